What follows belongs to an exercise in optimizing a design on an open flow for small area; a production flow would make more cautious choices. At most, simulation tests tie the RTL to the original design; equivalence was not proved. Order is by start time. A run may have started before the one above it ended, and the first run may already hold edits. Not every run is shown, and edits may drop behaviour that the tests do not exercise. The RTL of runs 4 and 5 was laid out without a check of its function.

$ cat design.v
module m_long_unit (
    input  wire        clk,
    input  wire        rst,         
    input  wire        issue,
    input  wire [1:0]  op,
    input  wire [63:0] a,
    input  wire [63:0] b,
    input  wire        dvs_we,      
    input  wire [8:0]  dvs_wdata,
    output wire        ready,
    output reg         done,
    output reg  [63:0] qt,
    output reg  [63:0] rm,
    output reg         rd_we,
    output reg  [63:0] rd_data,
    output wire [8:0]  dvs,
    output reg         fault,
    output reg  [1:0]  fault_cause
);
    reg        busy;
    reg        dz, ov, dinv, dcy, dzt;
    reg  [5:0] cnt;                  
    assign dvs   = {dzt, 3'b000, dcy, dinv, ov, dz, busy};
    assign ready = !busy || (cnt == 6'd0);
    wire accept  = issue && ready;
    wire finish  = busy && (cnt == 6'd0);
    wire mtdvs   = dvs_we && ready && !issue;
    wire is_div = !op[1];
    wire sgn    = (op == 2'd1);
    wire        na = sgn && a[63];
    wire        nb = sgn && b[63];
    wire [63:0] n  = na ? (64'd0 - a) : a;
    wire [63:0] d  = nb ? (64'd0 - b) : b;
    reg [6:0] clz_n, clz_d;
    integer i;
    always @* begin
        clz_n = 7'd64;
        for (i = 0; i < 64; i = i + 1)
            if (n[i]) clz_n = 7'd63 - i[6:0];
        clz_d = 7'd64;
        for (i = 0; i < 64; i = i + 1)
            if (d[i]) clz_d = 7'd63 - i[6:0];
    end
    wire signed [7:0] q_raw = $signed({1'b0, clz_d}) - $signed({1'b0, clz_n}) + 8'sd1;
    wire [6:0] q     = q_raw[7] ? 7'd0 : q_raw[6:0];
    wire [4:0] steps = (q + 7'd3) >> 2;      
    wire       bzero = (b == 64'd0);
    reg        dec_bad;
    reg [4:0]  sig_a, sig_b;
    integer j;
    always @* begin
        dec_bad = 1'b0;
        sig_a   = 5'd0;
        sig_b   = 5'd0;
        for (j = 0; j < 16; j = j + 1) begin
            if (a[4*j +: 4] > 4'd9 || b[4*j +: 4] > 4'd9) dec_bad = 1'b1;
            if (a[4*j +: 4] != 4'd0) sig_a = j[4:0] + 5'd1;
            if (b[4*j +: 4] != 4'd0) sig_b = j[4:0] + 5'd1;
        end
    end
    wire [4:0] sig_m = (sig_a > sig_b) ? sig_a : sig_b;
    reg [5:0] lat;
    always @* begin
        if (is_div)
            lat = bzero ? 6'd6 : 6'd6 + {1'b0, steps};
        else
            lat = dec_bad ? 6'd10 : 6'd10 + {sig_m, 1'b0};
    end
    reg        r_div, r_sgn, r_na, r_nb, r_bzero, r_bad, r_sub, r_dzt;
    reg [63:0] r_a, r_b;
    reg [63:0] r_d;
    reg [63:0] nsh;                  
    reg [63:0] rem;
    reg [63:0] quo;
    reg [4:0]  dleft;                
    wire [67:0] rpart = {rem, nsh[63:60]};
    reg  [67:0] mult [1:15];
    reg  [3:0]  digit;
    reg  [67:0] rnext;
    integer k;
    always @* begin
        for (k = 1; k < 16; k = k + 1)
            mult[k] = {4'd0, r_d} * k;
        digit = 4'd0;
        rnext = rpart;
        for (k = 1; k < 16; k = k + 1)
            if (rpart >= mult[k]) begin
                digit = k[3:0];
                rnext = rpart - mult[k];
            end
    end
    reg  [63:0] dec_res;             
    reg         dec_c;               
    reg  [3:0]  dec_left;            
    reg  [7:0]  pair_sum;
    reg         pair_c;
    reg  [4:0]  ds;
    reg  [3:0]  bd;
    integer m;
    always @* begin
        pair_c = dec_c;
        for (m = 0; m < 2; m = m + 1) begin
            bd = r_sub ? (4'd9 - r_b[4*m +: 4]) : r_b[4*m +: 4];
            ds = {1'b0, r_a[4*m +: 4]} + {1'b0, bd} + {4'd0, pair_c};
            if (ds > 5'd9) begin
                ds     = ds - 5'd10;
                pair_c = 1'b1;
            end else begin
                pair_c = 1'b0;
            end
            pair_sum[4*m +: 4] = ds[3:0];
        end
    end
    always @(posedge clk) begin
        if (rst) begin
            busy        <= 1'b0;
            cnt         <= 6'd0;
            dleft       <= 5'd0;
            dec_left    <= 4'd0;
            done        <= 1'b0;
            rd_we       <= 1'b0;
            fault       <= 1'b0;
            fault_cause <= 2'd0;
            qt          <= 64'd0;
            rm          <= 64'd0;
            rd_data     <= 64'd0;
            dz          <= 1'b0;
            ov          <= 1'b0;
            dinv        <= 1'b0;
            dcy         <= 1'b0;
            dzt         <= 1'b0;
        end else begin
            done  <= 1'b0;
            rd_we <= 1'b0;
            fault <= 1'b0;
            if (dleft != 5'd0) begin
                rem   <= rnext[63:0];
                quo   <= {quo[59:0], digit};
                nsh   <= {nsh[59:0], 4'd0};
                dleft <= dleft - 5'd1;
            end
            if (dec_left != 4'd0) begin
                dec_res  <= {pair_sum, dec_res[63:8]};
                dec_c    <= pair_c;
                r_a      <= {8'd0, r_a[63:8]};
                r_b      <= {8'd0, r_b[63:8]};
                dec_left <= dec_left - 4'd1;
            end
            if (busy && cnt != 6'd0)
                cnt <= cnt - 6'd1;
            if (finish) begin
                busy <= 1'b0;
                done <= 1'b1;
                if (r_div) begin
                    if (r_bzero) begin
                        qt <= 64'hFFFF_FFFF_FFFF_FFFF;
                        rm <= r_a;
                        dz <= 1'b1;
                        if (r_dzt) begin
                            fault       <= 1'b1;
                            fault_cause <= 2'd1;
                        end
                    end else begin
                        qt <= (r_na != r_nb) ? (64'd0 - quo) : quo;
                        rm <= r_na ? (64'd0 - rem) : rem;
                        if (r_sgn && r_a == 64'h8000_0000_0000_0000 &&
                            r_b == 64'hFFFF_FFFF_FFFF_FFFF)
                            ov <= 1'b1;
                    end
                end else begin
                    if (r_bad) begin
                        dinv        <= 1'b1;
                        fault       <= 1'b1;
                        fault_cause <= 2'd2;
                    end else begin
                        rd_data <= dec_res;
                        rd_we   <= 1'b1;
                        dcy     <= r_sub ? !dec_c : dec_c;
                    end
                end
            end
            if (mtdvs) begin
                dz   <= dvs_wdata[1];
                ov   <= dvs_wdata[2];
                dinv <= dvs_wdata[3];
                dcy  <= dvs_wdata[4];
                dzt  <= dvs_wdata[8];
            end
            if (accept) begin
                busy    <= 1'b1;
                cnt     <= lat - 6'd1;
                r_div   <= is_div;
                r_sgn   <= sgn;
                r_sub   <= op[0];
                r_na    <= na;
                r_nb    <= nb;
                r_bzero <= bzero;
                r_bad   <= dec_bad;
                r_dzt   <= dzt;
                r_a     <= a;
                r_b     <= b;
                r_d     <= d;
                rem     <= n >> {steps, 2'b00};
                quo     <= 64'd0;
                nsh     <= n << (7'd64 - {steps, 2'b00});
                dleft   <= (is_div && !bzero) ? steps : 5'd0;
                dec_c   <= op[0];
                dec_left <= (!is_div && !dec_bad) ? 4'd8 : 4'd0;
            end
        end
    end
endmodule
$ cat run.sh
#!/bin/bash
# synth_recipe.tcl (not shown) runs the flow's synth.tcl, then flattens the netlist and writes it again
# the make line also repeats each setting of config.mk as NAME=value (left out here)
make -C /OpenROAD-flow-scripts/flow DESIGN_CONFIG=/design/flow/config.mk WORK_HOME=/design/flow/orfs CLKGATE_MAP_FILE= SYNTH_SCRIPT=/design/flow/synth_recipe.tcl finish
$ cat config.mk
export PLATFORM = sky130hd
export DESIGN_NAME = m_long_unit
export DESIGN_NICKNAME = m_long_unit
export VERILOG_FILES = /design/flow/design.v
export SDC_FILE = /design/flow/constraint.sdc
export NUM_CORES = 4
export LEC_CHECK = 0
export CAP_MARGIN = 20
export CORE_MARGIN = 2
export CORE_UTILIZATION = 30
export PLACE_DENSITY = 0.4
export SLEW_MARGIN = 20
$ cat constraint.sdc
create_clock -name core_clock -period 16.0 [get_ports {clk}]
set_input_delay 3.2000 -clock core_clock [delete_from_list [all_inputs] [get_ports {clk}]]
set_output_delay 3.2000 -clock core_clock [all_outputs]
set_load 0.01 [all_outputs]
==> results of run 1 <==
==> sequential cells by signal, summed over array words and instances (netlist names), 2 cells and up <==
register,count
dec_left,4
rd_data,64
cnt,6
qt,64
r_a,64
nsh,64
dleft,5
fault_cause,2
rm,64
r_b,64
dec_res,64
quo,64
r_d,64
rem,64
==> metrics by stage <==
step	hold slack [ns]	instance area [µm²]	util
finish	0.444	143000	0.337
global route	0.448	143000	0.337
CTS	0.448	143000	0.337
detailed placement	0.434	140000	0.330
global placement	0.430	140000	0.330
floorplan	0.426	128000	-
==> area by class of cell <==
type	count	area share
antenna	31	0.000543
clock buffer	100	0.0150
clock inverter	49	0.00478
inverter	983	0.0258
multi-input combinational	14600	0.728
sequential	675	0.127
tap	5663	0.0496
timing repair buffer	813	0.0493
==> routing by layer <==
| metal | up-vias | routed length [µm] |
|---|---|---|
| met3 | 992 | 54900 |
| met1 | 68100 | 331000 |
| li1 | 62900 | - |
| met5 | - | 77 |
| met2 | 5634 | 327000 |
| met4 | 12 | 46400 |
==> path summary, 6_finish.rpt <==
check / slack, ns / to / cells past startpoint / startpoint
worst max-delay path: 2.69 / rem[46] / 33 / a[0]
worst min-delay path: 0.44 / dec_res[33] / 0 / dec_res[41]
worst max register to register: 2.73 / rem[24] / 34 / r_d[1]
worst min register to register: 0.44 / dec_res[33] / 0 / dec_res[41]
==> cell usage after synthesis (224+ instances only) <==
| library cell | n | share of area |
|---|---|---|
| nand2_1 | 1787 | 0.053 |
| inv_1 | 976 | 0.029 |
| nor3_1 | 302 | 0.012 |
| clkbuf_1 | 536 | 0.016 |
| xor2_1 | 664 | 0.046 |
| nand2b_1 | 237 | 0.012 |
| fa_1 | 326 | 0.051 |
| a21o_1 | 852 | 0.050 |
| o21ai_0 | 1183 | 0.046 |
| nand3_1 | 338 | 0.013 |
| xnor2_1 | 867 | 0.059 |
| ha_1 | 1586 | 0.16 |
| edfxtp_1 | 457 | 0.11 |
| nor2_1 | 1128 | 0.033 |
| a211oi_1 | 244 | 0.014 |
| o21bai_1 | 224 | 0.013 |
| a21oi_1 | 1796 | 0.070 |
==> worst max-delay path, delay by kind of cell <==
family	cells	cell delay [ns]
xor gates and xnor gates	2	0.91
AOI/OAI and AO/OA	12	3.70
buffers and inverters	4	1.58
adders and majority gates	4	1.14
and+or+nand+nor	11	3.23
==> kinds of logic after synthesis <==
family                   synth area share
AO/OA/AOI/OAI                       0.303
AND/OR/NAND/NOR                     0.188
adder cells (fa/ha/maj)             0.207
buffers and inverters              0.0468
XOR/XNOR                            0.105
flip-flops                          0.142
multiplexers                      0.00818
other                           0.0000294
==> key figures, run 1 <==
Status
  • Status: no timing/DRC/antenna violations

Critical path
  • Slowest stage delay, CP: 0.90 ns
  • Critical Path Source Type: input pin
  • Crit Path Max Fanout: 56
  • Arr. time, crit path: roughly 14 ns
  • CP most frequent cell: a21oi_1
  • Slowest-stage cell, CP: a22oi_1
  • Critical Path RT: 16.49 ns
  • CP Class: in -> reg
  • CP Capture Type: register

Min path
  • Min-delay worst type: reg -> reg

Clocking
  • CTS H-tree depth: 3
  • Setup Fix Bufs, Post-CTS: 0
  • Root Driver: clkbuf_16
  • Worst-path clk slew: 0.09 ns
  • CTS max path bufs: 3
  • Worst-Skew Late Latency: 0.74 ns
  • TritonCTS clock tree: done
  • Sink Count: 675
  • Post-CTS sizing: 0
  • Total CTS buffers: 80
  • Cts hold-fix bufs: 0

Timing
  • Final hold viol count: 0
  • Endpoints failing setup: 0
  • Final WS setup: about 2.7 ns
  • Worst clock skew: 0.0774 ns
  • TNS Setup: 0 ns
  • Slew @ Worst Pin: 1.35 ns
  • Max-slew headroom: 0.0943
  • RSZ-0062 raised after global routing: false
  • Final period util: 0.832
  • FMAX: 0.0751 GHz
  • Final min period: 13.31 ns
  • Slew Viols, Final: 0

Layout
  • Reg area: 18100 µm²
  • Layout fillers: 46300
  • Most common cell after layout, fill and taps aside: a21oi_1
  • Synthesis-to-finish area growth: 11.9%
  • Multi-input gate area: between 100000 and 150000 µm²
  • Layout Cells excl Fill: 23000
  • Nets@finish: around 19000
  • Share of layout cells above drive strength 1: 0.0498
  • Most frequent cells in the layout: 1793 x a21oi_1, 1784 x nand2_1, 1586 x ha_1

Placed design
  • Input/output buffers: 342
  • Post-DP HPWL: 637000 µm
  • DP Worst Slack: ~2.2 ns
  • Placed Instances: 22800
  • Routability cong.: 1.02

Drt
  • Starting DRT DRC Count: 14900
  • # DRC: 0
  • Total Wirelength: roughly 760000 µm
  • Vias per cell: 6.00
  • Detailed Routing Iterations Pass 1: 6
  • Routed length per instance: 33.1 µm
  • Detailed-route via count: around 140k
  • Post-route ant nets: 0

Synthesis
  • Post-synth EDFFs: 457
  • Avg Cell Area, Syn: 7.55 µm²
  • Warnings from Yosys: 2
  • Async SR Flop Fraction: 0
  • Post-synthesis cell type count: 106
  • Syn Std Cell Area: 128000 µm²
  • Mapped Cells: 16900
  • Top_reg_cell synth: edfxtp_1
  • Post-synthesis sequential area ratio: 0.142
  • Seq cells post-synth: 675

Global route
  • All-Layer GR Usage: 0.337
  • Met1 Usage GRT: 0.454
  • Largest net degree at the start of global routing: 131
  • First-pass GRT wire length: 1030000 µm
  • Grt ovf: 0
  • Initial antenna violation count: 60
  • Met3 Use GR: 0.0450
  • Vias in the first global route: 133000
  • Gr busiest metal: met2
  • Met2 Usage GRT: 0.524

Run
  • Max Cap Viol: 0

Floorplanning
  • Row Count: 239
  • Height of the die: 656 µm
  • Core box area: 424000 µm²
  • Die area: 431000 µm²
  • Initial cell density of the core: 0.301
  • Die X: roughly 660 µm
  • # IOs: 350
Power of run 1 is not shown: the default activity estimate is doubtful for this run.
==> run 2, diff against run 1 <==
==> design.v (replaced) <==
module m_long_unit (
    input  wire        clk,
    input  wire        rst,         
    input  wire        issue,
    input  wire [1:0]  op,
    input  wire [63:0] a,
    input  wire [63:0] b,
    input  wire        dvs_we,      
    input  wire [8:0]  dvs_wdata,
    output wire        ready,
    output reg         done,
    output reg  [63:0] qt,
    output reg  [63:0] rm,
    output reg         rd_we,
    output reg  [63:0] rd_data,
    output wire [8:0]  dvs,
    output reg         fault,
    output reg  [1:0]  fault_cause
);
    reg        busy;
    reg        dz, ov, dinv, dcy, dzt;
    reg  [5:0] cnt;                  
    assign dvs   = {dzt, 3'b000, dcy, dinv, ov, dz, busy};
    assign ready = !busy || (cnt == 6'd0);
    wire accept  = issue && ready;
    wire finish  = busy && (cnt == 6'd0);
    wire mtdvs   = dvs_we && ready && !issue;
    wire is_div = !op[1];
    wire sgn    = (op == 2'd1);
    wire        na = sgn && a[63];
    wire        nb = sgn && b[63];
    wire [63:0] n  = na ? (64'd0 - a) : a;
    wire [63:0] d  = nb ? (64'd0 - b) : b;
    reg [6:0] clz_n, clz_d;
    integer i;
    always @* begin
        clz_n = 7'd64;
        for (i = 0; i < 64; i = i + 1)
            if (n[i]) clz_n = 7'd63 - i[6:0];
        clz_d = 7'd64;
        for (i = 0; i < 64; i = i + 1)
            if (d[i]) clz_d = 7'd63 - i[6:0];
    end
    wire signed [7:0] q_raw = $signed({1'b0, clz_d}) - $signed({1'b0, clz_n}) + 8'sd1;
    wire [6:0] q     = q_raw[7] ? 7'd0 : q_raw[6:0];
    wire       bzero = (b == 64'd0);
    wire [4:0] steps = (bzero || !is_div) ? 5'd0 : ((q + 7'd3) >> 2);
    reg        dec_bad;
    reg [4:0]  sig_a, sig_b;
    integer j;
    always @* begin
        dec_bad = 1'b0;
        sig_a   = 5'd0;
        sig_b   = 5'd0;
        for (j = 0; j < 16; j = j + 1) begin
            if (a[4*j +: 4] > 4'd9 || b[4*j +: 4] > 4'd9) dec_bad = 1'b1;
            if (a[4*j +: 4] != 4'd0) sig_a = j[4:0] + 5'd1;
            if (b[4*j +: 4] != 4'd0) sig_b = j[4:0] + 5'd1;
        end
    end
    wire [4:0] sig_m = (sig_a > sig_b) ? sig_a : sig_b;
    reg [5:0] lat;
    always @* begin
        if (is_div)
            lat = 6'd6 + {1'b0, steps};
        else
            lat = dec_bad ? 6'd10 : 6'd10 + {sig_m, 1'b0};
    end
    reg        r_div, r_sgn, r_na, r_negq, r_bzero, r_bad, r_sub, r_dzt;
    reg [63:0] rr;                   
    reg [63:0] nq;                   
    reg [63:0] dd;                   
    reg        dec_c;
    reg [63:0] rs [0:4];
    reg [3:0]  qd;
    reg [64:0] x, t;
    integer k;
    always @* begin
        rs[0] = rr;
        for (k = 0; k < 4; k = k + 1) begin
            x = {rs[k], nq[63-k]};
            t = x - {1'b0, dd};
            qd[3-k] = !t[64];
            rs[k+1] = t[64] ? x[63:0] : t[63:0];
        end
    end
    reg  [7:0]  pair_sum;
    reg         pair_c;
    reg  [4:0]  ds;
    reg  [3:0]  bd;
    integer m;
    always @* begin
        pair_c = dec_c;
        for (m = 0; m < 2; m = m + 1) begin
            bd = r_sub ? (4'd9 - dd[4*m +: 4]) : dd[4*m +: 4];
            ds = {1'b0, rr[4*m +: 4]} + {1'b0, bd} + {4'd0, pair_c};
            if (ds > 5'd9) begin
                ds     = ds - 5'd10;
                pair_c = 1'b1;
            end else begin
                pair_c = 1'b0;
            end
            pair_sum[4*m +: 4] = ds[3:0];
        end
    end
    wire div_step = busy && r_div && (cnt >= 6'd6);
    wire dec_step = busy && !r_div && (cnt != 6'd0) && (cnt <= 6'd8);
    always @(posedge clk) begin
        if (rst) begin
            busy        <= 1'b0;
            cnt         <= 6'd0;
            done        <= 1'b0;
            rd_we       <= 1'b0;
            fault       <= 1'b0;
            fault_cause <= 2'd0;
            qt          <= 64'd0;
            rm          <= 64'd0;
            rd_data     <= 64'd0;
            dz          <= 1'b0;
            ov          <= 1'b0;
            dinv        <= 1'b0;
            dcy         <= 1'b0;
            dzt         <= 1'b0;
        end else begin
            done  <= 1'b0;
            rd_we <= 1'b0;
            fault <= 1'b0;
            if (busy && cnt != 6'd0)
                cnt <= cnt - 6'd1;
            if (finish) begin
                busy <= 1'b0;
                done <= 1'b1;
                if (r_div) begin
                    if (r_bzero) begin
                        qt <= 64'hFFFF_FFFF_FFFF_FFFF;
                        dz <= 1'b1;
                        if (r_dzt) begin
                            fault       <= 1'b1;
                            fault_cause <= 2'd1;
                        end
                    end else begin
                        qt <= r_negq ? (64'd0 - nq) : nq;
                        if (r_sgn && !r_negq && nq[63])
                            ov <= 1'b1;
                    end
                    rm <= r_na ? (64'd0 - rr) : rr;
                end else begin
                    if (r_bad) begin
                        dinv        <= 1'b1;
                        fault       <= 1'b1;
                        fault_cause <= 2'd2;
                    end else begin
                        rd_data <= rr;
                        rd_we   <= 1'b1;
                        dcy     <= r_sub ? !dec_c : dec_c;
                    end
                end
            end
            if (mtdvs) begin
                dz   <= dvs_wdata[1];
                ov   <= dvs_wdata[2];
                dinv <= dvs_wdata[3];
                dcy  <= dvs_wdata[4];
                dzt  <= dvs_wdata[8];
            end
            if (accept) begin
                busy    <= 1'b1;
                cnt     <= lat - 6'd1;
            end
        end
    end
    always @(posedge clk) begin
        if (accept) begin
            r_div   <= is_div;
            r_sgn   <= sgn;
            r_sub   <= op[0];
            r_na    <= na;
            r_negq  <= na ^ nb;
            r_bzero <= bzero;
            r_bad   <= dec_bad;
            r_dzt   <= dzt;
            rr      <= n >> {steps, 2'b00};
            nq      <= (steps == 5'd0) ? 64'd0 : (n << (7'd64 - {steps, 2'b00}));
            dd      <= d;
            dec_c   <= op[0];
        end else if (div_step) begin
            rr      <= rs[4];
            nq      <= {nq[59:0], qd};
        end else if (dec_step) begin
            rr      <= {pair_sum, rr[63:8]};
            dd      <= {8'd0, dd[63:8]};
            dec_c   <= pair_c;
        end
    end
endmodule
==> key figures, run 2 <==
Placed design
  • DP Area: 57300 µm² (-59%)
  • Routability cong.: 0.968 (-5.4%)
  • Input/output buffers: 342 (unchanged)
  • Post-DP HPWL: 190000 µm (-70%)
  • DP Worst Slack: -1.45 ns (-3.62 ns)
  • Placed Instances: 8969 (-61%)

Critical path
  • Reg-to-Reg End: rr[49]
  • CP most frequent cell: buf_4
  • Slowest-stage cell, CP: edfxtp_1
  • Crit. Startpoint: dd[31]
  • Arr. time, crit path: 15.90 ns (+2.10 ns)
  • Critical Path RT: 16.32 ns (-0.17 ns)
  • Critical Path Source Type: register
  • Crit Path Max Fanout: 11 (-80%)
  • Flop2flop setup slack: 0.42 ns (-2.31 ns)
  • CP Capture Type: register
  • Worst R2R Start: dd[31]
  • R2r worst-path depth: 72 (+110%)
  • Slowest stage delay, CP: 0.53 ns (-0.37 ns)
  • CP Class: reg -> reg

Timing
  • Worst clock skew: 0.0832 ns (+0.00580 ns)
  • Slew @ Worst Pin: 1.20 ns (-0.148 ns)
  • Final min period: 15.58 ns (+2.27 ns)
  • Endpoints failing setup: 0 (unchanged)
  • FMAX: 0.0642 GHz (-15%)
  • TNS Setup: 0 ns (unchanged)
  • Max-slew headroom: 0.193 (+0.0984)
  • Slew Viols, Final: 0 (unchanged)
  • Final hold viol count: 0 (unchanged)
  • Final period util: 0.974 (+0.142)
  • Final WS setup: 0.417 ns (-2.27 ns)

Floorplanning
  • Height of the die: 391 µm (-40%)
  • Row Count: 141 (-41%)
  • Die X: 391 µm (-40%)
  • Die area: 153000 µm² (-65%)
  • # IOs: 350 (unchanged)
  • Core box area: 148000 µm² (-65%)
  • Initial cell density of the core: 0.303 (+0.00164)

Min path
  • Hold Path Stages: 2 (+2)
  • Hold path startpoint: rd_data[45]
  • Hold EP: rd_data[45]
  • Min-delay worst type: reg -> reg

Clocking
  • Cts hold-fix bufs: 0 (unchanged)
  • Sink Count: 410 (-39%)
  • Total CTS buffers: 54 (-33%)
  • Worst-Skew Late Latency: 0.70 ns (-0.04 ns)
  • Root Driver: clkbuf_16
  • CTS H-tree depth: 2 (-1)
  • Worst-path clk slew: 0.07 ns (-0.02 ns)
  • TritonCTS clock tree: done
  • CTS max path bufs: 3 (unchanged)

Synthesis
  • Post-synthesis cell type count: 91 (-14%)
  • Syn Std Cell Area: 44900 µm² (-65%)
  • Largest area contributor in the netlist: edfxtp_1
  • Avg Cell Area, Syn: 7.47 µm² (-1.1%)
  • Warnings from Yosys: 2 (unchanged)
  • Synth top area cells: edfxtp_1 13%, dfxtp_1 9.3%, ha_1 8.3%, a21oi_1 6.3%, nand2_1 6.1%
  • Top cells by count, synth: 732 x nand2_1, 620 x nor2_1, 562 x a21oi_1
  • Post-synthesis sequential area ratio: 0.228 (+0.0860)
  • Seq cells post-synth: 410 (-39%)
  • Async SR Flop Fraction: 0 (unchanged)
  • Count leader, synth: nand2_1
  • Top_reg_cell synth: dfxtp_1
  • Post-synth EDFFs: 201 (-56%)
  • Mapped Cells: 6007 (-64%)
  • Top-area cell type share of the netlist area: 0.134 (-0.0210)

Global route
  • Vias in the first global route: 47700 (-64%)
  • Initial antenna violation count: 18 (-70%)
  • Largest net degree at the start of global routing: 189 (+44%)
  • Grt ovf: 0 (unchanged)
  • All-Layer GR Usage: 0.292 (-0.0454)
  • First-pass GRT wire length: 331000 µm (-68%)

Layout
  • Layout Cells excl Fill: 9099 (-60%)
  • Fin area: 59700 µm² (-58%)
  • Share of layout cells above drive strength 1: 0.187 (+0.137)
  • Nets@finish: 7563 (-61%)
  • Most frequent cells in the layout: 1010 x buf_4, 728 x nand2_1, 616 x nor2_1
  • Synthesis-to-finish area growth: 32.9%
  • Most common cell after layout, fill and taps aside: buf_4

Run
  • Max Cap Viol: 0 (unchanged)

Status
  • Status: no timing/DRC/antenna violations

Drt
  • Vias per cell: 5.55 (-7.4%)
  • Total Wirelength: 231000 µm (-70%)
  • Starting DRT DRC Count: 4814 (-68%)
  • Routed length per instance: 25.3 µm (-23%)
  • # DRC: 0 (unchanged)
  • Detailed-route via count: 50500 (-63%)
  • Post-route ant nets: 0 (unchanged)
  • Detailed Routing Iterations Pass 1: 8 (+2)
==> run 2: changes by cell type after synthesis, sizes merged, moves of 198 or more <==
cell and delta:
o21ai -675, xor2 -426, nor3 -198, ha -1287, fa -317, edfxtp -256
clkbuf -271, a21o -684, xnor2 -600, nand2 -1056, a21oi -1235, nand3 -237
inv -765, nor2 -508
==> run 2: cells by family (layout without fill, tap and decap cells) <==
| group | Yosys count | after routing | synth area share |
|---|---|---|---|
| other | 1 | 14 | 0.0000836 |
| xor gates and xnor gates | 505 | 505 | 0.0987 |
| muxes | 240 | 240 | 0.0568 |
| DFF | 410 | 410 | 0.228 |
| adders and majority gates | 308 | 308 | 0.0874 |
| buffers and inverters | 538 | 1687 | 0.0471 |
| and+or+nand+nor | 2006 | 2006 | 0.202 |
| AOI/OAI and AO/OA | 1999 | 1999 | 0.280 |
==> run 2: layout make-up <==
| cell class | count | area, µm² |
|---|---|---|
| Fill cell | 15400 | 88500 |
| Inverter | 213 | 805 |
| Multi-Input combinational cell | 5061 | 33000 |
| Sequential cell | 410 | 10200 |
| Antenna cell | 11 | 27.5 |
| Clock inverter | 24 | 338 |
| Clock buffer | 78 | 1530 |
| Tap cell | 1930 | 2410 |
| Timing Repair Buffer | 1372 | 11400 |
==> run 2: worst max path at each step <==
stage / to / slack (ns) / cells after the start
floorplan: rr[13] / 1.72 / 62
global placement: rr[44] / -1.52 / 71
detailed placement: rr[44] / -1.45 / 72
CTS: rr[43] / 0.02 / 71
global route: rr[49] / -0.02 / 74
finish: rr[49] / 0.42 / 72
==> run 2: critical path, delay by kind of cell, from the launching register on <==
kind                       cells  cell delay (ns)
DFF                            1             0.53
and+or+nand+nor               17             3.74
xor gates and xnor gates       1             0.20
muxes                          3             0.96
AOI/OAI and AO/OA             26             5.16
adders and majority gates      4             1.13
buffers and inverters         21             3.42
==> run 2: per-layer routing <==
metal / share of wire / global-route usage / up-vias
li1: - / - / 24200
met3: 0.065 / 0.0285 / 228
met2: 0.42 / 0.438 / 1748
met1: 0.49 / 0.442 / 24400
met5: 0.00011 / 0 / -
met4: 0.025 / 0.0677 / 4
==> run 2: through the flow <==
step / utilization / hold slack (ns)
after CTS: 0.401 / 0.455
after global routing: 0.402 / 0.471
after detailed placement: 0.387 / 0.447
after floorplan: - / 0.431
final: 0.403 / 0.452
after global placement: 0.387 / 0.443
==> run 2: timing repair <==
| item | CTS | global route |
|---|---|---|
| setup buffers | 10 | 6 |
| endpoints found under the setup margin | 65 | 65 |
| cloned | 0 | 1 |
| gates resized for setup | 22 | 50 |
| pin swaps | 2 | 13 |
Power of run 2 is left out: the tool's default activity adds up to more than one toggle a clock period on the data nets, which glitch-free logic cannot reach.
==> run 3, diff against run 2 <==
--- a/config.mk
+++ b/config.mk
@@ -7,6 +7,7 @@
 export LEC_CHECK = 0
 export CAP_MARGIN = 20
 export CORE_MARGIN = 2
-export CORE_UTILIZATION = 30
-export PLACE_DENSITY = 0.4
+export CORE_UTILIZATION = 60
+export GPL_TIMING_DRIVEN = 0
+export PLACE_DENSITY = 0.7
 export SLEW_MARGIN = 20
==> key figures, run 3 <==
Synthesis
  • Post-synth EDFFs: 201 (unchanged)
  • Top_reg_cell synth: dfxtp_1
  • Mapped Cells: 6007 (unchanged)
  • Async SR Flop Fraction: 0 (unchanged)
  • Warnings from Yosys: 2 (unchanged)
  • Synth top area cells: edfxtp_1 13%, dfxtp_1 9.3%, ha_1 8.3%, a21oi_1 6.3%, nand2_1 6.1%
  • Avg Cell Area, Syn: 7.47 µm² (unchanged)
  • Syn Std Cell Area: 44900 µm² (unchanged)
  • Largest area contributor in the netlist: edfxtp_1
  • Top-area cell type share of the netlist area: 0.134 (unchanged)
  • Top cells by count, synth: 732 x nand2_1, 620 x nor2_1, 562 x a21oi_1
  • Post-synthesis sequential area ratio: 0.228 (unchanged)
  • Seq cells post-synth: 410 (unchanged)
  • Post-synthesis cell type count: 91 (unchanged)
  • Count leader, synth: nand2_1

Critical path
  • CP Capture Type: register
  • Arr. time, crit path: 16.56 ns (+0.66 ns)
  • Worst R2R Start: dd[35]
  • Crit Path Max Fanout: 10 (-1)
  • R2r worst-path depth: 62 (-14%)
  • Flop2flop setup slack: -0.23 ns (-0.64 ns)
  • Slowest stage delay, CP: 0.64 ns (+0.11 ns)
  • Critical Path RT: 16.33 ns (about the same)
  • Reg-to-Reg End: rr[63]
  • Critical Path Source Type: register
  • Slowest-stage cell, CP: o2111ai_1
  • CP Class: reg -> reg

Clocking
  • CTS max path bufs: 3 (unchanged)
  • Total CTS buffers: 46 (-15%)
  • TritonCTS clock tree: done
  • Root Driver: clkbuf_16
  • CTS H-tree depth: 2 (unchanged)
  • Worst-path clk slew: 0.06 ns (about the same)
  • Worst-Skew Late Latency: 0.66 ns (-0.04 ns)
  • Cts hold-fix bufs: 0 (unchanged)
  • Sink Count: 410 (unchanged)

Min path
  • Min-delay worst type: reg -> reg
  • Hold Path Stages: 2 (unchanged)
  • Hold path startpoint: rd_data[39]
  • Hold EP: rd_data[39]

Drt
  • Starting DRT DRC Count: 8780 (+82%)
  • Detailed-route via count: 53100 (+5.1%)
  • Total Wirelength: 209000 µm (-9.5%)
  • Detailed Routing Iterations Pass 1: 12 (+4)
  • Vias per cell: 7.14 (+29%)
  • Post-route ant nets: 0 (unchanged)
  • # DRC: 0 (unchanged)
  • Routed length per instance: 28.1 µm (+11%)

Timing
  • Max-slew headroom: 0.136 (-0.0568)
  • Final hold viol count: 0 (unchanged)
  • Worst clock skew: 0.0616 ns (-0.0216 ns)
  • WHS: 0.457 ns (+0.00446 ns)
  • Endpoints failing setup: 32 (+32)
  • Final min period: 16.23 ns (+0.644 ns)
  • Slew Viols, Final: 0 (unchanged)
  • Slew @ Worst Pin: 1.30 ns (+0.0939 ns)
  • Final period util: 1.01 (+0.0403)
  • Final WS setup: -0.227 ns (-0.644 ns)
  • FMAX: 0.0616 GHz (-4.0%)

Floorplanning
  • Die X: 277 µm (-29%)
  • Row Count: 100 (-29%)
  • Die area: 77000 µm² (-50%)
  • Height of the die: 277 µm (-29%)
  • # IOs: 350 (unchanged)
  • Core box area: 74200 µm² (-50%)
  • Initial cell density of the core: 0.605 (+0.302)

Placed design
  • Post-DP HPWL: 163000 µm (-14%)
  • Input/output buffers: 328 (-4.1%)
  • DP Worst Slack: -6.41 ns (-4.96 ns)
  • Routability cong.: 1.13 (+17%)

Global route
  • Grt ovf: 0 (unchanged)
  • First-pass GRT wire length: 298000 µm (-9.9%)
  • All-Layer GR Usage: 0.509 (+0.218)
  • Vias in the first global route: 48100 (+0.76%)
  • Initial antenna violation count: 13 (-5)
  • Largest net degree at the start of global routing: 65 (-66%)

Layout
  • Synthesis-to-finish area growth: 16.0%
  • Most common cell after layout, fill and taps aside: nand2_1
  • Most frequent cells in the layout: 727 x nand2_1, 617 x nor2_1, 549 x a21oi_1
  • Nets@finish: 6872 (-9.1%)
  • Layout fillers: 5941 (-62%)
  • Share of layout cells above drive strength 1: 0.0602 (-0.127)

Status
  • Status: failed layout checks
  • SO Faults: setup timing

Run
  • Max Cap Viol: 0 (unchanged)
-- run 3: cell counts after synthesis --
No cell type changed its count.
-- run 3: how the worst max path moves through the flow --
stage / start / to / slack, ns / cells after the start
after global routing: dd[31] / rr[13] / -0.32 / 66
after detailed placement: dd[1] / rr[44] / -6.41 / 63
after CTS: nq[63] / rr[13] / 0.02 / 66
after floorplan: dd[1] / rr[13] / 1.72 / 62
final: dd[35] / rr[63] / -0.23 / 62
after global placement: rr[40] / rr[48] / -6.15 / 61
-- run 3: layer usage --
layer / vias to the layer above / wire length (µm) / GRT usage
met5: - / 137 / 0.00375
met1: 24400 / 73900 / 0.646
met2: 4740 / 82600 / 0.735
met4: 12 / 17300 / 0.328
met3: 1161 / 34800 / 0.173
li1: 22800 / - / -
-- run 3: kinds of logic after synthesis --
logic type               count (synthesis)  share of synthesized area
XOR/XNOR                               505                     0.0987
multiplexers                           240                     0.0568
flip-flops                             410                      0.228
AO/OA/AOI/OAI                         1999                      0.280
buffers and inverters                  538                     0.0471
other                                    1                  0.0000836
adder cells (fa/ha/maj)                308                     0.0874
AND/OR/NAND/NOR                       2006                      0.202
-- run 3: worst max-delay path: cells and delay by family (launching register included) --
kind | cells | cell delay (ns)
muxes | 1 | 0.24
adders and majority gates | 4 | 1.07
xor gates and xnor gates | 2 | 0.25
and+or+nand+nor | 12 | 3.38
AOI/OAI and AO/OA | 33 | 8.46
DFF | 1 | 0.53
buffers and inverters | 10 | 1.89
-- run 3: timing repair --
| action | CTS | global route |
|---|---|---|
| cloned | 0 | 1 |
| gates resized for setup | 137 | 100 |
| pin swaps | 10 | 30 |
| setup buffers | 15 | 18 |
| setup endpoints to repair | 66 | 76 |
-- run 3: stage by stage --
stage                     cells  TNS, ns  instance area (µm²)   util
after floorplan            6009        0                44900      -
after global placement     7306  -379.47                49400  0.666
after detailed placement   7311  -397.42                49500  0.667
after CTS                  7409        0                51500  0.695
after global routing       7429    -9.02                52000  0.701
final                      7435    -2.96                52000  0.701
-- run 3: cell type report --
type                       count  area [µm²]  share of cell area
timing repair buffer         366        3660              0.0703
clock buffer                  61        1230              0.0236
clock inverter                23         221             0.00426
buffer                       322        1570              0.0302
sequential                   410       10200               0.196
multi-input combinational   5062       33100               0.636
antenna                        9        22.5            0.000433
tap                          969        1210              0.0233
inverter                     213         806              0.0155
Power of run 3 is left out for the same reason.
==> run 4, diff against run 3 <==
--- a/design.v
+++ b/design.v
@@ -17,6 +17,53 @@
     output reg         fault,
     output reg  [1:0]  fault_cause
 );
+    function [6:0] lzc64(input [63:0] x);
+        reg [63:0] v0;
+        reg [31:0] v1; reg [31:0] c1;
+        reg [15:0] v2; reg [31:0] c2;
+        reg [7:0]  v3; reg [23:0] c3;
+        reg [3:0]  v4; reg [15:0] c4;
+        reg [1:0]  v5; reg [9:0]  c5;
+        integer i;
+        begin
+            v0 = x;
+            for (i = 0; i < 32; i = i + 1) begin
+                v1[i] = v0[2*i+1] | v0[2*i];
+                c1[i] = !v0[2*i+1];
+            end
+            for (i = 0; i < 16; i = i + 1) begin
+                v2[i] = v1[2*i+1] | v1[2*i];
+                c2[2*i +: 2] = v1[2*i+1] ? {1'b0, c1[2*i+1]} : {1'b1, c1[2*i]};
+            end
+            for (i = 0; i < 8; i = i + 1) begin
+                v3[i] = v2[2*i+1] | v2[2*i];
+                c3[3*i +: 3] = v2[2*i+1] ? {1'b0, c2[2*(2*i+1) +: 2]} : {1'b1, c2[2*(2*i) +: 2]};
+            end
+            for (i = 0; i < 4; i = i + 1) begin
+                v4[i] = v3[2*i+1] | v3[2*i];
+                c4[4*i +: 4] = v3[2*i+1] ? {1'b0, c3[3*(2*i+1) +: 3]} : {1'b1, c3[3*(2*i) +: 3]};
+            end
+            for (i = 0; i < 2; i = i + 1) begin
+                v5[i] = v4[2*i+1] | v4[2*i];
+                c5[5*i +: 5] = v4[2*i+1] ? {1'b0, c4[4*(2*i+1) +: 4]} : {1'b1, c4[4*(2*i) +: 4]};
+            end
+            if (!(v5[1] | v5[0]))
+                lzc64 = 7'd64;
+            else
+                lzc64 = v5[1] ? {2'b00, c5[9:5]} : {2'b01, c5[4:0]};
+        end
+    endfunction
+    function [63:0] cneg(input [63:0] x, input s);
+        reg o;
+        integer i;
+        begin
+            o = 1'b0;
+            for (i = 0; i < 64; i = i + 1) begin
+                cneg[i] = x[i] ^ (s & o);
+                o = o | x[i];
+            end
+        end
+    endfunction
     reg        busy;
     reg        dz, ov, dinv, dcy, dzt;
     reg  [5:0] cnt;                  
@@ -29,22 +76,37 @@
     wire sgn    = (op == 2'd1);
     wire        na = sgn && a[63];
     wire        nb = sgn && b[63];
-    wire [63:0] n  = na ? (64'd0 - a) : a;
-    wire [63:0] d  = nb ? (64'd0 - b) : b;
-    reg [6:0] clz_n, clz_d;
-    integer i;
-    always @* begin
-        clz_n = 7'd64;
-        for (i = 0; i < 64; i = i + 1)
-            if (n[i]) clz_n = 7'd63 - i[6:0];
-        clz_d = 7'd64;
-        for (i = 0; i < 64; i = i + 1)
-            if (d[i]) clz_d = 7'd63 - i[6:0];
-    end
-    wire signed [7:0] q_raw = $signed({1'b0, clz_d}) - $signed({1'b0, clz_n}) + 8'sd1;
+    wire [63:0] ax = a ^ {64{na}};       
+    wire [63:0] bx = b ^ {64{nb}};
+    wire [63:0] n  = cneg(a, na);
+    wire pa = na && !(|(ax[63:1] & ~ax[62:0]));
+    wire pb = nb && !(|(bx[63:1] & ~bx[62:0]));
+    wire [6:0] lz_a = lzc64(ax);
+    wire [6:0] lz_b = lzc64(bx);
+    wire [7:0] q_raw = {1'b0, lz_b} - {1'b0, lz_a} + {7'd0, pa} - {7'd0, pb} + 8'd1;
     wire [6:0] q     = q_raw[7] ? 7'd0 : q_raw[6:0];
     wire       bzero = (b == 64'd0);
-    wire [4:0] steps = (bzero || !is_div) ? 5'd0 : ((q + 7'd3) >> 2);
+    wire [4:0] s4    = (q + 7'd3) >> 2;           
+    reg  [4:0] c3;
+    integer u;
+    always @* begin
+        c3 = 5'd0;
+        for (u = 1; u < 64; u = u + 1)
+            if (q == u) c3 = (u + 2) / 3;
+    end
+    wire       divs  = is_div && !bzero;
+    wire       q64   = divs && q[6];
+    wire [4:0] cs    = divs ? c3 : 5'd0;
+    wire [63:0] r1 = cs[0] ? {n[2:0],   n[63:3]}   : n;
+    wire [63:0] r2 = cs[1] ? {r1[5:0],  r1[63:6]}  : r1;
+    wire [63:0] r3 = cs[2] ? {r2[11:0], r2[63:12]} : r2;
+    wire [63:0] r4 = cs[3] ? {r3[23:0], r3[63:24]} : r3;
+    wire [63:0] rot = cs[4] ? {r4[47:0], r4[63:48]} : r4;
+    wire [63:0] l1 = cs[0] ? {3'd0,  64'hFFFF_FFFF_FFFF_FFFF} >> 3  : 64'hFFFF_FFFF_FFFF_FFFF;
+    wire [63:0] l2 = cs[1] ? l1 >> 6  : l1;
+    wire [63:0] l3 = cs[2] ? l2 >> 12 : l2;
+    wire [63:0] l4 = cs[3] ? l3 >> 24 : l3;
+    wire [63:0] lm = q64 ? 64'd0 : (cs[4] ? l4 >> 48 : l4);
     reg        dec_bad;
     reg [4:0]  sig_a, sig_b;
     integer j;
@@ -62,28 +124,26 @@
     reg [5:0] lat;
     always @* begin
         if (is_div)
-            lat = 6'd6 + {1'b0, steps};
+            lat = bzero ? 6'd6 : 6'd6 + {1'b0, s4};
         else
             lat = dec_bad ? 6'd10 : 6'd10 + {sig_m, 1'b0};
     end
-    reg        r_div, r_sgn, r_na, r_negq, r_bzero, r_bad, r_sub, r_dzt;
+    reg        r_div, r_sgn, r_na, r_negq, r_bzero, r_bad, r_sub, r_dzt, r_ci;
     reg [63:0] rr;                   
     reg [63:0] nq;                   
     reg [63:0] dd;                   
     reg        dec_c;
-    reg [63:0] rs [0:4];
-    reg [3:0]  qd;
-    reg [64:0] x, t;
-    integer k;
-    always @* begin
-        rs[0] = rr;
-        for (k = 0; k < 4; k = k + 1) begin
-            x = {rs[k], nq[63-k]};
-            t = x - {1'b0, dd};
-            qd[3-k] = !t[64];
-            rs[k+1] = t[64] ? x[63:0] : t[63:0];
-        end
-    end
+    reg [4:0]  sleft;                
+    wire [63:0] rs [0:3];
+    wire [2:0]  qd;
+    assign rs[0] = rr;
+    genvar gk;
+    generate
+        for (gk = 0; gk < 3; gk = gk + 1) begin : g_st
+            div_step u_st (.rin(rs[gk]), .nb(nq[63-gk]), .dd(dd), .ci(r_ci),
+                           .rout(rs[gk+1]), .q(qd[2-gk]));
+        end
+    endgenerate
     reg  [7:0]  pair_sum;
     reg         pair_c;
     reg  [4:0]  ds;
@@ -92,7 +152,7 @@
     always @* begin
         pair_c = dec_c;
         for (m = 0; m < 2; m = m + 1) begin
-            bd = r_sub ? (4'd9 - dd[4*m +: 4]) : dd[4*m +: 4];
+            bd = r_sub ? (4'd9 - ~dd[4*m +: 4]) : ~dd[4*m +: 4];
             ds = {1'b0, rr[4*m +: 4]} + {1'b0, bd} + {4'd0, pair_c};
             if (ds > 5'd9) begin
                 ds     = ds - 5'd10;
@@ -103,12 +163,12 @@
             pair_sum[4*m +: 4] = ds[3:0];
         end
     end
-    wire div_step = busy && r_div && (cnt >= 6'd6);
-    wire dec_step = busy && !r_div && (cnt != 6'd0) && (cnt <= 6'd8);
+    wire step = (sleft != 5'd0);
     always @(posedge clk) begin
         if (rst) begin
             busy        <= 1'b0;
             cnt         <= 6'd0;
+            sleft       <= 5'd0;
             done        <= 1'b0;
             rd_we       <= 1'b0;
             fault       <= 1'b0;
@@ -127,6 +187,8 @@
             fault <= 1'b0;
             if (busy && cnt != 6'd0)
                 cnt <= cnt - 6'd1;
+            if (step)
+                sleft <= sleft - 5'd1;
             if (finish) begin
                 busy <= 1'b0;
                 done <= 1'b1;
@@ -139,11 +201,11 @@
                             fault_cause <= 2'd1;
                         end
                     end else begin
-                        qt <= r_negq ? (64'd0 - nq) : nq;
+                        qt <= cneg(nq, r_negq);
                         if (r_sgn && !r_negq && nq[63])
                             ov <= 1'b1;
                     end
-                    rm <= r_na ? (64'd0 - rr) : rr;
+                    rm <= cneg(rr, r_na);
                 end else begin
                     if (r_bad) begin
                         dinv        <= 1'b1;
@@ -166,6 +228,7 @@
             if (accept) begin
                 busy    <= 1'b1;
                 cnt     <= lat - 6'd1;
+                sleft   <= is_div ? cs : 5'd8;
             end
         end
     end
@@ -179,17 +242,73 @@
             r_bzero <= bzero;
             r_bad   <= dec_bad;
             r_dzt   <= dzt;
-            rr      <= n >> {steps, 2'b00};
-            nq      <= (steps == 5'd0) ? 64'd0 : (n << (7'd64 - {steps, 2'b00}));
-            dd      <= d;
+            r_ci    <= !nb;
+            rr      <= rot & lm;
+            nq      <= rot & ~lm;
+            dd      <= ~bx;
             dec_c   <= op[0];
-        end else if (div_step) begin
-            rr      <= rs[4];
-            nq      <= {nq[59:0], qd};
-        end else if (dec_step) begin
-            rr      <= {pair_sum, rr[63:8]};
-            dd      <= {8'd0, dd[63:8]};
-            dec_c   <= pair_c;
+        end else if (step) begin
+            if (r_div) begin
+                rr      <= rs[3];
+                nq      <= {nq[60:0], qd};
+            end else begin
+                rr      <= {pair_sum, rr[63:8]};
+                dd      <= {8'hFF, dd[63:8]};
+                dec_c   <= pair_c;
+            end
         end
     end
 endmodule
+module bk65 (
+    input  wire [64:0] p,
+    input  wire [64:0] g,
+    input  wire        cin,
+    output wire [65:0] c
+);
+    wire [65*14-1:0] gu;
+    wire [65*14-1:0] pu;
+    assign gu[64:0] = {g[64:1], g[0] | (p[0] & cin)};
+    assign pu[64:0] = p;
+    genvar l, i;
+    generate
+        for (l = 0; l < 7; l = l + 1) begin : g_up
+            for (i = 0; i < 65; i = i + 1) begin : g_b
+                if (((i + 1) % (2 << l)) == 0) begin : g_n
+                    assign gu[65*(l+1)+i] = gu[65*l+i] | (pu[65*l+i] & gu[65*l+i-(1<<l)]);
+                    assign pu[65*(l+1)+i] = pu[65*l+i] & pu[65*l+i-(1<<l)];
+                end else begin : g_w
+                    assign gu[65*(l+1)+i] = gu[65*l+i];
+                    assign pu[65*(l+1)+i] = pu[65*l+i];
+                end
+            end
+        end
+        for (l = 5; l >= 0; l = l - 1) begin : g_dn
+            for (i = 0; i < 65; i = i + 1) begin : g_b
+                if (i >= (3 << l) - 1 && ((i + 1 - (3 << l)) % (2 << l)) == 0) begin : g_n
+                    assign gu[65*(13-l)+i] = gu[65*(12-l)+i] | (pu[65*(12-l)+i] & gu[65*(12-l)+i-(1<<l)]);
+                    assign pu[65*(13-l)+i] = pu[65*(12-l)+i] & pu[65*(12-l)+i-(1<<l)];
+                end else begin : g_w
+                    assign gu[65*(13-l)+i] = gu[65*(12-l)+i];
+                    assign pu[65*(13-l)+i] = pu[65*(12-l)+i];
+                end
+            end
+        end
+    endgenerate
+    assign c = {gu[65*13 +: 65], cin};
+endmodule
+module div_step (
+    input  wire [63:0] rin,
+    input  wire        nb,
+    input  wire [63:0] dd,
+    input  wire        ci,
+    output wire [63:0] rout,
+    output wire        q
+);
+    wire [64:0] x = {rin, nb};
+    wire [64:0] p = x ^ {1'b1, dd};
+    wire [64:0] g = x & {1'b1, dd};
+    wire [65:0] c;
+    bk65 u_bk (.p(p), .g(g), .cin(ci), .c(c));
+    assign q    = c[65];
+    assign rout = q ? (p[63:0] ^ c[63:0]) : x[63:0];
+endmodule
--- a/config.mk
+++ b/config.mk
@@ -7,7 +7,7 @@
 export LEC_CHECK = 0
 export CAP_MARGIN = 20
 export CORE_MARGIN = 2
-export CORE_UTILIZATION = 60
+export CORE_UTILIZATION = 50
 export GPL_TIMING_DRIVEN = 0
-export PLACE_DENSITY = 0.7
+export PLACE_DENSITY = 0.6
 export SLEW_MARGIN = 20
==> key figures, run 4 <==
Status
  • Status: failed layout checks
  • SO Faults: setup timing

Placed design
  • DP Area: 46400 µm² (-6.2%)
  • Input/output buffers: 273 (-17%)
  • Post-DP HPWL: 174000 µm (+6.8%)
  • Routability cong.: 1.11 (-2.5%)
  • DP Worst Slack: -1.91 ns (+4.50 ns)

Timing
  • Final WS setup: -0.248 ns (-0.0205 ns)
  • Max-slew headroom: 0.0871 (-0.0488)
  • Worst clock skew: 0.0272 ns (-0.0344 ns)
  • Slew @ Worst Pin: 1.36 ns (+0.0641 ns)
  • Final hold viol count: 0 (unchanged)
  • Slew Viols, Final: 0 (unchanged)
  • Endpoints failing setup: 5 (-84%)
  • FMAX: 0.0615 GHz (-0.13%)
  • Final period util: 1.02 (+0.00128)
  • RSZ-0062 raised after global routing: false
  • Final min period: 16.25 ns (+0.0205 ns)

Clocking
  • Total CTS buffers: 46 (unchanged)
  • CTS H-tree depth: 2 (unchanged)
  • CTS max path bufs: 3 (unchanged)
  • Sink Count: 416 (+1.5%)
  • Setup Fix Bufs, Post-CTS: 0 (-15)
  • Worst-Skew Late Latency: 0.62 ns (-0.04 ns)
  • TritonCTS clock tree: done
  • Worst-path clk slew: 0.07 ns (about the same)
  • Root Driver: clkbuf_16

Global route
  • Initial antenna violation count: 15 (+2)
  • All-Layer GR Usage: 0.494 (-0.0148)
  • Largest net degree at the start of global routing: 36 (-45%)
  • First-pass GRT wire length: 310000 µm (+4.0%)
  • Vias in the first global route: 44100 (-8.3%)
  • Grt ovf: 0 (unchanged)

Layout
  • Final core utilization: 0.577 (-0.125)
  • Layout fillers: 7669 (+29%)
  • Multi-input gate area: 29300 µm² (-12%)
  • Share of layout cells above drive strength 1: 0.0611 (+0.000811)
  • Synthesis-to-finish area growth: 14.5%
  • Reg area: 10300 µm² (+1.3%)
  • Nets@finish: 6106 (-11%)
  • Most common cell after layout, fill and taps aside: nand2_1
  • Most frequent cells in the layout: 599 x nand2_1, 492 x nor2_1, 405 x a21oi_1
  • Fin area: 48100 µm² (-7.6%)

Synthesis
  • Post-synth EDFFs: 202 (+0.50%)
  • Syn Std Cell Area: 42000 µm² (-6.4%)
  • Top cells by count, synth: 600 x nand2_1, 492 x nor2_1, 405 x a21oi_1
  • Warnings from Yosys: 1 (-1)
  • Seq cells post-synth: 416 (+1.5%)
  • Top-area cell type share of the netlist area: 0.144 (+0.00986)
  • XOR/XNOR Fraction of Synth Area: 0.0746 (-0.0241)
  • Largest area contributor in the netlist: edfxtp_1
  • Mapped Cells: 5292 (-12%)
  • Adder-Cell Fraction of Synth Area: 0.117 (+0.0301)
  • Top_reg_cell synth: dfxtp_1
  • Simple-gate portion of the synthesized area: 0.178 (-0.0249)
  • Post-synthesis mux area share: 0.0768 (+0.0200)
  • Compound-cell area share of the yosys netlist: 0.247 (-0.0325)
  • Avg Cell Area, Syn: 7.94 µm² (+6.3%)
  • Async SR Flop Fraction: 0 (unchanged)
  • Synth top area cells: edfxtp_1 14%, dfxtp_1 10%, ha_1 6.7%, nand2_1 5.4%, fa_1 5.0%
  • Largest family of logic cells by synthesized area: compound AO/OA/AOI/OAI gates
  • Post-synthesis sequential area ratio: 0.246 (+0.0186)
  • Post-synthesis cell type count: 98 (+7.7%)
  • Count leader, synth: nand2_1

Drt
  • Total Wirelength: 220000 µm (+5.6%)
  • Routed length per instance: 32.6 µm (+16%)
  • Starting DRT DRC Count: 7084 (-19%)
  • Detailed Routing Iterations Pass 1: 10 (-2)
  • Detailed-route via count: 47300 (-11%)
  • Post-route ant nets: 0 (unchanged)
  • Vias per cell: 6.99 (-2.1%)
  • # DRC: 0 (unchanged)

Critical path
  • CP most frequent cell: clkbuf_2
  • Crit. Startpoint: r_ci
  • CP Capture Type: register
  • Crit path max-delay family: compound AO/OA/AOI/OAI gates
  • CP Class: reg -> reg
  • Arr. time, crit path: 16.62 ns (+0.06 ns)
  • CP bufs+invs: 8 (-2)
  • Slowest-stage cell, CP: clkdlybuf4s15_1
  • Crit Path Max Fanout: 10 (unchanged)
  • Critical Path Source Type: register
  • Worst R2R Start: r_ci
  • Slowest stage delay, CP: 0.83 ns (+0.19 ns)
  • Critical Path RT: 16.37 ns (+0.04 ns)

Min path
  • Min-delay worst type: reg -> reg
  • Hold path startpoint: rd_data[57]

Floorplanning
  • Die X: 294 µm (+5.9%)
  • Die area: 86400 µm² (+12%)
  • Row Count: 106 (+6.0%)
  • Initial cell density of the core: 0.504 (-0.101)
  • Core box area: 83400 µm² (+12%)
  • # IOs: 350 (unchanged)
  • Height of the die: 294 µm (+5.9%)

Run
  • Max Cap Viol: 0 (unchanged)
## run 4: kinds of logic after synthesis
logic type,count (synthesis)
AND/OR/NAND/NOR,1654
AO/OA/AOI/OAI,1608
buffers and inverters,631
flip-flops,416
XOR/XNOR,358
adder cells (fa/ha/maj),331
multiplexers,293
other,1
## run 4: routing by layer
layer / vias to the layer above / wire length (µm) / GRT usage
li1: 19900 / - / -
met3: 989 / 31100 / 0.175
met1: 22500 / 81300 / 0.613
met4: 6 / 19200 / 0.351
met5: - / 36 / 0
met2: 3883 / 88700 / 0.710
## run 4: through the flow
| stage | hold slack [ns] | setup TNS (ns) | cells |
|---|---|---|---|
| after floorplan | 0.431 | 0 | 5294 |
| after CTS | 0.456 | 0 | 6745 |
| after global placement | 0.443 | -144.28 | 6647 |
| final | 0.454 | -0.565 | 6762 |
| after global routing | 0.472 | 0 | 6749 |
| after detailed placement | 0.448 | -87.98 | 6663 |
## run 4: worst min-delay path: stages (launching register included)
cell	delay [ns]
dfxtp_1	0.31
nand2_1	0.05
a21oi_1	0.05
## run 4: timing repair
action,CTS,global route
endpoints found under the setup margin,65,51
hold buffers,0,0
resized for setup,16,11
gates cloned,0,0
hold endpoints to repair,0,0
## run 4: path summary, 6_finish.rpt
path	end	slack, ns	depth (start not counted)
max	rr[36]	-0.25	42
min reg2reg	rd_data[57]	0.45	2
max reg2reg	rr[36]	-0.25	42
min	rd_data[57]	0.45	2
## run 4: layout make-up
cell class / instances / share of cell area
Timing Repair Buffer: 292 / 0.0621
Tap cell: 1080 / 0.0281
Inverter: 263 / 0.0205
Clock inverter: 17 / 0.00505
Sequential cell: 416 / 0.215
Antenna cell: 15 / 0.000780
Clock buffer: 65 / 0.0269
Buffer: 367 / 0.0326
Multi-Input combinational cell: 4247 / 0.609
Power of run 4 is left out for the same reason.
==> run 5, diff against run 4 <==
--- a/config.mk
+++ b/config.mk
@@ -8,6 +8,5 @@
 export CAP_MARGIN = 20
 export CORE_MARGIN = 2
 export CORE_UTILIZATION = 50
-export GPL_TIMING_DRIVEN = 0
 export PLACE_DENSITY = 0.6
 export SLEW_MARGIN = 20
==> key figures, run 5 <==
Critical path
  • Crit path max-delay family: compound AO/OA/AOI/OAI gates
  • Critical Path Source Type: register
  • Flop2flop setup slack: 2.23 ns (+2.48 ns)
  • CP bufs+invs: 7 (-1)
  • Worst Setup EP: rr[13]
  • CP Class: reg -> reg
  • CP Capture Type: register
  • WP depth: 41 (-2.4%)
  • Reg-to-Reg End: rr[13]
  • Crit Path Max Fanout: 61 (+51)
  • Slowest-stage cell, CP: or2_4
  • Worst R2R Start: nq[63]
  • CP most frequent cell: buf_4
  • Crit. Startpoint: nq[63]
  • R2r worst-path depth: 41 (-2.4%)
  • Arr. time, crit path: 14.13 ns (-2.49 ns)
  • Slowest stage delay, CP: 0.75 ns (-0.08 ns)
  • Critical Path RT: 16.35 ns (-0.02 ns)

Status
  • Status: no timing/DRC/antenna violations

Timing
  • Final hold viol count: 0 (unchanged)
  • RSZ-0062 raised after global routing: false
  • Final min period: 13.77 ns (-2.48 ns)
  • Slew Viols, Final: 0 (unchanged)
  • Worst clock skew: 0.0181 ns (-0.00918 ns)
  • Endpoints failing setup: 0 (-5)
  • Final period util: 0.861 (-0.155)
  • TNS Setup: 0 ns (+0.565 ns)
  • Max-slew headroom: 0.144 (+0.0570)
  • Slew @ Worst Pin: 1.27 ns (-0.0942 ns)
  • FMAX: 0.0726 GHz (+18%)

Layout
  • Synthesis-to-finish area growth: 13.5%
  • Share of layout cells above drive strength 1: 0.0675 (+0.00648)
  • Most frequent cells in the layout: 597 x nand2_1, 485 x nor2_1, 405 x a21oi_1
  • Most common cell after layout, fill and taps aside: nand2_1
  • Nets@finish: 5884 (-3.6%)

Synthesis
  • Synth top area cells: edfxtp_1 14%, dfxtp_1 10%, ha_1 6.7%, nand2_1 5.4%, fa_1 5.0%
  • Avg Cell Area, Syn: 7.94 µm² (unchanged)
  • Seq cells post-synth: 416 (unchanged)
  • Count leader, synth: nand2_1
  • Warnings from Yosys: 1 (unchanged)
  • Largest area contributor in the netlist: edfxtp_1
  • Top-area cell type share of the netlist area: 0.144 (unchanged)
  • Mapped Cells: 5292 (unchanged)
  • Post-synth EDFFs: 202 (unchanged)
  • Top cells by count, synth: 600 x nand2_1, 492 x nor2_1, 405 x a21oi_1
  • Syn Std Cell Area: 42000 µm² (unchanged)
  • Top_reg_cell synth: dfxtp_1
  • Post-synthesis sequential area ratio: 0.246 (unchanged)
  • Post-synthesis cell type count: 98 (unchanged)
  • Async SR Flop Fraction: 0 (unchanged)

Drt
  • Metal3 WL: 21100 µm (-32%)
  • Routed length per instance: 27.8 µm (-15%)
  • WL met2: 75000 µm (-16%)
  • Starting DRT DRC Count: 5640 (-20%)
  • # DRC: 0 (unchanged)
  • Detailed Routing Iterations Pass 1: 8 (-2)
  • Total Wirelength: 182000 µm (-18%)
  • Post-route ant nets: 0 (unchanged)
  • Vias per cell: 6.62 (-5.3%)
  • Wl on met1: 73100 µm (-10%)
  • Top sig layer: met5
  • Detailed-route via count: 43300 (-8.5%)

Global route
  • First-pass GRT wire length: 264000 µm (-15%)
  • All-Layer GR Usage: 0.409 (-0.0855)
  • Grt ovf: 0 (unchanged)
  • Initial antenna violation count: 8 (-7)
  • Largest net degree at the start of global routing: 111 (+210%)
  • Vias in the first global route: 39600 (-10%)

Floorplanning
  • Die X: 294 µm (unchanged)
  • Row Count: 106 (unchanged)
  • Height of the die: 294 µm (unchanged)
  • Core box area: 83400 µm² (unchanged)
  • Die area: 86400 µm² (unchanged)
  • Initial cell density of the core: 0.504 (unchanged)
  • # IOs: 350 (unchanged)

Clocking
  • Setup Fix Bufs, Post-CTS: 0 (unchanged)
  • Total CTS buffers: 46 (unchanged)
  • CTS H-tree depth: 2 (unchanged)
  • Worst-path clk slew: 0.06 ns (about the same)
  • Post-CTS sizing: 0 (-16)
  • Cts hold-fix bufs: 0 (unchanged)
  • Sink Count: 416 (unchanged)
  • Root Driver: clkbuf_16
  • Worst-Skew Late Latency: 0.60 ns (-0.02 ns)
  • CTS max path bufs: 3 (unchanged)
  • TritonCTS clock tree: done

Min path
  • Min-delay worst type: reg -> reg

Placed design
  • Post-DP HPWL: 142000 µm (-18%)
  • Routability cong.: 1.06 (-4.5%)
  • Input/output buffers: 342 (+25%)

Run
  • Max Cap Viol: 0 (unchanged)
-- run 5: cell counts after synthesis --
Identical to the previous run, type by type.
-- run 5: worst min-delay path by stage --
stage	start	end	slack [ns]	cells after the start
after floorplan	dzt	r_dzt	0.43	0
after global placement	rd_data[47]	rd_data[47]	0.44	2
after detailed placement	rd_data[63]	rd_data[63]	0.45	2
after CTS	rd_data[63]	rd_data[63]	0.46	2
after global routing	rd_data[52]	rd_data[52]	0.47	2
final	rd_data[52]	rd_data[52]	0.45	2
-- run 5: cell type report --
| cell class | instances | area, µm² |
|---|---|---|
| Antenna cell | 3 | 7.51 |
| Clock buffer | 62 | 1320 |
| Clock inverter | 24 | 209 |
| Fill cell | 7930 | 35700 |
| Inverter | 263 | 990 |
| Multi-Input combinational cell | 4247 | 29300 |
| Sequential cell | 416 | 10300 |
| Tap cell | 1080 | 1350 |
| Timing Repair Buffer | 437 | 4170 |
-- run 5: worst min-delay path, stage by stage (launching register included) --
cell,delay (ns)
dfxtp_1,0.31
nand2_1,0.05
a21oi_1,0.05
-- run 5: kinds of logic after synthesis --
logic type,count (synthesis),share of synthesized area
simple gates,1654,0.178
compound gates,1608,0.247
xor+xnor,358,0.0746
flops,416,0.246
other cells,1,0.0000892
buf+inv,631,0.0599
fa+ha+maj,331,0.117
mux,293,0.0768
-- run 5: metal layers --
| metal | GRT usage | up-vias |
|---|---|---|
| met5 | 0 | - |
| met4 | 0.233 | 2 |
| met3 | 0.0795 | 510 |
| met2 | 0.597 | 2813 |
| met1 | 0.562 | 20500 |
| li1 | - | 19500 |
-- run 5: stage by stage --
stage,cells,cell area (µm²),hold slack (ns),worst slack [ns],util
6_report,6532,47700,0.452,2.23,0.572
5_1_grt,6530,47700,0.470,1.77,0.572
4_1_cts,6527,47700,0.455,2.42,0.571
3_5_place_dp,6441,46100,0.446,2.49,0.553
3_3_place_gp,6441,46100,0.442,2.56,0.553
2_1_floorplan,5294,42000,0.431,5.13,-
Power of run 5 is left out for the same reason.
==> run 6, diff against run 5 <==
--- a/design.v
+++ b/design.v
@@ -87,26 +87,43 @@
     wire [6:0] q     = q_raw[7] ? 7'd0 : q_raw[6:0];
     wire       bzero = (b == 64'd0);
     wire [4:0] s4    = (q + 7'd3) >> 2;           
+    reg  [3:0] wsel;
     reg  [4:0] c3;
-    integer u;
+    integer u, mm, kk, lo, hi, best, bsel;
     always @* begin
-        c3 = 5'd0;
-        for (u = 1; u < 64; u = u + 1)
-            if (q == u) c3 = (u + 2) / 3;
+        wsel = 4'd0;
+        c3   = 5'd0;
+        for (u = 1; u < 64; u = u + 1) begin
+            best = 99;
+            bsel = 0;
+            lo   = 3 * ((u + 2) / 3);
+            hi   = 15 + 3 * ((u + 3) / 4);
+            if (hi > 63) hi = 63;
+            for (mm = 0; mm < 16; mm = mm + 1) begin
+                kk = (mm % 2) * 6 + ((mm / 2) % 2) * 12 + ((mm / 4) % 2) * 15 + ((mm / 8) % 2) * 42;
+                if (kk >= lo && kk <= hi && kk < best) begin
+                    best = kk;
+                    bsel = mm;
+                end
+            end
+            if (q == u) begin
+                wsel = bsel[3:0];
+                c3   = best / 3;
+            end
+        end
     end
     wire       divs  = is_div && !bzero;
     wire       q64   = divs && q[6];
+    wire [3:0] ws    = divs ? wsel : 4'd0;
     wire [4:0] cs    = divs ? c3 : 5'd0;
-    wire [63:0] r1 = cs[0] ? {n[2:0],   n[63:3]}   : n;
-    wire [63:0] r2 = cs[1] ? {r1[5:0],  r1[63:6]}  : r1;
-    wire [63:0] r3 = cs[2] ? {r2[11:0], r2[63:12]} : r2;
-    wire [63:0] r4 = cs[3] ? {r3[23:0], r3[63:24]} : r3;
-    wire [63:0] rot = cs[4] ? {r4[47:0], r4[63:48]} : r4;
-    wire [63:0] l1 = cs[0] ? {3'd0,  64'hFFFF_FFFF_FFFF_FFFF} >> 3  : 64'hFFFF_FFFF_FFFF_FFFF;
-    wire [63:0] l2 = cs[1] ? l1 >> 6  : l1;
-    wire [63:0] l3 = cs[2] ? l2 >> 12 : l2;
-    wire [63:0] l4 = cs[3] ? l3 >> 24 : l3;
-    wire [63:0] lm = q64 ? 64'd0 : (cs[4] ? l4 >> 48 : l4);
+    wire [63:0] r1 = ws[0] ? {n[5:0],   n[63:6]}   : n;
+    wire [63:0] r2 = ws[1] ? {r1[11:0], r1[63:12]} : r1;
+    wire [63:0] r3 = ws[2] ? {r2[14:0], r2[63:15]} : r2;
+    wire [63:0] rot = ws[3] ? {r3[41:0], r3[63:42]} : r3;
+    wire [63:0] l1 = ws[0] ? 64'hFFFF_FFFF_FFFF_FFFF >> 6 : 64'hFFFF_FFFF_FFFF_FFFF;
+    wire [63:0] l2 = ws[1] ? l1 >> 12 : l1;
+    wire [63:0] l3 = ws[2] ? l2 >> 15 : l2;
+    wire [63:0] lm = q64 ? 64'd0 : (ws[3] ? l3 >> 42 : l3);
     reg        dec_bad;
     reg [4:0]  sig_a, sig_b;
     integer j;
==> key figures, run 6 <==
Status
  • Status: no timing/DRC/antenna violations

Placed design
  • DP Area: 44700 µm² (-3.1%)
  • Placed Instances: 6181 (-4.0%)
  • Input/output buffers: 342 (unchanged)
  • Routability cong.: 1.08 (+2.2%)
  • Post-DP HPWL: 132000 µm (-7.2%)

Drt
  • Routed length per instance: 26.9 µm (-3.3%)
  • # DRC: 0 (unchanged)
  • Vias per cell: 6.53 (-1.4%)
  • Starting DRT DRC Count: 5667 (+0.48%)
  • Detailed Routing Iterations Pass 1: 7 (-1)
  • Detailed-route via count: 40900 (-5.4%)
  • Total Wirelength: 169000 µm (-7.2%)
  • Post-route ant nets: 0 (unchanged)

Synthesis
  • Adder-Cell Fraction of Synth Area: 0.121 (+0.00403)
  • Top_reg_cell synth: dfxtp_1
  • Post-synth EDFFs: 202 (unchanged)
  • Post-synthesis mux area share: 0.0715 (-0.00537)
  • Top-area cell type share of the netlist area: 0.149 (+0.00488)
  • Simple-gate portion of the synthesized area: 0.172 (-0.00581)
  • Avg Cell Area, Syn: 8.05 µm² (+1.4%)
  • Largest area contributor in the netlist: edfxtp_1
  • Largest family of logic cells by synthesized area: compound AO/OA/AOI/OAI gates
  • Syn Std Cell Area: 40600 µm² (-3.3%)
  • Synth top area cells: edfxtp_1 15%, dfxtp_1 11%, ha_1 6.9%, nand2_1 5.9%, o21ai_0 5.5%
  • XOR/XNOR Fraction of Synth Area: 0.0763 (+0.00166)
  • Top cells by count, synth: 636 x nand2_1, 447 x o21ai_0, 359 x nor2_1
  • Seq cells post-synth: 416 (unchanged)
  • Mapped Cells: 5047 (-4.6%)
  • Compound-cell area share of the yosys netlist: 0.245 (-0.00256)
  • Post-synthesis sequential area ratio: 0.255 (+0.00833)
  • Async SR Flop Fraction: 0 (unchanged)
  • Count leader, synth: nand2_1
  • Warnings from Yosys: 1 (unchanged)
  • Post-synthesis cell type count: 100 (+2.0%)

Clocking
  • Post-CTS sizing: 0 (unchanged)
  • CTS H-tree depth: 2 (unchanged)
  • Cts hold-fix bufs: 0 (unchanged)
  • Root Driver: clkbuf_16
  • CTS max path bufs: 3 (unchanged)
  • Worst-Skew Late Latency: 0.62 ns (+0.02 ns)
  • Total CTS buffers: 47 (+2.2%)
  • Worst-path clk slew: 0.06 ns (about the same)
  • Sink Count: 416 (unchanged)
  • TritonCTS clock tree: done
  • Setup Fix Bufs, Post-CTS: 0 (unchanged)

Layout
  • Most common cell after layout, fill and taps aside: nand2_1
  • Synthesis-to-finish area growth: 13.8%
  • Share of layout cells above drive strength 1: 0.0588 (-0.00877)
  • Fin area: 46300 µm² (-3.0%)
  • Most frequent cells in the layout: 632 x nand2_1, 445 x o21ai_0, 356 x nor2_1
  • Final core utilization: 0.574 (+0.00236)
  • Layout Cells excl Fill: 6269 (-4.0%)
  • Nets@finish: 5644 (-4.1%)

Timing
  • Slew Viols, Final: 0 (unchanged)
  • Final period util: 0.821 (-0.0400)
  • Worst clock skew: 0.0247 ns (+0.00661 ns)
  • Slew @ Worst Pin: 1.29 ns (+0.0287 ns)
  • FMAX: 0.0761 GHz (+4.9%)
  • Final min period: 13.13 ns (-0.639 ns)
  • TNS Setup: 0 ns (unchanged)
  • Final hold viol count: 0 (unchanged)
  • Endpoints failing setup: 0 (unchanged)
  • Max-slew headroom: 0.137 (-0.00727)
  • RSZ-0062 raised after global routing: false

Critical path
  • Critical Path RT: 16.32 ns (-0.03 ns)
  • Critical Path Source Type: input pin
  • R2r worst-path depth: 33 (-20%)
  • Arr. time, crit path: 13.45 ns (-0.68 ns)
  • CP most frequent cell: inv_1
  • CP Class: in -> reg
  • Crit Path Max Fanout: 33 (-46%)
  • Slowest-stage cell, CP: mux2i_1
  • CP Capture Type: register
  • Slowest stage delay, CP: 0.75 ns (about the same)

Min path
  • Hold Path Stages: 2 (unchanged)
  • Min-delay worst type: reg -> reg

Floorplanning
  • Die area: 83600 µm² (-3.2%)
  • Initial cell density of the core: 0.505 (+0.000910)
  • Row Count: 104 (-1.9%)
  • # IOs: 350 (unchanged)
  • Height of the die: 289 µm (-1.6%)
  • Die X: 289 µm (-1.6%)
  • Core box area: 80500 µm² (-3.4%)

Global route
  • Largest net degree at the start of global routing: 106 (-4.5%)
  • Grt ovf: 0 (unchanged)
  • Vias in the first global route: 37600 (-5.2%)
  • First-pass GRT wire length: 247000 µm (-6.5%)
  • All-Layer GR Usage: 0.393 (-0.0163)
  • Initial antenna violation count: 2 (-6)

Run
  • Max Cap Viol: 0 (unchanged)
## run 6: worst paths after layout
check                           slack, ns         from           to
worst max-delay path                 2.87        op[1]       rr[38]
worst min-delay path                 0.45  rd_data[34]  rd_data[34]
worst max register to register       3.07       rr[24]       rr[28]
worst min register to register       0.45  rd_data[34]  rd_data[34]
## run 6: logic make-up after synthesis
kind of cell	count (synthesis)
AO/OA/AOI/OAI	1534
XOR/XNOR	354
adder cells (fa/ha/maj)	331
buffers and inverters	613
flip-flops	416
multiplexers	281
other	1
AND/OR/NAND/NOR	1517
## run 6: cell type report
type / instances / area (µm²)
clock inverters: 28 / 273
well taps: 1060 / 1330
inverters: 270 / 1010
clock buffers: 58 / 1260
fillers: 7641 / 34300
diodes: 2 / 5.00
multi-input cells: 4020 / 28000
flip-flops and latches: 416 / 10300
repair buffers: 415 / 4010
## run 6: per-stage QoR
stage	hold WS, ns	worst slack [ns]
6_report	0.452	2.87
5_1_grt	0.472	2.46
4_1_cts	0.453	3.33
3_5_place_dp	0.445	2.75
3_3_place_gp	0.439	2.70
2_1_floorplan	0.431	5.71
## run 6: critical path: cells and delay by family
family | cells | cell delay (ns)
compound gates | 8 | 3.20
simple gates | 10 | 3.06
buf+inv | 6 | 1.47
mux | 2 | 1.32
fa+ha+maj | 4 | 1.16
## run 6: metal layers
metal | part of all wire | routed length, µm | vias up | GRT usage
met5 | 0 | 0 | - | 0
met4 | 0.060 | 10200 | 0 | 0.203
met3 | 0.11 | 18000 | 399 | 0.0722
met2 | 0.41 | 69300 | 2358 | 0.566
met1 | 0.42 | 71200 | 19500 | 0.558
li1 | - | - | 18600 | -
Power of run 6 is left out for the same reason.
==> run 7, diff against run 6 <==
--- a/config.mk
+++ b/config.mk
@@ -5,6 +5,7 @@
 export SDC_FILE = /design/flow/constraint.sdc
 export NUM_CORES = 4
 export LEC_CHECK = 0
+export ABC_AREA = 1
 export CAP_MARGIN = 20
 export CORE_MARGIN = 2
 export CORE_UTILIZATION = 50
==> key figures, run 7 <==
Drt
  • Total Wirelength: 153000 µm (-9.3%)
  • Post-route ant nets: 0 (unchanged)
  • Routed length per instance: 22.9 µm (-15%)
  • Detailed Routing Iterations Pass 1: 7 (unchanged)
  • # DRC: 0 (unchanged)
  • Detailed-route via count: 39500 (-3.6%)
  • Vias per cell: 5.91 (-9.5%)
  • Starting DRT DRC Count: 5235 (-7.6%)

Timing
  • Final hold viol count: 0 (unchanged)
  • Slew Viols, Final: 0 (unchanged)
  • Final min period: 14.52 ns (+1.39 ns)
  • RSZ-0062 raised after global routing: false
  • Endpoints failing setup: 0 (unchanged)
  • TNS Setup: 0 ns (unchanged)
  • Worst clock skew: 0.0448 ns (+0.0201 ns)
  • Slew @ Worst Pin: 1.36 ns (+0.0636 ns)
  • Max-slew headroom: 0.0868 (-0.0500)
  • FMAX: 0.0689 GHz (-9.6%)
  • Final period util: 0.908 (+0.0869)

Clocking
  • Worst-Skew Late Latency: 0.63 ns (about the same)
  • Cts hold-fix bufs: 0 (unchanged)
  • CTS max path bufs: 3 (unchanged)
  • Worst-path clk slew: 0.06 ns (about the same)
  • Total CTS buffers: 46 (-2.1%)
  • TritonCTS clock tree: done
  • Sink Count: 416 (unchanged)
  • Post-CTS sizing: 0 (unchanged)
  • Root Driver: clkbuf_16
  • CTS H-tree depth: 2 (unchanged)
  • Setup Fix Bufs, Post-CTS: 0 (unchanged)

Placed design
  • Routability cong.: 1.03 (-4.9%)
  • Post-DP HPWL: 124000 µm (-6.6%)
  • Input/output buffers: 342 (unchanged)

Critical path
  • Slowest stage delay, CP: 0.46 ns (-0.29 ns)
  • Flop2flop setup slack: 1.48 ns (-1.59 ns)
  • Critical Path Source Type: register
  • CP Class: reg -> reg
  • Crit Path Max Fanout: 41 (+24%)
  • CP Capture Type: register
  • Reg-to-Reg End: rr[54]
  • R2r worst-path depth: 85 (+160%)
  • Critical Path RT: 16.35 ns (+0.03 ns)
  • Worst R2R Start: dd[0]
  • Slowest-stage cell, CP: fa_1
  • CP most frequent cell: nand2_1
  • Arr. time, crit path: 14.87 ns (+1.42 ns)

Synthesis
  • Post-synthesis sequential area ratio: 0.270 (+0.0152)
  • Post-synthesis cell type count: 70 (-30%)
  • Seq cells post-synth: 416 (unchanged)
  • Syn Std Cell Area: 38400 µm² (-5.6%)
  • Synth top area cells: edfxtp_1 16%, dfxtp_1 11%, nand2_1 9.8%, ha_1 7.3%, o21ai_0 7.2%
  • Top cells by count, synth: 997 x nand2_1, 656 x inv_1, 554 x o21ai_0
  • Avg Cell Area, Syn: 7.19 µm² (-11%)
  • Count leader, synth: nand2_1
  • Top-area cell type share of the netlist area: 0.158 (+0.00893)
  • Warnings from Yosys: 1 (unchanged)
  • Largest area contributor in the netlist: edfxtp_1
  • Post-synth EDFFs: 202 (unchanged)
  • Mapped Cells: 5335 (+5.7%)
  • Async SR Flop Fraction: 0 (unchanged)
  • Top_reg_cell synth: dfxtp_1

Global route
  • Vias in the first global route: 35600 (-5.2%)
  • Largest net degree at the start of global routing: 187 (+76%)
  • Initial antenna violation count: 6 (+4)
  • First-pass GRT wire length: 224000 µm (-9.1%)
  • Grt ovf: 0 (unchanged)
  • All-Layer GR Usage: 0.379 (-0.0139)

Layout
  • Nets@finish: 6085 (+7.8%)
  • Share of layout cells above drive strength 1: 0.0669 (+0.00815)
  • Most common cell after layout, fill and taps aside: nand2_1
  • Synthesis-to-finish area growth: 16.7%
  • Most frequent cells in the layout: 993 x nand2_1, 652 x inv_1, 549 x o21ai_0

Floorplanning
  • Core box area: 75900 µm² (-5.7%)
  • Initial cell density of the core: 0.505 (about the same)
  • Die X: 281 µm (-2.8%)
  • Row Count: 101 (-2.9%)
  • Die area: 78900 µm² (-5.6%)
  • # IOs: 350 (unchanged)
  • Height of the die: 281 µm (-2.8%)

Min path
  • Min-delay worst type: reg -> reg
  • Hold Path Stages: 2 (unchanged)
  • Hold EP: fault_cause[0]
  • Hold path startpoint: fault_cause[0]

Status
  • Status: no timing/DRC/antenna violations

Run
  • Max Cap Viol: 0 (unchanged)
==> run 7: cell count changes after synthesis, moves of 70 or more <==
cell,previous run,this run
a211oi_1,138,15
clkbuf_1,258,174
inv_1,268,656
mux2_2,74,0
mux2i_1,207,9
nand2_1,636,997
nand3_1,86,365
nor2_1,359,431
o211ai_1,37,107
o21ai_0,447,554
xnor2_1,220,122
==> run 7: cell type report <==
type | instances | area [µm²]
clock buffer | 64 | 1370
antenna | 1 | 2.50
clock inverter | 22 | 208
multi-input combinational | 4008 | 24600
inverter | 676 | 2540
timing repair buffer | 463 | 4410
tap | 1030 | 1290
fill | 7332 | 31200
sequential | 416 | 10300
==> run 7: cells by family (layout without fill, tap and decap cells) <==
kind of cell / after synthesis / in the layout / synth area share
compound gates: 1283 / 1283 / 0.197
xor+xnor: 307 / 307 / 0.0701
fa+ha+maj: 331 / 331 / 0.129
buf+inv: 913 / 1225 / 0.0919
flops: 416 / 416 / 0.270
mux: 9 / 9 / 0.00235
other cells: 1 / 4 / 0.0000978
simple gates: 2075 / 2075 / 0.240
==> run 7: layer usage <==
layer | track usage | part of all wire | vias up | routed length [µm]
met5 | 0 | 0.000072 | - | 11
met1 | 0.538 | 0.43 | 18500 | 65400
met4 | 0.159 | 0.047 | 2 | 7190
met2 | 0.563 | 0.42 | 2039 | 64800
met3 | 0.0666 | 0.10 | 270 | 15600
li1 | - | - | 18600 | -
==> run 7: critical path, delay by kind of cell, from the launching register on <==
family / cells / cell delay [ns]
flops: 1 / 0.44
simple gates: 30 / 3.50
fa+ha+maj: 4 / 1.57
buf+inv: 13 / 1.71
compound gates: 38 / 6.99
==> run 7: worst max path at each step <==
stage,start,to,slack (ns),cells past startpoint
after CTS,dd[0],rr[63],1.05,87
after detailed placement,dd[0],rr[63],1.09,87
after global routing,dd[0],rr[59],0.09,86
final,dd[0],rr[54],1.48,85
after floorplan,dd[0],rr[63],2.70,88
after global placement,dd[0],rr[63],1.13,87
==> run 7: through the flow <==
step           std cells  utilization  instance area (µm²)  hold WS, ns  worst slack (ns)
2_1_floorplan       5337            -                38400        0.432              2.70
3_3_place_gp        6593        0.569                43200        0.460              1.13
3_5_place_dp        6593        0.569                43200        0.457              1.09
4_1_cts             6679        0.589                44800        0.467              1.05
5_1_grt             6679        0.589                44800        0.513            0.0874
6_report            6680        0.589                44800        0.468              1.48
Power of run 7 is left out for the same reason.
==> run 8, diff against run 7 <==
--- a/config.mk
+++ b/config.mk
@@ -9,5 +9,6 @@
 export CAP_MARGIN = 20
 export CORE_MARGIN = 2
 export CORE_UTILIZATION = 50
+export CTS_BUF_LIST = sky130_fd_sc_hd__clkbuf_4
 export PLACE_DENSITY = 0.6
 export SLEW_MARGIN = 20
==> key figures, run 8 <==
Global route
  • First-pass GRT wire length: 225000 µm (+0.35%)
  • All-Layer GR Usage: 0.381 (+0.00230)
  • Grt ovf: 0 (unchanged)
  • Vias in the first global route: 36200 (+1.6%)
  • Largest net degree at the start of global routing: 187 (unchanged)
  • Initial antenna violation count: 10 (+4)

Synthesis
  • Top_reg_cell synth: dfxtp_1
  • Post-synthesis mux area share: 0.00235 (unchanged)
  • Largest area contributor in the netlist: edfxtp_1
  • Avg Cell Area, Syn: 7.19 µm² (unchanged)
  • Synth top area cells: edfxtp_1 16%, dfxtp_1 11%, nand2_1 9.8%, ha_1 7.3%, o21ai_0 7.2%
  • Largest family of logic cells by synthesized area: simple AND/OR/NAND/NOR gates
  • Seq cells post-synth: 416 (unchanged)
  • Mapped Cells: 5335 (unchanged)
  • Top-area cell type share of the netlist area: 0.158 (unchanged)
  • Adder-Cell Fraction of Synth Area: 0.129 (unchanged)
  • Post-synth EDFFs: 202 (unchanged)
  • Simple-gate portion of the synthesized area: 0.240 (unchanged)
  • Syn Std Cell Area: 38400 µm² (unchanged)
  • Warnings from Yosys: 1 (unchanged)
  • Async SR Flop Fraction: 0 (unchanged)
  • XOR/XNOR Fraction of Synth Area: 0.0701 (unchanged)
  • Post-synthesis cell type count: 70 (unchanged)
  • Post-synthesis sequential area ratio: 0.270 (unchanged)
  • Compound-cell area share of the yosys netlist: 0.197 (unchanged)
  • Top cells by count, synth: 997 x nand2_1, 656 x inv_1, 554 x o21ai_0
  • Count leader, synth: nand2_1

Critical path
  • CP most frequent cell: nor2_1
  • Reg-to-Reg End: rr[63]
  • Flop2flop setup slack: 1.48 ns (about the same)
  • Critical Path RT: 16.65 ns (+0.30 ns)
  • CP Class: reg -> reg
  • Slowest-stage cell, CP: edfxtp_1
  • Worst R2R Start: dd[0]
  • Critical Path Source Type: register
  • Arr. time, crit path: 15.17 ns (+0.30 ns)
  • Slowest stage delay, CP: 0.46 ns (about the same)
  • CP Capture Type: register
  • R2r worst-path depth: 87 (+2.4%)
  • Crit Path Max Fanout: 8 (-80%)

Layout
  • Reg area: 10300 µm² (unchanged)
  • Fin area: 44700 µm² (-0.14%)
  • Multi-input gate area: 24600 µm² (about the same)
  • Most frequent cells in the layout: 993 x nand2_1, 652 x inv_1, 549 x o21ai_0
  • Most common cell after layout, fill and taps aside: nand2_1
  • Layout Cells excl Fill: 6800 (+1.8%)
  • Share of layout cells above drive strength 1: 0.0850 (+0.0181)
  • Synthesis-to-finish area growth: 16.6%
  • Layout fillers: 7381 (+0.67%)
  • Nets@finish: 6148 (+1.0%)

Run
  • Max Cap Viol: 0 (unchanged)

Floorplanning
  • Initial cell density of the core: 0.505 (unchanged)
  • Height of the die: 281 µm (unchanged)
  • Die area: 78900 µm² (unchanged)
  • Die X: 281 µm (unchanged)
  • # IOs: 350 (unchanged)
  • Core box area: 75900 µm² (unchanged)
  • Row Count: 101 (unchanged)

Drt
  • Detailed Routing Iterations Pass 1: 9 (+2)
  • # DRC: 0 (unchanged)
  • Detailed-route via count: 40000 (+1.2%)
  • Total Wirelength: 154000 µm (+0.58%)
  • Routed length per instance: 22.6 µm (-1.2%)
  • Post-route ant nets: 0 (unchanged)
  • Vias per cell: 5.88 (-0.54%)
  • Starting DRT DRC Count: 4999 (-4.5%)

Placed design
  • Placed Instances: 6593 (unchanged)
  • Input/output buffers: 342 (unchanged)
  • DP Area: 43200 µm² (unchanged)
  • Routability cong.: 1.03 (unchanged)
  • Post-DP HPWL: 124000 µm (unchanged)

Timing
  • Max-slew headroom: 0.169 (+0.0826)
  • Final min period: 14.52 ns (-0.00388 ns)
  • Slew Viols, Final: 0 (unchanged)
  • Worst clock skew: 0.0836 ns (+0.0388 ns)
  • Final period util: 0.907 (about the same)
  • TNS Setup: 0 ns (unchanged)
  • Endpoints failing setup: 0 (unchanged)
  • Slew @ Worst Pin: 1.21 ns (-0.144 ns)
  • FMAX: 0.0689 GHz (about the same)
  • Final hold viol count: 0 (unchanged)
  • RSZ-0062 raised after global routing: false

Clocking
  • TritonCTS clock tree: done
  • Worst-path clk slew: 0.06 ns (about the same)
  • Post-CTS sizing: 0 (unchanged)
  • CTS H-tree depth: 3 (+1)
  • Setup Fix Bufs, Post-CTS: 0 (unchanged)
  • Root Driver: clkbuf_4
  • Sink Count: 416 (unchanged)
  • Total CTS buffers: 109 (+140%)
  • CTS max path bufs: 3 (unchanged)
  • Cts hold-fix bufs: 0 (unchanged)
  • Worst-Skew Late Latency: 0.93 ns (+0.30 ns)

Min path
  • Hold path startpoint: fault_cause[0]
  • Min-delay worst type: reg -> reg
  • Hold EP: fault_cause[0]
  • Hold Path Stages: 2 (unchanged)

Status
  • Status: no timing/DRC/antenna violations
==> run 8: final cells by class <==
type | count | share of cell area
Antenna cell | 8 | 0.000448
Clock buffer | 178 | 0.0299
Clock inverter | 21 | 0.00327
Inverter | 676 | 0.0568
Multi-Input combinational cell | 4008 | 0.551
Sequential cell | 416 | 0.232
Tap cell | 1030 | 0.0288
Timing Repair Buffer | 463 | 0.0986
==> run 8: metrics by stage <==
step / hold WS (ns) / setup slack, ns / util
4_1_cts: 0.467 / 1.05 / 0.588
6_report: 0.470 / 1.48 / 0.589
2_1_floorplan: 0.432 / 2.70 / -
5_1_grt: 0.514 / 0.0684 / 0.588
3_5_place_dp: 0.457 / 1.09 / 0.569
3_3_place_gp: 0.460 / 1.13 / 0.569
==> run 8: layer usage <==
metal  up-vias  global-route usage  wire length (µm)
li1      18900                   -                 -
met5         -                   0                52
met3       310              0.0747             16300
met1     18600               0.537             65500
met4         8               0.166              7320
met2      2136               0.564             64800
==> run 8: worst max-delay path by stage <==
stage,startpoint,to,slack [ns],cells after the start
floorplan,dd[0],rr[63],2.70,88
global placement,dd[0],rr[63],1.13,87
detailed placement,dd[0],rr[63],1.09,87
CTS,dd[0],rr[63],1.05,87
global route,dd[0],rr[63],0.07,88
finish,dd[0],rr[63],1.48,87
==> run 8: kinds of logic (layout without fill, tap and decap cells) <==
logic type,after synthesis,count (layout)
multiplexers,9,9
adder cells (fa/ha/maj),331,331
flip-flops,416,416
other,1,11
buffers and inverters,913,1338
XOR/XNOR,307,307
AO/OA/AOI/OAI,1283,1283
AND/OR/NAND/NOR,2075,2075
==> run 8: critical path, delay by kind of cell, from the launching register on <==
family                     cells  cell delay (ns)
and+or+nand+nor               33             3.63
DFF                            1             0.46
adders and majority gates      5             1.94
xor gates and xnor gates       1             0.15
AOI/OAI and AO/OA             37             6.71
buffers and inverters         11             1.33
Power of run 8 is left out for the same reason.
==> run 9, diff against run 8 <==
==> flow/run.sh (new file) <==
#!/bin/bash
set -euo pipefail
bash standard.sh "BUFFER_PORTS_ARGS=-buffer_cell sky130_fd_sc_hd__buf_1" finish > standard_make.log 2>&1
==> standard.sh (new file) <==
#!/bin/bash
# synth_recipe.tcl (not shown) runs the flow's synth.tcl, then flattens the netlist and writes it again
# the make line also repeats each setting of config.mk as NAME=value (left out here)
make -C /OpenROAD-flow-scripts/flow DESIGN_CONFIG=/design/flow/config.mk WORK_HOME=/design/flow/orfs CLKGATE_MAP_FILE= SYNTH_SCRIPT=/design/flow/synth_recipe.tcl "${@:-finish}"
--- a/config.mk
+++ b/config.mk
@@ -9,6 +9,5 @@
 export CAP_MARGIN = 20
 export CORE_MARGIN = 2
 export CORE_UTILIZATION = 50
-export CTS_BUF_LIST = sky130_fd_sc_hd__clkbuf_4
 export PLACE_DENSITY = 0.6
 export SLEW_MARGIN = 20
removed: run.sh
==> key figures, run 9 <==
Drt
  • # DRC: 0 (unchanged)
  • Detailed-route via count: 39400 (-1.3%)
  • Vias per cell: 5.92 (+0.79%)
  • Post-route ant nets: 0 (unchanged)
  • Detailed Routing Iterations Pass 1: 9 (unchanged)
  • Starting DRT DRC Count: 4891 (-2.2%)
  • Total Wirelength: 153000 µm (-0.79%)
  • Routed length per instance: 22.9 µm (+1.3%)

Placed design
  • Input/output buffers: 342 (unchanged)
  • Routability cong.: 1.08 (+4.8%)
  • DP Area: 40900 µm² (-5.4%)
  • Post-DP HPWL: 123000 µm (-0.35%)
  • DP Worst Slack: 0.643 ns (-0.444 ns)

Layout
  • Final core utilization: 0.559 (-0.0296)
  • Synthesis-to-finish area growth: 10.7%
  • Share of layout cells above drive strength 1: 0.0640 (-0.0211)
  • Multi-input gate area: 24600 µm² (+0.14%)
  • Most common cell after layout, fill and taps aside: nand2_1
  • Layout fillers: 7580 (+2.7%)
  • Fin area: 42500 µm² (-5.0%)
  • Reg area: 10300 µm² (unchanged)
  • Nets@finish: 6063 (-1.4%)
  • Most frequent cells in the layout: 993 x nand2_1, 652 x inv_1, 549 x o21ai_0

Timing
  • Endpoints failing setup: 0 (unchanged)
  • Final hold viol count: 0 (unchanged)
  • RSZ-0062 raised after global routing: false
  • Final min period: 14.65 ns (+0.129 ns)
  • Worst clock skew: 0.0318 ns (-0.0518 ns)
  • FMAX: 0.0683 GHz (-0.88%)
  • Final period util: 0.915 (+0.00804)
  • Max-slew headroom: 0.253 (+0.0832)
  • Final WS setup: 1.35 ns (-0.129 ns)
  • Slew @ Worst Pin: 1.11 ns (-0.104 ns)
  • TNS Setup: 0 ns (unchanged)
  • Slew Viols, Final: 0 (unchanged)

Floorplanning
  • Die area: 78900 µm² (unchanged)
  • Initial cell density of the core: 0.505 (unchanged)
  • # IOs: 350 (unchanged)
  • Height of the die: 281 µm (unchanged)
  • Row Count: 101 (unchanged)
  • Die X: 281 µm (unchanged)
  • Core box area: 75900 µm² (unchanged)

Critical path
  • CP Class: reg -> reg
  • Critical Path Source Type: register
  • CP Capture Type: register
  • Critical Path RT: 16.36 ns (-0.29 ns)
  • Arr. time, crit path: 15.00 ns (-0.17 ns)
  • Crit Path Max Fanout: 13 (+5)
  • Slowest stage delay, CP: 0.47 ns (about the same)
  • Slowest-stage cell, CP: fa_1

Synthesis
  • Seq cells post-synth: 416 (unchanged)
  • Largest area contributor in the netlist: edfxtp_1
  • Post-synth EDFFs: 202 (unchanged)
  • Post-synthesis cell type count: 70 (unchanged)
  • Top cells by count, synth: 997 x nand2_1, 656 x inv_1, 554 x o21ai_0
  • Count leader, synth: nand2_1
  • Mapped Cells: 5335 (unchanged)
  • Post-synthesis sequential area ratio: 0.270 (unchanged)
  • Warnings from Yosys: 1 (unchanged)
  • Async SR Flop Fraction: 0 (unchanged)
  • Syn Std Cell Area: 38400 µm² (unchanged)
  • Top_reg_cell synth: dfxtp_1
  • Synth top area cells: edfxtp_1 16%, dfxtp_1 11%, nand2_1 9.8%, ha_1 7.3%, o21ai_0 7.2%
  • Top-area cell type share of the netlist area: 0.158 (unchanged)
  • Avg Cell Area, Syn: 7.19 µm² (unchanged)

Global route
  • All-Layer GR Usage: 0.378 (-0.00269)
  • Largest net degree at the start of global routing: 99 (-47%)
  • Vias in the first global route: 35400 (-2.2%)
  • Initial antenna violation count: 5 (-5)
  • First-pass GRT wire length: 224000 µm (-0.41%)
  • Grt ovf: 0 (unchanged)

Clocking
  • Sink Count: 416 (unchanged)
  • Total CTS buffers: 48 (-56%)
  • CTS max path bufs: 3 (unchanged)
  • TritonCTS clock tree: done
  • Worst-Skew Late Latency: 0.61 ns (-0.32 ns)
  • Worst-path clk slew: 0.06 ns (about the same)
  • Setup Fix Bufs, Post-CTS: 0 (unchanged)
  • Post-CTS sizing: 0 (unchanged)
  • Root Driver: clkbuf_16
  • CTS H-tree depth: 2 (-1)
  • Cts hold-fix bufs: 0 (unchanged)

Min path
  • Min-delay worst type: reg -> reg

Status
  • Status: no timing/DRC/antenna violations

Run
  • Max Cap Viol: 0 (unchanged)
[run 9: worst max-delay path: cells and delay by family, from the launching register on]
kind | cells | cell delay, ns
AO/OA/AOI/OAI | 35 | 6.51
AND/OR/NAND/NOR | 36 | 4.01
adder cells (fa/ha/maj) | 5 | 1.85
buffers and inverters | 10 | 1.41
flip-flops | 1 | 0.45
XOR/XNOR | 1 | 0.14
[run 9: cell families after synthesis]
family	share of synthesized area
simple gates	0.240
xor+xnor	0.0701
compound gates	0.197
fa+ha+maj	0.129
buf+inv	0.0919
mux	0.00235
flops	0.270
other cells	0.0000978
[run 9: area by class of cell]
cell class,count,share of cell area
clock buffer,74,0.0340
inverter,676,0.0598
clock inverter,15,0.00239
multi-input combinational,4008,0.581
timing repair buffer,439,0.0490
antenna,2,0.000118
tap,1030,0.0304
sequential,416,0.244
[run 9: worst paths after layout]
kind / to / slack [ns] / depth (start not counted) / start
worst max-delay path: rr[63] / 1.35 / 87 / dd[0]
worst min-delay path: fault_cause[0] / 0.48 / 2 / fault_cause[0]
worst max register to register: rr[63] / 1.35 / 87 / dd[0]
worst min register to register: fault_cause[0] / 0.48 / 2 / fault_cause[0]
[run 9: routing by layer]
| layer | GRT usage | part of all wire | up-vias |
|---|---|---|---|
| li1 | - | - | 18600 |
| met1 | 0.542 | 0.43 | 18600 |
| met2 | 0.552 | 0.42 | 1949 |
| met3 | 0.0696 | 0.10 | 274 |
| met4 | 0.167 | 0.049 | 0 |
| met5 | 0 | 0 | - |
[run 9: stage by stage]
| step | instances | hold WS [ns] |
|---|---|---|
| 2_1_floorplan | 5337 | 0.432 |
| 3_3_place_gp | 6569 | 0.459 |
| 3_5_place_dp | 6569 | 0.470 |
| 5_1_grt | 6658 | 0.512 |
| 6_report | 6660 | 0.478 |
| 4_1_cts | 6658 | 0.479 |
Power of run 9 is left out for the same reason.
==> run 10, diff against run 9 <==
--- a/design.v
+++ b/design.v
@@ -124,28 +124,15 @@
     wire [63:0] l2 = ws[1] ? l1 >> 12 : l1;
     wire [63:0] l3 = ws[2] ? l2 >> 15 : l2;
     wire [63:0] lm = q64 ? 64'd0 : (ws[3] ? l3 >> 42 : l3);
-    reg        dec_bad;
-    reg [4:0]  sig_a, sig_b;
-    integer j;
-    always @* begin
-        dec_bad = 1'b0;
-        sig_a   = 5'd0;
-        sig_b   = 5'd0;
-        for (j = 0; j < 16; j = j + 1) begin
-            if (a[4*j +: 4] > 4'd9 || b[4*j +: 4] > 4'd9) dec_bad = 1'b1;
-            if (a[4*j +: 4] != 4'd0) sig_a = j[4:0] + 5'd1;
-            if (b[4*j +: 4] != 4'd0) sig_b = j[4:0] + 5'd1;
-        end
-    end
-    wire [4:0] sig_m = (sig_a > sig_b) ? sig_a : sig_b;
     reg [5:0] lat;
     always @* begin
         if (is_div)
             lat = bzero ? 6'd6 : 6'd6 + {1'b0, s4};
         else
-            lat = dec_bad ? 6'd10 : 6'd10 + {sig_m, 1'b0};
+            lat = 6'd10;                 
     end
-    reg        r_div, r_sgn, r_na, r_negq, r_bzero, r_bad, r_sub, r_dzt, r_ci;
+    reg        r_div, r_na, r_negq, r_bzero, r_bad, r_sub, r_dzt, r_ci, r_ov;
+    reg [4:0]  r_m;                  
     reg [63:0] rr;                   
     reg [63:0] nq;                   
     reg [63:0] dd;                   
@@ -181,6 +168,14 @@
         end
     end
     wire step = (sleft != 5'd0);
+    wire [7:0] da = rr[7:0];
+    wire [7:0] db = ~dd[7:0];
+    wire       pbad = (da[3] & (da[2] | da[1])) | (da[7] & (da[6] | da[5])) |
+                      (db[3] & (db[2] | db[1])) | (db[7] & (db[6] | db[5]));
+    wire [4:0] pos  = 5'd16 - {sleft[3:0], 1'b0};       
+    wire [4:0] m_nx = (|da[7:4] | |db[7:4]) ? pos + 5'd2 :
+                      (|da[3:0] | |db[3:0]) ? pos + 5'd1 : r_m;
+    wire       b_nx = r_bad | pbad;
     always @(posedge clk) begin
         if (rst) begin
             busy        <= 1'b0;
@@ -204,24 +199,24 @@
             fault <= 1'b0;
             if (busy && cnt != 6'd0)
                 cnt <= cnt - 6'd1;
+            if (step && !r_div && sleft == 5'd1 && !b_nx)
+                cnt <= {m_nx, 1'b1};
             if (step)
                 sleft <= sleft - 5'd1;
             if (finish) begin
                 busy <= 1'b0;
                 done <= 1'b1;
                 if (r_div) begin
+                    qt <= cneg(nq, r_negq);
                     if (r_bzero) begin
-                        qt <= 64'hFFFF_FFFF_FFFF_FFFF;
                         dz <= 1'b1;
                         if (r_dzt) begin
                             fault       <= 1'b1;
                             fault_cause <= 2'd1;
                         end
-                    end else begin
-                        qt <= cneg(nq, r_negq);
-                        if (r_sgn && !r_negq && nq[63])
-                            ov <= 1'b1;
                     end
+                    if (r_ov)
+                        ov <= 1'b1;
                     rm <= cneg(rr, r_na);
                 end else begin
                     if (r_bad) begin
@@ -252,16 +247,17 @@
     always @(posedge clk) begin
         if (accept) begin
             r_div   <= is_div;
-            r_sgn   <= sgn;
             r_sub   <= op[0];
             r_na    <= na;
-            r_negq  <= na ^ nb;
+            r_negq  <= (na ^ nb) | bzero;
             r_bzero <= bzero;
-            r_bad   <= dec_bad;
+            r_bad   <= 1'b0;
+            r_m     <= 5'd0;
+            r_ov    <= q64 && na && nb;
             r_dzt   <= dzt;
             r_ci    <= !nb;
             rr      <= rot & lm;
-            nq      <= rot & ~lm;
+            nq      <= (rot & ~lm) | {63'd0, bzero};
             dd      <= ~bx;
             dec_c   <= op[0];
         end else if (step) begin
@@ -270,6 +266,8 @@
                 nq      <= {nq[60:0], qd};
             end else begin
                 rr      <= {pair_sum, rr[63:8]};
+                r_bad   <= b_nx;
+                r_m     <= m_nx;
                 dd      <= {8'hFF, dd[63:8]};
                 dec_c   <= pair_c;
             end
==> key figures, run 10 <==
Drt
  • Routed length per instance: 22.1 µm (-3.8%)
  • Detailed-route via count: 39200 (-0.75%)
  • # DRC: 0 (unchanged)
  • Total Wirelength: 149000 µm (-2.6%)
  • Post-route ant nets: 0 (unchanged)
  • Vias per cell: 5.81 (-1.9%)
  • Detailed Routing Iterations Pass 1: 6 (-3)
  • Starting DRT DRC Count: 4491 (-8.2%)

Floorplanning
  • Die area: 78500 µm² (-0.49%)
  • Die X: 280 µm (-0.25%)
  • Row Count: 101 (unchanged)
  • Core box area: 75700 µm² (-0.33%)
  • Height of the die: 280 µm (-0.25%)
  • # IOs: 350 (unchanged)
  • Initial cell density of the core: 0.504 (-0.000826)

Status
  • Status: no timing/DRC/antenna violations

Global route
  • Largest net degree at the start of global routing: 140 (+41%)
  • First-pass GRT wire length: 218000 µm (-2.9%)
  • All-Layer GR Usage: 0.368 (-0.0100)
  • Grt ovf: 0 (unchanged)
  • Initial antenna violation count: 8 (+3)
  • Vias in the first global route: 34700 (-2.0%)

Layout
  • Most common cell after layout, fill and taps aside: nand2_1
  • Layout Cells excl Fill: 6739 (+1.2%)
  • Multi-input gate area: 24400 µm² (-1.1%)
  • Nets@finish: 6196 (+2.2%)
  • Synthesis-to-finish area growth: 13.7%
  • Diodes inserted: 0 (-2)
  • Most frequent cells in the layout: 1088 x nand2_1, 701 x inv_1, 572 x o21ai_0
  • Share of layout cells above drive strength 1: 0.0838 (+0.0199)
  • Reg area: 10400 µm² (+0.87%)
  • Layout fillers: 7435 (-1.9%)

Synthesis
  • Mapped Cells: 5353 (+0.34%)
  • Top cells by count, synth: 1098 x nand2_1, 703 x inv_1, 582 x o21ai_0
  • Top_reg_cell synth: dfxtp_1
  • Largest area contributor in the netlist: edfxtp_1
  • Async SR Flop Fraction: 0 (unchanged)
  • Post-synthesis cell type count: 66 (-5.7%)
  • Seq cells post-synth: 421 (+1.2%)
  • Syn Std Cell Area: 38200 µm² (-0.50%)
  • Top-area cell type share of the netlist area: 0.158 (about the same)
  • Post-synthesis sequential area ratio: 0.274 (+0.00371)
  • Synth top area cells: edfxtp_1 16%, dfxtp_1 12%, nand2_1 11%, o21ai_0 7.6%, ha_1 7.3%
  • Post-synth EDFFs: 201 (-0.50%)
  • Avg Cell Area, Syn: 7.13 µm² (-0.83%)
  • Warnings from Yosys: 1 (unchanged)
  • Count leader, synth: nand2_1

Critical path
  • Slowest-stage cell, CP: edfxtp_1
  • Slowest stage delay, CP: 0.44 ns (-0.03 ns)
  • CP Class: reg -> reg
  • Flop2flop setup slack: 1.27 ns (-0.08 ns)
  • R2r worst-path depth: 109 (+25%)
  • CP Capture Type: register
  • Reg-to-Reg End: rr[63]
  • Critical Path Source Type: register
  • Crit Path Max Fanout: 19 (+6)
  • Critical Path RT: 16.34 ns (-0.02 ns)
  • Crit. Startpoint: dd[0]
  • Arr. time, crit path: 15.07 ns (+0.07 ns)
  • CP most frequent cell: nand2_1
  • Worst R2R Start: dd[0]

Clocking
  • CTS H-tree depth: 2 (unchanged)
  • Cts hold-fix bufs: 0 (unchanged)
  • TritonCTS clock tree: done
  • Total CTS buffers: 49 (+2.1%)
  • Root Driver: clkbuf_16
  • Worst-path clk slew: 0.06 ns (about the same)
  • CTS max path bufs: 3 (unchanged)
  • Worst-Skew Late Latency: 0.62 ns (about the same)
  • Sink Count: 421 (+1.2%)

Timing
  • FMAX: 0.0679 GHz (-0.57%)
  • Max-slew headroom: 0.138 (-0.114)
  • Worst clock skew: 0.0280 ns (-0.00380 ns)
  • Final period util: 0.921 (+0.00528)
  • Final hold viol count: 0 (unchanged)
  • Slew Viols, Final: 0 (unchanged)
  • Endpoints failing setup: 0 (unchanged)
  • Final min period: 14.73 ns (+0.0845 ns)
  • Slew @ Worst Pin: 1.29 ns (+0.182 ns)

Min path
  • Hold Path Stages: 2 (unchanged)
  • Hold path startpoint: dz
  • Hold EP: dz
  • Min-delay worst type: reg -> reg

Run
  • Max Cap Viol: 0 (unchanged)

Placed design
  • Routability cong.: 1.05 (-2.3%)
  • Placed Instances: 6636 (+1.0%)
  • Input/output buffers: 342 (unchanged)
  • Post-DP HPWL: 119000 µm (-3.0%)
run 10: area by class of cell:
cell class              count  area share
well taps                 978      0.0282
clock inverters            20     0.00507
multi-input cells        3980       0.562
flip-flops and latches    421       0.241
inverters                 713      0.0618
repair buffers            558      0.0691
clock buffers              69      0.0335
run 10: cell families (layout without fill, tap and decap cells):
family,count (synthesis),after routing,share of synthesized area
compound gates,1268,1268,0.194
xor+xnor,274,274,0.0629
fa+ha+maj,330,330,0.129
buf+inv,955,1360,0.0968
flops,421,421,0.274
mux,30,30,0.00787
other cells,1,3,0.0000983
simple gates,2074,2075,0.235
run 10: worst max path at each step:
stage             end  depth (start not counted)
4_1_cts        rr[39]                        110
3_3_place_gp   rr[39]                        108
5_1_grt        rr[61]                        111
3_5_place_dp   rr[39]                        108
2_1_floorplan  rr[61]                        110
6_report       rr[63]                        109
run 10: repair_timing:
action | in CTS | in global routing
setup endpoints to repair | 65 | 65
setup buffers | 0 | 13
cloned | 0 | 1
pin swaps | 0 | 18
resized for setup | 6 | 61
run 10: metrics by stage:
stage / cell area [µm²] / util / worst slack [ns] / hold WS [ns] / setup TNS (ns)
after global placement: 41300 / 0.546 / -0.263 / 0.448 / -6.82
after floorplan: 38200 / - / 1.02 / 0.432 / 0
final: 43400 / 0.573 / 1.27 / 0.463 / 0
after detailed placement: 41300 / 0.546 / -0.353 / 0.457 / -12.63
after global routing: 43400 / 0.573 / -0.0545 / 0.493 / -0.282
after CTS: 43000 / 0.569 / 0.00763 / 0.467 / 0
run 10: critical path, delay by kind of cell (launching register included):
kind / cells / cell delay (ns)
DFF: 1 / 0.44
and+or+nand+nor: 52 / 4.98
xor gates and xnor gates: 1 / 0.14
adders and majority gates: 5 / 1.63
buffers and inverters: 16 / 1.86
AOI/OAI and AO/OA: 35 / 5.29
run 10: per-layer routing:
metal | share of wire | routed length, µm | GRT usage
met5 | 0.00025 | 37 | 0
met4 | 0.047 | 6970 | 0.148
met3 | 0.10 | 15000 | 0.0682
met1 | 0.45 | 67100 | 0.549
met2 | 0.40 | 59600 | 0.519
Power of run 10 is left out for the same reason.
==> run 11, diff against run 10 <==
--- a/config.mk
+++ b/config.mk
@@ -8,6 +8,6 @@
 export ABC_AREA = 1
 export CAP_MARGIN = 20
 export CORE_MARGIN = 2
-export CORE_UTILIZATION = 50
-export PLACE_DENSITY = 0.6
+export CORE_UTILIZATION = 65
+export PLACE_DENSITY = 0.75
 export SLEW_MARGIN = 20
==> key figures, run 11 <==
Synthesis
  • Warnings from Yosys: 1 (unchanged)
  • Count leader, synth: nand2_1
  • Synth top area cells: edfxtp_1 16%, dfxtp_1 12%, nand2_1 11%, o21ai_0 7.6%, ha_1 7.3%
  • Top-area cell type share of the netlist area: 0.158 (unchanged)
  • Seq cells post-synth: 421 (unchanged)
  • Async SR Flop Fraction: 0 (unchanged)
  • Top cells by count, synth: 1098 x nand2_1, 703 x inv_1, 582 x o21ai_0
  • Post-synth EDFFs: 201 (unchanged)
  • Top_reg_cell synth: dfxtp_1
  • Post-synthesis cell type count: 66 (unchanged)
  • Syn Std Cell Area: 38200 µm² (unchanged)
  • Post-synthesis sequential area ratio: 0.274 (unchanged)
  • Avg Cell Area, Syn: 7.13 µm² (unchanged)
  • Largest area contributor in the netlist: edfxtp_1
  • Mapped Cells: 5353 (unchanged)

Critical path
  • Crit path max-delay family: simple AND/OR/NAND/NOR gates
  • CP most frequent cell: nand2_1
  • Flop2flop setup slack: 0.70 ns (-0.57 ns)
  • Slowest-stage cell, CP: edfxtp_1
  • Arr. time, crit path: 15.64 ns (+0.57 ns)
  • Crit Path Max Fanout: 9 (-10)
  • Critical Path RT: 16.34 ns (about the same)
  • Slowest stage delay, CP: 0.45 ns (about the same)
  • CP Class: reg -> reg
  • CP bufs+invs: 15 (-1)
  • CP Capture Type: register
  • Critical Path Source Type: register

Min path
  • Min-delay worst type: reg -> reg

Layout
  • Most common cell after layout, fill and taps aside: nand2_1
  • Most frequent cells in the layout: 1091 x nand2_1, 699 x inv_1, 570 x o21ai_0
  • Fin area: 42500 µm² (-2.1%)
  • Share of layout cells above drive strength 1: 0.0717 (-0.0122)
  • Layout fillers: 4500 (-39%)
  • Synthesis-to-finish area growth: 11.3%
  • Nets@finish: 6130 (-1.1%)

Timing
  • Final WS setup: 0.696 ns (-0.572 ns)
  • TNS Setup: 0 ns (unchanged)
  • Slew @ Worst Pin: 1.69 ns (+0.396 ns)
  • Final period util: 0.957 (+0.0357)
  • Final min period: 15.30 ns (+0.572 ns)
  • Max-slew headroom: -0.125 (-0.264)
  • Worst clock skew: 0.0154 ns (-0.0126 ns)
  • FMAX: 0.0653 GHz (-3.7%)
  • Endpoints failing setup: 0 (unchanged)
  • Final hold viol count: 0 (unchanged)
  • Slew Viols, Final: 3 (+3)
  • WHS: 0.478 ns (+0.0150 ns)

Clocking
  • Total CTS buffers: 45 (-8.2%)
  • CTS max path bufs: 3 (unchanged)
  • Worst-Skew Late Latency: 0.61 ns (about the same)
  • Sink Count: 421 (unchanged)
  • TritonCTS clock tree: done
  • CTS H-tree depth: 2 (unchanged)
  • Root Driver: clkbuf_16
  • Worst-path clk slew: 0.07 ns (about the same)

Floorplanning
  • Die X: 246 µm (-12%)
  • Row Count: 88 (-13%)
  • Core box area: 57900 µm² (-23%)
  • Initial cell density of the core: 0.659 (+0.155)
  • Die area: 60700 µm² (-23%)
  • # IOs: 350 (unchanged)
  • Height of the die: 246 µm (-12%)

Drt
  • Starting DRT DRC Count: 5944 (+32%)
  • Post-route ant nets: 0 (unchanged)
  • Detailed Routing Iterations Pass 1: 10 (+4)
  • Detailed-route via count: 41000 (+4.8%)
  • Vias per cell: 6.35 (+9.4%)
  • Total Wirelength: 147000 µm (-1.0%)
  • # DRC: 0 (unchanged)
  • Routed length per instance: 22.8 µm (+3.2%)

Placed design
  • DP Area: 40600 µm² (-1.9%)
  • Input/output buffers: 342 (unchanged)
  • DP Worst Slack: -0.276 ns (+0.0768 ns)
  • Routability cong.: 1.08 (+2.7%)
  • Post-DP HPWL: 113000 µm (-5.4%)

Run
  • Max Cap Viol: 0 (unchanged)

Global route
  • Largest net degree at the start of global routing: 141 (+0.71%)
  • All-Layer GR Usage: 0.464 (+0.0954)
  • Vias in the first global route: 36800 (+6.3%)
  • Initial antenna violation count: 6 (-2)
  • First-pass GRT wire length: 213000 µm (-2.0%)
  • Grt ovf: 0 (unchanged)

Status
  • SO Faults: slew limit
  • Status: failed layout checks
[run 11: final timing paths]
check | startpoint | end | cells after the start
setup / recovery | dd[0] | rr[29] | 109
hold / removal | ov | ov | 2
setup reg to reg | dd[0] | rr[29] | 109
hold reg to reg | ov | ov | 2
[run 11: final cells by class]
cell class                      instances  area (µm²)  share of cell area
Antenna cell                            1        2.50           0.0000589
Inverter                              713        2690              0.0633
Sequential cell                       421       10400               0.246
Multi-Input combinational cell       3981       24300               0.573
Timing Repair Buffer                  495        2510              0.0591
Clock inverter                         23         219             0.00515
Tap cell                              765         957              0.0225
Clock buffer                           61        1320              0.0311
[run 11: tightest hold or removal path: stages, from the launching register on]
cell and delay [ns]:
dfxtp_1 0.31, inv_1 0.05, a31oi_1 0.07
[run 11: logic make-up after synthesis]
group	count (synthesis)	synth area share
fa+ha+maj	330	0.129
flops	421	0.274
mux	30	0.00787
compound gates	1268	0.194
other cells	1	0.0000983
buf+inv	955	0.0968
simple gates	2074	0.235
xor+xnor	274	0.0629
[run 11: stage by stage]
stage,util,std cells
after floorplan,-,5355
after global placement,0.701,6359
after detailed placement,0.701,6359
after CTS,0.727,6443
after global routing,0.734,6460
final,0.734,6460
[run 11: timing repair]
action	in CTS	in global routing
hold buffers	0	0
pin swaps	0	19
cloned	0	3
setup buffers	0	11
gates resized for setup	4	52
endpoints found under the setup margin	46	65
[run 11: routing by layer]
metal,global-route usage,share of wire,up-vias,wire [µm]
met4,0.241,0.064,6,9440
li1,-,-,18600,-
met5,0,0.00028,-,41
met2,0.671,0.41,2997,60100
met1,0.622,0.38,18900,55200
met3,0.142,0.15,536,22400
Power of run 11 is left out for the same reason.
==> run 12, diff against run 11 <==
--- a/config.mk
+++ b/config.mk
@@ -6,8 +6,8 @@
 export NUM_CORES = 4
 export LEC_CHECK = 0
 export ABC_AREA = 1
-export CAP_MARGIN = 20
+export CAP_MARGIN = 5
 export CORE_MARGIN = 2
-export CORE_UTILIZATION = 65
-export PLACE_DENSITY = 0.75
-export SLEW_MARGIN = 20
+export CORE_UTILIZATION = 50
+export PLACE_DENSITY = 0.6
+export SLEW_MARGIN = 5
==> key figures, run 12 <==
Status
  • Status: no timing/DRC/antenna violations

Synthesis
  • Largest area contributor in the netlist: edfxtp_1
  • Warnings from Yosys: 1 (unchanged)
  • Top cells by count, synth: 1098 x nand2_1, 703 x inv_1, 582 x o21ai_0
  • Post-synth EDFFs: 201 (unchanged)
  • XOR/XNOR Fraction of Synth Area: 0.0629 (unchanged)
  • Compound-cell area share of the yosys netlist: 0.194 (unchanged)
  • Post-synthesis mux area share: 0.00787 (unchanged)
  • Synth top area cells: edfxtp_1 16%, dfxtp_1 12%, nand2_1 11%, o21ai_0 7.6%, ha_1 7.3%
  • Post-synthesis cell type count: 66 (unchanged)
  • Mapped Cells: 5353 (unchanged)
  • Largest family of logic cells by synthesized area: simple AND/OR/NAND/NOR gates
  • Seq cells post-synth: 421 (unchanged)
  • Adder-Cell Fraction of Synth Area: 0.129 (unchanged)
  • Top_reg_cell synth: dfxtp_1
  • Simple-gate portion of the synthesized area: 0.235 (unchanged)
  • Count leader, synth: nand2_1
  • Avg Cell Area, Syn: 7.13 µm² (unchanged)
  • Post-synthesis sequential area ratio: 0.274 (unchanged)
  • Async SR Flop Fraction: 0 (unchanged)
  • Top-area cell type share of the netlist area: 0.158 (unchanged)
  • Syn Std Cell Area: 38200 µm² (unchanged)

Placed design
  • Placed Instances: 6636 (+4.4%)
  • Routability cong.: 1.05 (-2.7%)
  • Input/output buffers: 342 (unchanged)
  • DP Area: 41300 µm² (+1.9%)
  • Post-DP HPWL: 119000 µm (+5.7%)

Layout
  • Fin area: 43400 µm² (+2.2%)
  • Diodes inserted: 0 (-1)
  • Share of layout cells above drive strength 1: 0.0838 (+0.0122)
  • Final core utilization: 0.573 (-0.160)
  • Layout Cells excl Fill: 6739 (+4.3%)
  • Most common cell after layout, fill and taps aside: nand2_1
  • Synthesis-to-finish area growth: 13.7%
  • Nets@finish: 6196 (+1.1%)
  • Most frequent cells in the layout: 1088 x nand2_1, 701 x inv_1, 572 x o21ai_0

Critical path
  • CP Capture Type: register
  • Crit path max-delay family: compound AO/OA/AOI/OAI gates
  • R2r worst-path depth: 109 (unchanged)
  • CP most frequent cell: nand2_1
  • CP bufs+invs: 16 (+1)
  • Crit. Startpoint: dd[0]
  • Worst R2R Start: dd[0]
  • Critical Path RT: 16.34 ns (about the same)
  • Arr. time, crit path: 15.07 ns (-0.57 ns)
  • Crit Path Max Fanout: 19 (+10)
  • Slowest-stage cell, CP: edfxtp_1
  • Slowest stage delay, CP: 0.44 ns (about the same)
  • Critical Path Source Type: register
  • CP Class: reg -> reg
  • WP depth: 109 (unchanged)

Drt
  • # DRC: 0 (unchanged)
  • Post-route ant nets: 0 (unchanged)
  • Routed length per instance: 22.1 µm (-3.1%)
  • Detailed Routing Iterations Pass 1: 6 (-4)
  • Detailed-route via count: 39200 (-4.6%)
  • Vias per cell: 5.81 (-8.6%)
  • Starting DRT DRC Count: 4491 (-24%)
  • Total Wirelength: 149000 µm (+1.1%)

Clocking
  • Cts hold-fix bufs: 0 (unchanged)
  • Root Driver: clkbuf_16
  • Total CTS buffers: 49 (+8.9%)
  • TritonCTS clock tree: done
  • Worst-path clk slew: 0.06 ns (about the same)
  • Worst-Skew Late Latency: 0.62 ns (about the same)
  • CTS max path bufs: 3 (unchanged)
  • CTS H-tree depth: 2 (unchanged)
  • Sink Count: 421 (unchanged)

Global route
  • Initial antenna violation count: 8 (+2)
  • All-Layer GR Usage: 0.368 (-0.0954)
  • Grt ovf: 0 (unchanged)
  • Vias in the first global route: 34700 (-5.9%)
  • Largest net degree at the start of global routing: 140 (-0.71%)
  • First-pass GRT wire length: 218000 µm (+2.1%)

Timing
  • Max-slew headroom: 0.138 (+0.264)
  • Final period util: 0.921 (-0.0357)
  • Final min period: 14.73 ns (-0.572 ns)
  • Final hold viol count: 0 (unchanged)
  • Endpoints failing setup: 0 (unchanged)
  • Slew @ Worst Pin: 1.29 ns (-0.396 ns)
  • FMAX: 0.0679 GHz (+3.9%)
  • Slew Viols, Final: 0 (-3)
  • Worst clock skew: 0.0280 ns (+0.0126 ns)

Run
  • Max Cap Viol: 0 (unchanged)

Floorplanning
  • Row Count: 101 (+15%)
  • Height of the die: 280 µm (+14%)
  • Die X: 280 µm (+14%)
  • Core box area: 75700 µm² (+31%)
  • # IOs: 350 (unchanged)
  • Initial cell density of the core: 0.504 (-0.155)
  • Die area: 78500 µm² (+29%)

Min path
  • Min-delay worst type: reg -> reg
  • Hold Path Stages: 2 (unchanged)
  • Hold path startpoint: dz
==> run 12: cell count changes in the layout (fill, tap and decap cells not counted), sizes merged <==
cell      change
clkbuf        +8
bufinv        +1
inv           +3
diode         -1
buf          +63
nand3         -1
clkinvlp      -2
clkinv        -5
==> run 12: tightest hold or removal path: cells and delay by family, from the launching register on <==
family | cells | cell delay (ns)
buffers and inverters | 1 | 0.05
AOI/OAI and AO/OA | 1 | 0.06
DFF | 1 | 0.31
==> run 12: cell families (layout without fill, tap and decap cells) <==
kind of cell	Yosys count	in the layout
simple gates	2074	2075
compound gates	1268	1268
buf+inv	955	1360
flops	421	421
fa+ha+maj	330	330
xor+xnor	274	274
mux	30	30
other cells	1	3
==> run 12: final timing paths <==
path | to | slack [ns]
worst max-delay path | rr[63] | 1.27
worst min-delay path | dz | 0.46
worst max register to register | rr[63] | 1.27
worst min register to register | dz | 0.46
==> run 12: timing repair <==
action,in CTS,in global routing
setup endpoints to repair,65,65
pin swaps,0,18
cloned,0,1
setup buffers,0,13
resized for setup,6,61
==> run 12: per-stage QoR <==
stage | TNS, ns | hold slack [ns] | setup WS [ns]
floorplan | 0 | 0.432 | 1.02
global placement | -6.82 | 0.448 | -0.263
detailed placement | -12.63 | 0.457 | -0.353
CTS | 0 | 0.467 | 0.00763
global route | -0.282 | 0.493 | -0.0545
finish | 0 | 0.463 | 1.27
==> run 12: layout make-up <==
type                    count  area [µm²]
clock inverters            20         220
fillers                  7435       32300
repair buffers            558        3000
well taps                 978        1220
multi-input cells        3980       24400
inverters                 713        2680
clock buffers              69        1450
flip-flops and latches    421       10400
==> run 12: metal layers <==
metal  wire length, µm  GRT usage  part of all wire  vias to the layer above
met5                37          0           0.00025                        -
met4              6970      0.148             0.047                        6
met3             15000     0.0682              0.10                      251
met2             59600      0.519              0.40                     1796
met1             67100      0.549              0.45                    18400
li1                  -          -                 -                    18700
Power of run 12 is left out for the same reason.
==> run 13, diff against run 12 <==
--- a/design.v
+++ b/design.v
@@ -53,14 +53,14 @@
                 lzc64 = v5[1] ? {2'b00, c5[9:5]} : {2'b01, c5[4:0]};
         end
     endfunction
-    function [63:0] cneg(input [63:0] x, input s);
-        reg o;
+    function [63:0] xinc(input [63:0] x, input s, input c);
+        reg z;
         integer i;
         begin
-            o = 1'b0;
+            z = 1'b0;
             for (i = 0; i < 64; i = i + 1) begin
-                cneg[i] = x[i] ^ (s & o);
-                o = o | x[i];
+                xinc[i] = x[i] ^ s ^ (c & !z);
+                z = z | (x[i] ~^ s);
             end
         end
     endfunction
@@ -78,7 +78,7 @@
     wire        nb = sgn && b[63];
     wire [63:0] ax = a ^ {64{na}};       
     wire [63:0] bx = b ^ {64{nb}};
-    wire [63:0] n  = cneg(a, na);
+    wire        negq = na ^ nb;
     wire pa = na && !(|(ax[63:1] & ~ax[62:0]));
     wire pb = nb && !(|(bx[63:1] & ~bx[62:0]));
     wire [6:0] lz_a = lzc64(ax);
@@ -89,22 +89,32 @@
     wire [4:0] s4    = (q + 7'd3) >> 2;           
     reg  [3:0] wsel;
     reg  [4:0] c3;
-    integer u, mm, kk, lo, hi, best, bsel;
+    integer u, mm, kk, lo, hi, best, bsel, best2, bsel2;
     always @* begin
         wsel = 4'd0;
         c3   = 5'd0;
         for (u = 1; u < 64; u = u + 1) begin
-            best = 99;
-            bsel = 0;
-            lo   = 3 * ((u + 2) / 3);
-            hi   = 15 + 3 * ((u + 3) / 4);
+            best  = 99;
+            bsel  = 0;
+            best2 = 99;
+            bsel2 = 0;
+            lo    = 3 * ((u + 2) / 3);
+            hi    = 15 + 3 * ((u + 3) / 4);
             if (hi > 63) hi = 63;
             for (mm = 0; mm < 16; mm = mm + 1) begin
-                kk = (mm % 2) * 6 + ((mm / 2) % 2) * 12 + ((mm / 4) % 2) * 15 + ((mm / 8) % 2) * 42;
+                kk = (mm % 2) * 6 + ((mm / 2) % 2) * 21 + ((mm / 4) % 2) * 24 + ((mm / 8) % 2) * 33;
                 if (kk >= lo && kk <= hi && kk < best) begin
                     best = kk;
                     bsel = mm;
                 end
+                if (kk > u && kk <= hi && kk < best2) begin
+                    best2 = kk;
+                    bsel2 = mm;
+                end
+            end
+            if (best2 != 99) begin
+                best = best2;
+                bsel = bsel2;
             end
             if (q == u) begin
                 wsel = bsel[3:0];
@@ -116,14 +126,16 @@
     wire       q64   = divs && q[6];
     wire [3:0] ws    = divs ? wsel : 4'd0;
     wire [4:0] cs    = divs ? c3 : 5'd0;
-    wire [63:0] r1 = ws[0] ? {n[5:0],   n[63:6]}   : n;
-    wire [63:0] r2 = ws[1] ? {r1[11:0], r1[63:12]} : r1;
-    wire [63:0] r3 = ws[2] ? {r2[14:0], r2[63:15]} : r2;
-    wire [63:0] rot = ws[3] ? {r3[41:0], r3[63:42]} : r3;
+    wire [63:0] r1 = ws[0] ? {a[5:0],   a[63:6]}   : a;
+    wire [63:0] r2 = ws[1] ? {r1[20:0], r1[63:21]} : r1;
+    wire [63:0] r3 = ws[2] ? {r2[23:0], r2[63:24]} : r2;
+    wire [63:0] rot = ws[3] ? {r3[32:0], r3[63:33]} : r3;
     wire [63:0] l1 = ws[0] ? 64'hFFFF_FFFF_FFFF_FFFF >> 6 : 64'hFFFF_FFFF_FFFF_FFFF;
-    wire [63:0] l2 = ws[1] ? l1 >> 12 : l1;
-    wire [63:0] l3 = ws[2] ? l2 >> 15 : l2;
-    wire [63:0] lm = q64 ? 64'd0 : (ws[3] ? l3 >> 42 : l3);
+    wire [63:0] l2 = ws[1] ? l1 >> 21 : l1;
+    wire [63:0] l3 = ws[2] ? l2 >> 24 : l2;
+    wire [63:0] lm = q64 ? 64'd0 : (ws[3] ? l3 >> 33 : l3);
+    wire       d1    = (lz_b == 7'd63 && !pb) || (lz_b == 7'd64 && pb);
+    wire       sp0   = na && d1;
     reg [5:0] lat;
     always @* begin
         if (is_div)
@@ -131,7 +143,8 @@
         else
             lat = 6'd10;                 
     end
-    reg        r_div, r_na, r_negq, r_bzero, r_bad, r_sub, r_dzt, r_ci, r_ov;
+    reg        r_div, r_na, r_negq, r_bzero, r_bad, r_sub, r_dzt, r_ci, r_ov, r_q64;
+    reg        r_sp;                 
     reg [4:0]  r_m;                  
     reg [63:0] rr;                   
     reg [63:0] nq;                   
@@ -140,12 +153,16 @@
     reg [4:0]  sleft;                
     wire [63:0] rs [0:3];
     wire [2:0]  qd;
-    assign rs[0] = rr;
+    wire [3:0]  spc;
+    wire [2:0]  zs;
+    assign rs[0]  = rr;
+    assign spc[0] = r_sp;
     genvar gk;
     generate
         for (gk = 0; gk < 3; gk = gk + 1) begin : g_st
-            div_step u_st (.rin(rs[gk]), .nb(nq[63-gk]), .dd(dd), .ci(r_ci),
-                           .rout(rs[gk+1]), .q(qd[2-gk]));
+            div_step u_st (.rin(rs[gk]), .nb(nq[63-gk]), .dd(dd), .ci(r_ci), .cm(r_na),
+                           .rout(rs[gk+1]), .q(qd[2-gk]), .z(zs[gk]));
+            assign spc[gk+1] = qd[2-gk] ? (spc[gk] & !nq[63-gk]) : zs[gk];
         end
     endgenerate
     reg  [7:0]  pair_sum;
@@ -207,7 +224,8 @@
                 busy <= 1'b0;
                 done <= 1'b1;
                 if (r_div) begin
-                    qt <= cneg(nq, r_negq);
+                    qt <= xinc(nq, r_bzero | (r_negq ^ (r_q64 & r_na)),
+                               !r_bzero & (r_negq ^ (r_na & r_sp)));
                     if (r_bzero) begin
                         dz <= 1'b1;
                         if (r_dzt) begin
@@ -217,7 +235,7 @@
                     end
                     if (r_ov)
                         ov <= 1'b1;
-                    rm <= cneg(rr, r_na);
+                    rm <= (r_na && r_sp && !r_bzero) ? 64'd0 : rr;
                 end else begin
                     if (r_bad) begin
                         dinv        <= 1'b1;
@@ -249,21 +267,24 @@
             r_div   <= is_div;
             r_sub   <= op[0];
             r_na    <= na;
-            r_negq  <= (na ^ nb) | bzero;
+            r_negq  <= negq;
+            r_q64   <= q64;
+            r_sp    <= sp0;
             r_bzero <= bzero;
             r_bad   <= 1'b0;
             r_m     <= 5'd0;
             r_ov    <= q64 && na && nb;
             r_dzt   <= dzt;
-            r_ci    <= !nb;
-            rr      <= rot & lm;
-            nq      <= (rot & ~lm) | {63'd0, bzero};
-            dd      <= ~bx;
+            r_ci    <= !negq;
+            rr      <= (rot & lm) | (~lm & {64{na}});
+            nq      <= rot & ~lm;
+            dd      <= b ^ {64{!negq}};
             dec_c   <= op[0];
         end else if (step) begin
             if (r_div) begin
                 rr      <= rs[3];
                 nq      <= {nq[60:0], qd};
+                r_sp    <= spc[3];
             end else begin
                 rr      <= {pair_sum, rr[63:8]};
                 r_bad   <= b_nx;
@@ -316,14 +337,18 @@
     input  wire        nb,
     input  wire [63:0] dd,
     input  wire        ci,
+    input  wire        cm,           
     output wire [63:0] rout,
-    output wire        q
+    output wire        q,
+    output wire        z             
 );
     wire [64:0] x = {rin, nb};
-    wire [64:0] p = x ^ {1'b1, dd};
-    wire [64:0] g = x & {1'b1, dd};
+    wire [64:0] p = x ^ {!cm, dd};
+    wire [64:0] g = x & {!cm, dd};
     wire [65:0] c;
     bk65 u_bk (.p(p), .g(g), .cin(ci), .c(c));
-    assign q    = c[65];
-    assign rout = q ? (p[63:0] ^ c[63:0]) : x[63:0];
+    wire [64:0] s = p ^ c[64:0];
+    assign q    = c[65] ^ cm;
+    assign z    = ~|s;
+    assign rout = q ? s[63:0] : x[63:0];
 endmodule
--- a/config.mk
+++ b/config.mk
@@ -6,8 +6,8 @@
 export NUM_CORES = 4
 export LEC_CHECK = 0
 export ABC_AREA = 1
-export CAP_MARGIN = 5
+export CAP_MARGIN = 20
 export CORE_MARGIN = 2
 export CORE_UTILIZATION = 50
 export PLACE_DENSITY = 0.6
-export SLEW_MARGIN = 5
+export SLEW_MARGIN = 20
==> key figures, run 13 <==
Status
  • Status: failed layout checks
  • SO Faults: setup timing

Critical path
  • Arr. time, crit path: 17.87 ns (+2.80 ns)
  • CP Class: reg -> reg
  • Critical Path Source Type: register
  • CP Capture Type: register
  • CP most frequent cell: buf_4
  • Crit Path Max Fanout: 7 (-12)
  • Critical Path RT: 16.49 ns (+0.15 ns)
  • Slowest stage delay, CP: 0.46 ns (+0.02 ns)
  • Slowest-stage cell, CP: nor4_1

Synthesis
  • Post-synthesis sequential area ratio: 0.281 (+0.00703)
  • Post-synth EDFFs: 203 (+1.0%)
  • Largest area contributor in the netlist: edfxtp_1
  • Count leader, synth: nand2_1
  • Seq cells post-synth: 423 (+0.48%)
  • Top-area cell type share of the netlist area: 0.163 (+0.00474)
  • Top_reg_cell synth: dfxtp_1
  • Mapped Cells: 5055 (-5.6%)
  • Async SR Flop Fraction: 0 (unchanged)
  • Post-synthesis cell type count: 62 (-6.1%)
  • Synth top area cells: edfxtp_1 16%, dfxtp_1 12%, o21ai_0 9.8%, nand2_1 9.4%, ha_1 7.5%
  • Warnings from Yosys: 1 (unchanged)
  • Top cells by count, synth: 942 x nand2_1, 733 x o21ai_0, 574 x inv_1
  • Syn Std Cell Area: 37400 µm² (-1.9%)
  • Avg Cell Area, Syn: 7.40 µm² (+3.8%)

Timing
  • FMAX: 0.0575 GHz (-15%)
  • Final min period: 17.38 ns (+2.65 ns)
  • WHS: 0.460 ns (-0.00349 ns)
  • Worst clock skew: 0.0251 ns (-0.00294 ns)
  • Max-slew headroom: 0.261 (+0.122)
  • Final WS setup: -1.38 ns (-2.65 ns)
  • Slew Viols, Final: 0 (unchanged)
  • Slew @ Worst Pin: 1.10 ns (-0.192 ns)
  • RSZ-0062 raised after global routing: true
  • Final hold viol count: 0 (unchanged)
  • Endpoints failing setup: 66 (+66)
  • Final period util: 1.09 (+0.166)

Global route
  • Vias in the first global route: 36400 (+5.0%)
  • Grt ovf: 0 (unchanged)
  • First-pass GRT wire length: 226000 µm (+3.8%)
  • Initial antenna violation count: 1 (-7)
  • Largest net degree at the start of global routing: 119 (-15%)
  • All-Layer GR Usage: 0.387 (+0.0185)

Floorplanning
  • Row Count: 100 (-0.99%)
  • Die X: 278 µm (-0.96%)
  • Height of the die: 278 µm (-0.96%)
  • # IOs: 350 (unchanged)
  • Core box area: 74300 µm² (-1.8%)
  • Die area: 77000 µm² (-1.9%)
  • Initial cell density of the core: 0.503 (-0.000656)

Clocking
  • TritonCTS clock tree: done
  • Total CTS buffers: 53 (+8.2%)
  • Cts hold-fix bufs: 0 (unchanged)
  • Worst-path clk slew: 0.06 ns (about the same)
  • CTS max path bufs: 3 (unchanged)
  • Root Driver: clkbuf_16
  • CTS H-tree depth: 2 (unchanged)
  • Sink Count: 423 (+0.48%)
  • Worst-Skew Late Latency: 0.64 ns (+0.02 ns)

Layout
  • Final core utilization: 0.625 (+0.0514)
  • Nets@finish: 6193 (-0.048%)
  • Share of layout cells above drive strength 1: 0.153 (+0.0692)
  • Reg area: 10500 µm² (+0.58%)
  • Synthesis-to-finish area growth: 24.1%
  • Multi-input gate area: 25000 µm² (+2.8%)
  • Fin area: 46400 µm² (+7.0%)
  • Most common cell after layout, fill and taps aside: nand2_1
  • Layout fillers: 6853 (-7.8%)
  • Most frequent cells in the layout: 910 x nand2_1, 664 x o21ai_0, 561 x inv_1

Drt
  • Starting DRT DRC Count: 4887 (+8.8%)
  • Detailed Routing Iterations Pass 1: 6 (unchanged)
  • # DRC: 0 (unchanged)
  • Total Wirelength: 155000 µm (+4.3%)
  • Detailed-route via count: 39400 (+0.67%)
  • Post-route ant nets: 0 (unchanged)
  • Routed length per instance: 23.0 µm (+4.3%)
  • Vias per cell: 5.85 (+0.75%)

Min path
  • Min-delay worst type: reg -> reg

Run
  • Max Cap Viol: 0 (unchanged)

Placed design
  • DP Worst Slack: -1.91 ns (-1.56 ns)
  • Post-DP HPWL: 120000 µm (+0.84%)
  • DP Area: 42100 µm² (+1.8%)
  • Input/output buffers: 342 (unchanged)
  • Routability cong.: 1.05 (-0.16%)
[run 13: changes by cell type in the layout (fill, tap and decap cells not counted), moves of 30 or more]
cell      delta
buf_4      +262
inv_1      -140
nand2_1    -178
nand3_1    -118
nand4_1     +30
nor2_1     -156
o211ai_1    -78
o21ai_0     +92
o221ai_1    -53
o22ai_1     +53
or2_2       -35
xor2_1     +105
[run 13: area by class of cell]
class | count | area share
multi-input combinational | 3806 | 0.539
sequential | 423 | 0.226
timing repair buffer | 847 | 0.117
inverter | 584 | 0.0481
clock buffer | 72 | 0.0367
tap | 969 | 0.0261
clock inverter | 28 | 0.00544
timing repair inverter | 3 | 0.000674
antenna | 2 | 0.000108
[run 13: logic make-up after synthesis]
group / Yosys count / share of synthesized area
compound gates: 1356 / 0.203
xor+xnor: 398 / 0.0932
fa+ha+maj: 332 / 0.133
buf+inv: 829 / 0.0845
flops: 423 / 0.281
mux: 39 / 0.0104
other cells: 1 / 0.000100
simple gates: 1677 / 0.196
[run 13: worst paths after layout]
check	start	to	slack, ns	depth (start not counted)
worst min register to register	rm[16]	rm[16]	0.46	2
worst min-delay path	rm[16]	rm[16]	0.46	2
worst max register to register	nq[63]	r_sp	-1.38	121
worst max-delay path	nq[63]	r_sp	-1.38	121
[run 13: repair_timing]
| action | CTS | global route |
|---|---|---|
| setup buffers | 104 | 32 |
| setup endpoints to repair | 66 | 66 |
| pin swaps | 92 | 134 |
| gates resized for setup | 123 | 160 |
| endpoints found under the hold margin | 0 | 0 |
| gates cloned | 9 | 8 |
[run 13: critical path, delay by kind of cell, from the launching register on]
kind	cells	cell delay, ns
AO/OA/AOI/OAI	38	6.12
XOR/XNOR	1	0.17
adder cells (fa/ha/maj)	7	2.35
buffers and inverters	39	4.20
flip-flops	1	0.40
AND/OR/NAND/NOR	36	3.96
[run 13: metal layers]
| layer | up-vias | part of all wire | GRT usage |
|---|---|---|---|
| li1 | 18600 | - | - |
| met1 | 18500 | 0.42 | 0.540 |
| met2 | 2008 | 0.42 | 0.571 |
| met3 | 361 | 0.11 | 0.0834 |
| met4 | 0 | 0.054 | 0.179 |
| met5 | - | 0 | 0 |
[run 13: per-stage QoR]
stage | TNS [ns] | cells
after floorplan | -15.89 | 5057
after detailed placement | -118.68 | 6484
after global placement | -104.36 | 6484
final | -75.47 | 6734
after global routing | -149.44 | 6733
after CTS | -48.36 | 6697
Power of run 13 is left out for the same reason.
==> run 14, diff against run 13 <==
--- a/config.mk
+++ b/config.mk
@@ -8,6 +8,6 @@
 export ABC_AREA = 1
 export CAP_MARGIN = 20
 export CORE_MARGIN = 2
-export CORE_UTILIZATION = 50
-export PLACE_DENSITY = 0.6
+export CORE_UTILIZATION = 58
+export PLACE_DENSITY = 0.68
 export SLEW_MARGIN = 20
==> key figures, run 14 <==
Status
  • Status: failed layout checks
  • SO Faults: setup timing

Global route
  • Largest net degree at the start of global routing: 194 (+63%)
  • First-pass GRT wire length: 215000 µm (-4.6%)
  • Grt ovf: 0 (unchanged)
  • Vias in the first global route: 35900 (-1.2%)
  • Initial antenna violation count: 6 (+5)
  • All-Layer GR Usage: 0.425 (+0.0379)

Critical path
  • CP Capture Type: register
  • Crit Path Max Fanout: 7 (unchanged)
  • Arr. time, crit path: 18.27 ns (+0.40 ns)
  • CP most frequent cell: buf_4
  • Slowest-stage cell, CP: fa_2
  • Critical Path Source Type: register
  • Slowest stage delay, CP: 0.59 ns (+0.13 ns)
  • CP Class: reg -> reg
  • Critical Path RT: 16.46 ns (-0.03 ns)

Drt
  • Detailed-route via count: 39900 (+1.3%)
  • # DRC: 0 (unchanged)
  • Starting DRT DRC Count: 5945 (+22%)
  • Detailed Routing Iterations Pass 1: 9 (+3)
  • Total Wirelength: 149000 µm (-3.9%)
  • Post-route ant nets: 0 (unchanged)
  • Routed length per instance: 22.7 µm (-1.6%)
  • Vias per cell: 6.07 (+3.7%)

Layout
  • Fin area: 45200 µm² (-2.6%)
  • Most common cell after layout, fill and taps aside: nand2_1
  • Most frequent cells in the layout: 910 x nand2_1, 665 x o21ai_0, 560 x inv_1
  • Diodes inserted: 0 (-2)
  • Nets@finish: 6158 (-0.57%)
  • Synthesis-to-finish area growth: 20.9%
  • Layout fillers: 5472 (-20%)
  • Share of layout cells above drive strength 1: 0.140 (-0.0134)

Floorplanning
  • Initial cell density of the core: 0.584 (+0.0801)
  • Height of the die: 258 µm (-7.0%)
  • Row Count: 93 (-7.0%)
  • # IOs: 350 (unchanged)
  • Core box area: 64100 µm² (-14%)
  • Die area: 66600 µm² (-14%)
  • Die X: 258 µm (-7.0%)

Synthesis
  • Top_reg_cell synth: dfxtp_1
  • Syn Std Cell Area: 37400 µm² (unchanged)
  • Top cells by count, synth: 942 x nand2_1, 733 x o21ai_0, 574 x inv_1
  • Seq cells post-synth: 423 (unchanged)
  • Warnings from Yosys: 1 (unchanged)
  • Largest area contributor in the netlist: edfxtp_1
  • Synth top area cells: edfxtp_1 16%, dfxtp_1 12%, o21ai_0 9.8%, nand2_1 9.4%, ha_1 7.5%
  • Count leader, synth: nand2_1
  • Post-synthesis sequential area ratio: 0.281 (unchanged)
  • Avg Cell Area, Syn: 7.40 µm² (unchanged)
  • Async SR Flop Fraction: 0 (unchanged)
  • Top-area cell type share of the netlist area: 0.163 (unchanged)
  • Post-synth EDFFs: 203 (unchanged)
  • Post-synthesis cell type count: 62 (unchanged)
  • Mapped Cells: 5055 (unchanged)

Timing
  • Final period util: 1.11 (+0.0272)
  • Final WS setup: -1.82 ns (-0.435 ns)
  • Slew Viols, Final: 0 (unchanged)
  • Max-slew headroom: 0.211 (-0.0500)
  • Worst clock skew: 0.0376 ns (+0.0125 ns)
  • Final min period: 17.82 ns (+0.435 ns)
  • RSZ-0062 raised after global routing: true
  • Slew @ Worst Pin: 1.15 ns (+0.0536 ns)
  • Endpoints failing setup: 66 (unchanged)
  • FMAX: 0.0561 GHz (-2.4%)
  • Final hold viol count: 0 (unchanged)

Clocking
  • Total CTS buffers: 46 (-13%)
  • CTS H-tree depth: 2 (unchanged)
  • Root Driver: clkbuf_16
  • Cts hold-fix bufs: 0 (unchanged)
  • Worst-Skew Late Latency: 0.61 ns (-0.03 ns)
  • TritonCTS clock tree: done
  • Sink Count: 423 (unchanged)
  • CTS max path bufs: 3 (unchanged)
  • Worst-path clk slew: 0.07 ns (about the same)

Min path
  • Min-delay worst type: reg -> reg

Run
  • Max Cap Viol: 0 (unchanged)

Placed design
  • Input/output buffers: 342 (unchanged)
  • DP Area: 41800 µm² (-0.77%)
  • Post-DP HPWL: 114000 µm (-5.7%)
  • Routability cong.: 1.08 (+3.1%)
## run 14: cell families after synthesis
group | after synthesis | synth area share
AO/OA/AOI/OAI | 1356 | 0.203
other | 1 | 0.000100
AND/OR/NAND/NOR | 1677 | 0.196
XOR/XNOR | 398 | 0.0932
adder cells (fa/ha/maj) | 332 | 0.133
multiplexers | 39 | 0.0104
flip-flops | 423 | 0.281
buffers and inverters | 829 | 0.0845
## run 14: worst max-delay path: cells and delay by family, from the launching register on
| family | cells | cell delay [ns] |
|---|---|---|
| AND/OR/NAND/NOR | 38 | 4.04 |
| buffers and inverters | 55 | 6.40 |
| flip-flops | 1 | 0.38 |
| adder cells (fa/ha/maj) | 7 | 2.72 |
| AO/OA/AOI/OAI | 25 | 4.08 |
## run 14: stage by stage
| step | hold slack (ns) | setup TNS [ns] | worst slack, ns | std cells | utilization |
|---|---|---|---|---|---|
| 6_report | 0.463 | -94.16 | -1.82 | 6575 | 0.706 |
| 5_1_grt | 0.481 | -148.46 | -2.51 | 6575 | 0.706 |
| 3_5_place_dp | 0.454 | -111.88 | -1.89 | 6343 | 0.651 |
| 2_1_floorplan | 0.432 | -15.89 | -0.336 | 5057 | - |
| 3_3_place_gp | 0.447 | -89.91 | -1.48 | 6343 | 0.651 |
| 4_1_cts | 0.464 | -32.29 | -0.730 | 6541 | 0.694 |
## run 14: timing repair
| item | in CTS | in global routing |
|---|---|---|
| gates resized for setup | 84 | 131 |
| gates cloned | 1 | 6 |
| pin swaps | 80 | 92 |
| setup buffers | 112 | 29 |
| endpoints found under the hold margin | 0 | 0 |
| setup endpoints to repair | 66 | 66 |
## run 14: layout make-up
cell class                      instances  area (µm²)  share of cell area
Clock buffer                           64        1290              0.0286
Clock inverter                         21         224             0.00495
Inverter                              584        2220              0.0492
Multi-Input combinational cell       3805       24700               0.547
Sequential cell                       423       10500               0.232
Tap cell                              855        1070              0.0236
Timing Repair Buffer                  822        5180               0.114
Timing Repair inverter                  1        11.3            0.000249
## run 14: worst paths after layout
check	to	from	slack, ns	cells after the start
setup reg to reg	r_sp	r_ci	-1.82	125
hold reg to reg	rm[59]	rm[59]	0.46	2
hold / removal	rm[59]	rm[59]	0.46	2
setup / recovery	r_sp	r_ci	-1.82	125
## run 14: routing by layer
layer,track usage,wire length [µm]
met5,0,42
met4,0.214,9050
met3,0.118,20300
met2,0.612,61600
met1,0.582,58000
Power of run 14 is left out for the same reason.
==> run 15, diff against run 14 <==
==> design.v: back to that of run 10 <==
--- a/config.mk
+++ b/config.mk
@@ -8,6 +8,6 @@
 export ABC_AREA = 1
 export CAP_MARGIN = 20
 export CORE_MARGIN = 2
-export CORE_UTILIZATION = 58
-export PLACE_DENSITY = 0.68
+export CORE_UTILIZATION = 45
+export PLACE_DENSITY = 0.55
 export SLEW_MARGIN = 20
==> key figures, run 15 <==
Status
  • Status: no timing/DRC/antenna violations

Timing
  • Final hold viol count: 0 (unchanged)
  • Max-slew headroom: 0.171 (-0.0397)
  • Slew @ Worst Pin: 1.24 ns (+0.0894 ns)
  • Final period util: 0.933 (-0.181)
  • Slew Viols, Final: 0 (unchanged)
  • Final min period: 14.93 ns (-2.89 ns)
  • Endpoints failing setup: 0 (-100%)
  • Worst clock skew: 0.0252 ns (-0.0124 ns)
  • FMAX: 0.0670 GHz (+19%)

Synthesis
  • Synth top area cells: edfxtp_1 16%, dfxtp_1 12%, nand2_1 11%, o21ai_0 7.6%, ha_1 7.3%
  • Largest area contributor in the netlist: edfxtp_1
  • Post-synthesis cell type count: 66 (+6.5%)
  • Top cells by count, synth: 1098 x nand2_1, 703 x inv_1, 582 x o21ai_0
  • Post-synthesis sequential area ratio: 0.274 (-0.00703)
  • Async SR Flop Fraction: 0 (unchanged)
  • Mapped Cells: 5353 (+5.9%)
  • Post-synth EDFFs: 201 (-0.99%)
  • Syn Std Cell Area: 38200 µm² (+2.0%)
  • Top-area cell type share of the netlist area: 0.158 (-0.00474)
  • Warnings from Yosys: 1 (unchanged)
  • Avg Cell Area, Syn: 7.13 µm² (-3.7%)
  • Count leader, synth: nand2_1
  • Seq cells post-synth: 421 (-0.47%)
  • Top_reg_cell synth: dfxtp_1

Global route
  • Vias in the first global route: 34500 (-4.0%)
  • Initial antenna violation count: 10 (+4)
  • All-Layer GR Usage: 0.344 (-0.0809)
  • Largest net degree at the start of global routing: 226 (+16%)
  • Grt ovf: 0 (unchanged)
  • First-pass GRT wire length: 224000 µm (+3.9%)

Clocking
  • Cts hold-fix bufs: 0 (unchanged)
  • Worst-path clk slew: 0.06 ns (about the same)
  • TritonCTS clock tree: done
  • CTS max path bufs: 3 (unchanged)
  • Total CTS buffers: 50 (+8.7%)
  • Sink Count: 421 (-0.47%)
  • CTS H-tree depth: 2 (unchanged)
  • Worst-Skew Late Latency: 0.62 ns (about the same)
  • Root Driver: clkbuf_16

Drt
  • # DRC: 0 (unchanged)
  • Starting DRT DRC Count: 4261 (-28%)
  • Total Wirelength: 154000 µm (+3.0%)
  • Vias per cell: 5.62 (-7.4%)
  • Routed length per instance: 22.3 µm (-1.7%)
  • Post-route ant nets: 0 (unchanged)
  • Detailed-route via count: 38700 (-2.9%)
  • Detailed Routing Iterations Pass 1: 6 (-3)

Critical path
  • Crit Path Max Fanout: 12 (+5)
  • CP Class: reg -> reg
  • Critical Path RT: 16.35 ns (-0.11 ns)
  • Slowest stage delay, CP: 0.44 ns (-0.15 ns)
  • Critical Path Source Type: register
  • CP most frequent cell: nand2_1
  • Arr. time, crit path: 15.27 ns (-3.00 ns)
  • Slowest-stage cell, CP: edfxtp_1
  • CP Capture Type: register

Run
  • Max Cap Viol: 0 (unchanged)

Floorplanning
  • # IOs: 350 (unchanged)
  • Initial cell density of the core: 0.455 (-0.128)
  • Die X: 295 µm (+14%)
  • Die area: 87100 µm² (+31%)
  • Row Count: 106 (+14%)
  • Core box area: 83800 µm² (+31%)
  • Height of the die: 295 µm (+14%)

Min path
  • Min-delay worst type: reg -> reg

Layout
  • Most frequent cells in the layout: 1087 x nand2_1, 700 x inv_1, 570 x o21ai_0
  • Layout Cells excl Fill: 6895 (+4.9%)
  • Most common cell after layout, fill and taps aside: nand2_1
  • Nets@finish: 6189 (+0.50%)
  • Share of layout cells above drive strength 1: 0.0827 (-0.0570)
  • Synthesis-to-finish area growth: 14.2%

Placed design
  • Routability cong.: 1.02 (-6.0%)
  • Post-DP HPWL: 124000 µm (+9.2%)
  • Input/output buffers: 342 (unchanged)
  • Placed Instances: 6787 (+7.0%)
-- run 15: per-stage QoR --
stage | hold slack (ns) | setup slack, ns | utilization | instance area [µm²] | setup TNS, ns
after global placement | 0.450 | -0.356 | 0.496 | 41500 | -7.31
after CTS | 0.463 | 0.0328 | 0.516 | 43300 | 0
after floorplan | 0.432 | 1.02 | - | 38200 | 0
after detailed placement | 0.454 | -0.495 | 0.496 | 41500 | -15.47
final | 0.462 | 1.07 | 0.520 | 43600 | 0
after global routing | 0.482 | -0.104 | 0.520 | 43600 | -0.308
-- run 15: cells by family (layout without fill, tap and decap cells) --
family	Yosys count	in the layout	share of synthesized area
and+or+nand+nor	2074	2075	0.235
muxes	30	30	0.00787
AOI/OAI and AO/OA	1268	1268	0.194
DFF	421	421	0.274
buffers and inverters	955	1356	0.0968
xor gates and xnor gates	274	274	0.0629
adders and majority gates	330	330	0.129
other	1	7	0.0000983
-- run 15: worst paths after layout --
| path | startpoint | to | slack [ns] | cells past startpoint |
|---|---|---|---|---|
| min reg2reg | dz | dz | 0.46 | 2 |
| min | dz | dz | 0.46 | 2 |
| max | dd[0] | rr[39] | 1.07 | 108 |
| max reg2reg | dd[0] | rr[39] | 1.07 | 108 |
-- run 15: per-layer routing --
metal | share of wire | wire (µm) | GRT usage
met1 | 0.48 | 73000 | 0.531
met2 | 0.40 | 61600 | 0.489
met3 | 0.084 | 12900 | 0.0383
met4 | 0.039 | 6020 | 0.119
met5 | 0.00013 | 20 | 0
-- run 15: what timing repair did --
action                                  CTS  global route
endpoints found under the setup margin   65            65
resized for setup                         9            63
setup buffers                             0            10
gates cloned                              0             1
pin swaps                                 0            28
-- run 15: critical path, delay by kind of cell, from the launching register on --
| family | cells | cell delay, ns |
|---|---|---|
| AO/OA/AOI/OAI | 37 | 6.49 |
| buffers and inverters | 19 | 2.22 |
| AND/OR/NAND/NOR | 48 | 4.22 |
| flip-flops | 1 | 0.44 |
| adder cells (fa/ha/maj) | 4 | 1.21 |
-- run 15: area by class of cell --
class                           instances  area (µm²)
Fill cell                            8594       40300
Multi-Input combinational cell       3980       24400
Sequential cell                       421       10400
Timing Repair Buffer                  550        2980
Inverter                              713        2690
Clock buffer                           73        1490
Tap cell                             1134        1420
Clock inverter                         20         186
Antenna cell                            4        10.0
Power of run 15 is left out for the same reason.
==> run 16, diff against run 15 <==
--- a/config.mk
+++ b/config.mk
@@ -8,6 +8,8 @@
 export ABC_AREA = 1
 export CAP_MARGIN = 20
 export CORE_MARGIN = 2
-export CORE_UTILIZATION = 45
-export PLACE_DENSITY = 0.55
+export CORE_UTILIZATION = 55
+export CTS_BUF_LIST = sky130_fd_sc_hd__clkbuf_8
+export CTS_CLUSTER_SIZE = 30
+export PLACE_DENSITY = 0.65
 export SLEW_MARGIN = 20
==> key figures, run 16 <==
Status
  • Status: no timing/DRC/antenna violations

Synthesis
  • Largest area contributor in the netlist: edfxtp_1
  • Top_reg_cell synth: dfxtp_1
  • Largest family of logic cells by synthesized area: simple AND/OR/NAND/NOR gates
  • XOR/XNOR Fraction of Synth Area: 0.0629 (unchanged)
  • Async SR Flop Fraction: 0 (unchanged)
  • Post-synthesis sequential area ratio: 0.274 (unchanged)
  • Adder-Cell Fraction of Synth Area: 0.129 (unchanged)
  • Avg Cell Area, Syn: 7.13 µm² (unchanged)
  • Compound-cell area share of the yosys netlist: 0.194 (unchanged)
  • Synth top area cells: edfxtp_1 16%, dfxtp_1 12%, nand2_1 11%, o21ai_0 7.6%, ha_1 7.3%
  • Post-synth EDFFs: 201 (unchanged)
  • Post-synthesis cell type count: 66 (unchanged)
  • Seq cells post-synth: 421 (unchanged)
  • Top cells by count, synth: 1098 x nand2_1, 703 x inv_1, 582 x o21ai_0
  • Syn Std Cell Area: 38200 µm² (unchanged)
  • Simple-gate portion of the synthesized area: 0.235 (unchanged)
  • Top-area cell type share of the netlist area: 0.158 (unchanged)
  • Count leader, synth: nand2_1
  • Mapped Cells: 5353 (unchanged)
  • Post-synthesis mux area share: 0.00787 (unchanged)
  • Warnings from Yosys: 1 (unchanged)

Floorplanning
  • # IOs: 350 (unchanged)
  • Core box area: 68600 µm² (-18%)
  • Initial cell density of the core: 0.556 (+0.101)
  • Row Count: 96 (-9.4%)
  • Die area: 71500 µm² (-18%)
  • Height of the die: 267 µm (-9.4%)
  • Die X: 267 µm (-9.4%)

Layout
  • Most common cell after layout, fill and taps aside: nand2_1
  • Nets@finish: 6170 (-0.31%)
  • Most frequent cells in the layout: 1092 x nand2_1, 723 x inv_1, 571 x o21ai_0
  • Synthesis-to-finish area growth: 11.6%
  • Layout fillers: 6499 (-24%)
  • Share of layout cells above drive strength 1: 0.0763 (-0.00636)

Timing
  • Endpoints failing setup: 0 (unchanged)
  • Slew Viols, Final: 0 (unchanged)
  • Slew @ Worst Pin: 1.39 ns (+0.149 ns)
  • FMAX: 0.0671 GHz (+0.14%)
  • Final min period: 14.90 ns (-0.0214 ns)
  • RSZ-0062 raised after global routing: false
  • Final hold viol count: 0 (unchanged)
  • Final WS setup: 1.10 ns (+0.0214 ns)
  • Worst clock skew: 0.0346 ns (+0.00938 ns)
  • Max-slew headroom: 0.0717 (-0.0992)
  • Final period util: 0.932 (-0.00134)

Clocking
  • Sink Count: 421 (unchanged)
  • Root Driver: clkbuf_8
  • CTS H-tree depth: 3 (+1)
  • CTS max path bufs: 3 (unchanged)
  • TritonCTS clock tree: done
  • Worst-path clk slew: 0.06 ns (about the same)
  • Total CTS buffers: 72 (+44%)
  • Worst-Skew Late Latency: 0.68 ns (+0.06 ns)

Drt
  • Starting DRT DRC Count: 5190 (+22%)
  • Detailed Routing Iterations Pass 1: 8 (+2)
  • Total Wirelength: 146000 µm (-5.0%)
  • # DRC: 0 (unchanged)
  • Routed length per instance: 21.8 µm (-2.0%)
  • Post-route ant nets: 0 (unchanged)
  • Vias per cell: 5.90 (+5.1%)
  • Detailed-route via count: 39500 (+1.9%)

Min path
  • Hold path startpoint: ov
  • Min-delay worst type: reg -> reg

Critical path
  • CP Capture Type: register
  • Crit. Startpoint: dd[0]
  • CP bufs+invs: 14 (-5)
  • Slowest stage delay, CP: 0.47 ns (+0.03 ns)
  • Worst R2R Start: dd[0]
  • Critical Path Source Type: register
  • Critical Path RT: 16.41 ns (+0.06 ns)
  • Crit path max-delay family: compound AO/OA/AOI/OAI gates
  • Arr. time, crit path: 15.31 ns (+0.04 ns)
  • CP most frequent cell: nand2_1
  • CP Class: reg -> reg
  • Crit Path Max Fanout: 17 (+5)
  • Slowest-stage cell, CP: edfxtp_1

Global route
  • Largest net degree at the start of global routing: 121 (-46%)
  • Vias in the first global route: 34700 (+0.64%)
  • All-Layer GR Usage: 0.398 (+0.0538)
  • First-pass GRT wire length: 213000 µm (-4.7%)
  • Initial antenna violation count: 10 (unchanged)
  • Grt ovf: 0 (unchanged)

Placed design
  • Post-DP HPWL: 116000 µm (-6.0%)
  • Routability cong.: 1.03 (+1.6%)
  • Input/output buffers: 342 (unchanged)
  • DP Worst Slack: -0.126 ns (+0.370 ns)

Run
  • Max Cap Viol: 0 (unchanged)
run 16: cell counts after synthesis:
No cell type changed its count.
run 16: cell type report:
type | instances | area (µm²) | share of cell area
clock inverter | 48 | 319 | 0.00749
antenna | 4 | 10.0 | 0.000235
sequential | 421 | 10400 | 0.245
multi-input combinational | 3980 | 24300 | 0.570
clock buffer | 81 | 1110 | 0.0262
timing repair buffer | 509 | 2600 | 0.0610
inverter | 713 | 2680 | 0.0630
tap | 931 | 1160 | 0.0273
run 16: worst min-delay path: stages, from the launching register on:
cell,delay (ns)
dfxtp_1,0.31
inv_1,0.05
a31oi_1,0.06
run 16: timing repair:
item / in CTS / in global routing
resized for setup: 4 / 38
hold endpoints to repair: 0 / 0
pin swaps: 0 / 8
setup buffers: 0 / 7
hold buffers: 0 / 0
cloned: 0 / 1
endpoints found under the setup margin: 14 / 65
run 16: stage by stage:
step | hold slack, ns | util | cells | setup TNS [ns] | instance area (µm²)
4_1_cts | 0.467 | 0.618 | 6675 | 0 | 42400
3_5_place_dp | 0.457 | 0.597 | 6546 | -0.476 | 41000
5_1_grt | 0.502 | 0.621 | 6685 | 0 | 42600
3_3_place_gp | 0.452 | 0.597 | 6546 | 0 | 41000
6_report | 0.470 | 0.621 | 6687 | 0 | 42600
2_1_floorplan | 0.432 | - | 5355 | 0 | 38200
run 16: layer usage:
layer / vias to the layer above / wire length, µm / track usage
li1: 18700 / - / -
met1: 18400 / 62600 / 0.585
met2: 2116 / 58900 / 0.557
met3: 290 / 17000 / 0.0755
met4: 4 / 7340 / 0.187
met5: - / 14 / 0
run 16: logic make-up (layout without fill, tap and decap cells):
| logic type | count (synthesis) | in the layout |
|---|---|---|
| and+or+nand+nor | 2074 | 2075 |
| buffers and inverters | 955 | 1351 |
| other | 1 | 7 |
| adders and majority gates | 330 | 330 |
| muxes | 30 | 30 |
| xor gates and xnor gates | 274 | 274 |
| AOI/OAI and AO/OA | 1268 | 1268 |
| DFF | 421 | 421 |
run 16: path summary, 6_finish.rpt:
kind	cells past startpoint	slack, ns	to
hold / removal	2	0.47	ov
setup reg to reg	107	1.10	rr[39]
setup / recovery	107	1.10	rr[39]
hold reg to reg	2	0.47	ov
Power of run 16 is left out for the same reason.
==> run 17, diff against run 16 <==
--- a/config.mk
+++ b/config.mk
@@ -8,8 +8,8 @@
 export ABC_AREA = 1
 export CAP_MARGIN = 20
 export CORE_MARGIN = 2
-export CORE_UTILIZATION = 55
+export CORE_UTILIZATION = 60
 export CTS_BUF_LIST = sky130_fd_sc_hd__clkbuf_8
 export CTS_CLUSTER_SIZE = 30
-export PLACE_DENSITY = 0.65
+export PLACE_DENSITY = 0.7
 export SLEW_MARGIN = 20
==> key figures, run 17 <==
Synthesis
  • Largest area contributor in the netlist: edfxtp_1
  • Top_reg_cell synth: dfxtp_1
  • Post-synthesis sequential area ratio: 0.274 (unchanged)
  • Seq cells post-synth: 421 (unchanged)
  • Async SR Flop Fraction: 0 (unchanged)
  • Syn Std Cell Area: 38200 µm² (unchanged)
  • Avg Cell Area, Syn: 7.13 µm² (unchanged)
  • Top-area cell type share of the netlist area: 0.158 (unchanged)
  • Top cells by count, synth: 1098 x nand2_1, 703 x inv_1, 582 x o21ai_0
  • Post-synthesis cell type count: 66 (unchanged)
  • Warnings from Yosys: 1 (unchanged)
  • Post-synth EDFFs: 201 (unchanged)
  • Mapped Cells: 5353 (unchanged)
  • Count leader, synth: nand2_1
  • Synth top area cells: edfxtp_1 16%, dfxtp_1 12%, nand2_1 11%, o21ai_0 7.6%, ha_1 7.3%

Layout
  • Most common cell after layout, fill and taps aside: nand2_1
  • Most frequent cells in the layout: 1091 x nand2_1, 723 x inv_1, 574 x o21ai_0
  • Final core utilization: 0.680 (+0.0584)
  • Multi-input gate area: 24300 µm² (+0.19%)
  • Share of layout cells above drive strength 1: 0.0828 (+0.00644)
  • Nets@finish: 6207 (+0.60%)
  • Layout fillers: 5447 (-16%)
  • Synthesis-to-finish area growth: 12.1%
  • Reg area: 10400 µm² (unchanged)

Global route
  • Initial antenna violation count: 13 (+3)
  • Grt ovf: 0 (unchanged)
  • Largest net degree at the start of global routing: 226 (+87%)
  • Vias in the first global route: 36500 (+5.2%)
  • First-pass GRT wire length: 219000 µm (+2.6%)
  • All-Layer GR Usage: 0.436 (+0.0382)

Drt
  • Routed length per instance: 22.4 µm (+2.7%)
  • Vias per cell: 6.15 (+4.1%)
  • Detailed Routing Iterations Pass 1: 14 (+6)
  • # DRC: 0 (unchanged)
  • Starting DRT DRC Count: 6362 (+23%)
  • Total Wirelength: 149000 µm (+2.0%)
  • Post-route ant nets: 0 (unchanged)
  • Detailed-route via count: 40800 (+3.3%)

Timing
  • Final hold viol count: 0 (unchanged)
  • TNS Setup: 0 ns (unchanged)
  • WHS: 0.482 ns (+0.0114 ns)
  • FMAX: 0.0652 GHz (-2.8%)
  • Final WS setup: 0.671 ns (-0.425 ns)
  • Worst clock skew: 0.0378 ns (+0.00315 ns)
  • Endpoints failing setup: 0 (unchanged)
  • Slew @ Worst Pin: 1.17 ns (-0.224 ns)
  • Slew Viols, Final: 0 (unchanged)
  • Final period util: 0.958 (+0.0265)
  • Final min period: 15.33 ns (+0.425 ns)
  • Max-slew headroom: 0.221 (+0.150)

Floorplanning
  • Initial cell density of the core: 0.606 (+0.0497)
  • Die X: 256 µm (-4.2%)
  • Die area: 65600 µm² (-8.2%)
  • Row Count: 92 (-4.2%)
  • Core box area: 63000 µm² (-8.2%)
  • # IOs: 350 (unchanged)
  • Height of the die: 256 µm (-4.2%)

Min path
  • Hold path startpoint: dz
  • Min-delay worst type: reg -> reg
  • Hold Path Stages: 2 (unchanged)
  • Hold EP: dz

Critical path
  • Crit path max-delay family: compound AO/OA/AOI/OAI gates
  • Slowest stage delay, CP: 0.46 ns (about the same)
  • R2r worst-path depth: 105 (-1.9%)
  • Reg-to-Reg End: rr[15]
  • CP bufs+invs: 16 (+2)
  • CP Class: reg -> reg
  • Arr. time, crit path: 15.75 ns (+0.44 ns)
  • Crit Path Max Fanout: 18 (+1)
  • Flop2flop setup slack: 0.67 ns (-0.42 ns)
  • Crit. Startpoint: dd[0]
  • Critical Path Source Type: register
  • CP most frequent cell: nand2_1
  • Worst R2R Start: dd[0]
  • CP Capture Type: register
  • Slowest-stage cell, CP: edfxtp_1
  • Critical Path RT: 16.42 ns (about the same)

Clocking
  • Root Driver: clkbuf_8
  • TritonCTS clock tree: done
  • CTS max path bufs: 3 (unchanged)
  • Sink Count: 421 (unchanged)
  • Total CTS buffers: 71 (-1.4%)
  • CTS H-tree depth: 3 (unchanged)
  • Worst-path clk slew: 0.06 ns (about the same)
  • Worst-Skew Late Latency: 0.69 ns (about the same)

Placed design
  • DP Worst Slack: -0.238 ns (-0.113 ns)
  • Post-DP HPWL: 117000 µm (+0.43%)
  • Routability cong.: 1.04 (+0.60%)
  • Input/output buffers: 342 (unchanged)

Run
  • Max Cap Viol: 0 (unchanged)

Status
  • Status: no timing/DRC/antenna violations
-- run 17: per-layer routing --
layer	track usage	wire length (µm)	up-vias
met2	0.631	61700	2726
li1	-	-	18800
met5	0	66	-
met3	0.113	20700	380
met1	0.605	58500	18900
met4	0.205	7750	10
-- run 17: logic make-up (layout without fill, tap and decap cells) --
kind of cell | after synthesis | after routing | synth area share
simple gates | 2074 | 2075 | 0.235
compound gates | 1268 | 1268 | 0.194
buf+inv | 955 | 1387 | 0.0968
flops | 421 | 421 | 0.274
fa+ha+maj | 330 | 330 | 0.129
xor+xnor | 274 | 274 | 0.0629
mux | 30 | 30 | 0.00787
other cells | 1 | 7 | 0.0000983
-- run 17: worst min-delay path, stage by stage, from the launching register on --
cell     delay (ns)
dfxtp_1        0.31
inv_1          0.05
a31oi_1        0.07
-- run 17: layout make-up --
class                           count  area share
Sequential cell                   421       0.244
Tap cell                          846      0.0247
Clock inverter                     50     0.00731
Multi-Input combinational cell   3980       0.568
Timing Repair Buffer              547      0.0680
Clock buffer                       77      0.0248
Inverter                          713      0.0627
Antenna cell                        4    0.000234
-- run 17: worst max-delay path by stage --
stage | to | depth (start not counted)
6_report | rr[15] | 105
4_1_cts | rr[63] | 104
3_3_place_gp | rr[61] | 107
2_1_floorplan | rr[61] | 110
3_5_place_dp | rr[15] | 105
5_1_grt | rr[61] | 109
-- run 17: repair_timing --
action                                  CTS  global route
endpoints found under the setup margin   55            65
setup buffers                             0             4
gates resized for setup                   4            50
pin swaps                                 0            11
gates cloned                              0             2
hold buffers                              0             0
-- run 17: metrics by stage --
stage               instances  area (µm²)
finish                   6638       42800
global route             6637       42800
CTS                      6628       42600
detailed placement       6501       41200
global placement         6501       41200
floorplan                5355       38200
Power of run 17 is left out for the same reason.
==> run 18, diff against run 17 <==
--- a/config.mk
+++ b/config.mk
@@ -8,8 +8,9 @@
 export ABC_AREA = 1
 export CAP_MARGIN = 20
 export CORE_MARGIN = 2
-export CORE_UTILIZATION = 60
+export CORE_UTILIZATION = 55
 export CTS_BUF_LIST = sky130_fd_sc_hd__clkbuf_8
 export CTS_CLUSTER_SIZE = 30
-export PLACE_DENSITY = 0.7
+export GPL_ROUTABILITY_DRIVEN = 0
+export PLACE_DENSITY = 0.65
 export SLEW_MARGIN = 20
==> key figures, run 18 <==
Critical path
  • Critical Path Source Type: register
  • Slowest stage delay, CP: 0.46 ns (about the same)
  • CP Capture Type: register
  • CP bufs+invs: 22 (+6)
  • Critical Path RT: 16.42 ns (about the same)
  • Reg-to-Reg End: rr[61]
  • Slowest-stage cell, CP: edfxtp_1
  • Flop2flop setup slack: 0.97 ns (+0.30 ns)
  • Crit path max-delay family: compound AO/OA/AOI/OAI gates
  • CP Class: reg -> reg
  • CP most frequent cell: nand2_1
  • Arr. time, crit path: 15.45 ns (-0.30 ns)
  • Worst R2R Start: dd[0]
  • R2r worst-path depth: 112 (+6.7%)
  • Crit Path Max Fanout: 41 (+23)

Timing
  • Endpoints failing setup: 0 (unchanged)
  • TNS Setup: 0 ns (unchanged)
  • Slew Viols, Final: 0 (unchanged)
  • Final hold viol count: 0 (unchanged)
  • Final min period: 15.03 ns (-0.300 ns)
  • FMAX: 0.0665 GHz (+2.0%)
  • Worst clock skew: 0.0492 ns (+0.0115 ns)
  • Max-slew headroom: 0.0566 (-0.165)
  • Final period util: 0.939 (-0.0188)
  • Slew @ Worst Pin: 1.42 ns (+0.247 ns)

Drt
  • Starting DRT DRC Count: 5100 (-20%)
  • Detailed Routing Iterations Pass 1: 8 (-6)
  • Total Wirelength: 144000 µm (-3.0%)
  • Top sig layer: met5
  • Metal3 WL: 18900 µm (-9.1%)
  • Detailed-route via count: 39600 (-2.8%)
  • Vias per cell: 5.88 (-4.3%)
  • Routed length per instance: 21.4 µm (-4.5%)
  • WL met2: 57200 µm (-7.4%)
  • Wl on met1: 61200 µm (+4.6%)
  • # DRC: 0 (unchanged)
  • Post-route ant nets: 0 (unchanged)

Synthesis
  • Avg Cell Area, Syn: 7.13 µm² (unchanged)
  • Warnings from Yosys: 1 (unchanged)
  • Syn Std Cell Area: 38200 µm² (unchanged)
  • Post-synthesis sequential area ratio: 0.274 (unchanged)
  • Largest area contributor in the netlist: edfxtp_1
  • Post-synthesis cell type count: 66 (unchanged)
  • Mapped Cells: 5353 (unchanged)
  • Async SR Flop Fraction: 0 (unchanged)
  • Synth top area cells: edfxtp_1 16%, dfxtp_1 12%, nand2_1 11%, o21ai_0 7.6%, ha_1 7.3%
  • Seq cells post-synth: 421 (unchanged)
  • Count leader, synth: nand2_1
  • Top_reg_cell synth: dfxtp_1
  • Top cells by count, synth: 1098 x nand2_1, 703 x inv_1, 582 x o21ai_0
  • Post-synth EDFFs: 201 (unchanged)
  • Top-area cell type share of the netlist area: 0.158 (unchanged)

Layout
  • Share of layout cells above drive strength 1: 0.0869 (+0.00409)
  • Most common cell after layout, fill and taps aside: nand2_1
  • Layout fillers: 6656 (+22%)
  • Synthesis-to-finish area growth: 13.1%
  • Most frequent cells in the layout: 1088 x nand2_1, 725 x inv_1, 571 x o21ai_0
  • Nets@finish: 6215 (+0.13%)

Run
  • Max Cap Viol: 0 (unchanged)

Global route
  • First-pass GRT wire length: 212000 µm (-3.0%)
  • Grt ovf: 0 (unchanged)
  • Largest net degree at the start of global routing: 120 (-47%)
  • Initial antenna violation count: 10 (-3)
  • Vias in the first global route: 35100 (-4.0%)
  • All-Layer GR Usage: 0.394 (-0.0419)

Clocking
  • CTS H-tree depth: 3 (unchanged)
  • Worst-path clk slew: 0.07 ns (about the same)
  • Sink Count: 421 (unchanged)
  • CTS max path bufs: 3 (unchanged)
  • Total CTS buffers: 77 (+8.5%)
  • TritonCTS clock tree: done
  • Worst-Skew Late Latency: 0.70 ns (about the same)
  • Root Driver: clkbuf_8

Floorplanning
  • Initial cell density of the core: 0.556 (-0.0497)
  • Die area: 71500 µm² (+8.9%)
  • Die X: 267 µm (+4.4%)
  • Core box area: 68600 µm² (+8.9%)
  • # IOs: 350 (unchanged)
  • Height of the die: 267 µm (+4.4%)
  • Row Count: 96 (+4.3%)

Status
  • Status: no timing/DRC/antenna violations

Min path
  • Min-delay worst type: reg -> reg
  • Hold EP: ov
  • Hold path startpoint: ov
  • Hold Path Stages: 2 (unchanged)

Placed design
  • Post-DP HPWL: 114000 µm (-2.8%)
  • Input/output buffers: 342 (unchanged)
## run 18: tightest hold or removal path, cell delays in order, from the launching register on
cell and delay, ns:
dfxtp_1 0.31, inv_1 0.05, a31oi_1 0.06
## run 18: repair_timing
item,CTS,global route
setup endpoints to repair,65,65
gates resized for setup,9,62
gates cloned,0,2
pin swaps,0,22
setup buffers,0,10
hold buffers,0,0
## run 18: cell families (layout without fill, tap and decap cells)
| family | count (synthesis) | count (layout) | share of synthesized area |
|---|---|---|---|
| adder cells (fa/ha/maj) | 330 | 330 | 0.129 |
| XOR/XNOR | 274 | 274 | 0.0629 |
| flip-flops | 421 | 421 | 0.274 |
| buffers and inverters | 955 | 1402 | 0.0968 |
| AO/OA/AOI/OAI | 1268 | 1268 | 0.194 |
| AND/OR/NAND/NOR | 2074 | 2075 | 0.235 |
| other | 1 | 11 | 0.0000983 |
| multiplexers | 30 | 30 | 0.00787 |
## run 18: worst max-delay path by stage
stage                         to  depth (start not counted)  startpoint  slack (ns)
after floorplan           rr[61]                        110       dd[0]        1.02
after global placement     rr[8]                        115       dd[0]       -0.24
after detailed placement  rr[44]                        115       dd[0]       -0.51
after CTS                 rr[61]                        113       dd[0]         0.1
after global routing      rr[61]                        113       dd[0]       -0.07
final                     rr[61]                        112       dd[0]        0.97
## run 18: stage by stage
step | utilization | setup slack, ns | hold slack (ns) | cells | cell area, µm²
final | 0.629 | 0.971 | 0.468 | 6742 | 43200
after detailed placement | 0.601 | -0.515 | 0.456 | 6581 | 41200
after floorplan | - | 1.02 | 0.432 | 5355 | 38200
after CTS | 0.624 | 0.0972 | 0.465 | 6721 | 42800
after global routing | 0.629 | -0.0729 | 0.490 | 6735 | 43100
after global placement | 0.601 | -0.237 | 0.453 | 6581 | 41200
## run 18: area by class of cell
type	instances	area, µm²	area share
Multi-Input combinational cell	3980	24400	0.565
Sequential cell	421	10400	0.242
Timing Repair Buffer	549	2960	0.0685
Inverter	713	2680	0.0622
Clock buffer	94	1290	0.0300
Tap cell	931	1160	0.0270
Clock inverter	46	220	0.00510
Antenna cell	8	20.0	0.000464
## run 18: routing by layer
layer,GRT usage,up-vias
li1,-,18800
met5,0,-
met4,0.175,2
met1,0.565,18400
met2,0.545,2137
met3,0.112,312
Power of run 18 is left out for the same reason.
==> run 19, diff against run 18 <==
--- a/config.mk
+++ b/config.mk
@@ -10,7 +10,6 @@
 export CORE_MARGIN = 2
 export CORE_UTILIZATION = 55
 export CTS_BUF_LIST = sky130_fd_sc_hd__clkbuf_8
-export CTS_CLUSTER_SIZE = 30
-export GPL_ROUTABILITY_DRIVEN = 0
+export CTS_CLUSTER_SIZE = 40
 export PLACE_DENSITY = 0.65
 export SLEW_MARGIN = 20
==> key figures, run 19 <==
Critical path
  • Worst R2R Start: dd[0]
  • Arr. time, crit path: 15.31 ns (-0.14 ns)
  • Crit Path Max Fanout: 17 (-59%)
  • Slowest-stage cell, CP: edfxtp_1
  • Critical Path RT: 16.41 ns (about the same)
  • CP Class: reg -> reg
  • Critical Path Source Type: register
  • Reg-to-Reg End: rr[39]
  • Slowest stage delay, CP: 0.47 ns (about the same)
  • CP Capture Type: register
  • Flop2flop setup slack: 1.10 ns (+0.12 ns)
  • CP most frequent cell: nand2_1
  • R2r worst-path depth: 107 (-4.5%)

Drt
  • Detailed Routing Iterations Pass 1: 8 (unchanged)
  • # DRC: 0 (unchanged)
  • Total Wirelength: 146000 µm (+1.1%)
  • Vias per cell: 5.90 (+0.41%)
  • Post-route ant nets: 0 (unchanged)
  • Routed length per instance: 21.8 µm (+1.9%)
  • Starting DRT DRC Count: 5190 (+1.8%)
  • Detailed-route via count: 39500 (-0.41%)

Global route
  • First-pass GRT wire length: 213000 µm (+0.46%)
  • Initial antenna violation count: 10 (unchanged)
  • Largest net degree at the start of global routing: 121 (+0.83%)
  • Vias in the first global route: 34700 (-0.96%)
  • All-Layer GR Usage: 0.398 (+0.00370)
  • Grt ovf: 0 (unchanged)

Clocking
  • TritonCTS clock tree: done
  • CTS max path bufs: 3 (unchanged)
  • Worst-Skew Late Latency: 0.68 ns (-0.02 ns)
  • Sink Count: 421 (unchanged)
  • Total CTS buffers: 72 (-6.5%)
  • Cts hold-fix bufs: 0 (unchanged)
  • Root Driver: clkbuf_8
  • CTS H-tree depth: 3 (unchanged)
  • Worst-path clk slew: 0.06 ns (about the same)

Layout
  • Nets@finish: 6170 (-0.72%)
  • Most common cell after layout, fill and taps aside: nand2_1
  • Synthesis-to-finish area growth: 11.6%
  • Share of layout cells above drive strength 1: 0.0763 (-0.0105)
  • Most frequent cells in the layout: 1092 x nand2_1, 723 x inv_1, 571 x o21ai_0

Timing
  • Final hold viol count: 0 (unchanged)
  • FMAX: 0.0671 GHz (+0.83%)
  • Final min period: 14.90 ns (-0.124 ns)
  • Slew Viols, Final: 0 (unchanged)
  • RSZ-0062 raised after global routing: false
  • Slew @ Worst Pin: 1.39 ns (-0.0226 ns)
  • Endpoints failing setup: 0 (unchanged)
  • Final period util: 0.932 (-0.00778)
  • TNS Setup: 0 ns (unchanged)
  • Max-slew headroom: 0.0717 (+0.0151)
  • Worst clock skew: 0.0346 ns (-0.0146 ns)

Min path
  • Min-delay worst type: reg -> reg
  • Hold Path Stages: 2 (unchanged)
  • Hold path startpoint: ov
  • Hold EP: ov

Placed design
  • Post-DP HPWL: 116000 µm (+2.4%)
  • Input/output buffers: 342 (unchanged)
  • Routability cong.: 1.03

Status
  • Status: no timing/DRC/antenna violations

Synthesis
  • Post-synthesis sequential area ratio: 0.274 (unchanged)
  • Post-synthesis cell type count: 66 (unchanged)
  • Mapped Cells: 5353 (unchanged)
  • Async SR Flop Fraction: 0 (unchanged)
  • Post-synth EDFFs: 201 (unchanged)
  • Top-area cell type share of the netlist area: 0.158 (unchanged)
  • Top cells by count, synth: 1098 x nand2_1, 703 x inv_1, 582 x o21ai_0
  • Syn Std Cell Area: 38200 µm² (unchanged)
  • Count leader, synth: nand2_1
  • Synth top area cells: edfxtp_1 16%, dfxtp_1 12%, nand2_1 11%, o21ai_0 7.6%, ha_1 7.3%
  • Seq cells post-synth: 421 (unchanged)
  • Largest area contributor in the netlist: edfxtp_1
  • Avg Cell Area, Syn: 7.13 µm² (unchanged)
  • Top_reg_cell synth: dfxtp_1
  • Warnings from Yosys: 1 (unchanged)

Floorplanning
  • Height of the die: 267 µm (unchanged)
  • Initial cell density of the core: 0.556 (unchanged)
  • Core box area: 68600 µm² (unchanged)
  • Die area: 71500 µm² (unchanged)
  • Die X: 267 µm (unchanged)
  • # IOs: 350 (unchanged)
  • Row Count: 96 (unchanged)

Run
  • Max Cap Viol: 0 (unchanged)
-- run 19: cell counts after synthesis --
Identical to the previous run, type by type.
-- run 19: area by class of cell --
type	instances	area, µm²
Fill cell	6499	26000
Multi-Input combinational cell	3980	24300
Sequential cell	421	10400
Inverter	713	2680
Timing Repair Buffer	509	2600
Tap cell	931	1160
Clock buffer	81	1110
Clock inverter	48	319
Antenna cell	4	10.0
-- run 19: metrics by stage --
stage	instance area (µm²)	setup WS, ns	util	std cells	hold WS, ns
global route	42600	0.0308	0.621	6685	0.502
global placement	41000	0.158	0.597	6546	0.452
floorplan	38200	1.02	-	5355	0.432
detailed placement	41000	-0.126	0.597	6546	0.457
CTS	42400	0.110	0.618	6675	0.467
finish	42600	1.10	0.621	6687	0.470
-- run 19: metal layers --
metal / vias up / share of wire / track usage
li1: 18700 / - / -
met3: 290 / 0.12 / 0.0755
met5: - / 0.000096 / 0
met4: 4 / 0.050 / 0.187
met2: 2116 / 0.40 / 0.557
met1: 18400 / 0.43 / 0.585
-- run 19: worst max-delay path by stage --
stage                     start      to  slack [ns]  depth (start not counted)
after global routing      dd[0]  rr[39]        0.03                        107
final                     dd[0]  rr[39]        1.10                        107
after detailed placement  dd[0]  rr[61]       -0.13                        106
after CTS                 dd[0]  rr[61]        0.11                        103
after floorplan           dd[0]  rr[61]        1.02                        110
after global placement    dd[0]  rr[39]        0.16                        107
-- run 19: kinds of logic after synthesis --
| family | share of synthesized area |
|---|---|
| DFF | 0.274 |
| buffers and inverters | 0.0968 |
| and+or+nand+nor | 0.235 |
| AOI/OAI and AO/OA | 0.194 |
| other | 0.0000983 |
| muxes | 0.00787 |
| adders and majority gates | 0.129 |
| xor gates and xnor gates | 0.0629 |
-- run 19: worst max-delay path, delay by kind of cell, from the launching register on --
family | cells | cell delay, ns
adder cells (fa/ha/maj) | 4 | 1.31
AO/OA/AOI/OAI | 36 | 6.01
AND/OR/NAND/NOR | 53 | 5.11
buffers and inverters | 14 | 1.69
flip-flops | 1 | 0.47
-- run 19: what timing repair did --
action / CTS / global route
setup endpoints to repair: 14 / 65
gates cloned: 0 / 1
setup buffers: 0 / 7
gates resized for setup: 4 / 38
pin swaps: 0 / 8
Power of run 19 is left out for the same reason.
==> run 20, diff against run 19 <==
--- a/config.mk
+++ b/config.mk
@@ -9,7 +9,7 @@
 export CAP_MARGIN = 20
 export CORE_MARGIN = 2
 export CORE_UTILIZATION = 55
-export CTS_BUF_LIST = sky130_fd_sc_hd__clkbuf_8
-export CTS_CLUSTER_SIZE = 40
+export CTS_BUF_LIST = sky130_fd_sc_hd__clkbuf_16
+export CTS_CLUSTER_SIZE = 30
 export PLACE_DENSITY = 0.65
 export SLEW_MARGIN = 20
==> key figures, run 20 <==
Drt
  • # DRC: 0 (unchanged)
  • Detailed-route via count: 39400 (-0.076%)
  • Total Wirelength: 146000 µm (+0.17%)
  • Vias per cell: 5.94 (+0.56%)
  • Detailed Routing Iterations Pass 1: 6 (-2)
  • Post-route ant nets: 0 (unchanged)
  • Starting DRT DRC Count: 5080 (-2.1%)
  • Routed length per instance: 22.0 µm (+0.81%)

Clocking
  • Cts hold-fix bufs: 0 (unchanged)
  • CTS H-tree depth: 2 (-1)
  • Worst-path clk slew: 0.07 ns (about the same)
  • Worst-Skew Late Latency: 0.61 ns (-0.07 ns)
  • Sink Count: 421 (unchanged)
  • Root Driver: clkbuf_16
  • CTS max path bufs: 3 (unchanged)
  • Total CTS buffers: 47 (-35%)
  • TritonCTS clock tree: done

Min path
  • Min-delay worst type: reg -> reg
  • Hold path startpoint: ov
  • Hold Path Stages: 2 (unchanged)

Synthesis
  • Count leader, synth: nand2_1
  • Post-synthesis cell type count: 66 (unchanged)
  • Top cells by count, synth: 1098 x nand2_1, 703 x inv_1, 582 x o21ai_0
  • Top-area cell type share of the netlist area: 0.158 (unchanged)
  • Async SR Flop Fraction: 0 (unchanged)
  • Avg Cell Area, Syn: 7.13 µm² (unchanged)
  • Post-synthesis sequential area ratio: 0.274 (unchanged)
  • Post-synth EDFFs: 201 (unchanged)
  • Syn Std Cell Area: 38200 µm² (unchanged)
  • Warnings from Yosys: 1 (unchanged)
  • Largest area contributor in the netlist: edfxtp_1
  • Seq cells post-synth: 421 (unchanged)
  • Synth top area cells: edfxtp_1 16%, dfxtp_1 12%, nand2_1 11%, o21ai_0 7.6%, ha_1 7.3%
  • Mapped Cells: 5353 (unchanged)
  • Top_reg_cell synth: dfxtp_1

Timing
  • TNS Setup: 0 ns (unchanged)
  • Slew @ Worst Pin: 1.36 ns (-0.0334 ns)
  • Final period util: 0.933 (+0.00122)
  • Max-slew headroom: 0.0940 (+0.0223)
  • Slew Viols, Final: 0 (unchanged)
  • Final min period: 14.92 ns (+0.0195 ns)
  • Endpoints failing setup: 0 (unchanged)
  • FMAX: 0.0670 GHz (-0.13%)
  • Worst clock skew: 0.0251 ns (-0.00949 ns)
  • Final hold viol count: 0 (unchanged)
  • Final WS setup: 1.08 ns (-0.0195 ns)

Placed design
  • DP Worst Slack: -0.126 ns (unchanged)
  • Routability cong.: 1.03 (unchanged)
  • Post-DP HPWL: 116000 µm (unchanged)
  • Input/output buffers: 342 (unchanged)

Critical path
  • Arr. time, crit path: 15.25 ns (-0.06 ns)
  • Critical Path RT: 16.33 ns (-0.08 ns)
  • Slowest stage delay, CP: 0.46 ns (about the same)
  • Slowest-stage cell, CP: edfxtp_1
  • Crit path max-delay family: compound AO/OA/AOI/OAI gates
  • Critical Path Source Type: register
  • WP depth: 107 (unchanged)
  • CP bufs+invs: 15 (+1)
  • CP most frequent cell: nand2_1
  • Crit. Startpoint: dd[0]
  • CP Capture Type: register
  • Crit Path Max Fanout: 17 (unchanged)
  • Worst R2R Start: dd[0]
  • CP Class: reg -> reg
  • R2r worst-path depth: 107 (unchanged)

Floorplanning
  • Height of the die: 267 µm (unchanged)
  • Row Count: 96 (unchanged)
  • Core box area: 68600 µm² (unchanged)
  • # IOs: 350 (unchanged)
  • Die area: 71500 µm² (unchanged)
  • Initial cell density of the core: 0.556 (unchanged)
  • Die X: 267 µm (unchanged)

Global route
  • First-pass GRT wire length: 213000 µm (+0.14%)
  • Largest net degree at the start of global routing: 121 (unchanged)
  • Vias in the first global route: 34700 (-0.17%)
  • Initial antenna violation count: 8 (-2)
  • All-Layer GR Usage: 0.397 (about the same)
  • Grt ovf: 0 (unchanged)

Run
  • Max Cap Viol: 0 (unchanged)

Layout
  • Synthesis-to-finish area growth: 12.0%
  • Most common cell after layout, fill and taps aside: nand2_1
  • Share of layout cells above drive strength 1: 0.0718 (-0.00452)
  • Nets@finish: 6145 (-0.41%)
  • Most frequent cells in the layout: 1092 x nand2_1, 706 x inv_1, 571 x o21ai_0

Status
  • Status: no timing/DRC/antenna violations
## run 20: cells by family (layout without fill, tap and decap cells)
| kind of cell | after synthesis | count (layout) | synth area share |
|---|---|---|---|
| compound gates | 1268 | 1268 | 0.194 |
| simple gates | 2074 | 2075 | 0.235 |
| flops | 421 | 421 | 0.274 |
| mux | 30 | 30 | 0.00787 |
| buf+inv | 955 | 1309 | 0.0968 |
| other cells | 1 | 7 | 0.0000983 |
| fa+ha+maj | 330 | 330 | 0.129 |
| xor+xnor | 274 | 274 | 0.0629 |
## run 20: worst paths after layout
kind              endpoint  slack [ns]
setup / recovery    rr[39]        1.08
hold / removal          ov        0.47
setup reg to reg    rr[39]        1.08
hold reg to reg         ov        0.47
## run 20: through the flow
step           hold slack, ns  utilization  cell area [µm²]  instances
6_report                0.471        0.623            42700       6645
2_1_floorplan           0.432            -            38200       5355
3_5_place_dp            0.457        0.597            41000       6546
4_1_cts                 0.467        0.620            42600       6633
5_1_grt                 0.501        0.623            42700       6642
3_3_place_gp            0.452        0.597            41000       6546
## run 20: cell type report
cell class                      instances  area, µm²
Multi-Input combinational cell       3980      24300
Clock buffer                           49       1230
Antenna cell                            4       10.0
Sequential cell                       421      10400
Fill cell                            6400      25800
Tap cell                              931       1160
Clock inverter                         38        363
Timing Repair Buffer                  509       2600
Inverter                              713       2680
## run 20: per-layer routing
metal,track usage,vias up,part of all wire
met2,0.566,2080,0.41
met1,0.583,18500,0.42
met4,0.169,4,0.048
met3,0.0756,283,0.12
li1,-,18600,-
met5,0,-,0.00017
## run 20: worst min-delay path, stage by stage, from the launching register on
cell     delay, ns
dfxtp_1       0.31
inv_1         0.05
a31oi_1       0.06
## run 20: timing repair
action | in CTS | in global routing
setup endpoints to repair | 19 | 65
cloned | 0 | 1
gates resized for setup | 3 | 37
pin swaps | 0 | 8
setup buffers | 0 | 7
Power of run 20 is left out for the same reason.
==> run 21, diff against run 20 <==
--- a/config.mk
+++ b/config.mk
@@ -10,6 +10,7 @@
 export CORE_MARGIN = 2
 export CORE_UTILIZATION = 55
 export CTS_BUF_LIST = sky130_fd_sc_hd__clkbuf_16
-export CTS_CLUSTER_SIZE = 30
+export CTS_CLUSTER_DIAMETER = 60
+export CTS_CLUSTER_SIZE = 40
 export PLACE_DENSITY = 0.65
 export SLEW_MARGIN = 20
==> key figures, run 21 <==
Min path
  • Hold EP: ov
  • Min-delay worst type: reg -> reg
  • Hold path startpoint: ov
  • Hold Path Stages: 2 (unchanged)

Layout
  • Share of layout cells above drive strength 1: 0.0695 (-0.00232)
  • Most common cell after layout, fill and taps aside: nand2_1
  • Multi-input gate area: 24300 µm² (about the same)
  • Layout Cells excl Fill: 6620 (-0.38%)
  • Most frequent cells in the layout: 1092 x nand2_1, 704 x inv_1, 572 x o21ai_0
  • Synthesis-to-finish area growth: 11.1%
  • Fin area: 42400 µm² (-0.84%)
  • Final core utilization: 0.618 (-0.00522)
  • Reg area: 10400 µm² (unchanged)
  • Layout fillers: 6453 (+0.83%)
  • Nets@finish: 6131 (-0.23%)

Floorplanning
  • Height of the die: 267 µm (unchanged)
  • Core box area: 68600 µm² (unchanged)
  • Die area: 71500 µm² (unchanged)
  • Initial cell density of the core: 0.556 (unchanged)
  • # IOs: 350 (unchanged)
  • Die X: 267 µm (unchanged)
  • Row Count: 96 (unchanged)

Clocking
  • CTS H-tree depth: 2 (unchanged)
  • TritonCTS clock tree: done
  • CTS max path bufs: 3 (unchanged)
  • Total CTS buffers: 36 (-23%)
  • Worst-path clk slew: 0.08 ns (about the same)
  • Worst-Skew Late Latency: 0.60 ns (about the same)
  • Sink Count: 421 (unchanged)
  • Root Driver: clkbuf_16
  • Cts hold-fix bufs: 0 (unchanged)

Timing
  • Endpoints failing setup: 0 (unchanged)
  • Max-slew headroom: 0.0739 (-0.0201)
  • Final period util: 0.932 (-0.00122)
  • Final min period: 14.90 ns (-0.0195 ns)
  • FMAX: 0.0671 GHz (+0.13%)
  • Final hold viol count: 0 (unchanged)
  • Slew @ Worst Pin: 1.39 ns (+0.0301 ns)
  • WHS: 0.471 ns (+0.000302 ns)
  • Slew Viols, Final: 0 (unchanged)
  • Worst clock skew: 0.0334 ns (+0.00829 ns)

Placed design
  • Post-DP HPWL: 116000 µm (unchanged)
  • Input/output buffers: 342 (unchanged)
  • Routability cong.: 1.03 (unchanged)
  • DP Area: 41000 µm² (unchanged)
  • Placed Instances: 6546 (unchanged)

Synthesis
  • Seq cells post-synth: 421 (unchanged)
  • Top cells by count, synth: 1098 x nand2_1, 703 x inv_1, 582 x o21ai_0
  • Post-synth EDFFs: 201 (unchanged)
  • Warnings from Yosys: 1 (unchanged)
  • Post-synthesis cell type count: 66 (unchanged)
  • Post-synthesis sequential area ratio: 0.274 (unchanged)
  • Avg Cell Area, Syn: 7.13 µm² (unchanged)
  • Largest area contributor in the netlist: edfxtp_1
  • Async SR Flop Fraction: 0 (unchanged)
  • Mapped Cells: 5353 (unchanged)
  • Count leader, synth: nand2_1
  • Top-area cell type share of the netlist area: 0.158 (unchanged)
  • Syn Std Cell Area: 38200 µm² (unchanged)
  • Synth top area cells: edfxtp_1 16%, dfxtp_1 12%, nand2_1 11%, o21ai_0 7.6%, ha_1 7.3%
  • Top_reg_cell synth: dfxtp_1

Critical path
  • Arr. time, crit path: 15.23 ns (-0.02 ns)
  • Slowest stage delay, CP: 0.46 ns (about the same)
  • CP Class: reg -> reg
  • CP most frequent cell: nand2_1
  • Crit Path Max Fanout: 28 (+11)
  • Critical Path Source Type: register
  • Worst R2R Start: dd[0]
  • Reg-to-Reg End: rr[57]
  • R2r worst-path depth: 104 (-2.8%)
  • Slowest-stage cell, CP: edfxtp_1
  • CP Capture Type: register
  • Flop2flop setup slack: 1.10 ns (+0.02 ns)
  • Critical Path RT: 16.33 ns (about the same)

Global route
  • Largest net degree at the start of global routing: 121 (unchanged)
  • Vias in the first global route: 34500 (-0.67%)
  • First-pass GRT wire length: 212000 µm (-0.52%)
  • Grt ovf: 0 (unchanged)
  • Initial antenna violation count: 12 (+4)
  • All-Layer GR Usage: 0.395 (-0.00204)

Drt
  • Detailed-route via count: 39200 (-0.57%)
  • Detailed Routing Iterations Pass 1: 6 (unchanged)
  • Starting DRT DRC Count: 5342 (+5.2%)
  • Total Wirelength: 145000 µm (-0.65%)
  • Routed length per instance: 21.9 µm (-0.27%)
  • # DRC: 0 (unchanged)
  • Vias per cell: 5.92 (-0.20%)
  • Post-route ant nets: 0 (unchanged)

Run
  • Max Cap Viol: 0 (unchanged)

Status
  • Status: no timing/DRC/antenna violations
## run 21: timing repair
| action | 4_1_cts | 5_1_grt |
|---|---|---|
| setup endpoints to repair | 14 | 65 |
| cloned | 0 | 1 |
| resized for setup | 4 | 34 |
| endpoints found under the hold margin | 0 | 0 |
| pin swaps | 0 | 6 |
| setup buffers | 0 | 4 |
## run 21: layer usage
layer | wire length [µm] | global-route usage | up-vias
met3 | 16800 | 0.0730 | 292
met5 | 31 | 0 | -
li1 | - | - | 18600
met1 | 62400 | 0.582 | 18300
met2 | 58900 | 0.560 | 2078
met4 | 7100 | 0.173 | 6
## run 21: through the flow
step | setup TNS (ns) | setup WS [ns]
final | 0 | 1.10
after global routing | -0.0642 | -0.0418
after CTS | 0 | 0.0998
after detailed placement | -0.476 | -0.126
after global placement | 0 | 0.158
after floorplan | 0 | 1.02
## run 21: logic make-up (layout without fill, tap and decap cells)
kind of cell,after synthesis,in the layout,synth area share
AND/OR/NAND/NOR,2074,2075,0.235
AO/OA/AOI/OAI,1268,1268,0.194
buffers and inverters,955,1284,0.0968
flip-flops,421,421,0.274
adder cells (fa/ha/maj),330,330,0.129
XOR/XNOR,274,274,0.0629
multiplexers,30,30,0.00787
other,1,7,0.0000983
## run 21: layout make-up
cell class	count	area share
antenna	4	0.000236
clock buffer	39	0.0230
clock inverter	26	0.00661
inverter	713	0.0633
multi-input combinational	3980	0.572
sequential	421	0.246
tap	931	0.0275
timing repair buffer	506	0.0608
## run 21: worst max-delay path: cells and delay by family (launching register included)
| kind | cells | cell delay (ns) |
|---|---|---|
| DFF | 1 | 0.46 |
| and+or+nand+nor | 51 | 4.99 |
| xor gates and xnor gates | 1 | 0.14 |
| adders and majority gates | 5 | 1.49 |
| AOI/OAI and AO/OA | 33 | 5.69 |
| buffers and inverters | 14 | 1.86 |
## run 21: worst max path at each step
stage,start,endpoint,depth (start not counted)
finish,dd[0],rr[57],104
global route,dd[0],rr[39],108
CTS,dd[0],rr[61],103
detailed placement,dd[0],rr[61],106
global placement,dd[0],rr[39],107
floorplan,dd[0],rr[61],110
Power of run 21 is left out for the same reason.

-- what the ideal ports hide --
The results above use ideal ports. As a check the final layouts listed here were re-extracted and re-timed, cells and wires unchanged.
Step 1 (the two cells are an assumption about what drives the block):
set clk [get_ports {clk}]
set_driving_cell -lib_cell sky130_fd_sc_hd__clkbuf_16 $clk
set_driving_cell -lib_cell sky130_fd_sc_hd__buf_2 [delete_from_list [all_inputs] $clk]
Step 2 moves the port delays by t, midway between the first and last clock arrival at a register: inputs arrive t later, outputs are due t later. That takes back most of the time a late clock gives input paths.
Three values: ideal, step 1, step 2; two values: the first two.
| run | t, ns | setup slack, ns | hold slack, ns | worst setup path at the end | clock arrival spread, ns |
|---|---|---|---|---|---|
| run 1 | 0.808 | 2.688 / 2.733 / 1.956 | 0.444 / 0.444 / 0.444 | input to register | 0.078 / 0.078 |
| run 2 | 0.736 | 0.417 / 0.417 / 0.417 | 0.452 / 0.452 / 0.452 | register to register | 0.085 / 0.085 |
| run 3 | 0.702 | -0.227 / -0.227 / -0.446 | 0.457 / 0.457 / 0.457 | input to register | 0.061 / 0.061 |
| run 4 | 0.690 | -0.248 / -0.248 / -0.537 | 0.454 / 0.454 / 0.454 | input to register | 0.027 / 0.027 |
| run 5 | 0.663 | 2.227 / 2.227 / 2.041 | 0.452 / 0.452 / 0.452 | input to register | 0.020 / 0.020 |
| run 6 | 0.673 | 2.867 / 2.859 / 2.186 | 0.452 / 0.452 / 0.452 | input to register | 0.027 / 0.027 |
| run 7 | 0.674 | 1.477 / 1.477 / 1.477 | 0.468 / 0.468 / 0.468 | register to register | 0.048 / 0.047 |
| run 8 | 0.962 | 1.481 / 1.481 / 1.481 | 0.470 / 0.470 / 0.470 | register to register | 0.104 / 0.103 |
| run 9 | 0.661 | 1.352 / 1.352 / 1.352 | 0.478 / 0.478 / 0.478 | register to register | 0.033 / 0.032 |
| run 10 | 0.675 | 1.268 / 1.268 / 1.268 | 0.463 / 0.463 / 0.463 | register to register | 0.028 / 0.028 |
| run 11 | 0.658 | 0.696 / 0.696 / 0.696 | 0.478 / 0.478 / 0.478 | register to register | 0.016 / 0.016 |
| run 12 | 0.675 | 1.268 / 1.268 / 1.268 | 0.463 / 0.463 / 0.463 | register to register | 0.028 / 0.028 |
| run 13 | 0.692 | -1.381 / -1.381 / -1.381 | 0.460 / 0.460 / 0.460 | register to register | 0.028 / 0.029 |
| run 14 | 0.655 | -1.816 / -1.816 / -1.816 | 0.463 / 0.463 / 0.463 | register to register | 0.038 / 0.037 |
| run 15 | 0.674 | 1.074 / 1.074 / 1.074 | 0.462 / 0.462 / 0.462 | register to register | 0.025 / 0.026 |
| run 16 | 0.730 | 1.095 / 1.095 / 1.095 | 0.470 / 0.470 / 0.470 | register to register | 0.036 / 0.036 |
| run 17 | 0.734 | 0.671 / 0.671 / 0.671 | 0.482 / 0.482 / 0.482 | register to register | 0.044 / 0.043 |
| run 18 | 0.741 | 0.971 / 0.971 / 0.971 | 0.468 / 0.468 / 0.468 | register to register | 0.052 / 0.052 |
| run 19 | 0.730 | 1.095 / 1.095 / 1.095 | 0.470 / 0.470 / 0.470 | register to register | 0.036 / 0.036 |
| run 20 | 0.663 | 1.076 / 1.076 / 1.076 | 0.471 / 0.471 / 0.471 | register to register | 0.025 / 0.025 |
| run 21 | 0.650 | 1.095 / 1.095 / 1.095 | 0.471 / 0.471 / 0.471 | register to register | 0.033 / 0.034 |
For run 1, which loses most, drivers alone change the setup slack by +0.045 ns; drivers and shift together by -0.732 ns.
